From an optimization exercise on the open Yosys and OpenROAD flow, aimed at small area, a short achievable clock period and few clock cycles; shortcuts taken in it are not production practice.
Where RTL was checked, it was by simulation tests only, not by an equivalence proof against the original.
The runs stand in the order in which they began. Some may have run side by side, so a run need not build on the results above it, and the first need not be the original design.
The series may have gaps, and a smaller design here may also do less where the tests do not look.
Function not checked in run 2: the RTL went through the layout flow alone.

<file path="design/flow/config.mk">
export PLATFORM = sky130hd
export DESIGN_NAME = spindle
export DESIGN_NICKNAME = spindle
export VERILOG_FILES = /design/flow/design.v
export SDC_FILE = /design/flow/constraint.sdc
export NUM_CORES = 8
export LEC_CHECK = 0
export CAP_MARGIN = 20
export CORE_MARGIN = 2
export CORE_UTILIZATION = 40
export SLEW_MARGIN = 20
</file>
<file path="design/flow/constraint.sdc">
create_clock -name core_clock -period 20.0 [get_ports {clk}]
set_input_delay 4.0000 -clock core_clock [delete_from_list [all_inputs] [get_ports {clk}]]
set_output_delay 4.0000 -clock core_clock [all_outputs]
set_load 0.01 [all_outputs]
</file>
<file path="design/flow/design.v">
module spindle (
    input  wire        clk,
    input  wire        rst,           
    input  wire        start,         
    output wire        ready,         
    output reg         done,          
    output wire [9:0]  imem_addr,     
    input  wire [27:0] imem_rdata,    
    output reg         mem_req,
    output reg         mem_we,
    output reg  [1:0]  mem_space,     
    output reg  [13:0] mem_addr,
    output reg  [2:0]  mem_wstrb,     
    output reg  [31:0] mem_wdata,
    input  wire        mem_ack,
    input  wire [31:0] mem_rdata,
    output reg         aux_valid,
    output reg  [3:0]  aux_code,
    output wire [3:0]  pred,
    output wire        flag_v,
    output wire        flag_dz
);
    localparam OP_NOP   = 6'h00, OP_MOV   = 6'h01, OP_MOVD  = 6'h02, OP_LDK   = 6'h03,
               OP_ADD   = 6'h04, OP_SUB   = 6'h05, OP_ADDS  = 6'h06, OP_SUBS  = 6'h07,
               OP_ADDI  = 6'h08, OP_NEG   = 6'h09, OP_MUL   = 6'h0A, OP_DIV   = 6'h0B,
               OP_ADDD  = 6'h0C, OP_SUBD  = 6'h0D, OP_ADDDS = 6'h0E, OP_SUBDS = 6'h0F,
               OP_NEGD  = 6'h10, OP_DIVD  = 6'h11, OP_MAC   = 6'h12, OP_MACD  = 6'h13,
               OP_LDA   = 6'h14, OP_CLRA  = 6'h15, OP_RNDC  = 6'h16,
               OP_SHL   = 6'h17, OP_SHR   = 6'h18, OP_SAR   = 6'h19, OP_SAL   = 6'h1A,
               OP_SHLD  = 6'h1B, OP_SHRD  = 6'h1C, OP_SARD  = 6'h1D, OP_SALD  = 6'h1E,
               OP_AND   = 6'h1F, OP_OR    = 6'h20, OP_XOR   = 6'h21,
               OP_CMP   = 6'h22, OP_CMPD  = 6'h23, OP_PLOG  = 6'h24, OP_TSTF  = 6'h25,
               OP_CLRF  = 6'h26,
               OP_LDL   = 6'h27, OP_STL   = 6'h28, OP_LDLD  = 6'h29, OP_STLD  = 6'h2A,
               OP_LDB   = 6'h2B, OP_STB   = 6'h2C, OP_LDBD  = 6'h2D, OP_STBD  = 6'h2E,
               OP_IN    = 6'h2F, OP_IND   = 6'h30, OP_OUT   = 6'h31, OP_OUTD  = 6'h32,
               OP_AUXRQ = 6'h37, OP_END   = 6'h3F;
    localparam S_IDLE = 3'd0, S_FETCH = 3'd1, S_EXEC = 3'd2, S_MEM = 3'd3,
               S_DIV  = 3'd4, S_DIV_DONE = 3'd5;
    localparam [13:0] W_MAX = 14'h1FFF, W_MIN = 14'h2000;
    localparam [27:0] D_MAX = 28'h7FFFFFF, D_MIN = 28'h8000000;
    localparam [55:0] A_MAX = {1'b0, {55{1'b1}}}, A_MIN = {1'b1, {55{1'b0}}};
    reg [13:0] w [0:15];
    reg [55:0] acc;
    reg [3:0]  p;
    reg        v, dz;
    reg [2:0]  state;
    reg [9:0]  pc;
    reg [27:0] ir;
    assign ready     = (state == S_IDLE);
    assign imem_addr = pc;
    assign pred      = p;
    assign flag_v    = v;
    assign flag_dz   = dz;
    wire [27:0] inst = (state == S_EXEC) ? imem_rdata : ir;
    wire [5:0]  op    = inst[27:22];
    wire [3:0]  fd    = inst[21:18];
    wire [3:0]  fa    = inst[17:14];
    wire [3:0]  fb    = inst[13:10];
    wire [5:0]  fx    = inst[5:0];
    wire [9:0]  imm10 = inst[9:0];
    wire [13:0] imm14 = inst[13:0];
    wire form_i = (op == OP_ADDI) || (op >= OP_LDL && op <= OP_STLD);
    wire form_l = (op == OP_LDK)  || (op >= OP_LDB && op <= OP_OUTD);
    wire [3:0] g = form_i ? inst[13:10] : (form_l ? inst[17:14] : inst[9:6]);
    reg guard;
    always @(*) begin
        if (g == 4'h0)      guard = 1'b1;
        else if (g[3:2] == 2'b10) guard = p[g[1:0]];
        else if (g[3:2] == 2'b11) guard = ~p[g[1:0]];
        else                guard = 1'b0;
    end
    wire [13:0] wa = w[fa];
    wire [13:0] wb = w[fb];
    wire [27:0] da = {w[{fa[2:0], 1'b1}], w[{fa[2:0], 1'b0}]};
    wire [27:0] db = {w[{fb[2:0], 1'b1}], w[{fb[2:0], 1'b0}]};
    wire [4:0]  shamt = fx[5] ? fx[4:0] : wb[4:0];
    wire [14:0] add_w  = {wa[13], wa} + {wb[13], wb};
    wire [14:0] sub_w  = {wa[13], wa} - {wb[13], wb};
    wire [14:0] neg_w  = 15'd0 - {wa[13], wa};
    wire [13:0] addi_w = wa + {{4{imm10[9]}}, imm10};
    function [14:0] sat14;    
        input [14:0] x;
        begin
            if (x[14] == x[13])      sat14 = {1'b0, x[13:0]};
            else if (x[14])          sat14 = {1'b1, W_MIN};
            else                     sat14 = {1'b1, W_MAX};
        end
    endfunction
    wire [28:0] add_d = {da[27], da} + {db[27], db};
    wire [28:0] sub_d = {da[27], da} - {db[27], db};
    wire [28:0] neg_d = 29'd0 - {da[27], da};
    function [28:0] sat28;
        input [28:0] x;
        begin
            if (x[28] == x[27])      sat28 = {1'b0, x[27:0]};
            else if (x[28])          sat28 = {1'b1, D_MIN};
            else                     sat28 = {1'b1, D_MAX};
        end
    endfunction
    wire [14:0] r_adds = sat14(add_w);
    wire [14:0] r_subs = sat14(sub_w);
    wire [14:0] r_neg  = sat14(neg_w);
    wire [28:0] r_addds = sat28(add_d);
    wire [28:0] r_subds = sat28(sub_d);
    wire [28:0] r_negd  = sat28(neg_d);
    wire signed [27:0] mul_w  = $signed(wa) * $signed(wb);
    wire signed [41:0] mul_dw = $signed(da) * $signed(wb);
    wire [56:0] mac_sum  = {acc[55], acc} + {{29{mul_w[27]}}, mul_w};
    wire [56:0] macd_sum = {acc[55], acc} + {{15{mul_dw[41]}}, mul_dw};
    function [56:0] sat56;    
        input [56:0] x;
        begin
            if (x[56] == x[55])      sat56 = {1'b0, x[55:0]};
            else if (x[56])          sat56 = {1'b1, A_MIN};
            else                     sat56 = {1'b1, A_MAX};
        end
    endfunction
    wire [56:0] r_mac  = sat56(mac_sum);
    wire [56:0] r_macd = sat56(macd_sum);
    wire [59:0] lda_wide = {{32{da[27]}}, da} << fx[4:0];
    wire        lda_ovf  = (lda_wide[59:55] != {5{lda_wide[55]}});
    wire [55:0] r_lda    = lda_ovf ? (lda_wide[59] ? A_MIN : A_MAX) : lda_wide[55:0];
    wire [4:0]  rs        = fx[4:0];
    wire [55:0] rnd_floor = $signed(acc) >>> rs;
    wire [55:0] rnd_mask  = (56'd1 << rs) - 56'd1;
    wire [55:0] rnd_frac  = acc & rnd_mask;
    wire [55:0] rnd_half  = (rs == 5'd0) ? 56'd0 : (56'd1 << (rs - 5'd1));
    wire        rnd_up    = (rs != 5'd0) &&
                            ((rnd_frac > rnd_half) || ((rnd_frac == rnd_half) && rnd_floor[0]));
    wire [56:0] rnd_val   = {rnd_floor[55], rnd_floor} + {56'd0, rnd_up};
    wire        rnd_ovf   = (rnd_val[56:27] != {30{rnd_val[27]}});
    wire [27:0] r_rndc    = rnd_ovf ? (rnd_val[56] ? D_MIN : D_MAX) : rnd_val[27:0];
    wire [45:0] shl_w_wide = {{32{wa[13]}}, wa} << shamt;
    wire [13:0] r_shl  = shl_w_wide[13:0];
    wire [13:0] r_shr  = wa >> shamt;
    wire [13:0] r_sar  = $signed(wa) >>> shamt;
    wire        sal_w_ovf = (shl_w_wide[45:13] != {33{shl_w_wide[13]}});
    wire [59:0] shl_d_wide = {{32{da[27]}}, da} << shamt;
    wire [27:0] r_shld = shl_d_wide[27:0];
    wire [27:0] r_shrd = da >> shamt;
    wire [27:0] r_sard = $signed(da) >>> shamt;
    wire        sal_d_ovf = (shl_d_wide[59:27] != {33{shl_d_wide[27]}});
    function rel;
        input [2:0] sel;
        input       eq, lts, ltu;
        begin
            case (sel)
                3'b000: rel = eq;
                3'b001: rel = ~eq;
                3'b010: rel = lts;
                3'b011: rel = ~lts;
                3'b100: rel = ~lts & ~eq;
                3'b101: rel = lts | eq;
                3'b110: rel = ltu;
                default: rel = ~ltu;
            endcase
        end
    endfunction
    wire cmp_w = rel(fx[2:0], wa == wb, $signed(wa) < $signed(wb), wa < wb);
    wire cmp_d = rel(fx[2:0], da == db, $signed(da) < $signed(db), da < db);
    reg plog_r;
    always @(*) begin
        case (fx[2:0])
            3'b000:  plog_r = p[fa[1:0]] & p[fb[1:0]];
            3'b001:  plog_r = p[fa[1:0]] | p[fb[1:0]];
            3'b010:  plog_r = p[fa[1:0]] ^ p[fb[1:0]];
            3'b011:  plog_r = p[fa[1:0]] & ~p[fb[1:0]];
            3'b100:  plog_r = ~p[fa[1:0]];
            3'b101:  plog_r = 1'b0;
            3'b110:  plog_r = 1'b1;
            default: plog_r = p[fa[1:0]];
        endcase
    end
    reg [27:0] div_q;       
    reg [27:0] div_r;       
    reg [27:0] div_b;       
    reg [4:0]  div_cnt;
    reg        div_qneg, div_rneg, div_dbl;
    wire [28:0] div_trial = {div_r, div_q[27]} - {1'b0, div_b};
    wire        is_divd   = (op == OP_DIVD);
    wire [27:0] dv_a      = is_divd ? da : {{14{wa[13]}}, wa};
    wire [27:0] dv_b      = is_divd ? db : {{14{wb[13]}}, wb};
    wire [27:0] dv_amag   = dv_a[27] ? (28'd0 - dv_a) : dv_a;
    wire [27:0] dv_bmag   = dv_b[27] ? (28'd0 - dv_b) : dv_b;
    wire        dv_bzero  = (dv_b == 28'd0);
    wire        dv_ovf    = is_divd ? (da == D_MIN && db == 28'hFFFFFFF)
                                    : (wa == W_MIN && wb == 14'h3FFF);
    task write_w;
        input [3:0]  idx;
        input [13:0] val;
        begin
            w[idx] <= val;
        end
    endtask
    task write_d;
        input [2:0]  idx;
        input [27:0] val;
        begin
            w[{idx, 1'b0}] <= val[13:0];
            w[{idx, 1'b1}] <= val[27:14];
        end
    endtask
    wire [8:0] loc_addr = wa[8:0] + imm10[8:0];
    integer i;
    always @(posedge clk) begin
        if (rst) begin
            for (i = 0; i < 16; i = i + 1) w[i] <= 14'd0;
            acc       <= 56'd0;
            p         <= 4'd0;
            v         <= 1'b0;
            dz        <= 1'b0;
            state     <= S_IDLE;
            pc        <= 10'd0;
            ir        <= 28'd0;
            done      <= 1'b0;
            mem_req   <= 1'b0;
            mem_we    <= 1'b0;
            mem_space <= 2'd0;
            mem_addr  <= 14'd0;
            mem_wstrb <= 3'd0;
            mem_wdata <= 32'd0;
            aux_valid <= 1'b0;
            aux_code  <= 4'd0;
            div_q     <= 28'd0;
            div_r     <= 28'd0;
            div_b     <= 28'd0;
            div_cnt   <= 5'd0;
            div_qneg  <= 1'b0;
            div_rneg  <= 1'b0;
            div_dbl   <= 1'b0;
        end else begin
            done      <= 1'b0;
            aux_valid <= 1'b0;
            case (state)
                S_IDLE: begin
                    if (start) begin
                        pc    <= 10'd0;
                        v     <= 1'b0;
                        dz    <= 1'b0;
                        state <= S_FETCH;
                    end
                end
                S_FETCH: begin
                    state <= S_EXEC;
                end
                S_EXEC: begin
                    ir    <= imem_rdata;
                    pc    <= pc + 10'd1;
                    state <= S_FETCH;
                    if (op == OP_END) begin
                        state <= S_IDLE;
                        done  <= 1'b1;
                    end else if (guard) begin
                        case (op)
                            OP_MOV:   write_w(fd, wa);
                            OP_MOVD:  write_d(fd[2:0], da);
                            OP_LDK:   write_w(fd, imm14);
                            OP_ADD:   write_w(fd, add_w[13:0]);
                            OP_SUB:   write_w(fd, sub_w[13:0]);
                            OP_ADDS:  begin write_w(fd, r_adds[13:0]); if (r_adds[14]) v <= 1'b1; end
                            OP_SUBS:  begin write_w(fd, r_subs[13:0]); if (r_subs[14]) v <= 1'b1; end
                            OP_ADDI:  write_w(fd, addi_w);
                            OP_NEG:   begin write_w(fd, r_neg[13:0]); if (r_neg[14]) v <= 1'b1; end
                            OP_MUL:   write_d(fd[2:0], mul_w);
                            OP_ADDD:  write_d(fd[2:0], add_d[27:0]);
                            OP_SUBD:  write_d(fd[2:0], sub_d[27:0]);
                            OP_ADDDS: begin write_d(fd[2:0], r_addds[27:0]); if (r_addds[28]) v <= 1'b1; end
                            OP_SUBDS: begin write_d(fd[2:0], r_subds[27:0]); if (r_subds[28]) v <= 1'b1; end
                            OP_NEGD:  begin write_d(fd[2:0], r_negd[27:0]); if (r_negd[28]) v <= 1'b1; end
                            OP_MAC:   begin acc <= r_mac[55:0];  if (r_mac[56])  v <= 1'b1; end
                            OP_MACD:  begin acc <= r_macd[55:0]; if (r_macd[56]) v <= 1'b1; end
                            OP_LDA:   begin acc <= r_lda; if (lda_ovf) v <= 1'b1; end
                            OP_CLRA:  acc <= 56'd0;
                            OP_RNDC:  begin write_d(fd[2:0], r_rndc); if (rnd_ovf) v <= 1'b1; end
                            OP_SHL:   write_w(fd, r_shl);
                            OP_SHR:   write_w(fd, r_shr);
                            OP_SAR:   write_w(fd, r_sar);
                            OP_SAL:   begin write_w(fd, r_shl); if (sal_w_ovf) v <= 1'b1; end
                            OP_SHLD:  write_d(fd[2:0], r_shld);
                            OP_SHRD:  write_d(fd[2:0], r_shrd);
                            OP_SARD:  write_d(fd[2:0], r_sard);
                            OP_SALD:  begin write_d(fd[2:0], r_shld); if (sal_d_ovf) v <= 1'b1; end
                            OP_AND:   write_w(fd, wa & wb);
                            OP_OR:    write_w(fd, wa | wb);
                            OP_XOR:   write_w(fd, wa ^ wb);
                            OP_CMP:   p[fd[1:0]] <= cmp_w;
                            OP_CMPD:  p[fd[1:0]] <= cmp_d;
                            OP_PLOG:  p[fd[1:0]] <= plog_r;
                            OP_TSTF:  p[fd[1:0]] <= fx[0] ? dz : v;
                            OP_CLRF:  begin
                                if (fx[0]) v  <= 1'b0;
                                if (fx[1]) dz <= 1'b0;
                            end
                            OP_AUXRQ: begin
                                aux_valid <= 1'b1;
                                aux_code  <= fx[3:0];
                            end
                            OP_DIV, OP_DIVD: begin
                                if (dv_bzero) begin
                                    dz <= 1'b1;
                                    if (is_divd) begin
                                        write_d(fd[2:0], (da == 28'd0) ? 28'd0 : (da[27] ? D_MIN : D_MAX));
                                        acc <= {{28{da[27]}}, da};
                                    end else begin
                                        write_d(fd[2:0], {wa, (wa == 14'd0) ? 14'd0 : (wa[13] ? W_MIN : W_MAX)});
                                    end
                                end else if (dv_ovf) begin
                                    v <= 1'b1;
                                    if (is_divd) begin
                                        write_d(fd[2:0], D_MAX);
                                        acc <= 56'd0;
                                    end else begin
                                        write_d(fd[2:0], {14'd0, W_MAX});
                                    end
                                end else begin
                                    div_q    <= dv_amag;
                                    div_r    <= 28'd0;
                                    div_b    <= dv_bmag;
                                    div_cnt  <= 5'd27;
                                    div_qneg <= dv_a[27] ^ dv_b[27];
                                    div_rneg <= dv_a[27];
                                    div_dbl  <= is_divd;
                                    pc       <= pc;
                                    state    <= S_DIV;
                                end
                            end
                            OP_LDL, OP_LDLD, OP_STL, OP_STLD,
                            OP_LDB, OP_LDBD, OP_STB, OP_STBD,
                            OP_IN, OP_IND, OP_OUT, OP_OUTD: begin
                                mem_req   <= 1'b1;
                                mem_we    <= (op == OP_STL) || (op == OP_STLD) || (op == OP_STB) ||
                                             (op == OP_STBD) || (op == OP_OUT) || (op == OP_OUTD);
                                mem_wdata <= 32'd0;
                                mem_wstrb <= 3'b000;
                                pc        <= pc;
                                state     <= S_MEM;
                                case (op)
                                    OP_LDL, OP_LDLD: begin
                                        mem_space <= 2'd0;
                                        mem_addr  <= {5'd0, loc_addr};
                                    end
                                    OP_STL: begin
                                        mem_space <= 2'd0;
                                        mem_addr  <= {5'd0, loc_addr};
                                        mem_wstrb <= 3'b001;
                                        mem_wdata <= {18'd0, w[fd]};
                                    end
                                    OP_STLD: begin
                                        mem_space <= 2'd0;
                                        mem_addr  <= {5'd0, loc_addr};
                                        mem_wstrb <= 3'b011;
                                        mem_wdata <= {4'd0, w[{fd[2:0], 1'b1}], w[{fd[2:0], 1'b0}]};
                                    end
                                    OP_LDB, OP_LDBD: begin
                                        mem_space <= 2'd1;
                                        mem_addr  <= imm14;
                                    end
                                    OP_STB: begin
                                        mem_space <= 2'd1;
                                        mem_addr  <= imm14;
                                        mem_wstrb <= 3'b001;
                                        mem_wdata <= {18'd0, w[fd]};
                                    end
                                    OP_STBD: begin
                                        mem_space <= 2'd1;
                                        mem_addr  <= imm14;
                                        mem_wstrb <= 3'b011;
                                        mem_wdata <= {4'd0, w[{fd[2:0], 1'b1}], w[{fd[2:0], 1'b0}]};
                                    end
                                    OP_IN, OP_IND: begin
                                        mem_space <= 2'd2;
                                        mem_addr  <= {2'd0, imm14[11:0]};
                                    end
                                    OP_OUT: begin
                                        mem_space <= 2'd3;
                                        mem_addr  <= {2'd0, imm14[11:0]};
                                        case (imm14[13:12])
                                            2'b00: begin
                                                mem_wstrb <= 3'b001;
                                                mem_wdata <= {18'd0, w[fd]};
                                            end
                                            2'b01: begin
                                                mem_wstrb <= 3'b010;
                                                mem_wdata <= {4'd0, w[fd], 14'd0};
                                            end
                                            default: begin
                                                mem_wstrb <= 3'b100;
                                                mem_wdata <= {w[fd][3:0], 28'd0};
                                            end
                                        endcase
                                    end
                                    default: begin  
                                        mem_space <= 2'd3;
                                        mem_addr  <= {2'd0, imm14[11:0]};
                                        mem_wstrb <= 3'b011;
                                        mem_wdata <= {4'd0, w[{fd[2:0], 1'b1}], w[{fd[2:0], 1'b0}]};
                                    end
                                endcase
                            end
                            default: ;   
                        endcase
                    end
                end
                S_MEM: begin
                    if (mem_ack) begin
                        mem_req <= 1'b0;
                        pc      <= pc + 10'd1;
                        state   <= S_FETCH;
                        case (op)
                            OP_LDL, OP_LDB:   write_w(fd, mem_rdata[13:0]);
                            OP_LDLD, OP_LDBD,
                            OP_IND:           write_d(fd[2:0], mem_rdata[27:0]);
                            OP_IN: begin
                                case (imm14[13:12])
                                    2'b00:   write_w(fd, mem_rdata[13:0]);
                                    2'b01:   write_w(fd, mem_rdata[27:14]);
                                    default: write_w(fd, {10'd0, mem_rdata[31:28]});
                                endcase
                            end
                            default: ;
                        endcase
                    end
                end
                S_DIV: begin
                    if (div_trial[28]) begin
                        div_r <= {div_r[26:0], div_q[27]};
                        div_q <= {div_q[26:0], 1'b0};
                    end else begin
                        div_r <= div_trial[27:0];
                        div_q <= {div_q[26:0], 1'b1};
                    end
                    div_cnt <= div_cnt - 5'd1;
                    if (div_cnt == 5'd0) begin
                        state <= S_DIV_DONE;
                    end
                end
                S_DIV_DONE: begin
                    pc    <= pc + 10'd1;
                    state <= S_FETCH;
                    if (div_dbl) begin
                        write_d(fd[2:0], div_qneg ? (28'd0 - div_q) : div_q);
                        acc <= div_rneg ? (56'd0 - {28'd0, div_r}) : {28'd0, div_r};
                    end else begin
                        write_d(fd[2:0], {div_rneg ? (14'd0 - div_r[13:0]) : div_r[13:0],
                                          div_qneg ? (14'd0 - div_q[13:0]) : div_q[13:0]});
                    end
                end
                default: state <= S_IDLE;
            endcase
        end
    end
endmodule
</file>
<file path="design/flow/run.sh">
#!/bin/bash
# synth_recipe.tcl (not shown) runs the flow's synth.tcl, then flattens the netlist and writes it again
# the make line also repeats each setting of config.mk as NAME=value (left out here)
make -C /OpenROAD-flow-scripts/flow DESIGN_CONFIG=/design/flow/config.mk WORK_HOME=/design/flow/orfs CLKGATE_MAP_FILE= SYNTH_SCRIPT=/design/flow/synth_recipe.tcl finish
</file>
==> results.py, run 1 <==
metrics = {
    "status": {
        "status": "finished clean",
    },
    "synth": {
        "synth.top_cell.area_share": 0.153,
        "ys_types": 114,
        "yosysTopAreaCell": "fa_1",
        "syn_area_per_cell_um2": 7.43,
        "yosys-top-cells-area": "fa_1 (15%), edfxtp_1 (7.3%), mux2i_1 (6.2%), ha_1 (6.2%), nand2_1 (6.0%)",
        "yosysMostFrequentCell": "nand2_1",
        "async_reset_ff_frac": 0,
        "synth_nets": 13700,
        "synth_ff_type": "dfxtp_1",
        "synth_cells": 12500,
        "yosysWarnings": 1,
        "ys_seq_area_frac": 0.128,
        "synth-seq-cells": 478,
        "synthesis.area_um2": 92500,
        "synth_edf_count": 224,
        "synth_commonest_cells": "nand2_1 (1491), nor2_1 (1428), inv_1 (986)",
    },
    "global_routing": {
        "grt_pass1_vias": 104000,
        "antenna_found_initial": 90,
        "grt_overflow": 0,
        "grt_usage": 0.518,
        "grt_pass1_wl_um": 858000,
        "grt_max_degree": 86,
    },
    "die": {
        "core_um2": 230000,
        "fp.dieH_um": 485,
        "start_util": 0.402,
        "io_pins": 140,
        "rows": 176,
        "dieArea_um2": 235000,
        "fp.dieW_um": 485,
    },
    "drt": {
        "wl_um": 633000,
        "num_vias": 110000,
        "dr.pass1.iters": 11,
        "viasPerCell": 7.15,
        "drcViolationCount": 0,
        "drt-initial-drc-count": 18600,
        "ant_nets": 0,
        "wl_per_cell_um": 41.1,
    },
    "timing": {
        "setup_viol": 0,
        "grt_setup_unrepaired": "no",
        "fmaxAchievable_mhz": 54.5,
        "tightest_slew_ps": 1410,
        "timing.final.ws_setup_ps": 1650,
        "period_needed_ps": 18350,
        "finalHoldViolCount": 0,
        "fin_worst_skew_ps": 58.6,
        "finalCritPeriodShare": 0.917,
        "hold_ws_ps": 456,
        "slew_violations": 0,
        "slew_headroom": 0.0545,
        "setup-tns-final_ps": 0,
    },
    "clock_network": {
        "root_buffer": "clkbuf_16",
        "hold_buffers": 0,
        "postCtsResizedCells": 0,
        "cts_tree": "done",
        "cts_buffers": 56,
        "post_cts_buffers": 0,
        "clock_latency_ps": 770,
        "htree_levels": 2,
        "clk_path_buf_depth": 3,
        "path_clk_slew_ps": 70,
        "cts_sinks": 478,
    },
    "place": {
        "port_buffers": 139,
        "dp_hpwl_um": 491000,
        "place_congestion": 1.17,
        "pre_cts_ws_ps": 1520,
    },
    "worst_setup_path": {
        "crit_slowest_cell": "nand4bb_1",
        "worstPathRequired_ps": 20610,
        "startpoint_type": "input pin",
        "max_stage_delay_ps": 930,
        "cp_max_fo": 27,
        "critPathKind": "input pin to flip-flop",
        "arrival_ps": 18960,
        "end_kind": "flip-flop",
    },
    "flow_run": {
        "cap_viol_max_count": 0,
    },
    "finish": {
        "drive_gt1_frac": 0.0832,
        "fill_cells": 23500,
        "nets": 13500,
        "syn2layout_area_growth_pct": 9.72,
    },
    "hold_path": {
        "hold_class": "flip-flop to flip-flop",
    },
}
-- cells in the final DEF, fill, tap and decap left out, drive strengths merged, types with 85 or more instances in the layout --
cell type      instances
fa                   707
nor3                 337
dfxtp                254
o311ai                90
nor2                1428
xor2                 120
nand3                295
mux2i                575
a211oi               276
inv                  999
o22ai                266
o21ai                730
buf                  546
a31oi                143
o211ai               206
a21o                 140
and3                  96
edfxtp               224
nand2               1491
xnor2                314
clkdlybuf4s50        136
a21oi                857
ha                   457
a221oi                85
-- per-stage QoR --
step                cells  cell area (um^2)   util
finish              15400            102000  0.442
global route        15400            101000  0.441
CTS                 15400            101000  0.441
detailed placement  15300             99200  0.432
global placement    15300             99100  0.431
floorplan           12500             92500      -
-- per-layer routing --
layer | up-vias | part of all wire | global-route usage
met5 | - | 0.00080 | 0
met1 | 53400 | 0.34 | 0.598
met2 | 9685 | 0.40 | 0.732
li1 | 44200 | - | -
met4 | 60 | 0.11 | 0.460
met3 | 2857 | 0.14 | 0.216
-- kinds of logic after synthesis --
logic type,Yosys count,share of synthesized area
AND/OR/NAND/NOR,4172,0.198
AO/OA/AOI/OAI,3593,0.256
buffers and inverters,1914,0.0801
adder cells (fa/ha/maj),1165,0.215
multiplexers,697,0.0822
flip-flops,478,0.128
XOR/XNOR,434,0.0411
other,2,0.0000812
-- area by class of cell --
cell class,count,area [um^2],share of cell area
sequential,478,11800,0.116
clock inverter,30,442,0.00435
clock buffer,75,1620,0.0160
inverter,1007,3790,0.0373
antenna,47,118,0.00116
multi-input combinational,10100,74300,0.732
tap,3026,3790,0.0373
timing repair buffer,684,5630,0.0554
-- flip-flops by register name, indices dropped and copies added (netlist names), 14 cells and up --
register and flops:
acc 56, div_b 28, div_q 28, div_r 28
ir 28, mem_addr 14, mem_wdata 32, w 224
-- critical path, delay by kind of cell --
family	cells	cell delay, ps
AND/OR/NAND/NOR	4	1460
buffers and inverters	9	2130
AO/OA/AOI/OAI	26	7190
adder cells (fa/ha/maj)	8	3240
XOR/XNOR	1	890
-- worst paths after layout --
path | depth (start not counted) | slack (ps) | to | startpoint
max | 48 | 1650 | acc[33]$_SDFFE_PP0P_ | imem_rdata[15]
min | 2 | 460 | mem_addr[10]$_SDFFE_PP0P_ | mem_addr[10]$_SDFFE_PP0P_
max reg2reg | 45 | 4120 | acc[33]$_SDFFE_PP0P_ | state[1]$_SDFFE_PP0P_
min reg2reg | 2 | 460 | mem_addr[10]$_SDFFE_PP0P_ | mem_addr[10]$_SDFFE_PP0P_
Testbench counts, summed over its fixed seeds: cycles 76,669.
Power of run 1 is not shown: the default activity estimate is doubtful for this run.
==> inputs of run 2 (changes only) <==
==> design/flow/design.v (replaced) <==
module spindle (
    input  wire        clk,
    input  wire        rst,           
    input  wire        start,         
    output wire        ready,         
    output reg         done,          
    output wire [9:0]  imem_addr,     
    input  wire [27:0] imem_rdata,    
    output reg         mem_req,
    output reg         mem_we,
    output reg  [1:0]  mem_space,     
    output reg  [13:0] mem_addr,
    output reg  [2:0]  mem_wstrb,     
    output wire [31:0] mem_wdata,
    input  wire        mem_ack,
    input  wire [31:0] mem_rdata,
    output reg         aux_valid,
    output reg  [3:0]  aux_code,
    output wire [3:0]  pred,
    output wire        flag_v,
    output wire        flag_dz
);
    localparam OP_NOP   = 6'h00, OP_MOV   = 6'h01, OP_MOVD  = 6'h02, OP_LDK   = 6'h03,
               OP_ADD   = 6'h04, OP_SUB   = 6'h05, OP_ADDS  = 6'h06, OP_SUBS  = 6'h07,
               OP_ADDI  = 6'h08, OP_NEG   = 6'h09, OP_MUL   = 6'h0A, OP_DIV   = 6'h0B,
               OP_ADDD  = 6'h0C, OP_SUBD  = 6'h0D, OP_ADDDS = 6'h0E, OP_SUBDS = 6'h0F,
               OP_NEGD  = 6'h10, OP_DIVD  = 6'h11, OP_MAC   = 6'h12, OP_MACD  = 6'h13,
               OP_LDA   = 6'h14, OP_CLRA  = 6'h15, OP_RNDC  = 6'h16,
               OP_SHL   = 6'h17, OP_SHR   = 6'h18, OP_SAR   = 6'h19, OP_SAL   = 6'h1A,
               OP_SHLD  = 6'h1B, OP_SHRD  = 6'h1C, OP_SARD  = 6'h1D, OP_SALD  = 6'h1E,
               OP_AND   = 6'h1F, OP_OR    = 6'h20, OP_XOR   = 6'h21,
               OP_CMP   = 6'h22, OP_CMPD  = 6'h23, OP_PLOG  = 6'h24, OP_TSTF  = 6'h25,
               OP_CLRF  = 6'h26,
               OP_LDL   = 6'h27, OP_STL   = 6'h28, OP_LDLD  = 6'h29, OP_STLD  = 6'h2A,
               OP_LDB   = 6'h2B, OP_STB   = 6'h2C, OP_LDBD  = 6'h2D, OP_STBD  = 6'h2E,
               OP_IN    = 6'h2F, OP_IND   = 6'h30, OP_OUT   = 6'h31, OP_OUTD  = 6'h32,
               OP_AUXRQ = 6'h37, OP_END   = 6'h3F;
    localparam M_INIT = 2'd0, M_IDLE = 2'd1, M_RUN = 2'd2;
    reg [13:0] w [0:15];
    reg [55:0] acc;
    reg [3:0]  p;
    reg        v, dz;
    reg [1:0]  mode;
    reg [2:0]  icnt;         
    reg [9:0]  faddr;        
    reg        bv;           
    reg [9:0]  npc;          
    reg [27:0] ir;
    reg        irv;
    reg [2:0]  st;           
    reg        s2;           
    reg [27:0] sr, sq;       
    reg [4:0]  dk, dcnt;     
    reg        dqneg, daneg;
    reg [27:0] wdat;         
    assign ready     = (mode == M_IDLE);
    assign imem_addr = faddr;
    assign pred      = p;
    assign flag_v    = v;
    assign flag_dz   = dz;
    assign mem_wdata = {wdat[17:14], wdat};
    wire [5:0]  op    = ir[27:22];
    wire [3:0]  fd    = ir[21:18];
    wire [3:0]  fA    = ir[17:14];
    wire [3:0]  fB    = ir[13:10];
    wire [5:0]  fx    = ir[5:0];
    wire [9:0]  imm10 = ir[9:0];
    wire [13:0] imm14 = ir[13:0];
    wire is_end   = (op == OP_END);
    wire is_mac   = (op == OP_MAC) || (op == OP_MACD);
    wire is_div   = (op == OP_DIV) || (op == OP_DIVD);
    wire is_divd  = (op == OP_DIVD);
    wire is_lda   = (op == OP_LDA);
    wire is_rndc  = (op == OP_RNDC);
    wire is_load  = (op == OP_LDL) || (op == OP_LDLD) || (op == OP_LDB) || (op == OP_LDBD) ||
                    (op == OP_IN)  || (op == OP_IND);
    wire is_store = (op == OP_STL) || (op == OP_STLD) || (op == OP_STB) || (op == OP_STBD) ||
                    (op == OP_OUT) || (op == OP_OUTD);
    wire is_mem   = is_load || is_store;
    wire is_aux   = (op == OP_AUXRQ);
    wire form_i = (op == OP_ADDI) || (op >= OP_LDL && op <= OP_STLD);
    wire form_l = (op == OP_LDK)  || (op >= OP_LDB && op <= OP_OUTD);
    wire [3:0] g = form_i ? ir[13:10] : (form_l ? ir[17:14] : ir[9:6]);
    wire guard = (g == 4'h0) || (g[3] && (p[g[1:0]] ^ g[2]));
    wire a_dw = (op == OP_MOVD) || (op >= OP_ADDD && op <= OP_NEGD) || is_divd ||
                (op == OP_MACD) || is_lda || (op >= OP_SHLD && op <= OP_SALD) || (op == OP_CMPD);
    wire b_dw = (op >= OP_ADDD && op <= OP_SUBDS) || is_divd || (op == OP_CMPD) ||
                (op == OP_STLD) || (op == OP_STBD) || (op == OP_OUTD);
    wire [2:0]  pa   = a_dw ? fA[2:0] : fA[3:1];
    wire [3:0]  fBs  = is_store ? fd : fB;
    wire [2:0]  pb   = b_dw ? fBs[2:0] : fBs[3:1];
    wire [13:0] a_lo = w[{pa, 1'b0}];
    wire [13:0] a_hi = w[{pa, 1'b1}];
    wire [13:0] b_lo = w[{pb, 1'b0}];
    wire [13:0] b_hi = w[{pb, 1'b1}];
    wire [13:0] wA   = fA[0]  ? a_hi : a_lo;
    wire [13:0] wB   = fBs[0] ? b_hi : b_lo;
    wire [27:0] XA   = a_dw ? {a_hi, a_lo} : {{14{wA[13]}}, wA};
    wire [27:0] YB   = b_dw ? {b_hi, b_lo} : {{14{wB[13]}}, wB};
    function [4:0] lsc28;
        input [27:0] x;
        reg   [26:0] y;
        integer j;
        reg found;
        begin
            y = x[26:0] ^ {27{x[27]}};
            lsc28 = 5'd28;
            found = 1'b0;
            for (j = 26; j >= 0; j = j - 1) begin
                if (!found && y[j]) begin
                    lsc28 = 5'd27 - j[4:0];
                    found = 1'b1;
                end
            end
        end
    endfunction
    wire [4:0] ra = lsc28(XA);
    wire [4:0] rb = lsc28(YB);
    wire       a_zero = (ra == 5'd28) && !XA[27];
    wire [4:0] s_reg = fx[5] ? fx[4:0] : wB[4:0];    
    wire [4:0] s_imm = fx[4:0];                      
    wire       is_shl = (op == OP_SHL) || (op == OP_SAL) || (op == OP_SHLD) || (op == OP_SALD);
    wire       is_shr = (op == OP_SHR) || (op == OP_SHRD);
    wire       is_sh  = (op >= OP_SHL && op <= OP_SALD);
    reg        f_left;     
    reg        f_acc;      
    reg        f_fill;     
    reg        f_zero;     
    reg        f_z14;      
    reg  [4:0] f_off;
    reg [27:0] f_x;
    always @(*) begin
        f_left = 1'b0; f_acc = 1'b0; f_fill = 1'b0; f_zero = 1'b0; f_z14 = 1'b0;
        f_off  = s_reg;
        f_x    = XA;
        if (is_div) begin
            f_x   = sq;
            f_off = dk + 5'd1;
        end else if (is_rndc) begin
            f_acc = 1'b1;
            f_off = s_imm;
        end else if (is_lda) begin
            if (st == 3'd0) begin                  
                f_left = 1'b1;
                f_off  = 5'd28 - s_imm;
                f_zero = (s_imm >= 5'd28);
            end else if (s_imm <= 5'd28) begin     
                f_fill = XA[27];
                f_off  = 5'd28 - s_imm;
            end else begin                         
                f_left = 1'b1;
                f_off  = 5'd28 - (s_imm - 5'd28);
            end
        end else if (is_shl) begin
            f_left = 1'b1;
            f_off  = 5'd28 - s_reg;
            f_zero = (s_reg >= 5'd28);
        end else begin
            f_fill = !is_shr && XA[27];
            f_z14  = (op == OP_SHR);
        end
    end
    wire [27:0] f_xr  = {f_z14 ? 14'd0 : f_x[27:14], f_x[13:0]};
    wire [58:0] f_in  = f_acc  ? {{3{acc[55]}}, acc} :
                        f_left ? {3'b000, f_x, 28'd0} :
                                 {{31{f_fill}}, f_xr};
    wire [58:0] f_sh  = f_in >> f_off;
    wire [27:0] f_out = f_zero ? 28'd0 : f_sh[27:0];
    wire [55:0] acc_lo_or;       
    genvar gi;
    generate
        for (gi = 0; gi < 56; gi = gi + 1) begin : g_or
            if (gi == 0) begin : g0
                assign acc_lo_or[0] = acc[0];
            end else begin : gn
                assign acc_lo_or[gi] = acc_lo_or[gi-1] | acc[gi];
            end
        end
    endgenerate
    wire [55:0] acc_top_eq;      
    generate
        for (gi = 55; gi >= 0; gi = gi - 1) begin : g_eq
            if (gi == 55) begin : g55
                assign acc_top_eq[55] = 1'b1;
            end else begin : gn
                assign acc_top_eq[gi] = acc_top_eq[gi+1] & (acc[gi] == acc[55]);
            end
        end
    endgenerate
    wire [5:0]  r_top  = {1'b0, s_imm} + 6'd27;
    wire        r_fits = (r_top >= 6'd55) ? 1'b1 : acc_top_eq[r_top[5:0]];
    wire        r_half = (s_imm != 5'd0) && acc[s_imm - 5'd1];
    wire        r_stk  = (s_imm >= 5'd2) && acc_lo_or[s_imm - 5'd2];
    wire        r_up   = r_half && (r_stk || acc[s_imm]);
    reg  [2:0]  xsel;       
    reg  [1:0]  ysel;       
    reg         invx, invy, cin;
    wire        qbit = sq[dk];
    wire [27:0] qmask;
    generate
        for (gi = 0; gi < 28; gi = gi + 1) begin : g_m
            assign qmask[gi] = (gi <= dk);
        end
    endgenerate
    reg  [27:0] ax, ay;
    always @(*) begin
        case (xsel)
            3'd1:    ax = f_out;
            3'd2:    ax = {sr[26:0], qbit};
            3'd3:    ax = sq & qmask;
            3'd4:    ax = sr;
            default: ax = XA;
        endcase
        case (ysel)
            2'd1:    ay = {{18{imm10[9]}}, imm10};
            2'd2:    ay = 28'd0;
            default: ay = YB;
        endcase
    end
    wire [27:0] axi = ax ^ {28{invx}};
    wire [27:0] ayi = ay ^ {28{invy}};
    wire [28:0] asum = {1'b0, axi} + {1'b0, ayi} + {28'd0, cin};
    wire [27:0] sum  = asum[27:0];
    wire        cout = asum[28];
    wire        ovf28 = (axi[27] == ayi[27]) && (sum[27] != axi[27]);
    wire        sgn29 = axi[27] ^ ayi[27] ^ cout;
    wire        ovf14 = (sum[14] != sum[13]);
    wire        s_eq  = (sum == 28'd0);
    wire        s_lts = sgn29;
    wire        s_ltu = !cout;
    wire signed [41:0] prod = $signed(XA) * $signed(wB);
    wire [41:0] pm   = {sr[13:0], sq};
    wire [56:0] msum = {acc[55], acc} + {{15{pm[41]}}, pm};
    wire        movf = (msum[56] != msum[55]);
    wire [55:0] mval = movf ? (msum[56] ? {1'b1, 55'd0} : {1'b0, {55{1'b1}}}) : msum[55:0];
    reg rel_r;
    always @(*) begin
        case (fx[2:0])
            3'd0: rel_r = s_eq;
            3'd1: rel_r = !s_eq;
            3'd2: rel_r = s_lts;
            3'd3: rel_r = !s_lts;
            3'd4: rel_r = !s_lts && !s_eq;
            3'd5: rel_r = s_lts || s_eq;
            3'd6: rel_r = s_ltu;
            default: rel_r = !s_ltu;
        endcase
    end
    wire pa_b = p[fA[1:0]];
    wire pb_b = p[fB[1:0]];
    reg  plog_r;
    always @(*) begin
        case (fx[2:0])
            3'd0: plog_r = pa_b & pb_b;
            3'd1: plog_r = pa_b | pb_b;
            3'd2: plog_r = pa_b ^ pb_b;
            3'd3: plog_r = pa_b & ~pb_b;
            3'd4: plog_r = ~pa_b;
            3'd5: plog_r = 1'b0;
            3'd6: plog_r = 1'b1;
            default: plog_r = pa_b;
        endcase
    end
    wire       d_aneg = XA[27];
    wire       d_bneg = YB[27];
    wire       d_bz   = (YB == 28'd0);
    wire       d_ovf  = is_divd ? (XA == 28'h8000000 && YB == 28'hFFFFFFF)
                                : (XA[13:0] == 14'h2000 && YB[13:0] == 14'h3FFF);
    wire [6:0] d_k    = {2'b00, rb} - {2'b00, ra} + {6'd0, d_aneg};    
    wire       d_early = d_k[6];                                        
    wire [4:0] d_kc   = (d_k[5:0] > 6'd27) ? 5'd27 : d_k[4:0];
    wire memstall = mem_req && !mem_ack;
    reg        e_done;        
    reg        done_next;     
    always @(*) begin
        e_done = 1'b1;
        done_next = 1'b1;
        if (is_load || is_lda) begin
            e_done = (st != 3'd0);
        end else if (is_rndc || op == OP_TSTF) begin
            e_done = !s2;
        end else if (is_div) begin
            case (st)
                3'd0:    e_done = !guard || d_bz || d_ovf || d_early;
                3'd4:    e_done = 1'b1;
                default: e_done = 1'b0;
            endcase
            done_next = (st == 3'd3);
        end
    end
    wire run    = (mode == M_RUN);
    wire commit = run && irv && e_done && !memstall;
    wire step   = run && irv && !e_done && !memstall;    
    wire free   = !irv || commit;
    wire take   = run && free && bv;
    wire exec   = commit && guard;
    wire [5:0] bop = imem_rdata[27:22];
    wire s2_next = commit && guard && is_mac;
    wire b_load  = (bop == OP_LDL) || (bop == OP_LDLD) || (bop == OP_LDB) || (bop == OP_LDBD) ||
                   (bop == OP_IN)  || (bop == OP_IND);
    wire b_single = !(b_load || bop == OP_LDA ||
                      (s2_next && (bop == OP_RNDC || bop == OP_TSTF)));
    wire [9:0] npc_n  = npc + {9'd0, take};
    wire       bv_n   = (faddr == npc_n);
    wire       pt     = take ? b_single : ((irv && !commit) ? done_next : 1'b1);
    localparam R_SUM = 3'd0, R_IMM = 3'd1, R_MUL = 3'd2, R_SH = 3'd3, R_LOG = 3'd4,
               R_LD  = 3'd5, R_DSP = 3'd6;
    reg [2:0] rsel;
    reg       sat14, sat28;      
    reg       we_w, we_d;        
    reg [3:0] widx;
    reg       vset;
    always @(*) begin
        xsel = 3'd0; ysel = 2'd0; invx = 1'b0; invy = 1'b0; cin = 1'b0;
        rsel = R_SUM; sat14 = 1'b0; sat28 = 1'b0;
        we_w = 1'b0; we_d = 1'b0; widx = fd;
        case (op)
            OP_MOV, OP_MOVD:  begin ysel = 2'd2; we_w = !a_dw; we_d = a_dw; end
            OP_LDK:           begin rsel = R_IMM; we_w = 1'b1; end
            OP_ADD:           begin we_w = 1'b1; end
            OP_SUB:           begin invy = 1'b1; cin = 1'b1; we_w = 1'b1; end
            OP_ADDS:          begin sat14 = 1'b1; we_w = 1'b1; end
            OP_SUBS:          begin invy = 1'b1; cin = 1'b1; sat14 = 1'b1; we_w = 1'b1; end
            OP_ADDI:          begin ysel = 2'd1; we_w = 1'b1; end
            OP_NEG:           begin ysel = 2'd2; invx = 1'b1; cin = 1'b1; sat14 = 1'b1; we_w = 1'b1; end
            OP_MUL:           begin rsel = R_MUL; we_d = 1'b1; end
            OP_ADDD:          begin we_d = 1'b1; end
            OP_SUBD:          begin invy = 1'b1; cin = 1'b1; we_d = 1'b1; end
            OP_ADDDS:         begin sat28 = 1'b1; we_d = 1'b1; end
            OP_SUBDS:         begin invy = 1'b1; cin = 1'b1; sat28 = 1'b1; we_d = 1'b1; end
            OP_NEGD:          begin ysel = 2'd2; invx = 1'b1; cin = 1'b1; sat28 = 1'b1; we_d = 1'b1; end
            OP_RNDC:          begin xsel = 3'd1; ysel = 2'd2; cin = r_up; sat28 = 1'b1; we_d = 1'b1; end
            OP_SHL, OP_SHR, OP_SAR, OP_SAL:      begin rsel = R_SH; we_w = 1'b1; end
            OP_SHLD, OP_SHRD, OP_SARD, OP_SALD:  begin rsel = R_SH; we_d = 1'b1; end
            OP_AND, OP_OR, OP_XOR:               begin rsel = R_LOG; we_w = 1'b1; end
            OP_CMP, OP_CMPD:  begin invy = 1'b1; cin = 1'b1; end
            OP_LDL, OP_STL, OP_LDLD, OP_STLD:    begin ysel = 2'd1; end
            default: ;
        endcase
        if (is_load) begin
            rsel = R_LD;
            we_w = (st != 3'd0) && mem_req && mem_ack &&
                   (op == OP_LDL || op == OP_LDB || op == OP_IN);
            we_d = (st != 3'd0) && mem_req && mem_ack &&
                   (op == OP_LDLD || op == OP_LDBD || op == OP_IND);
        end
        if (is_div) begin
            ysel = 2'd0;
            case (st)
                3'd0: begin           
                    ysel = 2'd2; invx = d_aneg; cin = d_aneg;
                    rsel = R_DSP;
                    we_d = d_bz || d_ovf || d_early;
                end
                3'd2: begin           
                    xsel = 3'd2; invy = !d_bneg; cin = !d_bneg;
                end
                3'd3: begin           
                    xsel = 3'd3; ysel = 2'd2; invx = dqneg; cin = dqneg;
                    we_w = !is_divd; we_d = is_divd; widx = {fd[2:0], 1'b0};
                end
                3'd4: begin           
                    xsel = 3'd4; ysel = 2'd2; invx = daneg; cin = daneg;
                    we_w = !is_divd; widx = {fd[2:0], 1'b1};
                end
                default: ;
            endcase
        end
    end
    wire        r_sign  = is_rndc ? (r_fits ? axi[27] : acc[55]) : (sat14 ? sum[14] : axi[27]);
    wire        sat_on  = (sat14 && ovf14) || (sat28 && (ovf28 || (is_rndc && !r_fits)));
    wire [27:0] satv    = sat14 ? {14'd0, r_sign ? 14'h2000 : 14'h1FFF}
                                : (r_sign ? 28'h8000000 : 28'h7FFFFFF);
    wire [27:0] sumres  = sat_on ? satv : sum;
    wire sal14_ovf = !a_zero && ({1'b0, s_reg} + 6'd14 >= {1'b0, ra});
    wire sal28_ovf = !a_zero && (s_reg >= ra);
    wire lda_ovf   = !a_zero && ({1'b0, s_imm} >= {1'b0, ra} + 6'd28);
    reg [13:0] logres;
    always @(*) begin
        case (op)
            OP_AND:  logres = wA & wB;
            OP_OR:   logres = wA | wB;
            default: logres = wA ^ wB;
        endcase
    end
    wire        in_p1 = (op == OP_IN) && (imm14[13:12] == 2'b01);
    wire        in_p2 = (op == OP_IN) && (imm14[13:12] == 2'b10);
    wire [27:0] ldres = {mem_rdata[27:14],
                         in_p1 ? mem_rdata[27:14] : (in_p2 ? {10'd0, mem_rdata[31:28]} : mem_rdata[13:0])};
    wire [13:0] dsp_q14 = d_bz ? (a_zero ? 14'd0 : (d_aneg ? 14'h2000 : 14'h1FFF))
                               : (d_ovf ? 14'h1FFF : 14'd0);
    wire [27:0] dsp_q28 = d_bz ? (a_zero ? 28'd0 : (d_aneg ? 28'h8000000 : 28'h7FFFFFF))
                               : (d_ovf ? 28'h7FFFFFF : 28'd0);
    wire [27:0] dspres  = is_divd ? dsp_q28 : {(d_ovf && !d_bz) ? 14'd0 : XA[13:0], dsp_q14};
    reg [27:0] res;
    always @(*) begin
        case (rsel)
            R_IMM:   res = {14'd0, imm14};
            R_MUL:   res = prod[27:0];
            R_SH:    res = f_out;
            R_LOG:   res = {14'd0, logres};
            R_LD:    res = ldres;
            R_DSP:   res = dspres;
            default: res = sumres;
        endcase
    end
    always @(*) begin
        vset = 1'b0;
        case (op)
            OP_ADDS, OP_SUBS, OP_NEG, OP_ADDDS, OP_SUBDS, OP_NEGD, OP_RNDC: vset = sat_on;
            OP_SAL:  vset = sal14_ovf;
            OP_SALD: vset = sal28_ovf;
            OP_LDA:  vset = (st == 3'd0) && lda_ovf;
            OP_DIV, OP_DIVD: vset = (st == 3'd0) && !d_bz && d_ovf;
            default: ;
        endcase
    end
    wire issue = run && irv && (st == 3'd0) && is_mem && guard && !memstall;
    reg        q_we;
    reg [1:0]  q_space;
    reg [13:0] q_addr;
    reg [2:0]  q_strb;
    always @(*) begin
        q_we    = is_store;
        q_space = 2'd0;
        q_addr  = {5'd0, sum[8:0]};
        q_strb  = 3'b001;
        case (op)
            OP_STLD:                  q_strb = 3'b011;
            OP_LDB, OP_LDBD, OP_STB:  begin q_space = 2'd1; q_addr = imm14; end
            OP_STBD:                  begin q_space = 2'd1; q_addr = imm14; q_strb = 3'b011; end
            OP_IN, OP_IND:            begin q_space = 2'd2; q_addr = {2'd0, imm14[11:0]}; end
            OP_OUT:                   begin q_space = 2'd3; q_addr = {2'd0, imm14[11:0]};
                                            q_strb = (imm14[13:12] == 2'b00) ? 3'b001 :
                                                     (imm14[13:12] == 2'b01) ? 3'b010 : 3'b100; end
            OP_OUTD:                  begin q_space = 2'd3; q_addr = {2'd0, imm14[11:0]}; q_strb = 3'b011; end
            default: ;
        endcase
    end
    wire init = (mode == M_INIT);
    wire [27:0] wres  = init ? 28'd0 : res;
    wire [13:0] wodd  = (we_d || init) ? wres[27:14] : wres[13:0];
    wire        wr_en = run && irv && guard && !memstall && (e_done || (is_div && st == 3'd3));
    wire        wr_w  = wr_en && we_w;
    wire        wr_d  = wr_en && we_d;
    integer i;
    always @(posedge clk) begin
        for (i = 0; i < 16; i = i + 1) begin
            if ((init && icnt == i[3:1]) ||
                (wr_w && widx == i[3:0]) ||
                (wr_d && fd[2:0] == i[3:1]))
                w[i] <= i[0] ? wodd : wres[13:0];
        end
    end
    always @(posedge clk) begin
        if (rst) begin
            mode      <= M_INIT;
            icnt      <= 3'd0;
            faddr     <= 10'd0;
            bv        <= 1'b0;
            npc       <= 10'd0;
            irv       <= 1'b0;
            st        <= 3'd0;
            s2        <= 1'b0;
            p         <= 4'd0;
            done      <= 1'b0;
            mem_req   <= 1'b0;
            aux_valid <= 1'b0;
        end else begin
            done      <= 1'b0;
            aux_valid <= 1'b0;
            s2        <= s2_next;
            if (init) begin
                icnt <= icnt + 3'd1;
                if (icnt == 3'd7) mode <= M_IDLE;
            end
            if (mode == M_IDLE && start) begin
                mode  <= M_RUN;
                npc   <= 10'd0;
                irv   <= 1'b0;
                bv    <= 1'b1;
                faddr <= 10'd1;
            end
            if (run) begin
                bv    <= bv_n;
                npc   <= npc_n;
                faddr <= npc_n + {9'd0, bv_n && pt};
                if (take) begin
                    ir  <= imem_rdata;
                    irv <= 1'b1;
                    st  <= 3'd0;
                end else if (free) begin
                    irv <= 1'b0;
                end
                if (commit && is_end) begin
                    done  <= 1'b1;
                    mode  <= M_IDLE;
                    irv   <= 1'b0;
                    faddr <= 10'd0;
                end
            end
            if (step) begin
                if (is_load || is_lda) st <= 3'd1;
                if (is_div) begin
                    case (st)
                        3'd0: st <= 3'd1;
                        3'd1: st <= 3'd2;
                        3'd2: if (dcnt == 5'd0) st <= 3'd3;
                        3'd3: st <= 3'd4;
                        default: ;
                    endcase
                end
            end
            if (mem_req && mem_ack) mem_req <= 1'b0;
            if (issue) mem_req <= 1'b1;
            if (exec) begin
                case (op)
                    OP_CMP, OP_CMPD: p[fd[1:0]] <= rel_r;
                    OP_PLOG:         p[fd[1:0]] <= plog_r;
                    OP_TSTF:         p[fd[1:0]] <= fx[0] ? dz : v;
                    default: ;
                endcase
            end
            if (exec && is_aux) aux_valid <= 1'b1;
        end
    end
    always @(posedge clk) begin
        if (issue) begin
            mem_we    <= q_we;
            mem_space <= q_space;
            mem_addr  <= q_addr;
            mem_wstrb <= q_strb;
            wdat      <= {b_dw ? b_hi : wB, b_dw ? b_lo : wB};
        end
        if (exec && is_aux) aux_code <= fx[3:0];
    end
    wire clr_v  = exec && (op == OP_CLRF) && fx[0];
    wire clr_dz = exec && (op == OP_CLRF) && fx[1];
    always @(posedge clk) begin
        if (mode == M_IDLE && start) begin
            v  <= 1'b0;
            dz <= 1'b0;
        end else if (run) begin
            v  <= !clr_v && (v || (s2 && movf) ||
                   (run && irv && guard && !memstall && vset &&
                    (e_done || (is_lda && st == 3'd0))));
            dz <= !clr_dz && (dz || (run && irv && guard && !memstall && is_div && st == 3'd0 && d_bz));
        end
    end
    wire a_exec = run && irv && guard && !memstall;
    always @(posedge clk) begin
        if (init) begin
            acc <= 56'd0;
        end else begin
            if (s2) acc <= mval;
            if (a_exec) begin
                if (op == OP_CLRA) acc <= 56'd0;
                if (is_lda) begin
                    if (st == 3'd0) acc[27:0] <= f_out;
                    else if (lda_ovf) acc <= XA[27] ? {1'b1, 55'd0} : {1'b0, {55{1'b1}}};
                    else acc[55:28] <= f_out;
                end
                if (is_divd && st == 3'd0 && (d_bz || d_early))
                    acc <= {{28{XA[27]}}, XA};
                if (is_divd && st == 3'd0 && !d_bz && d_ovf && !d_early)
                    acc <= 56'd0;
                if (is_divd && st == 3'd4)
                    acc <= {{28{sum[27]}}, sum};
            end
        end
    end
    always @(posedge clk) begin
        if (exec && is_mac) begin
            sq <= prod[27:0];
            sr <= {14'd0, prod[41:28]};
        end
        if (a_exec && is_div) begin
            case (st)
                3'd0: begin
                    sq    <= sum;
                    dk    <= d_kc;
                    dcnt  <= d_kc;
                    dqneg <= d_aneg ^ d_bneg;
                    daneg <= d_aneg;
                end
                3'd1: sr <= f_out;
                3'd2: begin
                    sr   <= cout ? sum : ax;
                    sq   <= {sq[26:0], cout};
                    dcnt <= dcnt - 5'd1;
                end
                default: ;
            endcase
        end
    end
endmodule
==> run 2 against run 1 <==
Effect of this change:
- die area decreased by 39%
- register-to-register slack got worse by 800 ps
- first-iteration DRC count decreased by 48%
- core utilization increased by 0.75 points
- clock skew decreased by 6.5 ps
- non-clock buffer count decreased by 248
- count of clock-buffer cells in the layout decreased by 4
- synthesized cell count decreased by 47%
- critical path depth increased by 3
- hold slack improved by 37 ps
- sequential share of layout area increased by 8.4 points
- final cell count decreased by 45%
- critical path type is now flip-flop to flip-flop
- largest cell class unchanged
- highest routed layer unchanged
==> results.py, run 2 <==
metrics = {
    "status": {
        "status": "finished clean",
    },
    "clock_network": {
        "cts_buffers": 55,
        "post_cts_buffers": 0,
        "clk_path_buf_depth": 3,
        "clock_latency_ps": 730,
        "root_buffer": "clkbuf_16",
        "cts_tree": "done",
        "hold_buffers": 0,
        "htree_levels": 2,
        "path_clk_slew_ps": 60,
        "cts_sinks": 468,
        "postCtsResizedCells": 0,
    },
    "synth": {
        "muxShareOfSynthArea": 0.0734,
        "synth-seq-cells": 468,
        "async_reset_ff_frac": 0,
        "synth_xor_xnor_area_share": 0.0385,
        "synth_cells": 6560,
        "synth_ff_type": "edfxtp_1",
        "yosysTopAreaCell": "edfxtp_1",
        "synth_comb_area_leader": "compound AO/OA/AOI/OAI gates",
        "syn_area_per_cell_um2": 8.54,
        "yosys-top-cells-area": "edfxtp_1 (17%), fa_1 (13%), ha_1 (6.1%), dfxtp_1 (5.4%), mux2i_1 (4.6%)",
        "yosys.area_share.simple": 0.164,
        "synth_edf_count": 316,
        "synth-compound-area-share": 0.239,
        "synthesis.area_um2": 56000,
        "ys_types": 127,
        "ys_seq_area_frac": 0.224,
        "synth_nets": 7262,
        "synth.top_cell.area_share": 0.169,
        "synth_commonest_cells": "nand2_1 (682), nor2_1 (649), a21oi_1 (444)",
        "yosysMostFrequentCell": "nand2_1",
        "yosysWarnings": 2,
        "synth_fa_ha_area_frac": 0.197,
    },
    "finish": {
        "syn2layout_area_growth_pct": 11.6,
        "largestRegisters": "w (224), acc (56)",
        "multi_input_area_um2": 40400,
        "nets": 7301,
        "drive_gt1_frac": 0.103,
        "regMostFlops": "w",
        "largest_reg_flops": 224,
        "layout_commonest_cell": "nand2_1",
        "fill_cells": 13800,
        "mostFrequentLayoutCells": "nand2_1 (680), nor2_1 (638), a21oi_1 (438), inv_1 (411), fa_1 (367)",
        "seqCellArea_um2": 12500,
    },
    "timing": {
        "slew_headroom": 0.141,
        "grt_setup_unrepaired": "no",
        "tightest_slew_ps": 1290,
        "setup_viol": 0,
        "timing.final.ws_setup_ps": 3320,
        "setup-tns-final_ps": 0,
        "slew_violations": 0,
        "period_needed_ps": 16680,
        "fin_worst_skew_ps": 52.1,
        "finalCritPeriodShare": 0.834,
        "fmaxAchievable_mhz": 60.0,
        "finalHoldViolCount": 0,
    },
    "global_routing": {
        "grt_max_degree": 65,
        "grt_pass1_wl_um": 453000,
        "grt_pass1_vias": 54900,
        "grt_overflow": 0,
        "antenna_found_initial": 34,
        "grt_usage": 0.455,
    },
    "worst_setup_path": {
        "critPathKind": "flip-flop to flip-flop",
        "max_stage_delay_ps": 930,
        "cp_max_fo": 31,
        "arrival_ps": 17290,
        "startpoint_type": "flip-flop",
        "worstPathRequired_ps": 20610,
        "end_kind": "flip-flop",
        "cp_common_cell": "ha_1",
        "crit_slowest_cell": "mux4_2",
    },
    "place": {
        "place_congestion": 1.11,
        "dp_hpwl_um": 254000,
        "port_buffers": 139,
        "pre_cts_ws_ps": 4080,
    },
    "drt": {
        "num_vias": 59300,
        "drcViolationCount": 0,
        "wl_um": 333000,
        "drt-initial-drc-count": 9622,
        "ant_nets": 0,
        "viasPerCell": 6.94,
        "wl_per_cell_um": 39.0,
        "dr.pass1.iters": 10,
    },
    "die": {
        "rows": 137,
        "dieArea_um2": 143000,
        "io_pins": 140,
        "core_um2": 139000,
        "start_util": 0.402,
        "fp.dieH_um": 378,
        "fp.dieW_um": 378,
    },
    "flow_run": {
        "cap_viol_max_count": 0,
    },
    "hold_path": {
        "hold_class": "flip-flop to flip-flop",
    },
}
run 2: cell types whose count changed after synthesis, sizes merged, moves of 286 or more:
cell | before | now
fa | 707 | 367
clkbuf | 626 | 304
nor2 | 1428 | 654
inv | 993 | 419
a21oi | 857 | 448
o21ai | 730 | 444
mux2i | 575 | 260
nand2 | 1491 | 685
run 2: final cells by class:
class                      count  area share
sequential                   468       0.201
clock buffer                  71      0.0239
clock inverter                33     0.00845
multi-input combinational   5216       0.646
inverter                     422      0.0253
timing repair buffer         436      0.0578
antenna                       20    0.000801
tap                         1876      0.0376
run 2: cell families after synthesis:
| group | Yosys count |
|---|---|
| adder cells (fa/ha/maj) | 666 |
| AO/OA/AOI/OAI | 1954 |
| multiplexers | 341 |
| flip-flops | 468 |
| XOR/XNOR | 246 |
| AND/OR/NAND/NOR | 2009 |
| buffers and inverters | 876 |
run 2: through the flow:
step	instances	utilization	hold slack, ps	area [um^2]
floorplan	6560	-	427	56000
CTS	8521	0.449	487	62400
global placement	8416	0.434	458	60400
detailed placement	8417	0.434	476	60400
finish	8542	0.449	493	62500
global route	8522	0.449	513	62500
run 2: final timing paths:
kind                            cells after the start                    end           startpoint  slack [ps]
worst max-delay path                               51  faddr[7]$_SDFFE_PP0P_     ir[25]$_DFFE_PP_        3320
worst min-delay path                                2    npc[0]$_SDFFE_PP0P_  npc[0]$_SDFFE_PP0P_         490
worst max register to register                     51  faddr[7]$_SDFFE_PP0P_     ir[25]$_DFFE_PP_        3320
worst min register to register                      2    npc[0]$_SDFFE_PP0P_  npc[0]$_SDFFE_PP0P_         490
run 2: worst max-delay path: cells and delay by family, from the launching register on:
| family | cells | cell delay [ps] |
|---|---|---|
| AOI/OAI and AO/OA | 17 | 4110 |
| xor gates and xnor gates | 4 | 920 |
| adders and majority gates | 5 | 1460 |
| buffers and inverters | 6 | 1640 |
| DFF | 1 | 790 |
| muxes | 1 | 930 |
| and+or+nand+nor | 18 | 6620 |
run 2: routing by layer:
layer	wire length [um]	GRT usage	up-vias
met4	29300	0.324	32
li1	-	-	24000
met1	128000	0.583	29300
met5	272	0.00240	-
met2	133000	0.633	4665
met3	42800	0.155	1209
Power of run 2 is not shown: the default activity estimate is doubtful for this run.
==> inputs of run 3 (changes only) <==
==> design/flow/design.v (replaced) <==
module spindle (
    input  wire        clk,
    input  wire        rst,           
    input  wire        start,         
    output wire        ready,         
    output reg         done,          
    output wire [9:0]  imem_addr,     
    input  wire [27:0] imem_rdata,    
    output reg         mem_req,
    output reg         mem_we,
    output reg  [1:0]  mem_space,     
    output reg  [13:0] mem_addr,
    output reg  [2:0]  mem_wstrb,     
    output wire [31:0] mem_wdata,
    input  wire        mem_ack,
    input  wire [31:0] mem_rdata,
    output reg         aux_valid,
    output reg  [3:0]  aux_code,
    output wire [3:0]  pred,
    output wire        flag_v,
    output wire        flag_dz
);
    localparam OP_NOP   = 6'h00, OP_MOV   = 6'h01, OP_MOVD  = 6'h02, OP_LDK   = 6'h03,
               OP_ADD   = 6'h04, OP_SUB   = 6'h05, OP_ADDS  = 6'h06, OP_SUBS  = 6'h07,
               OP_ADDI  = 6'h08, OP_NEG   = 6'h09, OP_MUL   = 6'h0A, OP_DIV   = 6'h0B,
               OP_ADDD  = 6'h0C, OP_SUBD  = 6'h0D, OP_ADDDS = 6'h0E, OP_SUBDS = 6'h0F,
               OP_NEGD  = 6'h10, OP_DIVD  = 6'h11, OP_MAC   = 6'h12, OP_MACD  = 6'h13,
               OP_LDA   = 6'h14, OP_CLRA  = 6'h15, OP_RNDC  = 6'h16,
               OP_SHL   = 6'h17, OP_SHR   = 6'h18, OP_SAR   = 6'h19, OP_SAL   = 6'h1A,
               OP_SHLD  = 6'h1B, OP_SHRD  = 6'h1C, OP_SARD  = 6'h1D, OP_SALD  = 6'h1E,
               OP_AND   = 6'h1F, OP_OR    = 6'h20, OP_XOR   = 6'h21,
               OP_CMP   = 6'h22, OP_CMPD  = 6'h23, OP_PLOG  = 6'h24, OP_TSTF  = 6'h25,
               OP_CLRF  = 6'h26,
               OP_LDL   = 6'h27, OP_STL   = 6'h28, OP_LDLD  = 6'h29, OP_STLD  = 6'h2A,
               OP_LDB   = 6'h2B, OP_STB   = 6'h2C, OP_LDBD  = 6'h2D, OP_STBD  = 6'h2E,
               OP_IN    = 6'h2F, OP_IND   = 6'h30, OP_OUT   = 6'h31, OP_OUTD  = 6'h32,
               OP_AUXRQ = 6'h37, OP_END   = 6'h3F;
    localparam M_INIT = 2'd0, M_IDLE = 2'd1, M_RUN = 2'd2;
    localparam R_SUM = 3'd0, R_IMM = 3'd1, R_MUL = 3'd2, R_SH = 3'd3, R_LOG = 3'd4,
               R_LD  = 3'd5, R_DSP = 3'd6;
    reg [13:0] w [0:15];
    reg [56:0] acc;          
    reg [3:0]  p;
    reg        v, dz;
    reg [1:0]  mode;
    reg [2:0]  icnt;         
    reg [9:0]  faddr;        
    reg        bv;           
    reg [9:0]  npc;          
    reg        dv;
    reg [27:0] ir_d;
    reg [2:0]  rd_pa, rd_pb;         
    reg        rd_ahi, rd_bhi;       
    reg        rd_adw, rd_bdw;       
    reg        ev;
    reg [27:0] ir;
    reg [27:0] XA, YB;               
    reg [3:0]  e_g;
    reg        e_bdw;
    reg        e_ys_b, e_ys_i, e_ys_w;    
    reg        e_invx, e_invy, e_cin, e_sat14, e_sat28, e_we_w, e_we_d;
    reg [2:0]  e_rsel;
    reg        e_rndc, e_div, e_divd, e_mac, e_macd, e_mul, e_load, e_store, e_lda;
    reg        e_two;                     
    reg        e_s2w;                     
    reg        e_frev, e_frev2, e_fil, e_fil2, e_fz14, e_foreg;
    reg [4:0]  e_off, e_off2;
    reg [2:0]  st;           
    reg        s2, s2_hi, s2_sat;    
    reg [27:0] sr, sq;       
    reg [4:0]  dk, dk1, dcnt;    
    reg        dqneg, daneg, dspec, dbz, dovf, dazero;
    reg [27:0] wdat;         
    assign ready     = (mode == M_IDLE);
    assign imem_addr = faddr;
    assign pred      = p;
    assign flag_v    = v;
    assign flag_dz   = dz;
    assign mem_wdata = {wdat[17:14], wdat};
    wire run  = (mode == M_RUN);
    wire init = (mode == M_INIT);
    wire [5:0] bop = imem_rdata[27:22];
    wire [3:0] bfd = imem_rdata[21:18];
    wire [3:0] bfA = imem_rdata[17:14];
    wire [3:0] bfB = imem_rdata[13:10];
    wire b_store = (bop == OP_STL) || (bop == OP_STLD) || (bop == OP_STB) || (bop == OP_STBD) ||
                   (bop == OP_OUT) || (bop == OP_OUTD);
    wire b_adw = (bop == OP_MOVD) || (bop >= OP_ADDD && bop <= OP_NEGD) || (bop == OP_DIVD) ||
                 (bop == OP_MACD) || (bop == OP_LDA) || (bop >= OP_SHLD && bop <= OP_SALD) ||
                 (bop == OP_CMPD);
    wire b_bdw = (bop >= OP_ADDD && bop <= OP_SUBDS) || (bop == OP_DIVD) || (bop == OP_CMPD) ||
                 (bop == OP_STLD) || (bop == OP_STBD) || (bop == OP_OUTD);
    wire [3:0] bfBs = b_store ? bfd : bfB;
    wire [5:0] dop  = ir_d[27:22];
    wire [5:0] dfx  = ir_d[5:0];
    wire d_form_i = (dop == OP_ADDI) || (dop >= OP_LDL && dop <= OP_STLD);
    wire d_form_l = (dop == OP_LDK)  || (dop >= OP_LDB && dop <= OP_OUTD);
    wire d_load   = (dop == OP_LDL) || (dop == OP_LDLD) || (dop == OP_LDB) || (dop == OP_LDBD) ||
                    (dop == OP_IN)  || (dop == OP_IND);
    wire d_store  = (dop == OP_STL) || (dop == OP_STLD) || (dop == OP_STB) || (dop == OP_STBD) ||
                    (dop == OP_OUT) || (dop == OP_OUTD);
    wire d_shl    = (dop == OP_SHL) || (dop == OP_SAL) || (dop == OP_SHLD) || (dop == OP_SALD);
    wire d_sh     = (dop >= OP_SHL && dop <= OP_SALD);
    wire [3:0] d_g = d_form_i ? ir_d[13:10] : (d_form_l ? ir_d[17:14] : ir_d[9:6]);
    reg       c_ys_b, c_ys_i, c_ys_w;
    reg       c_invx, c_invy, c_cin, c_sat14, c_sat28, c_we_w, c_we_d;
    reg [2:0] c_rsel;
    always @(*) begin
        c_ys_b = 1'b1; c_ys_i = 1'b0; c_ys_w = 1'b0;
        c_invx = 1'b0; c_invy = 1'b0; c_cin = 1'b0;
        c_sat14 = 1'b0; c_sat28 = 1'b0; c_we_w = 1'b0; c_we_d = 1'b0; c_rsel = R_SUM;
        case (dop)
            OP_MOV:           begin c_ys_b = 1'b0; c_we_w = 1'b1; end
            OP_MOVD:          begin c_ys_b = 1'b0; c_we_d = 1'b1; end
            OP_LDK:           begin c_rsel = R_IMM; c_we_w = 1'b1; end
            OP_ADD:           begin c_we_w = 1'b1; end
            OP_SUB:           begin c_invy = 1'b1; c_cin = 1'b1; c_we_w = 1'b1; end
            OP_ADDS:          begin c_sat14 = 1'b1; c_we_w = 1'b1; end
            OP_SUBS:          begin c_invy = 1'b1; c_cin = 1'b1; c_sat14 = 1'b1; c_we_w = 1'b1; end
            OP_ADDI:          begin c_ys_b = 1'b0; c_ys_i = 1'b1; c_we_w = 1'b1; end
            OP_NEG:           begin c_ys_b = 1'b0; c_invx = 1'b1; c_cin = 1'b1; c_sat14 = 1'b1; c_we_w = 1'b1; end
            OP_MUL:           begin c_rsel = R_MUL; c_we_d = 1'b1; end
            OP_ADDD:          begin c_we_d = 1'b1; end
            OP_SUBD:          begin c_invy = 1'b1; c_cin = 1'b1; c_we_d = 1'b1; end
            OP_ADDDS:         begin c_sat28 = 1'b1; c_we_d = 1'b1; end
            OP_SUBDS:         begin c_invy = 1'b1; c_cin = 1'b1; c_sat28 = 1'b1; c_we_d = 1'b1; end
            OP_NEGD:          begin c_ys_b = 1'b0; c_invx = 1'b1; c_cin = 1'b1; c_sat28 = 1'b1; c_we_d = 1'b1; end
            OP_RNDC:          begin c_ys_b = 1'b0; c_ys_w = 1'b1; c_sat28 = 1'b1; c_we_d = 1'b1; end
            OP_SHL, OP_SHR, OP_SAR, OP_SAL:      begin c_rsel = R_SH; c_we_w = 1'b1; end
            OP_SHLD, OP_SHRD, OP_SARD, OP_SALD:  begin c_rsel = R_SH; c_we_d = 1'b1; end
            OP_AND, OP_OR, OP_XOR:               begin c_rsel = R_LOG; c_we_w = 1'b1; end
            OP_CMP, OP_CMPD:  begin c_invy = 1'b1; c_cin = 1'b1; end
            OP_LDL, OP_STL, OP_LDLD, OP_STLD:    begin c_ys_b = 1'b0; c_ys_i = 1'b1; end
            OP_DIV, OP_DIVD:  begin c_ys_b = 1'b0; end
            default: ;
        endcase
        if (d_load) c_rsel = R_LD;
    end
    reg       c_frev, c_frev2, c_fil, c_fil2, c_fz14, c_foreg;
    reg [4:0] c_off, c_off2;
    always @(*) begin
        c_frev = 1'b0; c_frev2 = 1'b0; c_fil = 1'b0; c_fil2 = 1'b0; c_fz14 = 1'b0;
        c_foreg = 1'b0; c_off = dfx[4:0]; c_off2 = 5'd0;
        if (d_sh) begin
            c_foreg = !dfx[5];
            c_frev  = d_shl;
            c_fil   = (dop == OP_SAR) || (dop == OP_SARD);
            c_fz14  = (dop == OP_SHR);
        end
        if (dop == OP_LDA) begin
            c_frev = 1'b1;                            
            if (dfx[4:0] <= 5'd28) begin              
                c_fil2 = 1'b1;
                c_off2 = 5'd28 - dfx[4:0];
            end else begin                            
                c_frev2 = 1'b1;
                c_off2  = dfx[4:0] - 5'd28;
            end
        end
    end
    wire [5:0]  op    = ir[27:22];
    wire [3:0]  fd    = ir[21:18];
    wire [3:0]  fA    = ir[17:14];
    wire [3:0]  fB    = ir[13:10];
    wire [5:0]  fx    = ir[5:0];
    wire [9:0]  imm10 = ir[9:0];
    wire [13:0] imm14 = ir[13:0];
    wire is_end   = (op == OP_END);
    wire is_aux   = (op == OP_AUXRQ);
    wire is_mem   = e_load || e_store;
    function [4:0] lsc28;
        input [27:0] x;
        reg   [26:0] y;
        integer j;
        reg found;
        begin
            y = x[26:0] ^ {27{x[27]}};
            lsc28 = 5'd28;
            found = 1'b0;
            for (j = 26; j >= 0; j = j - 1) begin
                if (!found && y[j]) begin
                    lsc28 = 5'd27 - j[4:0];
                    found = 1'b1;
                end
            end
        end
    endfunction
    wire guard = (e_g == 4'h0) || (e_g[3] && (p[e_g[1:0]] ^ e_g[2]));
    wire [13:0] wA = XA[13:0];
    wire [13:0] wB = YB[13:0];
    wire [4:0]  ra = lsc28(XA);
    wire [4:0]  rb = lsc28(YB);
    wire a_zero = (ra == 5'd28) && !XA[27];
    wire       f_rev  = st[0] ? e_frev2 : e_frev;
    wire [4:0] f_off  = e_div ? dk1 : (st[0] ? e_off2 : (e_foreg ? YB[4:0] : e_off));
    wire [27:0] f_x   = e_div ? sq : XA;
    wire       f_fill = (st[0] ? e_fil2 : e_fil) && XA[27];
    wire [27:0] f_xr  = {e_fz14 ? 14'd0 : f_x[27:14], f_x[13:0]};
    reg  [27:0] f_xrev;
    integer k;
    always @(*) for (k = 0; k < 28; k = k + 1) f_xrev[k] = f_x[27 - k];
    wire [58:0] f_in  = e_rndc ? {{3{acc[55]}}, acc[55:0]} :
                        f_rev  ? {31'd0, f_xrev} :
                                 {{31{f_fill}}, f_xr};
    wire [58:0] f_sh  = f_in >> f_off;
    wire [27:0] win   = f_sh[27:0];
    reg  [27:0] win_rev;
    always @(*) for (k = 0; k < 28; k = k + 1) win_rev[k] = win[27 - k];
    wire [27:0] f_out = f_rev ? win_rev : win;
    wire [4:0]  s_imm = fx[4:0];
    wire [29:0] acc_lo_or;       
    genvar gi;
    generate
        for (gi = 0; gi < 30; gi = gi + 1) begin : g_or
            if (gi == 0) begin : g0
                assign acc_lo_or[0] = acc[0];
            end else begin : gn
                assign acc_lo_or[gi] = acc_lo_or[gi-1] | acc[gi];
            end
        end
    endgenerate
    wire [55:27] acc_top_eq;     
    generate
        for (gi = 55; gi >= 27; gi = gi - 1) begin : g_eq
            if (gi == 55) begin : g55
                assign acc_top_eq[55] = 1'b1;
            end else begin : gn
                assign acc_top_eq[gi] = acc_top_eq[gi+1] & (acc[gi] == acc[55]);
            end
        end
    endgenerate
    wire [31:0] fits_s, up_s;
    generate
        for (gi = 0; gi < 32; gi = gi + 1) begin : g_rs
            if (gi + 27 >= 55) begin : gf1
                assign fits_s[gi] = 1'b1;
            end else begin : gf0
                assign fits_s[gi] = acc_top_eq[gi + 27];
            end
            if (gi == 0) begin : gu0
                assign up_s[gi] = 1'b0;
            end else if (gi == 1) begin : gu1
                assign up_s[gi] = acc[0] && acc[1];
            end else begin : gun
                assign up_s[gi] = acc[gi - 1] && (acc_lo_or[gi - 2] || acc[gi]);
            end
        end
    endgenerate
    wire        r_fits = fits_s[s_imm];
    wire        r_up   = up_s[s_imm];
    wire        qbit = sq[dk];
    wire [27:0] qmask;
    generate
        for (gi = 0; gi < 28; gi = gi + 1) begin : g_m
            assign qmask[gi] = (gi <= dk);
        end
    endgenerate
    wire        d_st2 = e_div && (st == 3'd2);
    wire        d_st3 = e_div && (st == 3'd3);
    wire        d_st4 = e_div && (st == 3'd4);
    wire [27:0] ax = d_st2 ? {sr[26:0], qbit} : ((d_st3 || d_st4 || e_rndc) ? 28'd0 : XA);
    wire [27:0] ay = (YB  & {28{e_ys_b || d_st2}}) |
                     ({{18{imm10[9]}}, imm10} & {28{e_ys_i}}) |
                     (win & {28{e_ys_w}}) |
                     ((sq & qmask) & {28{d_st3}}) |
                     (sr & {28{d_st4}});
    reg invx, invy, cin;
    always @(*) begin
        invx = e_invx; invy = e_invy; cin = e_cin;
        if (e_rndc) cin = r_up;
        if (e_div) begin
            case (st)
                3'd0:    begin invx = XA[27]; cin = XA[27]; end      
                3'd2:    begin invy = !YB[27]; cin = !YB[27]; end    
                3'd3:    begin invy = dqneg; cin = dqneg; end        
                3'd4:    begin invy = daneg; cin = daneg; end        
                default: ;
            endcase
        end
    end
    wire [27:0] axi = ax ^ {28{invx}};
    wire [27:0] ayi = ay ^ {28{invy}};
    wire [28:0] asum = {1'b0, axi} + {1'b0, ayi} + {28'd0, cin};
    wire [27:0] sum  = asum[27:0];
    wire        cout = asum[28];
    wire        ovf28 = (axi[27] == ayi[27]) && (sum[27] != axi[27]);
    wire        ovf14 = (sum[14] != sum[13]);
    wire        s_eq  = (XA == YB);
    wire        s_lts = axi[27] ^ ayi[27] ^ cout;
    wire        s_ltu = !cout;
    reg         m_lo, m_hi;      
    wire [13:0] m_x14 = m_hi ? XA[27:14] : XA[13:0];
    wire [14:0] m_x   = {m_lo ? 1'b0 : m_x14[13], m_x14};
    wire signed [28:0] prod = $signed(m_x) * $signed(wB);
    wire [41:0] pm   = s2_hi ? {sq[27:0], 14'd0} : {{14{sq[27]}}, sq};
    wire [57:0] msum = {acc[56], acc} + {{16{pm[41]}}, pm};
    wire        movf = s2_sat && (msum[57:55] != 3'b000) && (msum[57:55] != 3'b111);
    wire [56:0] mval = movf ? (msum[57] ? {2'b11, 55'd0} : {2'b00, {55{1'b1}}}) : msum[56:0];
    reg rel_r;
    always @(*) begin
        case (fx[2:0])
            3'd0: rel_r = s_eq;
            3'd1: rel_r = !s_eq;
            3'd2: rel_r = s_lts;
            3'd3: rel_r = !s_lts;
            3'd4: rel_r = !s_lts && !s_eq;
            3'd5: rel_r = s_lts || s_eq;
            3'd6: rel_r = s_ltu;
            default: rel_r = !s_ltu;
        endcase
    end
    wire pa_b = p[fA[1:0]];
    wire pb_b = p[fB[1:0]];
    reg  plog_r;
    always @(*) begin
        case (fx[2:0])
            3'd0: plog_r = pa_b & pb_b;
            3'd1: plog_r = pa_b | pb_b;
            3'd2: plog_r = pa_b ^ pb_b;
            3'd3: plog_r = pa_b & ~pb_b;
            3'd4: plog_r = ~pa_b;
            3'd5: plog_r = 1'b0;
            3'd6: plog_r = 1'b1;
            default: plog_r = pa_b;
        endcase
    end
    wire       d_aneg = XA[27];
    wire       d_bneg = YB[27];
    wire       d_bz   = (YB == 28'd0);
    wire       d_ovf  = e_divd ? (XA == 28'h8000000 && YB == 28'hFFFFFFF)
                               : (XA[13:0] == 14'h2000 && YB[13:0] == 14'h3FFF);
    wire [6:0] d_k    = {2'b00, rb} - {2'b00, ra} + {6'd0, d_aneg};    
    wire       d_early = d_k[6];                                        
    wire [4:0] d_kc   = (d_k[5:0] > 6'd27) ? 5'd27 : d_k[4:0];
    wire memstall = mem_req && !mem_ack;
    reg        e_done;        
    reg        done_next;     
    always @(*) begin
        e_done = 1'b1;
        done_next = 1'b1;
        if (e_two) begin
            e_done = (st != 3'd0);
        end else if (e_s2w) begin
            e_done = !s2;
        end else if (e_div) begin
            case (st)
                3'd0:    e_done = !guard;
                3'd1:    e_done = dspec;
                3'd4:    e_done = 1'b1;
                default: e_done = 1'b0;
            endcase
            done_next = (st == 3'd0) || (st == 3'd3);
        end
    end
    wire e_go     = run && ev && !memstall;          
    wire commit   = e_go && e_done;
    wire step     = e_go && !e_done;                 
    wire a_exec   = e_go && guard;
    wire exec     = commit && guard;
    wire e_accept = run && (!ev || commit);
    wire d_move   = e_accept && dv;
    wire d_free   = !dv || d_move;
    wire take     = run && d_free && bv;
    wire s2_next  = a_exec && e_mac;
    wire d_single = !(d_load || dop == OP_LDA || dop == OP_MACD || dop == OP_MUL ||
                      dop == OP_DIV || dop == OP_DIVD ||
                      (s2_next && (dop == OP_RNDC || dop == OP_TSTF)));
    wire ev_n     = e_accept ? dv : ev;
    wire e_fin_n  = e_accept ? d_single : done_next;    
    wire dv_n     = take || (dv && !d_move);
    wire pt       = !dv_n || !ev_n || e_fin_n;
    wire [9:0] npc1   = npc + 10'd1;
    wire [9:0] npc2   = npc + 10'd2;
    wire       eq0    = (faddr == npc);
    wire       eq1    = (faddr == npc1);
    wire       bv_n   = take ? eq1 : eq0;
    wire [9:0] fa_n   = take ? ((eq1 && pt) ? npc2 : npc1) : ((eq0 && pt) ? npc1 : npc);
    reg [2:0] rsel;
    reg       we_w, we_d;        
    reg [3:0] widx;
    always @(*) begin
        rsel = e_rsel; we_w = e_we_w; we_d = e_we_d; widx = fd;
        if (e_mul) we_d = (st != 3'd0);
        if (e_load) begin
            we_w = (st != 3'd0) && mem_req && (op == OP_LDL || op == OP_LDB || op == OP_IN);
            we_d = (st != 3'd0) && mem_req && (op == OP_LDLD || op == OP_LDBD || op == OP_IND);
        end
        if (e_div) begin
            case (st)
                3'd1: begin rsel = R_DSP; we_d = dspec; end
                3'd3: begin we_w = !e_divd; we_d = e_divd; widx = {fd[2:0], 1'b0}; end
                3'd4: begin we_w = !e_divd; widx = {fd[2:0], 1'b1}; end
                default: ;
            endcase
        end
    end
    wire        r_sign  = e_rndc ? (r_fits ? axi[27] : acc[55]) : (e_sat14 ? sum[14] : axi[27]);
    wire        sat_on  = (e_sat14 && ovf14) || (e_sat28 && (ovf28 || (e_rndc && !r_fits)));
    wire [27:0] satv    = e_sat14 ? {14'd0, r_sign ? 14'h2000 : 14'h1FFF}
                                  : (r_sign ? 28'h8000000 : 28'h7FFFFFF);
    wire [27:0] sumres  = sat_on ? satv : sum;
    wire [4:0] s_reg = fx[5] ? fx[4:0] : wB[4:0];
    wire sal14_ovf = !a_zero && ({1'b0, s_reg} + 6'd14 >= {1'b0, ra});
    wire sal28_ovf = !a_zero && (s_reg >= ra);
    wire lda_ovf   = !a_zero && ({1'b0, s_imm} >= {1'b0, ra} + 6'd28);
    reg [13:0] logres;
    always @(*) begin
        case (op)
            OP_AND:  logres = wA & wB;
            OP_OR:   logres = wA | wB;
            default: logres = wA ^ wB;
        endcase
    end
    wire        in_p1 = (op == OP_IN) && (imm14[13:12] == 2'b01);
    wire        in_p2 = (op == OP_IN) && (imm14[13:12] == 2'b10);
    wire [27:0] ldres = {mem_rdata[27:14],
                         in_p1 ? mem_rdata[27:14] : (in_p2 ? {10'd0, mem_rdata[31:28]} : mem_rdata[13:0])};
    wire [13:0] dsp_q14 = dbz ? (dazero ? 14'd0 : (daneg ? 14'h2000 : 14'h1FFF))
                              : (dovf ? 14'h1FFF : 14'd0);
    wire [27:0] dsp_q28 = dbz ? (dazero ? 28'd0 : (daneg ? 28'h8000000 : 28'h7FFFFFF))
                              : (dovf ? 28'h7FFFFFF : 28'd0);
    wire [27:0] dspres  = e_divd ? dsp_q28 : {(dovf && !dbz) ? 14'd0 : XA[13:0], dsp_q14};
    reg [27:0] res;
    always @(*) begin
        case (rsel)
            R_IMM:   res = {14'd0, imm14};
            R_MUL:   res = sq;
            R_SH:    res = f_out;
            R_LOG:   res = {14'd0, logres};
            R_LD:    res = ldres;
            R_DSP:   res = dspres;
            default: res = sumres;
        endcase
    end
    reg vset;
    always @(*) begin
        vset = 1'b0;
        case (op)
            OP_ADDS, OP_SUBS, OP_NEG, OP_ADDDS, OP_SUBDS, OP_NEGD, OP_RNDC: vset = sat_on;
            OP_SAL:  vset = sal14_ovf;
            OP_SALD: vset = sal28_ovf;
            OP_LDA:  vset = (st == 3'd0) && lda_ovf;
            OP_DIV, OP_DIVD: vset = (st == 3'd1) && dspec && !dbz && dovf;
            default: ;
        endcase
    end
    wire issue = a_exec && (st == 3'd0) && is_mem;
    reg        q_we;
    reg [1:0]  q_space;
    reg [13:0] q_addr;
    reg [2:0]  q_strb;
    always @(*) begin
        q_we    = e_store;
        q_space = 2'd0;
        q_addr  = {5'd0, sum[8:0]};
        q_strb  = 3'b001;
        case (op)
            OP_STLD:                  q_strb = 3'b011;
            OP_LDB, OP_LDBD, OP_STB:  begin q_space = 2'd1; q_addr = imm14; end
            OP_STBD:                  begin q_space = 2'd1; q_addr = imm14; q_strb = 3'b011; end
            OP_IN, OP_IND:            begin q_space = 2'd2; q_addr = {2'd0, imm14[11:0]}; end
            OP_OUT:                   begin q_space = 2'd3; q_addr = {2'd0, imm14[11:0]};
                                            q_strb = (imm14[13:12] == 2'b00) ? 3'b001 :
                                                     (imm14[13:12] == 2'b01) ? 3'b010 : 3'b100; end
            OP_OUTD:                  begin q_space = 2'd3; q_addr = {2'd0, imm14[11:0]}; q_strb = 3'b011; end
            default: ;
        endcase
    end
    wire [27:0] wres  = init ? 28'd0 : res;
    wire [13:0] wodd  = (we_d || init) ? wres[27:14] : wres[13:0];
    wire        wr_en = a_exec && (e_done || d_st3);
    wire        wr_w  = wr_en && we_w;
    wire        wr_d  = wr_en && we_d;
    integer i;
    always @(posedge clk) begin
        for (i = 0; i < 16; i = i + 1) begin
            if ((init && icnt == i[3:1]) ||
                (wr_w && widx == i[3:0]) ||
                (wr_d && fd[2:0] == i[3:1]))
                w[i] <= i[0] ? wodd : wres[13:0];
        end
    end
    wire fa_el  = (wr_w && widx == {rd_pa, 1'b0}) || (wr_d && fd[2:0] == rd_pa);   
    wire fa_ow  = (wr_w && widx == {rd_pa, 1'b1});                                  
    wire fa_od  = (wr_d && fd[2:0] == rd_pa);                                       
    wire fb_el  = (wr_w && widx == {rd_pb, 1'b0}) || (wr_d && fd[2:0] == rd_pb);
    wire fb_ow  = (wr_w && widx == {rd_pb, 1'b1});
    wire fb_od  = (wr_d && fd[2:0] == rd_pb);
    wire [13:0] ra_lo = fa_el ? res[13:0] : w[{rd_pa, 1'b0}];
    wire [13:0] ra_hi = fa_ow ? res[13:0] : (fa_od ? res[27:14] : w[{rd_pa, 1'b1}]);
    wire [13:0] rb_lo = fb_el ? res[13:0] : w[{rd_pb, 1'b0}];
    wire [13:0] rb_hi = fb_ow ? res[13:0] : (fb_od ? res[27:14] : w[{rd_pb, 1'b1}]);
    wire [13:0] rwa   = (rd_adw || !rd_ahi) ? ra_lo : ra_hi;
    wire [13:0] rwb   = (rd_bdw || !rd_bhi) ? rb_lo : rb_hi;
    wire [27:0] XA_n  = {rd_adw ? ra_hi : {14{rwa[13]}}, rwa};
    wire [27:0] YB_n  = {rd_bdw ? rb_hi : {14{rwb[13]}}, rwb};
    always @(posedge clk) begin
        if (take) begin
            ir_d   <= imem_rdata;
            rd_pa  <= b_adw ? bfA[2:0] : bfA[3:1];
            rd_pb  <= b_bdw ? bfBs[2:0] : bfBs[3:1];
            rd_ahi <= bfA[0];
            rd_bhi <= bfBs[0];
            rd_adw <= b_adw;
            rd_bdw <= b_bdw;
        end
        if (d_move) begin
            ir      <= ir_d;
            XA      <= XA_n;
            YB      <= YB_n;
            e_g     <= d_g;
            e_bdw   <= rd_bdw;
            e_ys_b  <= c_ys_b;
            e_ys_i  <= c_ys_i;
            e_ys_w  <= c_ys_w;
            e_invx  <= c_invx;
            e_invy  <= c_invy;
            e_cin   <= c_cin;
            e_sat14 <= c_sat14;
            e_sat28 <= c_sat28;
            e_we_w  <= c_we_w;
            e_we_d  <= c_we_d;
            e_rsel  <= c_rsel;
            e_rndc  <= (dop == OP_RNDC);
            e_div   <= (dop == OP_DIV) || (dop == OP_DIVD);
            e_divd  <= (dop == OP_DIVD);
            e_mac   <= (dop == OP_MAC) || (dop == OP_MACD);
            e_macd  <= (dop == OP_MACD);
            e_mul   <= (dop == OP_MUL);
            e_load  <= d_load;
            e_store <= d_store;
            e_lda   <= (dop == OP_LDA);
            e_two   <= d_load || (dop == OP_LDA) || (dop == OP_MACD) || (dop == OP_MUL);
            e_s2w   <= (dop == OP_RNDC) || (dop == OP_TSTF);
            e_frev  <= c_frev;
            e_frev2 <= c_frev2;
            e_fil   <= c_fil;
            e_fil2  <= c_fil2;
            e_fz14  <= c_fz14;
            e_foreg <= c_foreg;
            e_off   <= c_off;
            e_off2  <= c_off2;
        end
        if (d_move) begin
            m_lo <= (dop == OP_MACD);
            m_hi <= 1'b0;
        end else if (step && m_lo) begin
            m_lo <= 1'b0;
            m_hi <= 1'b1;
        end
    end
    always @(posedge clk) begin
        if (rst) begin
            mode      <= M_INIT;
            icnt      <= 3'd0;
            faddr     <= 10'd0;
            bv        <= 1'b0;
            npc       <= 10'd0;
            dv        <= 1'b0;
            ev        <= 1'b0;
            st        <= 3'd0;
            s2        <= 1'b0;
            p         <= 4'd0;
            done      <= 1'b0;
            mem_req   <= 1'b0;
            aux_valid <= 1'b0;
        end else begin
            done      <= 1'b0;
            aux_valid <= 1'b0;
            s2        <= s2_next;
            if (init) begin
                icnt <= icnt + 3'd1;
                if (icnt == 3'd7) mode <= M_IDLE;
            end
            if (mode == M_IDLE && start) begin
                mode  <= M_RUN;
                npc   <= 10'd0;
                dv    <= 1'b0;
                ev    <= 1'b0;
                bv    <= 1'b1;
                faddr <= 10'd1;
            end
            if (run) begin
                bv    <= bv_n;
                npc   <= take ? npc1 : npc;
                faddr <= fa_n;
                dv    <= dv_n;
                ev    <= ev_n;
                if (e_accept) st <= 3'd0;
                if (commit && is_end) begin
                    done  <= 1'b1;
                    mode  <= M_IDLE;
                    dv    <= 1'b0;
                    ev    <= 1'b0;
                    faddr <= 10'd0;
                end
            end
            if (step) begin
                if (e_two) st <= 3'd1;
                if (e_div) begin
                    case (st)
                        3'd0: st <= 3'd1;
                        3'd1: st <= 3'd2;
                        3'd2: if (dcnt == 5'd0) st <= 3'd3;
                        3'd3: st <= 3'd4;
                        default: ;
                    endcase
                end
            end
            if (mem_req && mem_ack) mem_req <= 1'b0;
            if (issue) mem_req <= 1'b1;
            if (exec) begin
                case (op)
                    OP_CMP, OP_CMPD: p[fd[1:0]] <= rel_r;
                    OP_PLOG:         p[fd[1:0]] <= plog_r;
                    OP_TSTF:         p[fd[1:0]] <= fx[0] ? dz : v;
                    default: ;
                endcase
            end
            if (exec && is_aux) aux_valid <= 1'b1;
        end
    end
    always @(posedge clk) begin
        if (issue) begin
            mem_we    <= q_we;
            mem_space <= q_space;
            mem_addr  <= q_addr;
            mem_wstrb <= q_strb;
            wdat      <= {e_bdw ? YB[27:14] : wB, wB};
        end
        if (exec && is_aux) aux_code <= fx[3:0];
    end
    wire clr_v  = exec && (op == OP_CLRF) && fx[0];
    wire clr_dz = exec && (op == OP_CLRF) && fx[1];
    always @(posedge clk) begin
        if (mode == M_IDLE && start) begin
            v  <= 1'b0;
            dz <= 1'b0;
        end else if (run) begin
            v  <= !clr_v && (v || (s2 && movf) ||
                   (a_exec && vset && (e_done || (e_lda && st == 3'd0))));
            dz <= !clr_dz && (dz || (a_exec && e_div && st == 3'd1 && dspec && dbz));
        end
    end
    always @(posedge clk) begin
        if (init) begin
            acc <= 57'd0;
        end else begin
            if (s2) acc <= mval;
            if (a_exec) begin
                if (op == OP_CLRA) acc <= 57'd0;
                if (e_lda) begin
                    if (st == 3'd0) acc[27:0] <= f_out;
                    else if (lda_ovf) acc <= XA[27] ? {2'b11, 55'd0} : {2'b00, {55{1'b1}}};
                    else acc[56:28] <= {f_out[27], f_out};
                end
                if (e_divd && st == 3'd1 && dspec)
                    acc <= (dovf && !dbz) ? 57'd0 : {{29{XA[27]}}, XA};
                if (e_divd && st == 3'd4)
                    acc <= {{29{sum[27]}}, sum};
            end
        end
    end
    always @(posedge clk) begin
        if (a_exec && (e_mac || (e_mul && st == 3'd0))) begin
            sq     <= prod[27:0];
            s2_hi  <= m_hi;
            s2_sat <= !m_lo;
        end
        if (a_exec && e_div) begin
            case (st)
                3'd0: begin
                    sq     <= sum;
                    dk     <= d_kc;
                    dk1    <= d_kc + 5'd1;
                    dcnt   <= d_kc;
                    dqneg  <= d_aneg ^ d_bneg;
                    daneg  <= d_aneg;
                    dspec  <= d_bz || d_ovf || d_early;
                    dbz    <= d_bz;
                    dovf   <= d_ovf;
                    dazero <= a_zero;
                end
                3'd1: sr <= win;
                3'd2: begin
                    sr   <= cout ? sum : ax;
                    sq   <= {sq[26:0], cout};
                    dcnt <= dcnt - 5'd1;
                end
                default: ;
            endcase
        end
    end
endmodule
==> design/flow/flow/run.sh (new file) <==
#!/bin/bash
set -euo pipefail
bash standard.sh SETUP_SLACK_MARGIN=13 finish 2>&1 | tee flow_make.log
==> design/flow/standard.sh (new file) <==
#!/bin/bash
# synth_recipe.tcl (not shown) runs the flow's synth.tcl, then flattens the netlist and writes it again
# the make line also repeats each setting of config.mk as NAME=value (left out here)
make -C /OpenROAD-flow-scripts/flow DESIGN_CONFIG=/design/flow/config.mk WORK_HOME=/design/flow/orfs CLKGATE_MAP_FILE= SYNTH_SCRIPT=/design/flow/synth_recipe.tcl "${@:-finish}"
removed: design/flow/run.sh
==> run 3 against run 2 <==
Effect of this change:
- register-to-register slack better by 9100 ps
- still clean on timing, DRC and antenna
- global-route usage shrank 5.5 points
- hold slack lost 92 ps
- via count rose by 3.3%
- first-iteration DRC count grew 0.14%
- flip-flop and latch count rose by 158
- wire length fell by 7.6%
- sequential share of layout area grew 4.9 points
- maximum frequency up 120%
- core utilization grew 3.2 points
- clock skew fell by 2.8 ps
==> results.py, run 3 <==
metrics = {
    "timing": {
        "slew_violations": 0,
        "slew_headroom": 0.0558,
        "period_needed_ps": 7620,
        "setup_viol": 0,
        "setup-tns-final_ps": 0,
        "fmaxAchievable_mhz": 131,
        "finalHoldViolCount": 0,
        "tightest_slew_ps": 1420,
        "finalCritPeriodShare": 0.381,
        "grt_setup_unrepaired": "yes",
        "fin_worst_skew_ps": 49.2,
    },
    "global_routing": {
        "grt_pass1_wl_um": 424000,
        "grt_pass1_vias": 56300,
        "grt_usage": 0.399,
        "grt_overflow": 0,
        "grt_max_degree": 76,
        "antenna_found_initial": 35,
    },
    "die": {
        "core_um2": 145000,
        "dieArea_um2": 149000,
        "start_util": 0.401,
        "io_pins": 140,
        "rows": 140,
        "fp.dieW_um": 386,
        "fp.dieH_um": 386,
    },
    "worst_setup_path": {
        "cp_top_family": "compound AO/OA/AOI/OAI gates",
        "max_stage_delay_ps": 440,
        "cp_max_fo": 49,
        "end_kind": "flip-flop",
        "crit_slowest_cell": "ha_1",
        "reg2reg_slack_ps": 12380,
        "cp_common_cell": "o211ai_1",
        "r2r-end": "XA[15]$_DFFE_PP_",
        "critPathKind": "flip-flop to flip-flop",
        "arrival_ps": 8060,
        "cp_num_buf_inv": 6,
        "r2r_cells": 28,
        "worstPathRequired_ps": 20440,
        "startpoint": "YB[2]$_DFFE_PP_",
        "reg2reg_from": "YB[2]$_DFFE_PP_",
        "startpoint_type": "flip-flop",
    },
    "finish": {
        "nets": 7397,
        "regMostFlops": "w",
        "largest_reg_flops": 224,
        "layout_commonest_cell": "nand2_1",
        "final_cell_area_um2": 69700,
        "mostFrequentLayoutCells": "nand2_1 (688), nor2_1 (539), edfxtp_1 (486), a21oi_1 (482), o21ai_0 (392)",
        "instances_no_fill": 8922,
        "largestRegisters": "w (224), acc (57)",
        "syn2layout_area_growth_pct": 19.7,
        "drive_gt1_frac": 0.165,
    },
    "status": {
        "status": "finished clean",
    },
    "drt": {
        "wl_um": 308000,
        "drt-initial-drc-count": 9635,
        "drcViolationCount": 0,
        "wl_per_cell_um": 34.5,
        "dr.pass1.iters": 9,
        "num_vias": 61200,
        "viasPerCell": 6.86,
        "ant_nets": 0,
    },
    "clock_network": {
        "cts_buffers": 77,
        "clock_latency_ps": 720,
        "clk_path_buf_depth": 3,
        "cts_tree": "done",
        "cts_sinks": 626,
        "root_buffer": "clkbuf_16",
        "htree_levels": 3,
        "path_clk_slew_ps": 60,
    },
    "synth": {
        "yosysMostFrequentCell": "nand2_1",
        "ys_seq_area_frac": 0.299,
        "synth_edf_count": 486,
        "synth-seq-cells": 626,
        "synthesis.area_um2": 58200,
        "async_reset_ff_frac": 0,
        "synth.top_cell.area_share": 0.251,
        "yosysWarnings": 2,
        "synth_nets": 7201,
        "synth_cells": 6695,
        "ys_types": 97,
        "syn_area_per_cell_um2": 8.70,
        "yosysTopAreaCell": "edfxtp_1",
        "synth_ff_type": "edfxtp_1",
        "yosys-top-cells-area": "edfxtp_1 (25%), fa_1 (7.1%), ha_1 (5.1%), dfxtp_1 (4.8%), nand2_1 (4.5%)",
        "synth_commonest_cells": "nand2_1 (699), nor2_1 (567), a21oi_1 (517)",
    },
    "place": {
        "dp_cells": 8508,
        "port_buffers": 139,
        "place_congestion": 1.07,
        "postPlaceCellArea_um2": 62200,
        "dp_hpwl_um": 222000,
    },
    "hold_path": {
        "holdCritStartpoint": "c_we_w$_DFF_P_",
        "hold_class": "flip-flop to flip-flop",
        "min_to": "e_we_w$_DFFE_PP_",
        "worstHoldPathCells": 0,
    },
    "flow_run": {
        "cap_viol_max_count": 0,
    },
}
run 3: layer usage:
layer | routed length, um | vias to the layer above | track usage
met5 | 526 | - | 0.00195
met4 | 24100 | 22 | 0.260
met1 | 116000 | 30100 | 0.504
li1 | - | 25300 | -
met2 | 126000 | 4633 | 0.565
met3 | 41100 | 1185 | 0.154
run 3: cell type report:
type	instances	area [um^2]
Antenna cell	50	125
Timing Repair Buffer	613	5770
Tap cell	1917	2400
Timing Repair inverter	2	12.5
Inverter	361	1410
Clock inverter	55	845
Clock buffer	88	1970
Sequential cell	626	17400
Multi-Input combinational cell	5210	39800
Fill cell	13800	75300
run 3: kinds of logic after synthesis:
family,share of synthesized area
compound gates,0.240
simple gates,0.157
buf+inv,0.0582
flops,0.299
fa+ha+maj,0.122
mux,0.0880
xor+xnor,0.0367
run 3: worst register-to-register path: cells and delay by family, from the launching register on:
family | cells | cell delay (ps)
AOI/OAI and AO/OA | 13 | 3460
xor gates and xnor gates | 1 | 130
adders and majority gates | 1 | 440
buffers and inverters | 6 | 1260
DFF | 1 | 360
muxes | 2 | 820
and+or+nand+nor | 5 | 840
run 3: repair_timing:
item | CTS | global route
setup buffers | 127 | 68
gates resized for setup | 381 | 161
endpoints found under the setup margin | 393 | 475
pin swaps | 108 | 83
hold buffers | 0 | 0
cloned | 15 | 5
run 3: through the flow:
| step | util | worst slack (ps) | hold slack, ps |
|---|---|---|---|
| after floorplan | - | 13020 | 386 |
| after global placement | 0.429 | 10630 | 388 |
| after detailed placement | 0.429 | 10570 | 389 |
| after CTS | 0.470 | 12590 | 404 |
| after global routing | 0.480 | 12320 | 406 |
| final | 0.481 | 12380 | 401 |
run 3: how the worst max path moves through the flow:
| stage | endpoint | depth (start not counted) |
|---|---|---|
| floorplan | XA[0]$_DFFE_PP_ | 29 |
| global placement | w[3][3]$_DFFE_PP_ | 25 |
| detailed placement | w[13][3]$_DFFE_PP_ | 25 |
| CTS | YB[17]$_DFFE_PP_ | 31 |
| global route | XA[17]$_DFFE_PP_ | 32 |
| finish | XA[15]$_DFFE_PP_ | 28 |
Testbench counts for the RTL of run 3, summed over its fixed seeds: cycles 37,780.
Power of run 3 is not shown: the default activity estimate is doubtful for this run.
==> inputs of run 4 (changes only) <==
--- a/design/flow/design.v
+++ b/design/flow/design.v
@@ -60,23 +60,25 @@
     reg        e_ys_b, e_ys_i, e_ys_w;    
     reg        e_invx, e_invy, e_cin, e_sat14, e_sat28, e_we_w, e_we_d;
     reg [2:0]  e_rsel;
-    reg        e_rndc, e_div, e_divd, e_mac, e_macd, e_mul, e_load, e_store, e_lda;
+    reg        e_rndc, e_div, e_divd, e_mac, e_macd, e_mul, e_load, e_lda;
     reg        e_two;                     
     reg        e_s2w;                     
+    reg        rup_r, rfit_r, rsgn_r;     
     reg        e_frev, e_frev2, e_fil, e_fil2, e_fz14, e_foreg;
     reg [4:0]  e_off, e_off2;
     reg [2:0]  st;           
     reg        s2, s2_hi, s2_sat;    
     reg [27:0] sr, sq;       
-    reg [4:0]  dk, dk1, dcnt;    
+    reg [4:0]  dk, dcnt;     
     reg        dqneg, daneg, dspec, dbz, dovf, dazero;
-    reg [27:0] wdat;         
-    assign ready     = (mode == M_IDLE);
+    reg        rdy;
+    assign ready     = rdy;
     assign imem_addr = faddr;
     assign pred      = p;
     assign flag_v    = v;
     assign flag_dz   = dz;
-    assign mem_wdata = {wdat[17:14], wdat};
+    wire [13:0] wd_hi = e_bdw ? YB[27:14] : YB[13:0];
+    assign mem_wdata = {wd_hi[3:0], wd_hi, YB[13:0]};
     wire run  = (mode == M_RUN);
     wire init = (mode == M_INIT);
     wire [5:0] bop = imem_rdata[27:22];
@@ -167,7 +169,6 @@
     wire [13:0] imm14 = ir[13:0];
     wire is_end   = (op == OP_END);
     wire is_aux   = (op == OP_AUXRQ);
-    wire is_mem   = e_load || e_store;
     function [4:0] lsc28;
         input [27:0] x;
         reg   [26:0] y;
@@ -191,10 +192,10 @@
     wire [4:0]  ra = lsc28(XA);
     wire [4:0]  rb = lsc28(YB);
     wire a_zero = (ra == 5'd28) && !XA[27];
-    wire       f_rev  = st[0] ? e_frev2 : e_frev;
-    wire [4:0] f_off  = e_div ? dk1 : (st[0] ? e_off2 : (e_foreg ? YB[4:0] : e_off));
+    wire       f_rev  = e_frev;
+    wire [4:0] f_off  = e_foreg ? YB[4:0] : e_off;
     wire [27:0] f_x   = e_div ? sq : XA;
-    wire       f_fill = (st[0] ? e_fil2 : e_fil) && XA[27];
+    wire       f_fill = e_fil && XA[27];
     wire [27:0] f_xr  = {e_fz14 ? 14'd0 : f_x[27:14], f_x[13:0]};
     reg  [27:0] f_xrev;
     integer k;
@@ -259,15 +260,15 @@
     wire        d_st3 = e_div && (st == 3'd3);
     wire        d_st4 = e_div && (st == 3'd4);
     wire [27:0] ax = d_st2 ? {sr[26:0], qbit} : ((d_st3 || d_st4 || e_rndc) ? 28'd0 : XA);
+    wire        ys_sr = e_ys_w || d_st4;
     wire [27:0] ay = (YB  & {28{e_ys_b || d_st2}}) |
                      ({{18{imm10[9]}}, imm10} & {28{e_ys_i}}) |
-                     (win & {28{e_ys_w}}) |
                      ((sq & qmask) & {28{d_st3}}) |
-                     (sr & {28{d_st4}});
+                     (sr & {28{ys_sr}});
     reg invx, invy, cin;
     always @(*) begin
         invx = e_invx; invy = e_invy; cin = e_cin;
-        if (e_rndc) cin = r_up;
+        if (e_rndc) cin = rup_r;
         if (e_div) begin
             case (st)
                 3'd0:    begin invx = XA[27]; cin = XA[27]; end      
@@ -291,7 +292,37 @@
     reg         m_lo, m_hi;      
     wire [13:0] m_x14 = m_hi ? XA[27:14] : XA[13:0];
     wire [14:0] m_x   = {m_lo ? 1'b0 : m_x14[13], m_x14};
-    wire signed [28:0] prod = $signed(m_x) * $signed(wB);
+    wire [16:0] bm1 = {{2{m_x[14]}}, m_x};       
+    wire [16:0] bm2 = {m_x[14], m_x, 1'b0};      
+    wire [14:0] by  = {wB, 1'b0};                
+    reg  [28:0] pp [0:7];
+    reg  [16:0] b_sel;
+    reg         b_one, b_two, b_neg;
+    integer bi;
+    always @(*) begin
+        pp[7] = 29'h0AAB0000;                     
+        for (bi = 0; bi < 7; bi = bi + 1) begin
+            b_neg = by[2*bi+2];
+            b_one = by[2*bi+1] ^ by[2*bi];
+            b_two = (by[2*bi+2] & ~by[2*bi+1] & ~by[2*bi]) | (~by[2*bi+2] & by[2*bi+1] & by[2*bi]);
+            b_sel = (b_one ? bm1 : (b_two ? bm2 : 17'd0)) ^ {17{b_neg}};
+            pp[bi] = {12'd0, ~b_sel[16], b_sel[15:0]} << (2*bi);
+            pp[7][2*bi] = b_neg;
+        end
+    end
+    function [57:0] csa;         
+        input [28:0] a, b, c;
+        begin
+            csa = {((a & b) | (a & c) | (b & c)) << 1, a ^ b ^ c};
+        end
+    endfunction
+    wire [57:0] t1a = csa(pp[0], pp[1], pp[2]);
+    wire [57:0] t1b = csa(pp[3], pp[4], pp[5]);
+    wire [57:0] t2a = csa(t1a[28:0], t1a[57:29], t1b[28:0]);
+    wire [57:0] t2b = csa(t1b[57:29], pp[6], pp[7]);
+    wire [57:0] t3  = csa(t2a[28:0], t2a[57:29], t2b[28:0]);
+    wire [57:0] t4  = csa(t3[28:0], t3[57:29], t2b[57:29]);
+    wire [28:0] prod = t4[28:0] + t4[57:29];
     wire [41:0] pm   = s2_hi ? {sq[27:0], 14'd0} : {{14{sq[27]}}, sq};
     wire [57:0] msum = {acc[56], acc} + {{16{pm[41]}}, pm};
     wire        movf = s2_sat && (msum[57:55] != 3'b000) && (msum[57:55] != 3'b111);
@@ -340,6 +371,9 @@
         done_next = 1'b1;
         if (e_two) begin
             e_done = (st != 3'd0);
+        end else if (e_rndc) begin
+            e_done = (st != 3'd0);
+            done_next = (st != 3'd0) || !s2;
         end else if (e_s2w) begin
             e_done = !s2;
         end else if (e_div) begin
@@ -358,14 +392,23 @@
     wire a_exec   = e_go && guard;
     wire exec     = commit && guard;
     wire e_accept = run && (!ev || commit);
-    wire d_move   = e_accept && dv;
+    wire e_pw     = (op == OP_CMP) || (op == OP_CMPD) || (op == OP_PLOG) || (op == OP_TSTF);
+    wire d_mem    = d_load || d_store;
+    wire d_ldl    = (dop >= OP_LDL && dop <= OP_STLD);
+    wire d_afwd   = rd_ahi ? (fa_ow || fa_od) : fa_el;
+    wire d_guard  = (d_g == 4'h0) || (d_g[3] && (p[d_g[1:0]] ^ d_g[2]));
+    wire d_mem_ok = !memstall && !(ev && is_end) && ((d_g == 4'h0) || !(ev && e_pw)) &&
+                    !(d_ldl && d_afwd);
+    wire d_move   = e_accept && dv && (!d_mem || d_mem_ok);
+    wire issue_d  = d_move && d_mem && d_guard;
+    wire d_fin    = run && dv && (dop == OP_END) && e_accept && !(a_exec && e_mac);
     wire d_free   = !dv || d_move;
     wire take     = run && d_free && bv;
     wire s2_next  = a_exec && e_mac;
-    wire d_single = !(d_load || dop == OP_LDA || dop == OP_MACD || dop == OP_MUL ||
+    wire d_single = !(dop == OP_LDA || dop == OP_MACD || dop == OP_MUL ||
                       dop == OP_DIV || dop == OP_DIVD ||
-                      (s2_next && (dop == OP_RNDC || dop == OP_TSTF)));
-    wire ev_n     = e_accept ? dv : ev;
+                      dop == OP_RNDC || (s2_next && dop == OP_TSTF));
+    wire ev_n     = e_accept ? d_move : ev;
     wire e_fin_n  = e_accept ? d_single : done_next;    
     wire dv_n     = take || (dv && !d_move);
     wire pt       = !dv_n || !ev_n || e_fin_n;
@@ -382,8 +425,8 @@
         rsel = e_rsel; we_w = e_we_w; we_d = e_we_d; widx = fd;
         if (e_mul) we_d = (st != 3'd0);
         if (e_load) begin
-            we_w = (st != 3'd0) && mem_req && (op == OP_LDL || op == OP_LDB || op == OP_IN);
-            we_d = (st != 3'd0) && mem_req && (op == OP_LDLD || op == OP_LDBD || op == OP_IND);
+            we_w = mem_req && (op == OP_LDL || op == OP_LDB || op == OP_IN);
+            we_d = mem_req && (op == OP_LDLD || op == OP_LDBD || op == OP_IND);
         end
         if (e_div) begin
             case (st)
@@ -394,8 +437,8 @@
             endcase
         end
     end
-    wire        r_sign  = e_rndc ? (r_fits ? axi[27] : acc[55]) : (e_sat14 ? sum[14] : axi[27]);
-    wire        sat_on  = (e_sat14 && ovf14) || (e_sat28 && (ovf28 || (e_rndc && !r_fits)));
+    wire        r_sign  = e_rndc ? (rfit_r ? axi[27] : rsgn_r) : (e_sat14 ? sum[14] : axi[27]);
+    wire        sat_on  = (e_sat14 && ovf14) || (e_sat28 && (ovf28 || (e_rndc && !rfit_r)));
     wire [27:0] satv    = e_sat14 ? {14'd0, r_sign ? 14'h2000 : 14'h1FFF}
                                   : (r_sign ? 28'h8000000 : 28'h7FFFFFF);
     wire [27:0] sumres  = sat_on ? satv : sum;
@@ -444,28 +487,6 @@
             default: ;
         endcase
     end
-    wire issue = a_exec && (st == 3'd0) && is_mem;
-    reg        q_we;
-    reg [1:0]  q_space;
-    reg [13:0] q_addr;
-    reg [2:0]  q_strb;
-    always @(*) begin
-        q_we    = e_store;
-        q_space = 2'd0;
-        q_addr  = {5'd0, sum[8:0]};
-        q_strb  = 3'b001;
-        case (op)
-            OP_STLD:                  q_strb = 3'b011;
-            OP_LDB, OP_LDBD, OP_STB:  begin q_space = 2'd1; q_addr = imm14; end
-            OP_STBD:                  begin q_space = 2'd1; q_addr = imm14; q_strb = 3'b011; end
-            OP_IN, OP_IND:            begin q_space = 2'd2; q_addr = {2'd0, imm14[11:0]}; end
-            OP_OUT:                   begin q_space = 2'd3; q_addr = {2'd0, imm14[11:0]};
-                                            q_strb = (imm14[13:12] == 2'b00) ? 3'b001 :
-                                                     (imm14[13:12] == 2'b01) ? 3'b010 : 3'b100; end
-            OP_OUTD:                  begin q_space = 2'd3; q_addr = {2'd0, imm14[11:0]}; q_strb = 3'b011; end
-            default: ;
-        endcase
-    end
     wire [27:0] wres  = init ? 28'd0 : res;
     wire [13:0] wodd  = (we_d || init) ? wres[27:14] : wres[13:0];
     wire        wr_en = a_exec && (e_done || d_st3);
@@ -528,10 +549,9 @@
             e_macd  <= (dop == OP_MACD);
             e_mul   <= (dop == OP_MUL);
             e_load  <= d_load;
-            e_store <= d_store;
             e_lda   <= (dop == OP_LDA);
-            e_two   <= d_load || (dop == OP_LDA) || (dop == OP_MACD) || (dop == OP_MUL);
-            e_s2w   <= (dop == OP_RNDC) || (dop == OP_TSTF);
+            e_two   <= (dop == OP_LDA) || (dop == OP_MACD) || (dop == OP_MUL);
+            e_s2w   <= (dop == OP_TSTF);
             e_frev  <= c_frev;
             e_frev2 <= c_frev2;
             e_fil   <= c_fil;
@@ -540,6 +560,11 @@
             e_foreg <= c_foreg;
             e_off   <= c_off;
             e_off2  <= c_off2;
+        end else if (step && st == 3'd0 && (e_lda || e_div)) begin
+            e_frev  <= e_frev2;
+            e_fil   <= e_fil2;
+            e_foreg <= 1'b0;
+            e_off   <= e_div ? d_kc + 5'd1 : e_off2;
         end
         if (d_move) begin
             m_lo <= (dop == OP_MACD);
@@ -552,6 +577,7 @@
     always @(posedge clk) begin
         if (rst) begin
             mode      <= M_INIT;
+            rdy       <= 1'b0;
             icnt      <= 3'd0;
             faddr     <= 10'd0;
             bv        <= 1'b0;
@@ -570,10 +596,14 @@
             s2        <= s2_next;
             if (init) begin
                 icnt <= icnt + 3'd1;
-                if (icnt == 3'd7) mode <= M_IDLE;
+                if (icnt == 3'd7) begin
+                    mode <= M_IDLE;
+                    rdy  <= 1'b1;
+                end
             end
             if (mode == M_IDLE && start) begin
                 mode  <= M_RUN;
+                rdy   <= 1'b0;
                 npc   <= 10'd0;
                 dv    <= 1'b0;
                 ev    <= 1'b0;
@@ -587,16 +617,17 @@
                 dv    <= dv_n;
                 ev    <= ev_n;
                 if (e_accept) st <= 3'd0;
-                if (commit && is_end) begin
+                if ((commit && is_end) || d_fin) begin
                     done  <= 1'b1;
                     mode  <= M_IDLE;
+                    rdy   <= 1'b1;
                     dv    <= 1'b0;
                     ev    <= 1'b0;
                     faddr <= 10'd0;
                 end
             end
             if (step) begin
-                if (e_two) st <= 3'd1;
+                if (e_two || (e_rndc && !s2)) st <= 3'd1;
                 if (e_div) begin
                     case (st)
                         3'd0: st <= 3'd1;
@@ -608,7 +639,7 @@
                 end
             end
             if (mem_req && mem_ack) mem_req <= 1'b0;
-            if (issue) mem_req <= 1'b1;
+            if (issue_d) mem_req <= 1'b1;
             if (exec) begin
                 case (op)
                     OP_CMP, OP_CMPD: p[fd[1:0]] <= rel_r;
@@ -621,15 +652,34 @@
         end
     end
     always @(posedge clk) begin
-        if (issue) begin
-            mem_we    <= q_we;
-            mem_space <= q_space;
-            mem_addr  <= q_addr;
-            mem_wstrb <= q_strb;
-            wdat      <= {e_bdw ? YB[27:14] : wB, wB};
+        if (issue_d) begin
+            mem_we    <= d_store;
+            mem_space <= dq_space;
+            mem_addr  <= dq_addr;
+            mem_wstrb <= dq_strb;
         end
         if (exec && is_aux) aux_code <= fx[3:0];
     end
+    wire [13:0] dl_wa = rd_ahi ? w[{rd_pa, 1'b1}] : w[{rd_pa, 1'b0}];
+    reg  [1:0]  dq_space;
+    reg  [13:0] dq_addr;
+    reg  [2:0]  dq_strb;
+    always @(*) begin
+        dq_space = 2'd0;
+        dq_addr  = {5'd0, dl_wa[8:0] + ir_d[8:0]};
+        dq_strb  = 3'b001;
+        case (dop)
+            OP_STLD:                  dq_strb = 3'b011;
+            OP_LDB, OP_LDBD, OP_STB:  begin dq_space = 2'd1; dq_addr = ir_d[13:0]; end
+            OP_STBD:                  begin dq_space = 2'd1; dq_addr = ir_d[13:0]; dq_strb = 3'b011; end
+            OP_IN, OP_IND:            begin dq_space = 2'd2; dq_addr = {2'd0, ir_d[11:0]}; end
+            OP_OUT:                   begin dq_space = 2'd3; dq_addr = {2'd0, ir_d[11:0]};
+                                            dq_strb = (ir_d[13:12] == 2'b00) ? 3'b001 :
+                                                      (ir_d[13:12] == 2'b01) ? 3'b010 : 3'b100; end
+            OP_OUTD:                  begin dq_space = 2'd3; dq_addr = {2'd0, ir_d[11:0]}; dq_strb = 3'b011; end
+            default: ;
+        endcase
+    end
     wire clr_v  = exec && (op == OP_CLRF) && fx[0];
     wire clr_dz = exec && (op == OP_CLRF) && fx[1];
     always @(posedge clk) begin
@@ -667,12 +717,17 @@
             s2_hi  <= m_hi;
             s2_sat <= !m_lo;
         end
+        if (a_exec && e_rndc && st == 3'd0 && !s2) begin
+            sr     <= win;
+            rup_r  <= r_up;
+            rfit_r <= r_fits;
+            rsgn_r <= acc[55];
+        end
         if (a_exec && e_div) begin
             case (st)
                 3'd0: begin
                     sq     <= sum;
                     dk     <= d_kc;
-                    dk1    <= d_kc + 5'd1;
                     dcnt   <= d_kc;
                     dqneg  <= d_aneg ^ d_bneg;
                     daneg  <= d_aneg;
==> design/flow/flow/run.sh (replaced) <==
#!/bin/bash
set -euo pipefail
bash standard.sh SETUP_SLACK_MARGIN=14 finish 2>&1 | tee flow_make.log
--- a/design/flow/config.mk
+++ b/design/flow/config.mk
@@ -7,5 +7,5 @@
 export LEC_CHECK = 0
 export CAP_MARGIN = 20
 export CORE_MARGIN = 2
-export CORE_UTILIZATION = 40
+export CORE_UTILIZATION = 65
 export SLEW_MARGIN = 20
==> run 4 against run 3 <==
Effect of this change:
- the flow now stops in global routing (5_1_grt)
- area after synthesis is 1.0% lower
- synthesized cell count up 2.3%
==> results.py, run 4 <==
metrics = {
    "synth": {
        "ys_seq_area_frac": 0.284,
        "synth_ff_type": "edfxtp_1",
        "yosysMostFrequentCell": "a21oi_1",
        "syn_area_per_cell_um2": 8.41,
        "synth.top_cell.area_share": 0.225,
        "async_reset_ff_frac": 0,
        "synth_commonest_cells": "a21oi_1 (668), nand2_1 (614), nor2_1 (554)",
        "yosysTopAreaCell": "edfxtp_1",
        "ys_types": 122,
        "yosysWarnings": 3,
        "yosys-top-cells-area": "edfxtp_1 (23%), dfxtp_1 (5.9%), a21oi_1 (5.8%), ha_1 (5.3%), o21ai_0 (4.5%)",
        "synth_cells": 6849,
        "synth_edf_count": 432,
        "synth-seq-cells": 601,
        "synthesis.area_um2": 57600,
        "synth_nets": 7233,
    },
    "status": {
        "haltStage": "global routing (5_1_grt)",
        "status": "did not finish",
        "error": "[ERROR GRT-0232] Routing congestion too high. Check the congestion heatmap in the GUI.",
    },
    "die": {
        "rows": 109,
        "fp.dieW_um": 302,
        "io_pins": 140,
        "start_util": 0.654,
        "fp.dieH_um": 302,
    },
    "clock_network": {
        "root_buffer": "clkbuf_16",
        "clk_path_buf_depth": 3,
        "hold_buffers": 0,
        "htree_levels": 2,
        "cts_sinks": 601,
        "cts_buffers": 61,
    },
    "place": {
        "port_buffers": 139,
        "dp_hpwl_um": 200000,
        "place_congestion": 1.17,
    },
    "global_routing": {
        "grt_max_degree": 84,
        "grt_overflow": 576,
        "grt_usage": 0.858,
    },
}
## run 4: layer usage
metal,overflow,track usage
met5,3,0.519
met4,162,0.834
met3,74,0.767
met2,279,0.964
met1,58,0.865
## run 4: through the flow
stage / setup slack (ps) / instances / utilization / hold slack [ps] / instance area [um^2]
3_3_place_gp: 11490 / 7739 / 0.681 / 392 / 60000
2_1_floorplan: 12470 / 6849 / - / 386 / 58200
4_1_cts: 13730 / 8144 / 0.765 / 408 / 67400
3_5_place_dp: 11480 / 7739 / 0.681 / 392 / 60000
## run 4: cells by family after synthesis
logic type | synth area share
AO/OA/AOI/OAI | 0.277
AND/OR/NAND/NOR | 0.156
buffers and inverters | 0.0627
flip-flops | 0.284
multiplexers | 0.0999
adder cells (fa/ha/maj) | 0.0794
XOR/XNOR | 0.0416
## run 4: timing repair
action | CTS
gates cloned | 38
setup endpoints to repair | 900
pin swaps | 109
setup buffers | 253
gates resized for setup | 588
## run 4: worst max path at each step
stage | cells past startpoint | slack [ps] | startpoint | end
2_1_floorplan | 8 | 12470 | mem_ack | XA[0]$_DFFE_PP_
3_3_place_gp | 14 | 11490 | mem_ack | flip-flop
4_1_cts | 25 | 13730 | dk[0]$_DFFE_PP_ | YB[21]$_DFFE_PP_
3_5_place_dp | 14 | 11480 | mem_ack | c_sat28$_SDFF_PN0_
Testbench counts for the RTL of run 4, summed over its fixed seeds: cycles 36,297.
==> inputs of run 5 (changes only) <==
--- a/design/flow/design.v
+++ b/design/flow/design.v
@@ -52,15 +52,19 @@
     reg [2:0]  rd_pa, rd_pb;         
     reg        rd_ahi, rd_bhi;       
     reg        rd_adw, rd_bdw;       
+    reg        rd_rndc;              
     reg        ev;
     reg [27:0] ir;
     reg [27:0] XA, YB;               
     reg [3:0]  e_g;
-    reg        e_bdw;
-    reg        e_ys_b, e_ys_i, e_ys_w;    
+    reg        e_xs_a, e_xs_d;            
+    reg        e_ys_b, e_ys_i, e_ys_w, e_ys_q;    
+    reg        e_inva, e_invb;            
     reg        e_invx, e_invy, e_cin, e_sat14, e_sat28, e_we_w, e_we_d;
     reg [2:0]  e_rsel;
     reg        e_rndc, e_div, e_divd, e_mac, e_macd, e_mul, e_load, e_lda;
+    reg        e_sh, e_accw;              
+    reg        e_rpre;                    
     reg        e_two;                     
     reg        e_s2w;                     
     reg        rup_r, rfit_r, rsgn_r;     
@@ -68,17 +72,20 @@
     reg [4:0]  e_off, e_off2;
     reg [2:0]  st;           
     reg        s2, s2_hi, s2_sat;    
+    reg        bg;           
+    reg [14:0] m_x;          
+    reg [13:0] m_y;          
     reg [27:0] sr, sq;       
     reg [4:0]  dk, dcnt;     
     reg        dqneg, daneg, dspec, dbz, dovf, dazero;
+    reg        qb_r;        
     reg        rdy;
     assign ready     = rdy;
     assign imem_addr = faddr;
     assign pred      = p;
     assign flag_v    = v;
     assign flag_dz   = dz;
-    wire [13:0] wd_hi = e_bdw ? YB[27:14] : YB[13:0];
-    assign mem_wdata = {wd_hi[3:0], wd_hi, YB[13:0]};
+    assign mem_wdata = {m_x[3:0], m_x[13:0], m_y};
     wire run  = (mode == M_RUN);
     wire init = (mode == M_INIT);
     wire [5:0] bop = imem_rdata[27:22];
@@ -169,38 +176,44 @@
     wire [13:0] imm14 = ir[13:0];
     wire is_end   = (op == OP_END);
     wire is_aux   = (op == OP_AUXRQ);
-    function [4:0] lsc28;
+    function [4:0] lzs28;
         input [27:0] x;
-        reg   [26:0] y;
+        reg   [31:0] v;
+        reg   [15:0] z2;
+        reg   [7:0]  z4;
+        reg   [3:0]  z8;
+        reg   [1:0]  z16;
+        reg   [4:0]  n;
         integer j;
-        reg found;
         begin
-            y = x[26:0] ^ {27{x[27]}};
-            lsc28 = 5'd28;
-            found = 1'b0;
-            for (j = 26; j >= 0; j = j - 1) begin
-                if (!found && y[j]) begin
-                    lsc28 = 5'd27 - j[4:0];
-                    found = 1'b1;
-                end
-            end
+            v = {x[26:0] ^ {27{x[27]}}, 5'b11111};
+            for (j = 0; j < 16; j = j + 1) z2[j] = !(v[2*j+1] || v[2*j]);
+            for (j = 0; j < 8; j = j + 1)  z4[j] = z2[2*j+1] && z2[2*j];
+            for (j = 0; j < 4; j = j + 1)  z8[j] = z4[2*j+1] && z4[2*j];
+            for (j = 0; j < 2; j = j + 1)  z16[j] = z8[2*j+1] && z8[2*j];
+            n[4] = z16[1];
+            n[3] = z8[{!n[4], 1'b1}];
+            n[2] = z4[{!n[4], !n[3], 1'b1}];
+            n[1] = z2[{!n[4], !n[3], !n[2], 1'b1}];
+            n[0] = !v[{!n[4], !n[3], !n[2], !n[1], 1'b1}];
+            lzs28 = n;
         end
     endfunction
     wire guard = (e_g == 4'h0) || (e_g[3] && (p[e_g[1:0]] ^ e_g[2]));
     wire [13:0] wA = XA[13:0];
     wire [13:0] wB = YB[13:0];
-    wire [4:0]  ra = lsc28(XA);
-    wire [4:0]  rb = lsc28(YB);
-    wire a_zero = (ra == 5'd28) && !XA[27];
+    wire [4:0]  za = lzs28(XA);      
+    wire [4:0]  zb = lzs28(YB);
+    wire a_zero = (za == 5'd27) && !XA[27];
     wire       f_rev  = e_frev;
-    wire [4:0] f_off  = e_foreg ? YB[4:0] : e_off;
+    wire [4:0] f_off  = rpre_ok ? ir_d[4:0] : (e_foreg ? YB[4:0] : e_off);
     wire [27:0] f_x   = e_div ? sq : XA;
     wire       f_fill = e_fil && XA[27];
     wire [27:0] f_xr  = {e_fz14 ? 14'd0 : f_x[27:14], f_x[13:0]};
     reg  [27:0] f_xrev;
     integer k;
     always @(*) for (k = 0; k < 28; k = k + 1) f_xrev[k] = f_x[27 - k];
-    wire [58:0] f_in  = e_rndc ? {{3{acc[55]}}, acc[55:0]} :
+    wire [58:0] f_in  = (e_rndc || rpre_ok) ? {{3{acc[55]}}, acc[55:0]} :
                         f_rev  ? {31'd0, f_xrev} :
                                  {{31{f_fill}}, f_xr};
     wire [58:0] f_sh  = f_in >> f_off;
@@ -209,6 +222,9 @@
     always @(*) for (k = 0; k < 28; k = k + 1) win_rev[k] = win[27 - k];
     wire [27:0] f_out = f_rev ? win_rev : win;
     wire [4:0]  s_imm = fx[4:0];
+    wire        rpre_ok = dv && rd_rndc && !s2 && !bg &&
+                          !(ev && (e_sh || e_lda || e_accw || e_mac || e_rndc || e_div));
+    wire [4:0]  s_rnd = rpre_ok ? ir_d[4:0] : fx[4:0];
     wire [29:0] acc_lo_or;       
     genvar gi;
     generate
@@ -247,9 +263,8 @@
             end
         end
     endgenerate
-    wire        r_fits = fits_s[s_imm];
-    wire        r_up   = up_s[s_imm];
-    wire        qbit = sq[dk];
+    wire        r_fits = fits_s[s_rnd];
+    wire        r_up   = up_s[s_rnd];
     wire [27:0] qmask;
     generate
         for (gi = 0; gi < 28; gi = gi + 1) begin : g_m
@@ -259,26 +274,16 @@
     wire        d_st2 = e_div && (st == 3'd2);
     wire        d_st3 = e_div && (st == 3'd3);
     wire        d_st4 = e_div && (st == 3'd4);
-    wire [27:0] ax = d_st2 ? {sr[26:0], qbit} : ((d_st3 || d_st4 || e_rndc) ? 28'd0 : XA);
-    wire        ys_sr = e_ys_w || d_st4;
-    wire [27:0] ay = (YB  & {28{e_ys_b || d_st2}}) |
+    wire [27:0] ax = (XA & {28{e_xs_a}}) | ({sr[26:0], qb_r} & {28{e_xs_d}});
+    wire [27:0] ay = (YB  & {28{e_ys_b}}) |
                      ({{18{imm10[9]}}, imm10} & {28{e_ys_i}}) |
-                     ((sq & qmask) & {28{d_st3}}) |
-                     (sr & {28{ys_sr}});
-    reg invx, invy, cin;
-    always @(*) begin
-        invx = e_invx; invy = e_invy; cin = e_cin;
-        if (e_rndc) cin = rup_r;
-        if (e_div) begin
-            case (st)
-                3'd0:    begin invx = XA[27]; cin = XA[27]; end      
-                3'd2:    begin invy = !YB[27]; cin = !YB[27]; end    
-                3'd3:    begin invy = dqneg; cin = dqneg; end        
-                3'd4:    begin invy = daneg; cin = daneg; end        
-                default: ;
-            endcase
-        end
-    end
+                     ((sq & qmask) & {28{e_ys_q}}) |
+                     (sr & {28{e_ys_w}});
+    wire inv_a = e_inva && XA[27];
+    wire inv_b = e_invb && !YB[27];
+    wire invx  = e_invx || inv_a;
+    wire invy  = e_invy || inv_b;
+    wire cin   = e_cin || inv_a || inv_b || (e_rndc && rup_r);
     wire [27:0] axi = ax ^ {28{invx}};
     wire [27:0] ayi = ay ^ {28{invy}};
     wire [28:0] asum = {1'b0, axi} + {1'b0, ayi} + {28'd0, cin};
@@ -290,11 +295,9 @@
     wire        s_lts = axi[27] ^ ayi[27] ^ cout;
     wire        s_ltu = !cout;
     reg         m_lo, m_hi;      
-    wire [13:0] m_x14 = m_hi ? XA[27:14] : XA[13:0];
-    wire [14:0] m_x   = {m_lo ? 1'b0 : m_x14[13], m_x14};
     wire [16:0] bm1 = {{2{m_x[14]}}, m_x};       
     wire [16:0] bm2 = {m_x[14], m_x, 1'b0};      
-    wire [14:0] by  = {wB, 1'b0};                
+    wire [14:0] by  = {m_y, 1'b0};               
     reg  [28:0] pp [0:7];
     reg  [16:0] b_sel;
     reg         b_one, b_two, b_neg;
@@ -360,7 +363,7 @@
     wire       d_bz   = (YB == 28'd0);
     wire       d_ovf  = e_divd ? (XA == 28'h8000000 && YB == 28'hFFFFFFF)
                                : (XA[13:0] == 14'h2000 && YB[13:0] == 14'h3FFF);
-    wire [6:0] d_k    = {2'b00, rb} - {2'b00, ra} + {6'd0, d_aneg};    
+    wire [6:0] d_k    = {2'b00, zb} - {2'b00, za} + {6'd0, d_aneg};    
     wire       d_early = d_k[6];                                        
     wire [4:0] d_kc   = (d_k[5:0] > 6'd27) ? 5'd27 : d_k[4:0];
     wire memstall = mem_req && !mem_ack;
@@ -369,10 +372,12 @@
     always @(*) begin
         e_done = 1'b1;
         done_next = 1'b1;
-        if (e_two) begin
+        if (e_macd) begin
+            e_done = (st != 3'd0) || !guard || d_bgok;
+        end else if (e_two) begin
             e_done = (st != 3'd0);
         end else if (e_rndc) begin
-            e_done = (st != 3'd0);
+            e_done = (st != 3'd0) || e_rpre;
             done_next = (st != 3'd0) || !s2;
         end else if (e_s2w) begin
             e_done = !s2;
@@ -389,25 +394,47 @@
     wire e_go     = run && ev && !memstall;          
     wire commit   = e_go && e_done;
     wire step     = e_go && !e_done;                 
-    wire a_exec   = e_go && guard;
-    wire exec     = commit && guard;
+    wire a_exec   = run && ev && guard;
+    wire exec     = a_exec && e_done;
     wire e_accept = run && (!ev || commit);
-    wire e_pw     = (op == OP_CMP) || (op == OP_CMPD) || (op == OP_PLOG) || (op == OP_TSTF);
+    reg        p_wv;                     
+    always @(*) begin
+        case (op)
+            OP_CMP, OP_CMPD: p_wv = rel_r;
+            OP_PLOG:         p_wv = plog_r;
+            default:         p_wv = fx[0] ? dz : v;
+        endcase
+    end
+    wire       e_pw = (op == OP_CMP) || (op == OP_CMPD) || (op == OP_PLOG) || (op == OP_TSTF);
+    wire [3:0] p_nx;                     
+    genvar pi;
+    generate
+        for (pi = 0; pi < 4; pi = pi + 1) begin : g_pnx
+            assign p_nx[pi] = (exec && e_pw && fd[1:0] == pi) ? p_wv : p[pi];
+        end
+    endgenerate
     wire d_mem    = d_load || d_store;
+    wire d_mst    = d_store || dop == OP_MUL || dop == OP_MAC || dop == OP_MACD;
+    wire d_bgok   = !dv || !(d_mst || dop == OP_RNDC || dop == OP_TSTF || dop == OP_LDA ||
+                             dop == OP_CLRA || dop == OP_DIV || dop == OP_DIVD ||
+                             dop == OP_CLRF || dop == OP_END);
     wire d_ldl    = (dop >= OP_LDL && dop <= OP_STLD);
     wire d_afwd   = rd_ahi ? (fa_ow || fa_od) : fa_el;
-    wire d_guard  = (d_g == 4'h0) || (d_g[3] && (p[d_g[1:0]] ^ d_g[2]));
-    wire d_mem_ok = !memstall && !(ev && is_end) && ((d_g == 4'h0) || !(ev && e_pw)) &&
-                    !(d_ldl && d_afwd);
+    wire d_guard  = (d_g == 4'h0) || (d_g[3] && (p_nx[d_g[1:0]] ^ d_g[2]));
+    wire d_mem_ok = !memstall && !(ev && is_end) && !(d_ldl && d_afwd);
     wire d_move   = e_accept && dv && (!d_mem || d_mem_ok);
     wire issue_d  = d_move && d_mem && d_guard;
-    wire d_fin    = run && dv && (dop == OP_END) && e_accept && !(a_exec && e_mac);
+    wire d_fin    = run && dv && (dop == OP_END) && e_accept && !s2_next;
     wire d_free   = !dv || d_move;
     wire take     = run && d_free && bv;
-    wire s2_next  = a_exec && e_mac;
-    wire d_single = !(dop == OP_LDA || dop == OP_MACD || dop == OP_MUL ||
+    wire bg_start = a_exec && e_macd && (st == 3'd0) && d_bgok;
+    wire s2_next  = (a_exec && e_mac) || bg;
+    wire b_bgok   = !(b_store || bop == OP_MUL || bop == OP_MAC || bop == OP_MACD || bop == OP_RNDC ||
+                      bop == OP_TSTF || bop == OP_LDA || bop == OP_CLRA || bop == OP_DIV ||
+                      bop == OP_DIVD || bop == OP_CLRF || bop == OP_END);
+    wire d_single = !(dop == OP_LDA || (dop == OP_MACD && take && !b_bgok) || dop == OP_MUL ||
                       dop == OP_DIV || dop == OP_DIVD ||
-                      dop == OP_RNDC || (s2_next && dop == OP_TSTF));
+                      (dop == OP_RNDC && !rpre_ok) || (s2_next && dop == OP_TSTF));
     wire ev_n     = e_accept ? d_move : ev;
     wire e_fin_n  = e_accept ? d_single : done_next;    
     wire dv_n     = take || (dv && !d_move);
@@ -443,9 +470,9 @@
                                   : (r_sign ? 28'h8000000 : 28'h7FFFFFF);
     wire [27:0] sumres  = sat_on ? satv : sum;
     wire [4:0] s_reg = fx[5] ? fx[4:0] : wB[4:0];
-    wire sal14_ovf = !a_zero && ({1'b0, s_reg} + 6'd14 >= {1'b0, ra});
-    wire sal28_ovf = !a_zero && (s_reg >= ra);
-    wire lda_ovf   = !a_zero && ({1'b0, s_imm} >= {1'b0, ra} + 6'd28);
+    wire sal14_ovf = !a_zero && ({1'b0, s_reg} + 6'd13 >= {1'b0, za});
+    wire sal28_ovf = !a_zero && (s_reg > za);
+    wire lda_ovf   = !a_zero && ({1'b0, s_imm} >= {1'b0, za} + 6'd29);
     reg [13:0] logres;
     always @(*) begin
         case (op)
@@ -489,9 +516,11 @@
     end
     wire [27:0] wres  = init ? 28'd0 : res;
     wire [13:0] wodd  = (we_d || init) ? wres[27:14] : wres[13:0];
-    wire        wr_en = a_exec && (e_done || d_st3);
-    wire        wr_w  = wr_en && we_w;
-    wire        wr_d  = wr_en && we_d;
+    wire        f_en  = run && ev && guard && (e_done || d_st3);
+    wire        f_w   = f_en && we_w;
+    wire        f_d   = f_en && we_d;
+    wire        wr_w  = f_w && !memstall;
+    wire        wr_d  = f_d && !memstall;
     integer i;
     always @(posedge clk) begin
         for (i = 0; i < 16; i = i + 1) begin
@@ -501,12 +530,12 @@
                 w[i] <= i[0] ? wodd : wres[13:0];
         end
     end
-    wire fa_el  = (wr_w && widx == {rd_pa, 1'b0}) || (wr_d && fd[2:0] == rd_pa);   
-    wire fa_ow  = (wr_w && widx == {rd_pa, 1'b1});                                  
-    wire fa_od  = (wr_d && fd[2:0] == rd_pa);                                       
-    wire fb_el  = (wr_w && widx == {rd_pb, 1'b0}) || (wr_d && fd[2:0] == rd_pb);
-    wire fb_ow  = (wr_w && widx == {rd_pb, 1'b1});
-    wire fb_od  = (wr_d && fd[2:0] == rd_pb);
+    wire fa_el  = (f_w && widx == {rd_pa, 1'b0}) || (f_d && fd[2:0] == rd_pa);   
+    wire fa_ow  = (f_w && widx == {rd_pa, 1'b1});                                 
+    wire fa_od  = (f_d && fd[2:0] == rd_pa);                                      
+    wire fb_el  = (f_w && widx == {rd_pb, 1'b0}) || (f_d && fd[2:0] == rd_pb);
+    wire fb_ow  = (f_w && widx == {rd_pb, 1'b1});
+    wire fb_od  = (f_d && fd[2:0] == rd_pb);
     wire [13:0] ra_lo = fa_el ? res[13:0] : w[{rd_pa, 1'b0}];
     wire [13:0] ra_hi = fa_ow ? res[13:0] : (fa_od ? res[27:14] : w[{rd_pa, 1'b1}]);
     wire [13:0] rb_lo = fb_el ? res[13:0] : w[{rd_pb, 1'b0}];
@@ -523,6 +552,7 @@
             rd_ahi <= bfA[0];
             rd_bhi <= bfBs[0];
             rd_adw <= b_adw;
+            rd_rndc <= (bop == OP_RNDC);
             rd_bdw <= b_bdw;
         end
         if (d_move) begin
@@ -530,10 +560,14 @@
             XA      <= XA_n;
             YB      <= YB_n;
             e_g     <= d_g;
-            e_bdw   <= rd_bdw;
+            e_xs_a  <= (dop != OP_RNDC);
+            e_xs_d  <= 1'b0;
             e_ys_b  <= c_ys_b;
             e_ys_i  <= c_ys_i;
             e_ys_w  <= c_ys_w;
+            e_ys_q  <= 1'b0;
+            e_inva  <= (dop == OP_DIV) || (dop == OP_DIVD);
+            e_invb  <= 1'b0;
             e_invx  <= c_invx;
             e_invy  <= c_invy;
             e_cin   <= c_cin;
@@ -543,6 +577,9 @@
             e_we_d  <= c_we_d;
             e_rsel  <= c_rsel;
             e_rndc  <= (dop == OP_RNDC);
+            e_rpre  <= rpre_ok;
+            e_sh    <= (dop >= OP_SHL && dop <= OP_SALD);
+            e_accw  <= (dop == OP_CLRA) || (dop == OP_LDA) || (dop == OP_DIVD);
             e_div   <= (dop == OP_DIV) || (dop == OP_DIVD);
             e_divd  <= (dop == OP_DIVD);
             e_mac   <= (dop == OP_MAC) || (dop == OP_MACD);
@@ -560,11 +597,30 @@
             e_foreg <= c_foreg;
             e_off   <= c_off;
             e_off2  <= c_off2;
-        end else if (step && st == 3'd0 && (e_lda || e_div)) begin
-            e_frev  <= e_frev2;
-            e_fil   <= e_fil2;
-            e_foreg <= 1'b0;
-            e_off   <= e_div ? d_kc + 5'd1 : e_off2;
+        end else if (step) begin
+            if (st == 3'd0 && (e_lda || e_div)) begin
+                e_frev  <= e_frev2;
+                e_fil   <= e_fil2;
+                e_foreg <= 1'b0;
+                e_off   <= e_div ? d_kc + 5'd1 : e_off2;
+            end
+            if (e_div) begin
+                case (st)
+                    3'd0: begin                       
+                        e_xs_a <= 1'b0; e_xs_d <= 1'b1; e_ys_b <= 1'b1;
+                        e_inva <= 1'b0; e_invb <= 1'b1;
+                    end
+                    3'd2: if (dcnt == 5'd0) begin     
+                        e_xs_d <= 1'b0; e_ys_b <= 1'b0; e_ys_q <= 1'b1;
+                        e_invb <= 1'b0; e_invy <= dqneg; e_cin <= dqneg;
+                    end
+                    3'd3: begin                       
+                        e_ys_q <= 1'b0; e_ys_w <= 1'b1;
+                        e_invy <= daneg; e_cin <= daneg;
+                    end
+                    default: ;
+                endcase
+            end
         end
         if (d_move) begin
             m_lo <= (dop == OP_MACD);
@@ -573,6 +629,13 @@
             m_lo <= 1'b0;
             m_hi <= 1'b1;
         end
+        if (d_move && d_mst) begin
+            m_x  <= d_store ? {1'b0, rd_bdw ? rb_hi : rwb} :
+                              {XA_n[14] && (dop != OP_MACD), XA_n[13:0]};
+            m_y  <= YB_n[13:0];
+        end else if ((step && m_lo) || bg_start) begin
+            m_x  <= {XA[27], XA[27:14]};
+        end
     end
     always @(posedge clk) begin
         if (rst) begin
@@ -586,6 +649,7 @@
             ev        <= 1'b0;
             st        <= 3'd0;
             s2        <= 1'b0;
+            bg        <= 1'b0;
             p         <= 4'd0;
             done      <= 1'b0;
             mem_req   <= 1'b0;
@@ -594,6 +658,7 @@
             done      <= 1'b0;
             aux_valid <= 1'b0;
             s2        <= s2_next;
+            bg        <= bg_start;
             if (init) begin
                 icnt <= icnt + 3'd1;
                 if (icnt == 3'd7) begin
@@ -640,14 +705,7 @@
             end
             if (mem_req && mem_ack) mem_req <= 1'b0;
             if (issue_d) mem_req <= 1'b1;
-            if (exec) begin
-                case (op)
-                    OP_CMP, OP_CMPD: p[fd[1:0]] <= rel_r;
-                    OP_PLOG:         p[fd[1:0]] <= plog_r;
-                    OP_TSTF:         p[fd[1:0]] <= fx[0] ? dz : v;
-                    default: ;
-                endcase
-            end
+            p <= p_nx;
             if (exec && is_aux) aux_valid <= 1'b1;
         end
     end
@@ -712,12 +770,19 @@
         end
     end
     always @(posedge clk) begin
+        if (a_exec && (e_mac || (e_mul && st == 3'd0) || (e_div && st <= 3'd2)))
+            sq <= !e_div ? prod[27:0] : ((st == 3'd0) ? sum : {sq[26:0], cout && st[1]});
+        if (a_exec && e_div) qb_r <= sq[dk];
         if (a_exec && (e_mac || (e_mul && st == 3'd0))) begin
-            sq     <= prod[27:0];
             s2_hi  <= m_hi;
             s2_sat <= !m_lo;
         end
-        if (a_exec && e_rndc && st == 3'd0 && !s2) begin
+        if (bg) begin
+            sq     <= prod[27:0];
+            s2_hi  <= 1'b1;
+            s2_sat <= 1'b1;
+        end
+        if ((a_exec && e_rndc && st == 3'd0 && !s2 && !e_rpre) || rpre_ok) begin
             sr     <= win;
             rup_r  <= r_up;
             rfit_r <= r_fits;
@@ -726,7 +791,6 @@
         if (a_exec && e_div) begin
             case (st)
                 3'd0: begin
-                    sq     <= sum;
                     dk     <= d_kc;
                     dcnt   <= d_kc;
                     dqneg  <= d_aneg ^ d_bneg;
@@ -739,7 +803,6 @@
                 3'd1: sr <= win;
                 3'd2: begin
                     sr   <= cout ? sum : ax;
-                    sq   <= {sq[26:0], cout};
                     dcnt <= dcnt - 5'd1;
                 end
                 default: ;
==> design/flow/flow/run.sh (replaced) <==
#!/bin/bash
set -euo pipefail
bash standard.sh SETUP_SLACK_MARGIN=14 \
  "BUFFER_PORTS_ARGS=-buffer_cell sky130_fd_sc_hd__buf_4" \
  finish 2>&1 | tee flow_make.log
--- a/design/flow/config.mk
+++ b/design/flow/config.mk
@@ -5,7 +5,9 @@
 export SDC_FILE = /design/flow/constraint.sdc
 export NUM_CORES = 8
 export LEC_CHECK = 0
+export ABC_AREA = 1
 export CAP_MARGIN = 20
 export CORE_MARGIN = 2
-export CORE_UTILIZATION = 65
+export CORE_UTILIZATION = 50
 export SLEW_MARGIN = 20
+export TNS_END_PERCENT = 30
==> run 5 against run 4 <==
Effect of this change:
- the run now finishes clean
- synthesized cell count up 21%
- area after synthesis down 0.78%
==> results.py, run 5 <==
metrics = {
    "synth": {
        "yosysTopAreaCell": "edfxtp_1",
        "synth_edf_count": 494,
        "yosysMostFrequentCell": "nand2_1",
        "yosys-top-cells-area": "edfxtp_1 (26%), nand2_1 (14%), o21ai_0 (6.7%), inv_1 (5.8%), nand3_1 (5.7%)",
        "synth_ff_type": "edfxtp_1",
        "async_reset_ff_frac": 0,
        "ys_types": 77,
        "synthesis.area_um2": 57200,
        "synth_cells": 8257,
        "synth_nets": 8634,
        "synth_commonest_cells": "nand2_1 (2199), inv_1 (881), o21ai_0 (760)",
        "ys_seq_area_frac": 0.311,
        "synth-seq-cells": 640,
        "synth.top_cell.area_share": 0.259,
        "syn_area_per_cell_um2": 6.93,
        "yosysWarnings": 3,
    },
    "hold_path": {
        "hold_class": "flip-flop to flip-flop",
        "worstHoldPathCells": 0,
    },
    "worst_setup_path": {
        "startpoint": "YB[27]$_DFFE_PP_",
        "arrival_ps": 6840,
        "max_stage_delay_ps": 500,
        "cp-endpoint": "e_off[3]$_DFFE_PP_",
        "r2r_cells": 35,
        "r2r-end": "e_off[3]$_DFFE_PP_",
        "cp_common_cell": "nor2_4",
        "cp_max_fo": 6,
        "worstPathRequired_ps": 20430,
        "critPathKind": "flip-flop to flip-flop",
        "crit_slowest_cell": "a31oi_4",
        "end_kind": "flip-flop",
        "reg2reg_slack_ps": 13590,
        "startpoint_type": "flip-flop",
        "reg2reg_from": "YB[27]$_DFFE_PP_",
    },
    "global_routing": {
        "grt_max_degree": 87,
        "antenna_found_initial": 31,
        "grt_pass1_wl_um": 419000,
        "grt_pass1_vias": 59400,
        "grt_usage": 0.495,
        "grt_overflow": 0,
    },
    "drt": {
        "ant_nets": 0,
        "num_vias": 65800,
        "viasPerCell": 6.60,
        "drt-initial-drc-count": 11000,
        "dr.pass1.iters": 9,
        "wl_um": 303000,
        "wl_per_cell_um": 30.4,
        "drcViolationCount": 0,
    },
    "timing": {
        "tightest_slew_ps": 1280,
        "setup-tns-final_ps": 0,
        "slew_violations": 0,
        "fmaxAchievable_mhz": 156,
        "finalCritPeriodShare": 0.321,
        "finalHoldViolCount": 0,
        "period_needed_ps": 6410,
        "grt_setup_unrepaired": "yes",
        "setup_viol": 0,
        "slew_headroom": 0.141,
        "fin_worst_skew_ps": 43.8,
    },
    "finish": {
        "fin_util": 0.577,
        "fill_cells": 10600,
        "largest_reg_flops": 224,
        "regMostFlops": "w",
        "drive_gt1_frac": 0.113,
        "mostFrequentLayoutCells": "nand2_1 (2158), inv_1 (849), o21ai_0 (696), nand3_1 (637), a21oi_1 (524)",
        "layout_commonest_cell": "nand2_1",
        "syn2layout_area_growth_pct": 14.9,
        "nets": 8756,
        "largestRegisters": "w (224), acc (57)",
    },
    "clock_network": {
        "hold_buffers": 0,
        "path_clk_slew_ps": 60,
        "cts_sinks": 640,
        "root_buffer": "clkbuf_16",
        "clock_latency_ps": 710,
        "cts_buffers": 75,
        "cts_tree": "done",
        "clk_path_buf_depth": 3,
        "htree_levels": 3,
    },
    "die": {
        "start_util": 0.502,
        "fp.dieW_um": 342,
        "core_um2": 114000,
        "dieArea_um2": 117000,
        "rows": 124,
        "fp.dieH_um": 342,
        "io_pins": 140,
    },
    "place": {
        "place_congestion": 1.15,
        "dp_hpwl_um": 225000,
        "port_buffers": 139,
    },
    "flow_run": {
        "cap_viol_max_count": 0,
    },
    "status": {
        "status": "finished clean",
    },
}
[run 5: cell count changes after synthesis, moves of 175 or more]
cell	previous run	this run
nand3_1	165	654
mux2i_1	196	13
nand2_1	614	2199
inv_1	252	881
o21ai_0	513	760
clkbuf_1	468	293
[run 5: per-stage QoR]
step	hold slack, ps	setup slack [ps]	instances	area [um^2]
4_1_cts	400	13890	9870	64000
6_report	402	13590	9974	65700
5_1_grt	407	13330	9953	65700
3_3_place_gp	386	11730	9636	59800
3_5_place_dp	389	11760	9636	59800
2_1_floorplan	386	13980	8257	57300
[run 5: how the worst min path moves through the flow]
stage                             from                 to  slack (ps)
floorplan            c_invx$_SDFF_PN0_   e_invx$_DFFE_PP_         390
global placement    c_sat28$_SDFF_PN0_  e_sat28$_DFFE_PP_         390
detailed placement      c_ys_i$_DFF_P_   e_ys_i$_DFFE_PP_         390
CTS                     c_ys_i$_DFF_P_   e_ys_i$_DFFE_PP_         400
global route         c_we_d$_SDFF_PN0_   e_we_d$_DFFE_PP_         410
finish                  c_ys_i$_DFF_P_   e_ys_i$_DFFE_PP_         400
[run 5: routing by layer]
metal	vias up	track usage	routed length, um
met4	22	0.394	30700
met2	5586	0.725	125000
met1	30300	0.594	105000
met3	1483	0.165	43200
li1	28400	-	-
met5	-	0	157
[run 5: area by class of cell]
| type | count | area [um^2] | area share |
|---|---|---|---|
| antenna | 22 | 55.1 | 0.000838 |
| clock buffer | 91 | 1990 | 0.0302 |
| clock inverter | 47 | 636 | 0.00967 |
| inverter | 922 | 3610 | 0.0549 |
| multi-input combinational | 6280 | 35700 | 0.543 |
| sequential | 640 | 17800 | 0.270 |
| tap | 1512 | 1890 | 0.0288 |
| timing repair buffer | 456 | 4030 | 0.0614 |
| timing repair inverter | 4 | 42.5 | 0.000647 |
[run 5: logic make-up after synthesis]
kind of cell             after synthesis  synth area share
AND/OR/NAND/NOR                     3710             0.272
AO/OA/AOI/OAI                       1928             0.197
buffers and inverters               1346            0.0920
flip-flops                           640             0.311
multiplexers                          14           0.00247
adder cells (fa/ha/maj)              313            0.0785
XOR/XNOR                             306            0.0469
[run 5: worst max-delay path, delay by kind of cell, from the launching register on]
| family | cells | cell delay [ps] |
|---|---|---|
| compound gates | 11 | 1920 |
| xor+xnor | 3 | 500 |
| fa+ha+maj | 2 | 700 |
| buf+inv | 7 | 890 |
| flops | 1 | 490 |
| simple gates | 12 | 1670 |
[run 5: repair_timing]
action,in CTS,in global routing
endpoints found under the setup margin,538,443
cloned,13,10
endpoints found under the hold margin,0,0
gates resized for setup,221,212
setup buffers,83,72
pin swaps,45,75
Testbench counts for the RTL of run 5, summed over its fixed seeds: cycles 34,386.
Power of run 5 is not shown: the default activity estimate is doubtful for this run.
==> inputs of run 6 (changes only) <==
--- a/design/flow/design.v
+++ b/design/flow/design.v
@@ -271,9 +271,7 @@
             assign qmask[gi] = (gi <= dk);
         end
     endgenerate
-    wire        d_st2 = e_div && (st == 3'd2);
-    wire        d_st3 = e_div && (st == 3'd3);
-    wire        d_st4 = e_div && (st == 3'd4);
+    wire        d_stq = e_div && (st == 3'd4);    
     wire [27:0] ax = (XA & {28{e_xs_a}}) | ({sr[26:0], qb_r} & {28{e_xs_d}});
     wire [27:0] ay = (YB  & {28{e_ys_b}}) |
                      ({{18{imm10[9]}}, imm10} & {28{e_ys_i}}) |
@@ -385,10 +383,10 @@
             case (st)
                 3'd0:    e_done = !guard;
                 3'd1:    e_done = dspec;
-                3'd4:    e_done = 1'b1;
+                3'd5:    e_done = 1'b1;
                 default: e_done = 1'b0;
             endcase
-            done_next = (st == 3'd0) || (st == 3'd3);
+            done_next = (st == 3'd0) || (st == 3'd4);
         end
     end
     wire e_go     = run && ev && !memstall;          
@@ -458,8 +456,8 @@
         if (e_div) begin
             case (st)
                 3'd1: begin rsel = R_DSP; we_d = dspec; end
-                3'd3: begin we_w = !e_divd; we_d = e_divd; widx = {fd[2:0], 1'b0}; end
-                3'd4: begin we_w = !e_divd; widx = {fd[2:0], 1'b1}; end
+                3'd4: begin we_w = !e_divd; we_d = e_divd; widx = {fd[2:0], 1'b0}; end
+                3'd5: begin we_w = !e_divd; widx = {fd[2:0], 1'b1}; end
                 default: ;
             endcase
         end
@@ -516,7 +514,7 @@
     end
     wire [27:0] wres  = init ? 28'd0 : res;
     wire [13:0] wodd  = (we_d || init) ? wres[27:14] : wres[13:0];
-    wire        f_en  = run && ev && guard && (e_done || d_st3);
+    wire        f_en  = run && ev && guard && (e_done || d_stq);
     wire        f_w   = f_en && we_w;
     wire        f_d   = f_en && we_d;
     wire        wr_w  = f_w && !memstall;
@@ -598,23 +596,29 @@
             e_off   <= c_off;
             e_off2  <= c_off2;
         end else if (step) begin
-            if (st == 3'd0 && (e_lda || e_div)) begin
+            if (st == 3'd0 && e_lda) begin
                 e_frev  <= e_frev2;
                 e_fil   <= e_fil2;
                 e_foreg <= 1'b0;
-                e_off   <= e_div ? d_kc + 5'd1 : e_off2;
+                e_off   <= e_off2;
+            end
+            if (st == 3'd1 && e_div) begin
+                e_frev  <= 1'b0;
+                e_fil   <= 1'b0;
+                e_foreg <= 1'b0;
+                e_off   <= dk + 5'd1;
             end
             if (e_div) begin
                 case (st)
-                    3'd0: begin                       
+                    3'd1: begin                       
                         e_xs_a <= 1'b0; e_xs_d <= 1'b1; e_ys_b <= 1'b1;
                         e_inva <= 1'b0; e_invb <= 1'b1;
                     end
-                    3'd2: if (dcnt == 5'd0) begin     
+                    3'd3: if (dcnt == 5'd0) begin     
                         e_xs_d <= 1'b0; e_ys_b <= 1'b0; e_ys_q <= 1'b1;
                         e_invb <= 1'b0; e_invy <= dqneg; e_cin <= dqneg;
                     end
-                    3'd3: begin                       
+                    3'd4: begin                       
                         e_ys_q <= 1'b0; e_ys_w <= 1'b1;
                         e_invy <= daneg; e_cin <= daneg;
                     end
@@ -697,8 +701,9 @@
                     case (st)
                         3'd0: st <= 3'd1;
                         3'd1: st <= 3'd2;
-                        3'd2: if (dcnt == 5'd0) st <= 3'd3;
-                        3'd3: st <= 3'd4;
+                        3'd2: st <= 3'd3;
+                        3'd3: if (dcnt == 5'd0) st <= 3'd4;
+                        3'd4: st <= 3'd5;
                         default: ;
                     endcase
                 end
@@ -764,14 +769,14 @@
                 end
                 if (e_divd && st == 3'd1 && dspec)
                     acc <= (dovf && !dbz) ? 57'd0 : {{29{XA[27]}}, XA};
-                if (e_divd && st == 3'd4)
+                if (e_divd && st == 3'd5)
                     acc <= {{29{sum[27]}}, sum};
             end
         end
     end
     always @(posedge clk) begin
-        if (a_exec && (e_mac || (e_mul && st == 3'd0) || (e_div && st <= 3'd2)))
-            sq <= !e_div ? prod[27:0] : ((st == 3'd0) ? sum : {sq[26:0], cout && st[1]});
+        if (a_exec && (e_mac || (e_mul && st == 3'd0) || (e_div && (st == 3'd0 || st == 3'd2 || st == 3'd3))))
+            sq <= !e_div ? prod[27:0] : ((st == 3'd0) ? sum : {sq[26:0], cout && st[0]});
         if (a_exec && e_div) qb_r <= sq[dk];
         if (a_exec && (e_mac || (e_mul && st == 3'd0))) begin
             s2_hi  <= m_hi;
@@ -792,7 +797,6 @@
             case (st)
                 3'd0: begin
                     dk     <= d_kc;
-                    dcnt   <= d_kc;
                     dqneg  <= d_aneg ^ d_bneg;
                     daneg  <= d_aneg;
                     dspec  <= d_bz || d_ovf || d_early;
@@ -800,8 +804,9 @@
                     dovf   <= d_ovf;
                     dazero <= a_zero;
                 end
-                3'd1: sr <= win;
-                3'd2: begin
+                3'd1: dcnt <= dk;
+                3'd2: sr <= win;
+                3'd3: begin
                     sr   <= cout ? sum : ax;
                     dcnt <= dcnt - 5'd1;
                 end
--- a/design/flow/config.mk
+++ b/design/flow/config.mk
@@ -6,8 +6,8 @@
 export NUM_CORES = 8
 export LEC_CHECK = 0
 export ABC_AREA = 1
-export CAP_MARGIN = 20
+export CAP_MARGIN = 30
 export CORE_MARGIN = 2
 export CORE_UTILIZATION = 50
-export SLEW_MARGIN = 20
+export SLEW_MARGIN = 25
 export TNS_END_PERCENT = 30
==> run 6 against run 5 <==
Effect of this change:
- global-route usage fell by 1.6 points
- via count grew 0.40%
- maximum frequency grew 6.2%
- flip-flop and latch count unchanged
- still clean on timing, DRC and antenna
- wire length fell by 1.4%
- count of clock-buffer cells in the layout grew 2
- largest cell class unchanged
- register-to-register slack better by 370 ps
- hold slack about the same
- die area is 1.3% higher
- final area up 1.4%
- area after synthesis up 1.4%
- critical endpoint is now acc[56]$_SDFF_PP0_
==> results.py, run 6 <==
metrics = {
    "worst_setup_path": {
        "crit_slowest_cell": "edfxtp_1",
        "r2r-end": "acc[56]$_SDFF_PP0_",
        "worstPathRequired_ps": 20620,
        "startpoint": "XA[11]$_DFFE_PP_",
        "critPathKind": "flip-flop to flip-flop",
        "r2r_cells": 33,
        "cp_num_buf_inv": 6,
        "cp_common_cell": "nand2_1",
        "cp_top_family": "simple AND/OR/NAND/NOR gates",
        "reg2reg_from": "XA[11]$_DFFE_PP_",
        "max_stage_delay_ps": 800,
        "startpoint_type": "flip-flop",
        "crit_cells": 33,
        "cp-endpoint": "acc[56]$_SDFF_PP0_",
        "cp_max_fo": 15,
        "end_kind": "flip-flop",
        "arrival_ps": 6660,
        "reg2reg_slack_ps": 13960,
    },
    "timing": {
        "finalCritPeriodShare": 0.302,
        "setup-tns-final_ps": 0,
        "hold_ws_ps": 402,
        "finalHoldViolCount": 0,
        "slew_violations": 0,
        "fin_worst_skew_ps": 62.7,
        "fmaxAchievable_mhz": 166,
        "setup_viol": 0,
        "period_needed_ps": 6040,
        "grt_setup_unrepaired": "yes",
        "tightest_slew_ps": 1210,
        "slew_headroom": 0.188,
        "timing.final.ws_setup_ps": 13960,
    },
    "clock_network": {
        "clock_latency_ps": 750,
        "cts_tree": "done",
        "cts_buffers": 75,
        "cts_sinks": 640,
        "hold_buffers": 0,
        "clk_path_buf_depth": 3,
        "htree_levels": 3,
        "path_clk_slew_ps": 60,
        "root_buffer": "clkbuf_16",
    },
    "synth": {
        "yosys-top-cells-area": "edfxtp_1 (26%), nand2_1 (15%), inv_1 (6.1%), o21ai_0 (5.8%), nand3_1 (5.7%)",
        "yosysMostFrequentCell": "nand2_1",
        "yosysTopAreaCell": "edfxtp_1",
        "synth_edf_count": 494,
        "synthesis.area_um2": 58000,
        "synth_nets": 8793,
        "ys_seq_area_frac": 0.306,
        "synth-seq-cells": 640,
        "syn_area_per_cell_um2": 6.89,
        "ys_types": 77,
        "synth_commonest_cells": "nand2_1 (2353), inv_1 (946), o21ai_0 (673)",
        "synth.top_cell.area_share": 0.256,
        "synth_cells": 8414,
        "synth_ff_type": "edfxtp_1",
        "yosysWarnings": 3,
        "async_reset_ff_frac": 0,
    },
    "place": {
        "place_congestion": 1.15,
        "dp_cells": 9802,
        "dp_hpwl_um": 224000,
        "pre_cts_ws_ps": 11950,
        "port_buffers": 139,
    },
    "status": {
        "status": "finished clean",
    },
    "finish": {
        "drive_gt1_frac": 0.119,
        "nets": 8971,
        "largestRegisters": "w (224), acc (57)",
        "instances_no_fill": 10200,
        "syn2layout_area_growth_pct": 14.9,
        "regMostFlops": "w",
        "largest_reg_flops": 224,
        "layout_commonest_cell": "nand2_1",
        "mostFrequentLayoutCells": "nand2_1 (2299), inv_1 (913), nand3_1 (644), o21ai_0 (619), edfxtp_1 (494)",
    },
    "die": {
        "dieArea_um2": 119000,
        "fp.dieW_um": 344,
        "fp.dieH_um": 344,
        "rows": 124,
        "start_util": 0.505,
        "core_um2": 115000,
        "io_pins": 140,
    },
    "drt": {
        "drcViolationCount": 0,
        "viasPerCell": 6.49,
        "ant_nets": 0,
        "num_vias": 66100,
        "wl_per_cell_um": 29.4,
        "wl_um": 299000,
        "drt-initial-drc-count": 12200,
        "dr.pass1.iters": 10,
    },
    "global_routing": {
        "grt_pass1_wl_um": 410000,
        "grt_max_degree": 80,
        "grt_overflow": 0,
        "grt_usage": 0.479,
        "antenna_found_initial": 26,
        "grt_pass1_vias": 57600,
    },
    "hold_path": {
        "hold_class": "flip-flop to flip-flop",
    },
    "flow_run": {
        "cap_viol_max_count": 0,
    },
}
==> run 6: routing by layer <==
metal,vias up,track usage,share of wire
li1,28900,-,-
met3,1163,0.181,0.16
met4,30,0.305,0.082
met2,5341,0.663,0.39
met1,30700,0.623,0.36
met5,-,0,0.00081
==> run 6: worst min-delay path by stage <==
stage / cells past startpoint / to / start / slack [ps]
2_1_floorplan: 0 / e_invx$_DFFE_PP_ / c_invx$_SDFF_PN0_ / 390
3_3_place_gp: 0 / e_invx$_DFFE_PP_ / c_invx$_SDFF_PN0_ / 390
3_5_place_dp: 0 / e_invx$_DFFE_PP_ / c_invx$_SDFF_PN0_ / 390
4_1_cts: 0 / e_invx$_DFFE_PP_ / c_invx$_SDFF_PN0_ / 400
5_1_grt: 0 / e_sat28$_DFFE_PP_ / c_sat28$_SDFF_PN0_ / 410
6_report: 0 / e_invx$_DFFE_PP_ / c_invx$_SDFF_PN0_ / 400
==> run 6: logic make-up after synthesis <==
family / after synthesis / share of synthesized area
adder cells (fa/ha/maj): 315 / 0.0779
XOR/XNOR: 308 / 0.0465
flip-flops: 640 / 0.306
multiplexers: 16 / 0.00278
AO/OA/AOI/OAI: 1869 / 0.193
AND/OR/NAND/NOR: 3842 / 0.277
buffers and inverters: 1424 / 0.0964
==> run 6: timing repair <==
action / in CTS / in global routing
hold endpoints to repair: 0 / 0
cloned: 7 / 16
setup endpoints to repair: 539 / 481
resized for setup: 139 / 267
pin swaps: 16 / 101
setup buffers: 37 / 158
==> run 6: per-stage QoR <==
step,utilization,area (um^2)
detailed placement,0.528,60600
finish,0.581,66600
floorplan,-,58000
global route,0.581,66600
CTS,0.559,64000
global placement,0.527,60400
==> run 6: layout make-up <==
class	count	area [um^2]
Sequential cell	640	17800
Antenna cell	14	35.0
Clock buffer	93	1970
Fill cell	10800	48000
Timing Repair inverter	4	30.0
Tap cell	1512	1890
Timing Repair Buffer	514	4390
Clock inverter	46	613
Multi-Input combinational cell	6361	36100
Inverter	996	3870
==> run 6: worst reg2reg max path, delay by kind of cell, from the launching register on <==
| kind | cells | cell delay (ps) |
|---|---|---|
| compound gates | 5 | 1060 |
| buf+inv | 6 | 1120 |
| flops | 1 | 800 |
| fa+ha+maj | 2 | 540 |
| simple gates | 20 | 2430 |
Testbench counts for the RTL of run 6, summed over its fixed seeds: cycles 34,592.
Power of run 6 is not shown: the default activity estimate is doubtful for this run.
==> inputs of run 7 (changes only) <==
--- a/design/flow/design.v
+++ b/design/flow/design.v
@@ -70,6 +70,8 @@
     reg        rup_r, rfit_r, rsgn_r;     
     reg        e_frev, e_frev2, e_fil, e_fil2, e_fz14, e_foreg;
     reg [4:0]  e_off, e_off2;
+    reg        e_fsq;                     
+    reg        e_fun;                     
     reg [2:0]  st;           
     reg        s2, s2_hi, s2_sat;    
     reg        bg;           
@@ -206,14 +208,15 @@
     wire [4:0]  zb = lzs28(YB);
     wire a_zero = (za == 5'd27) && !XA[27];
     wire       f_rev  = e_frev;
-    wire [4:0] f_off  = rpre_ok ? ir_d[4:0] : (e_foreg ? YB[4:0] : e_off);
-    wire [27:0] f_x   = e_div ? sq : XA;
+    wire       f_dr   = dv && rd_rndc && !(ev && e_fun);     
+    wire [4:0] f_off  = f_dr ? ir_d[4:0] : (e_foreg ? YB[4:0] : e_off);
+    wire [27:0] f_x   = e_fsq ? sq : XA;
     wire       f_fill = e_fil && XA[27];
     wire [27:0] f_xr  = {e_fz14 ? 14'd0 : f_x[27:14], f_x[13:0]};
     reg  [27:0] f_xrev;
     integer k;
     always @(*) for (k = 0; k < 28; k = k + 1) f_xrev[k] = f_x[27 - k];
-    wire [58:0] f_in  = (e_rndc || rpre_ok) ? {{3{acc[55]}}, acc[55:0]} :
+    wire [58:0] f_in  = (e_rndc || f_dr) ? {{3{acc[55]}}, acc[55:0]} :
                         f_rev  ? {31'd0, f_xrev} :
                                  {{31{f_fill}}, f_xr};
     wire [58:0] f_sh  = f_in >> f_off;
@@ -222,9 +225,9 @@
     always @(*) for (k = 0; k < 28; k = k + 1) win_rev[k] = win[27 - k];
     wire [27:0] f_out = f_rev ? win_rev : win;
     wire [4:0]  s_imm = fx[4:0];
-    wire        rpre_ok = dv && rd_rndc && !s2 && !bg &&
+    wire        rpre_ok = f_dr && !s2 && !bg &&
                           !(ev && (e_sh || e_lda || e_accw || e_mac || e_rndc || e_div));
-    wire [4:0]  s_rnd = rpre_ok ? ir_d[4:0] : fx[4:0];
+    wire [4:0]  s_rnd = f_dr ? ir_d[4:0] : fx[4:0];
     wire [29:0] acc_lo_or;       
     genvar gi;
     generate
@@ -323,7 +326,25 @@
     wire [57:0] t2b = csa(t1b[57:29], pp[6], pp[7]);
     wire [57:0] t3  = csa(t2a[28:0], t2a[57:29], t2b[28:0]);
     wire [57:0] t4  = csa(t3[28:0], t3[57:29], t2b[57:29]);
-    wire [28:0] prod = t4[28:0] + t4[57:29];
+    function [27:0] ks_add28;
+        input [27:0] a, b;
+        reg [27:0] g, p, gn, pn;
+        integer j, d;
+        begin
+            g = a & b;
+            p = a ^ b;
+            for (d = 1; d < 28; d = d * 2) begin
+                gn = g; pn = p;
+                for (j = d; j < 28; j = j + 1) begin
+                    gn[j] = g[j] | (p[j] & g[j-d]);
+                    pn[j] = p[j] & p[j-d];
+                end
+                g = gn; p = pn;
+            end
+            ks_add28 = (a ^ b) ^ {g[26:0], 1'b0};
+        end
+    endfunction
+    wire [27:0] prod = ks_add28(t4[27:0], t4[56:29]);
     wire [41:0] pm   = s2_hi ? {sq[27:0], 14'd0} : {{14{sq[27]}}, sq};
     wire [57:0] msum = {acc[56], acc} + {{16{pm[41]}}, pm};
     wire        movf = s2_sat && (msum[57:55] != 3'b000) && (msum[57:55] != 3'b111);
@@ -512,8 +533,8 @@
             default: ;
         endcase
     end
-    wire [27:0] wres  = init ? 28'd0 : res;
-    wire [13:0] wodd  = (we_d || init) ? wres[27:14] : wres[13:0];
+    wire [27:0] wres  = res;
+    wire [13:0] wodd  = we_d ? wres[27:14] : wres[13:0];
     wire        f_en  = run && ev && guard && (e_done || d_stq);
     wire        f_w   = f_en && we_w;
     wire        f_d   = f_en && we_d;
@@ -553,7 +574,12 @@
             rd_rndc <= (bop == OP_RNDC);
             rd_bdw <= b_bdw;
         end
-        if (d_move) begin
+        if (rst) begin
+            ir      <= 28'd0;
+            e_rsel  <= R_IMM;
+            e_div   <= 1'b0;
+            e_we_d  <= 1'b0;
+        end else if (d_move) begin
             ir      <= ir_d;
             XA      <= XA_n;
             YB      <= YB_n;
@@ -595,6 +621,8 @@
             e_foreg <= c_foreg;
             e_off   <= c_off;
             e_off2  <= c_off2;
+            e_fsq   <= 1'b0;
+            e_fun   <= (dop >= OP_SHL && dop <= OP_SALD) || (dop == OP_LDA) || (dop == OP_RNDC && !rpre_ok);
         end else if (step) begin
             if (st == 3'd0 && e_lda) begin
                 e_frev  <= e_frev2;
@@ -602,6 +630,8 @@
                 e_foreg <= 1'b0;
                 e_off   <= e_off2;
             end
+            e_fsq <= (st == 3'd1) && e_div;
+            e_fun <= ((st == 3'd1) && e_div) || ((st == 3'd0) && e_lda) || ((st == 3'd0) && e_rndc && s2);
             if (st == 3'd1 && e_div) begin
                 e_frev  <= 1'b0;
                 e_fil   <= 1'b0;
==> run 7 against run 6 <==
Effect of this change:
- count of clock-buffer cells in the layout up 1
- flip-flop and latch count up 2
- clock skew up 21 ps
- critical path type unchanged
- via count up 1.2%
- register-to-register slack about the same
- global-route usage up 2.2 points
==> results.py, run 7 <==
metrics = {
    "status": {
        "status": "finished clean",
    },
    "die": {
        "io_pins": 140,
        "start_util": 0.504,
        "fp.dieH_um": 343,
        "core_um2": 114000,
        "rows": 124,
        "fp.dieW_um": 343,
        "dieArea_um2": 118000,
    },
    "flow_run": {
        "cap_viol_max_count": 0,
    },
    "timing": {
        "setup-tns-final_ps": 0,
        "finalCritPeriodShare": 0.302,
        "slew_headroom": 0.224,
        "period_needed_ps": 6040,
        "grt_setup_unrepaired": "yes",
        "setup_viol": 0,
        "tightest_slew_ps": 1160,
        "finalHoldViolCount": 0,
        "fmaxAchievable_mhz": 166,
        "slew_violations": 0,
        "fin_worst_skew_ps": 83.4,
    },
    "drt": {
        "wl_um": 311000,
        "num_vias": 66900,
        "ant_nets": 0,
        "drt-initial-drc-count": 11800,
        "drcViolationCount": 0,
        "wl_per_cell_um": 30.8,
        "dr.pass1.iters": 8,
        "viasPerCell": 6.62,
    },
    "clock_network": {
        "root_buffer": "clkbuf_16",
        "htree_levels": 3,
        "clock_latency_ps": 730,
        "cts_buffers": 76,
        "cts_sinks": 642,
        "cts_tree": "done",
        "clk_path_buf_depth": 3,
        "path_clk_slew_ps": 60,
    },
    "synth": {
        "yosysWarnings": 3,
        "async_reset_ff_frac": 0,
        "yosysMostFrequentCell": "nand2_1",
        "synthesis.area_um2": 57600,
        "syn_area_per_cell_um2": 6.91,
        "synth.top_cell.area_share": 0.243,
        "ys_seq_area_frac": 0.304,
        "yosysTopAreaCell": "edfxtp_1",
        "synth-seq-cells": 642,
        "synth_cells": 8336,
        "ys_types": 81,
        "synth_ff_type": "edfxtp_1",
        "synth_edf_count": 467,
        "yosys-top-cells-area": "edfxtp_1 (24%), nand2_1 (15%), o21ai_0 (7.3%), dfxtp_1 (6.1%), inv_1 (6.0%)",
        "synth_nets": 8715,
        "synth_commonest_cells": "nand2_1 (2316), inv_1 (923), o21ai_0 (838)",
    },
    "worst_setup_path": {
        "max_stage_delay_ps": 750,
        "cp_max_fo": 9,
        "startpoint_type": "flip-flop",
        "reg2reg_slack_ps": 13960,
        "cp_common_cell": "fa_1",
        "r2r_cells": 18,
        "arrival_ps": 6550,
        "path_cells": "inv_1, a21oi_1, o21ai_0, xor2_1, fa_1, fa_1, fa_1, inv_1, fa_1, ha_1, nand2_1, o31ai_4, a21boi_2, o21ai_2, nand2_1, o21a_1, or2_2, a32oi_1",
        "worstPathRequired_ps": 20510,
        "r2r-end": "sq[27]$_DFFE_PP_",
        "crit_slowest_cell": "edfxtp_1",
        "critPathKind": "flip-flop to flip-flop",
        "reg2reg_from": "m_x[13]$_DFFE_PP_",
        "end_kind": "flip-flop",
    },
    "hold_path": {
        "hold_class": "flip-flop to flip-flop",
        "min_to": "e_invx$_DFFE_PP_",
        "worstHoldPathCells": 0,
        "holdCritStartpoint": "c_invx$_SDFF_PN0_",
    },
    "place": {
        "dp_hpwl_um": 230000,
        "place_congestion": 1.15,
        "port_buffers": 139,
    },
    "finish": {
        "nets": 8879,
        "mostFrequentLayoutCells": "nand2_1 (2262), inv_1 (882), o21ai_0 (792), a21oi_1 (501), nor2_1 (488)",
        "regMostFlops": "w",
        "layout_commonest_cell": "nand2_1",
        "syn2layout_area_growth_pct": 15.1,
        "drive_gt1_frac": 0.123,
        "largest_reg_flops": 224,
        "largestRegisters": "w (224), acc (57)",
    },
    "global_routing": {
        "grt_overflow": 0,
        "grt_usage": 0.501,
        "grt_pass1_wl_um": 426000,
        "grt_pass1_vias": 58900,
        "grt_max_degree": 62,
        "antenna_found_initial": 34,
    },
}
==> run 7: worst max-delay path, delay by kind of cell (launching register included) <==
family	cells	cell delay, ps
compound gates	7	1320
fa+ha+maj	5	2490
flops	1	750
xor+xnor	1	280
buf+inv	2	510
simple gates	3	490
==> run 7: cell type report <==
| class | instances | area, um^2 |
|---|---|---|
| fillers | 10800 | 48000 |
| multi-input cells | 6307 | 36200 |
| flip-flops and latches | 642 | 17500 |
| repair buffers | 507 | 4320 |
| inverters | 964 | 3750 |
| clock buffers | 94 | 2020 |
| well taps | 1512 | 1890 |
| clock inverters | 48 | 566 |
| diodes | 27 | 67.6 |
| repair inverters | 2 | 12.5 |
==> run 7: cells by family after synthesis <==
group	count (synthesis)	share of synthesized area
xor gates and xnor gates	310	0.0473
and+or+nand+nor	3540	0.254
muxes	18	0.00315
DFF	642	0.304
buffers and inverters	1399	0.0967
adders and majority gates	315	0.0783
AOI/OAI and AO/OA	2112	0.216
==> run 7: metrics by stage <==
stage | cells | instance area [um^2] | utilization | hold WS, ps | setup WS, ps
finish | 10100 | 66300 | 0.580 | 403 | 13960
global route | 10100 | 66300 | 0.580 | 415 | 13720
CTS | 9927 | 63900 | 0.559 | 404 | 13780
detailed placement | 9721 | 60200 | 0.526 | 390 | 12040
global placement | 9710 | 60000 | 0.525 | 386 | 12110
floorplan | 8336 | 57600 | - | 386 | 13020
==> run 7: how the worst max path moves through the flow <==
stage / startpoint / endpoint / slack [ps] / cells past startpoint
after floorplan: mem_ack / e_cin$_DFFE_PP_ / 13020 / 12
after global placement: dk[0]$_SDFFCE_PN1P_ / m_x[7]$_DFFE_PP_ / 12110 / 32
after detailed placement: m_y[9]$_DFFE_PP_ / sq[26]$_DFFE_PP_ / 12040 / 30
after CTS: YB[27]$_DFFE_PP_ / dk[0]$_SDFFCE_PN1P_ / 13780 / 32
after global routing: m_x[13]$_DFFE_PP_ / sq[27]$_DFFE_PP_ / 13720 / 20
final: m_x[13]$_DFFE_PP_ / sq[27]$_DFFE_PP_ / 13960 / 18
==> run 7: repair_timing <==
item	4_1_cts	5_1_grt
setup buffers	52	128
resized for setup	187	240
hold buffers	0	0
cloned	12	14
pin swaps	25	85
setup endpoints to repair	584	466
==> run 7: per-layer routing <==
layer,up-vias,wire length (um),GRT usage
met3,1349,49500,0.186
met2,5808,121000,0.689
met4,20,28600,0.360
met1,31100,111000,0.643
li1,28600,-,-
met5,-,173,0.00280
Testbench counts for the RTL of run 7, summed over its fixed seeds: cycles 34,592.
Power of run 7 is not shown: the default activity estimate is doubtful for this run.
==> inputs of run 8 (changes only) <==
==> design/flow/flow/run.sh (replaced) <==
#!/bin/bash
set -euo pipefail
bash standard.sh SETUP_SLACK_MARGIN=14 \
  "BUFFER_PORTS_ARGS=-buffer_cell sky130_fd_sc_hd__buf_2" \
  finish 2>&1 | tee flow_make.log
--- a/design/flow/config.mk
+++ b/design/flow/config.mk
@@ -9,5 +9,6 @@
 export CAP_MARGIN = 30
 export CORE_MARGIN = 2
 export CORE_UTILIZATION = 50
+export CTS_BUF_LIST = sky130_fd_sc_hd__clkbuf_8
 export SLEW_MARGIN = 25
 export TNS_END_PERCENT = 30
==> run 8 against run 7 <==
Effect of this change:
- count of clock-buffer cells in the layout rose by 30
- first-iteration DRC count fell by 7.8%
- area after synthesis did not move
- core utilization fell by 0.61 points
- still clean
- maximum frequency fell by 1.1%
- die area did not move
- largest cell class unchanged
- via count fell by 0.95%
- final cell count rose by 0.69%
==> results.py, run 8 <==
metrics = {
    "die": {
        "rows": 124,
        "core_um2": 114000,
        "dieArea_um2": 118000,
        "fp.dieH_um": 343,
        "fp.dieW_um": 343,
        "start_util": 0.504,
        "io_pins": 140,
    },
    "worst_setup_path": {
        "startpoint_type": "flip-flop",
        "end_kind": "primary output",
        "crit_cells": 4,
        "path_cells": "buf_6, buf_4, buf_6, buf_2",
        "worstPathRequired_ps": 16000,
        "cp_max_fo": 10,
        "cp_common_cell": "buf_6",
        "crit_slowest_cell": "edfxtp_1",
        "cp_num_buf_inv": 4,
        "critPathKind": "flip-flop to primary output",
        "arrival_ps": 2110,
        "r2r-end": "sq[26]$_DFFE_PP_",
        "r2r_cells": 29,
        "reg2reg_from": "m_y[10]$_DFFE_PP_",
        "max_stage_delay_ps": 500,
        "cp_top_family": "buffers and inverters",
        "reg2reg_slack_ps": 13910,
    },
    "synth": {
        "synth_ff_type": "edfxtp_1",
        "synth_nets": 8715,
        "yosys.area_share.simple": 0.254,
        "synthesis.area_um2": 57600,
        "synth_xor_xnor_area_share": 0.0473,
        "synth-compound-area-share": 0.216,
        "yosysMostFrequentCell": "nand2_1",
        "muxShareOfSynthArea": 0.00315,
        "yosysTopAreaCell": "edfxtp_1",
        "ys_types": 81,
        "synth_cells": 8336,
        "synth-seq-cells": 642,
        "syn_area_per_cell_um2": 6.91,
        "ys_seq_area_frac": 0.304,
        "synth_commonest_cells": "nand2_1 (2316), inv_1 (923), o21ai_0 (838)",
        "yosysWarnings": 3,
        "synth_comb_area_leader": "simple AND/OR/NAND/NOR gates",
        "synth_fa_ha_area_frac": 0.0783,
        "async_reset_ff_frac": 0,
        "synth.top_cell.area_share": 0.243,
        "synth_edf_count": 467,
        "yosys-top-cells-area": "edfxtp_1 (24%), nand2_1 (15%), o21ai_0 (7.3%), dfxtp_1 (6.1%), inv_1 (6.0%)",
    },
    "clock_network": {
        "path_clk_slew_ps": 70,
        "clock_latency_ps": 920,
        "cts_tree": "done",
        "clk_path_buf_depth": 3,
        "root_buffer": "clkbuf_8",
        "htree_levels": 3,
        "cts_buffers": 111,
        "cts_sinks": 642,
    },
    "hold_path": {
        "min_to": "e_sat14$_DFFE_PP_",
        "holdCritStartpoint": "c_sat14$_SDFF_PP0_",
        "worstHoldPathCells": 0,
        "hold_class": "flip-flop to flip-flop",
    },
    "flow_run": {
        "cap_viol_max_count": 0,
    },
    "drt": {
        "wl_um": 302000,
        "ant_nets": 0,
        "wl_per_cell_um": 29.7,
        "dr.pass1.iters": 10,
        "num_vias": 66200,
        "drcViolationCount": 0,
        "viasPerCell": 6.51,
        "drt-initial-drc-count": 10900,
    },
    "place": {
        "place_congestion": 1.14,
        "dp_hpwl_um": 224000,
        "port_buffers": 139,
        "dp_cells": 9730,
        "postPlaceCellArea_um2": 59800,
    },
    "timing": {
        "fin_worst_skew_ps": 60.5,
        "tightest_slew_ps": 1320,
        "setup-tns-final_ps": 0,
        "fmaxAchievable_mhz": 164,
        "period_needed_ps": 6110,
        "setup_viol": 0,
        "slew_headroom": 0.114,
        "finalHoldViolCount": 0,
        "grt_setup_unrepaired": "yes",
        "finalCritPeriodShare": 0.305,
        "slew_violations": 0,
    },
    "global_routing": {
        "grt_max_degree": 81,
        "antenna_found_initial": 19,
        "grt_overflow": 0,
        "grt_usage": 0.488,
        "grt_pass1_wl_um": 416000,
        "grt_pass1_vias": 58400,
    },
    "finish": {
        "final_cell_area_um2": 65600,
        "regMostFlops": "w",
        "largestRegisters": "w (224), acc (57)",
        "multi_input_area_um2": 36300,
        "mostFrequentLayoutCells": "nand2_1 (2258), inv_1 (911), o21ai_0 (790), a21oi_1 (504), nor2_1 (491)",
        "instances_no_fill": 10200,
        "seqCellArea_um2": 17500,
        "fill_cells": 11000,
        "nets": 8920,
        "layout_commonest_cell": "nand2_1",
        "largest_reg_flops": 224,
        "syn2layout_area_growth_pct": 13.9,
        "drive_gt1_frac": 0.128,
    },
    "status": {
        "status": "finished clean",
    },
}
[run 8: cell counts after synthesis]
No cell type changed its count.
[run 8: routing by layer]
layer | track usage | vias up | wire [um]
met5 | 0 | - | 222
met4 | 0.351 | 12 | 28000
met3 | 0.164 | 1276 | 45700
met2 | 0.675 | 5563 | 119000
met1 | 0.632 | 30700 | 109000
li1 | - | 28700 | -
[run 8: through the flow]
| stage | setup WS [ps] | hold slack [ps] | util |
|---|---|---|---|
| final | 13890 | 397 | 0.574 |
| after global placement | 11490 | 388 | 0.522 |
| after detailed placement | 11490 | 391 | 0.523 |
| after global routing | 13690 | 403 | 0.574 |
| after CTS | 13750 | 399 | 0.552 |
| after floorplan | 13020 | 386 | - |
[run 8: logic make-up (layout without fill, tap and decap cells)]
| logic type | after synthesis | count (layout) |
|---|---|---|
| other cells | 0 | 25 |
| compound gates | 2112 | 2112 |
| simple gates | 3540 | 3553 |
| xor+xnor | 310 | 310 |
| flops | 642 | 642 |
| fa+ha+maj | 315 | 315 |
| mux | 18 | 18 |
| buf+inv | 1399 | 1686 |
[run 8: how the worst max path moves through the flow]
stage / from / end / slack [ps]
floorplan: mem_ack / e_cin$_DFFE_PP_ / 13020
global placement: dk[0]$_SDFFCE_PN1P_ / m_x[5]$_DFFE_PP_ / 11490
detailed placement: m_y[3]$_DFFE_PP_ / sq[26]$_DFFE_PP_ / 11490
CTS: imem_rdata[23] / faddr[0]$_SDFFE_PP0P_ / 13750
global route: m_y[10]$_DFFE_PP_ / sq[26]$_DFFE_PP_ / 13690
finish: m_y[3]$_DFFE_PP_ / mem_wdata[3] / 13890
[run 8: final cells by class]
type                            count  share of cell area
Multi-Input combinational cell   6308               0.552
Sequential cell                   642               0.267
Timing Repair Buffer              510              0.0584
Inverter                          964              0.0571
Tap cell                         1512              0.0288
Clock buffer                      124              0.0260
Clock inverter                     84             0.00902
Antenna cell                       25            0.000953
Timing Repair inverter              4            0.000381
[run 8: timing repair]
action,CTS,global route
setup buffers,45,137
hold buffers,0,0
gates cloned,8,17
pin swaps,23,126
resized for setup,165,257
setup endpoints to repair,616,411
Power of run 8 is not shown: the default activity estimate is doubtful for this run.

## afterwards: timing with drivers on the ports
No port has a modelled driver above. Below, the same layouts with a new extraction and two added sets of constraints.
Step 1, drivers: a clkbuf_16 drives clk and a buf_2 each remaining input, both assumed.
Step 2 moves the port delays by t, midway between the first and last clock arrival at a register: inputs arrive t later, outputs are due t later. That takes back most of the time a late clock gives input paths.
a / b / c = ideal / step 1 / step 2; a / b = the first two.
run | t, ns | setup slack, ns | pins driven straight from the clock port
run 1 | 0.817 | 1.651 / 1.702 / 0.885 | 1
run 2 | 0.781 | 3.321 / 3.321 / 3.321 | 1
run 3 | 0.784 | 12.383 / 12.383 / 12.078 | 1
run 5 | 0.765 | 13.589 / 13.589 / 13.179 | 1
run 6 | 0.799 | 13.961 / 13.961 / 13.264 | 1
run 7 | 0.762 | 13.960 / 13.960 / 13.252 | 1
run 8 | 0.952 | 13.894 / 13.827 / 13.224 | 1
After both steps setup and hold are still met in every run listed. The setup slack of run 1, which loses most, moves by +0.051 ns with the drivers and by -0.766 ns with both steps.
